What follows belongs to an exercise in optimizing a design on an open flow for small area, a short achievable clock period and few clock cycles per item; a production flow would make more cautious choices. Only simulation tests tie the RTL to the original design; equivalence was not proved. The runs stand in the order in which they began. Some may have run side by side, so a run need not build on the results above it, and the first need not be the original design. Not every run is shown, and edits may drop behaviour that the tests do not exercise. Power and IR drop assume default switching activity.

$ cat flow/config.mk
export PLATFORM = sky130hd
export DESIGN_NAME = loop_alu
export DESIGN_NICKNAME = loop_alu
export VERILOG_FILES = /design/flow/design.v
export SDC_FILE = /design/flow/constraint.sdc
export NUM_CORES = 4
export LEC_CHECK = 0
export CAP_MARGIN = 30
export CORE_MARGIN = 2
export CORE_UTILIZATION = 30
export SETUP_SLACK_MARGIN = 0.5
export SLEW_MARGIN = 30
$ cat flow/constraint.sdc
create_clock -name core_clock -period 24.0 [get_ports {clk}]
set_input_delay 4.8000 -clock core_clock [delete_from_list [all_inputs] [get_ports {clk}]]
set_output_delay 4.8000 -clock core_clock [all_outputs]
set_load 0.01 [all_outputs]
$ cat flow/design.v
module loop_alu (
    input  wire        clk,
    input  wire        rst,
    input  wire        in_valid,
    output wire        in_ready,
    input  wire [7:0]  opc,
    input  wire [15:0] param,
    input  wire [31:0] sa,
    input  wire [31:0] sb,
    input  wire [31:0] sc,
    input  wire [31:0] dv,
    input  wire [63:0] st,
    output reg         out_valid,
    output reg  [31:0] res,
    output reg  [63:0] st_out,
    output reg  [3:0]  flags       
);
    localparam OP_NOP   = 8'h00, OP_MOV  = 8'h01, OP_IN   = 8'h02, OP_OUT  = 8'h03,
               OP_ADD   = 8'h04, OP_SUB  = 8'h05, OP_NEG  = 8'h06, OP_ABS  = 8'h07,
               OP_MUL   = 8'h08, OP_MULK = 8'h09, OP_MAC  = 8'h0A, OP_SHIFT= 8'h0B,
               OP_LIM   = 8'h0C, OP_DBND = 8'h0D, OP_SEL  = 8'h0E, OP_CMP  = 8'h0F,
               OP_HOLD  = 8'h10, OP_RAMP = 8'h11, OP_FILT = 8'h12, OP_DER  = 8'h15,
               OP_INT   = 8'h16, OP_SQRT = 8'h1A;
    localparam [31:0] MAX32 = 32'h7FFF_FFFF;
    localparam [31:0] MIN32 = 32'h8000_0000;
    localparam [63:0] MAX64 = 64'h7FFF_FFFF_FFFF_FFFF;
    localparam [63:0] MIN64 = 64'h8000_0000_0000_0000;
    reg        rdy;         
    reg        v1;          
    reg        fb1;         
    reg        sq1;         
    reg [7:0]  opc1;
    reg [15:0] prm1;
    reg [32:0] a1;          
    reg [33:0] b1;          
    reg [31:0] c1, d1;
    reg [63:0] s1;
    assign in_ready = rdy;
    wire accept = in_valid & rdy & ~rst;
    wire in_filt  = opc == OP_FILT;
    wire in_sqpos = (opc == OP_SQRT) & ~sa[31] & (|sa[30:0]);
    wire [33:0] b_in = (opc == OP_MULK) ? {{17{param[15]}}, param, 1'b0} :
                       in_filt          ? {2'b00, param, 16'h0000} :
                       (opc == OP_INT)  ? {sb, 2'b00} : {{2{sb[31]}}, sb};
    wire is_mov  = opc1 == OP_MOV;
    wire is_in   = opc1 == OP_IN;
    wire is_out  = opc1 == OP_OUT;
    wire is_add  = opc1 == OP_ADD;
    wire is_sub  = opc1 == OP_SUB;
    wire is_neg  = opc1 == OP_NEG;
    wire is_abs  = opc1 == OP_ABS;
    wire is_mul  = opc1 == OP_MUL;
    wire is_mulk = opc1 == OP_MULK;
    wire is_mac  = opc1 == OP_MAC;
    wire is_shf  = opc1 == OP_SHIFT;
    wire is_lim  = opc1 == OP_LIM;
    wire is_dbnd = opc1 == OP_DBND;
    wire is_sel  = opc1 == OP_SEL;
    wire is_cmp  = opc1 == OP_CMP;
    wire is_hold = opc1 == OP_HOLD;
    wire is_ramp = opc1 == OP_RAMP;
    wire is_filt = opc1 == OP_FILT;
    wire is_der  = opc1 == OP_DER;
    wire is_int  = opc1 == OP_INT;
    wire is_sqrt = opc1 == OP_SQRT;
    wire filt_a = is_filt & ~fb1;
    wire filt_b = is_filt & fb1;
    reg        sq_busy;
    reg [3:0]  sq_cnt;
    wire       sq_last = sq_busy & (sq_cnt == 4'd1);
    wire hold1 = v1 & (filt_a | (sq1 & ~sq_last));
    always @(posedge clk) begin
        if (rst) begin
            v1  <= 1'b0;
            fb1 <= 1'b0;
            rdy <= 1'b1;
        end else begin
            v1  <= accept | hold1;
            fb1 <= v1 & filt_a;
            if (accept)
                rdy <= ~(in_filt | in_sqpos);
            else if (hold1)
                rdy <= filt_a | (sq_busy & (sq_cnt == 4'd2));
            else
                rdy <= 1'b1;
        end
    end
    always @(posedge clk) begin
        if (rdy) begin
            opc1 <= opc;
            prm1 <= param;
            a1   <= {sa[31], sa};
            b1   <= b_in;
            s1   <= st;
            sq1  <= in_sqpos;
        end else if (filt_a) begin
            a1   <= a1 - {s1[63], s1[63:32]};
        end
        c1 <= sc;
        d1 <= dv;
    end
    wire [31:0] a = a1[31:0];
    wire [31:0] b = b1[31:0];
    wire [31:0] c = c1;
    wire [31:0] d = d1;
    wire [63:0] s = s1;
    wire [3:0]  sh4  = prm1[3:0];
    wire [3:0]  jj   = is_mulk ? 4'd15 : sh4;           
    wire [32:0] mx   = filt_a ? {1'b0, s[31:0]} : a1;
    wire [31:0] rc   = (is_mul | is_mac) ? (32'h2000_0000 >> sh4) :
                       is_mulk ? 32'h0000_4000 :
                       filt_a  ? 32'h8000_0000 : 32'h0;
    wire [65:0] d_sh = ({{34{d[31]}}, d} << 15) << (~sh4);
    wire [65:0] addend = is_mac ? d_sh :
                         (is_int | filt_b) ? {{2{s[63]}}, s} : 66'd0;
    wire [65:0] ms, mc;
    lalu_mac u_mac (.x(mx), .y(b1), .negall(filt_a), .addend(addend), .rc(rc), .ms(ms), .mc(mc));
    wire [1:0] fmt = prm1[1:0];
    wire is_outf = is_out & (fmt == 2'd3);
    wire neg_a   = is_neg | ((is_abs | is_outf) & a[31]);
    wire [32:0] ar_x = neg_a ? 33'd0 : {a[31], a};
    wire [32:0] ar_y = is_add ? {b[31], b} : is_sub ? ~{b[31], b} :
                       neg_a  ? ~{a[31], a} : 33'd0;
    wire [32:0] ar   = ar_x + ar_y + {32'd0, is_sub | neg_a};
    wire        ar_ovf = ar[32] != ar[31];
    wire [31:0] ar_res = ar_ovf ? (ar[32] ? MIN32 : MAX32) : ar[31:0];
    wire [32:0] der_d = {a[31], a} - {s[31], s[31:0]};
    wire [32:0] ls_v  = is_der ? der_d : (is_in & fmt == 2'd2) ? {1'b0, a} : {a[31], a};
    wire [4:0]  ls_n  = is_in ? prm1[12:8] : prm1[4:0];
    wire [31:0] ls_sh = ls_v[31:0] << ls_n;
    wire [31:0] ls_mask = 32'hFFFF_FFFF << (~ls_n);
    wire        ls_ovf = |((ls_v[31:0] ^ {32{ls_v[32]}}) & ls_mask);
    wire [31:0] ls_res = ls_ovf ? (ls_v[32] ? MIN32 : MAX32) : ls_sh;
    wire [4:0]  rs_n  = is_out ? prm1[12:8] : prm1[4:0];
    wire [31:0] rs_sh = $signed(a) >>> rs_n;
    wire [31:0] rs_m1 = $signed(a) >>> (rs_n - 5'd1);
    wire        rs_rb = (rs_n != 5'd0) & rs_m1[0];
    wire [31:0] rs_res = rs_sh + {31'd0, rs_rb};
    wire        o2_lo = rs_res[31];
    wire        o2_hi = ~rs_res[31] & (|rs_res[30:16]);
    wire [31:0] o2_res = o2_lo ? 32'd0 : o2_hi ? 32'd65535 : rs_res;
    wire        fi_sign = a[31];
    wire [7:0]  fi_exp  = a[30:23];
    wire [22:0] fi_frac = a[22:0];
    wire [23:0] fi_m    = {fi_exp != 8'd0, fi_frac};
    wire [8:0]  fi_e    = (fi_exp == 8'd0) ? 9'd1 : {1'b0, fi_exp};
    wire        fi_left = fi_e >= 9'd120;
    wire [8:0]  fi_lsh  = fi_e - 9'd120;
    wire [8:0]  fi_rsh  = 9'd120 - fi_e;
    wire        fi_big  = fi_left && (fi_lsh > 9'd8);
    wire [32:0] fi_shl  = {9'b0, fi_m} << fi_lsh[3:0];
    wire [4:0]  fi_r    = (fi_rsh > 9'd25) ? 5'd25 : fi_rsh[4:0];
    wire [48:0] fi_ext  = {fi_m, 25'b0} >> fi_r;
    wire [23:0] fi_q    = fi_ext[48:25];
    wire        fi_g    = fi_ext[24];
    wire        fi_st   = |fi_ext[23:0];
    wire [24:0] fi_qr   = {1'b0, fi_q} + {24'b0, fi_g & (fi_st | fi_q[0])};
    wire [32:0] fi_mag  = fi_left ? fi_shl : {8'b0, fi_qr};
    reg  [31:0] in3_res;
    reg         in3_flag;
    always @(*) begin
        in3_flag = 1'b0;
        if (fi_exp == 8'hFF && fi_frac != 23'd0) begin
            in3_res  = 32'h0;
            in3_flag = 1'b1;
        end else if (fi_exp == 8'hFF || fi_big) begin
            in3_res  = fi_sign ? MIN32 : MAX32;
            in3_flag = 1'b1;
        end else if (!fi_sign) begin
            in3_flag = fi_mag[32:31] != 2'b00;
            in3_res  = in3_flag ? MAX32 : fi_mag[31:0];
        end else begin
            in3_flag = fi_mag > {2'b01, 31'b0};
            in3_res  = in3_flag ? MIN32 : (~fi_mag[31:0] + 32'd1);
        end
    end
    wire [31:0] fo_n0 = ar[31:0];
    wire        fo_z4 = ~|fo_n0[31:16];
    wire [31:0] fo_n1 = fo_z4 ? {fo_n0[15:0], 16'b0} : fo_n0;
    wire        fo_z3 = ~|fo_n1[31:24];
    wire [31:0] fo_n2 = fo_z3 ? {fo_n1[23:0], 8'b0} : fo_n1;
    wire        fo_z2 = ~|fo_n2[31:28];
    wire [31:0] fo_n3 = fo_z2 ? {fo_n2[27:0], 4'b0} : fo_n2;
    wire        fo_z1 = ~|fo_n3[31:30];
    wire [31:0] fo_n4 = fo_z1 ? {fo_n3[29:0], 2'b0} : fo_n3;
    wire        fo_z0 = ~fo_n4[31];
    wire [31:0] fo_norm = fo_z0 ? {fo_n4[30:0], 1'b0} : fo_n4;
    wire [4:0]  fo_lz   = {fo_z4, fo_z3, fo_z2, fo_z1, fo_z0};
    wire [23:0] fo_q    = fo_norm[31:8];
    wire        fo_g    = fo_norm[7];
    wire        fo_st   = |fo_norm[6:0];
    wire [24:0] fo_qr   = {1'b0, fo_q} + {24'b0, fo_g & (fo_st | fo_q[0])};
    wire [7:0]  fo_exp  = 8'd128 - {3'b0, fo_lz} + {7'b0, fo_qr[24]};
    wire [22:0] fo_frac = fo_qr[24] ? fo_qr[23:1] : fo_qr[22:0];
    wire [31:0] out3_res = (a == 32'd0) ? 32'd0 : {a[31], fo_exp, fo_frac};
    wire lt_ab = $signed(a) < $signed(b);
    wire lt_ac = $signed(a) < $signed(c);
    wire lt_bc = $signed(b) < $signed(c);
    wire eq_ab = a == b;
    wire c_pos = ~c[31] & (|c);
    wire [31:0] lim_res = lt_ab ? (lt_bc ? b : c) : (lt_ac ? a : c);
    wire        lim_flg = prm1[0] & (lim_res != a);
    wire [31:0] median = (lt_ab ^ lt_ac) ? a : ((lt_ab == lt_bc) ? b : c);
    reg  [31:0] sel_res;
    always @(*) begin
        case (prm1[1:0])
            2'd0:    sel_res = c_pos ? a : b;
            2'd1:    sel_res = lt_ab ? a : b;
            2'd2:    sel_res = lt_ab ? b : a;
            default: sel_res = median;
        endcase
    end
    reg cmp_true;
    always @(*) begin
        case (prm1[2:0])
            3'd0: cmp_true = eq_ab;
            3'd1: cmp_true = ~eq_ab;
            3'd2: cmp_true = lt_ab;
            3'd3: cmp_true = lt_ab | eq_ab;
            3'd4: cmp_true = ~lt_ab & ~eq_ab;
            3'd5: cmp_true = ~lt_ab;
            default: cmp_true = 1'b0;
        endcase
    end
    wire [31:0] dw   = b[31] ? 32'd0 : b;
    wire [32:0] db_1 = {a[31], a} - {1'b0, dw};
    wire [32:0] db_2 = {a[31], a} + {1'b0, dw};
    wire [31:0] dbnd_res = (~db_1[32] & (|db_1)) ? db_1[31:0] : db_2[32] ? db_2[31:0] : 32'd0;
    wire        b_min = b == MIN32;
    wire [33:0] rp_hi = {{2{d[31]}}, d} + (b[31] ? ~{{2{b[31]}}, b} : {{2{b[31]}}, b})
                        + {33'd0, b[31] & ~b_min};
    wire [33:0] rp_lo = {{2{d[31]}}, d} + (b[31] ? {{2{b[31]}}, b} : ~{{2{b[31]}}, b})
                        + {33'd0, b[31] ? b_min : 1'b1};
    wire        rp_gt = $signed({{2{a[31]}}, a}) > $signed(rp_hi);
    wire        rp_lt = $signed({{2{a[31]}}, a}) < $signed(rp_lo);
    wire [31:0] ramp_res = rp_gt ? rp_hi[31:0] : rp_lt ? rp_lo[31:0] : a;
    reg [33:0] sq_x;
    reg [32:0] sq_rem;
    reg [30:0] sq_root;
    wire [33:0] sq_f = {2'b00, a};
    wire [2:0]  sq_g = (sq_f[33:4]  != 30'd0) ? ((sq_f[33:28] != 6'd0) ? 3'd0 :
                                                 (sq_f[27:22] != 6'd0) ? 3'd1 :
                                                 (sq_f[21:16] != 6'd0) ? 3'd2 :
                                                 (sq_f[15:10] != 6'd0) ? 3'd3 : 3'd4) : 3'd5;
    reg [33:0] sq_fs;
    always @(*) begin
        case (sq_g)
            3'd0: sq_fs = sq_f;
            3'd1: sq_fs = {sq_f[27:0], 6'd0};
            3'd2: sq_fs = {sq_f[21:0], 12'd0};
            3'd3: sq_fs = {sq_f[15:0], 18'd0};
            3'd4: sq_fs = {sq_f[9:0], 24'd0};
            default: sq_fs = {sq_f[3:0], 30'd0};
        endcase
    end
    wire [34:0] st0_rs = {sq_rem, sq_x[33:32]};
    wire [34:0] st0_tr = {2'b00, sq_root, 2'b01};
    wire        st0_ge = st0_rs >= st0_tr;
    wire [34:0] st0_r  = st0_ge ? st0_rs - st0_tr : st0_rs;
    wire [31:0] st0_q  = {sq_root, st0_ge};
    wire [34:0] st1_rs = {st0_r[32:0], sq_x[31:30]};
    wire [34:0] st1_tr = {1'b0, st0_q, 2'b01};
    wire        st1_ge = st1_rs >= st1_tr;
    wire [34:0] st1_r  = st1_ge ? st1_rs - st1_tr : st1_rs;
    wire [32:0] st1_q  = {st0_q, st1_ge};
    wire [34:0] st2_rs = {st1_r[32:0], sq_x[29:28]};
    wire [34:0] st2_tr = {st1_q, 2'b01};
    wire        st2_ge = st2_rs >= st2_tr;
    wire [34:0] st2_r  = st2_ge ? st2_rs - st2_tr : st2_rs;
    wire [31:0] sq_res = {sq_root[29:0], st0_ge, st1_ge} + {31'd0, st2_ge};
    always @(posedge clk) begin
        if (rst) begin
            sq_busy <= 1'b0;
        end else if (v1 & sq1 & ~sq_busy) begin
            sq_busy <= 1'b1;
        end else if (sq_last) begin
            sq_busy <= 1'b0;
        end
        if (~sq_busy) begin
            sq_x    <= sq_fs;
            sq_cnt  <= 4'd11 - {1'b0, sq_g};
            sq_rem  <= 33'd0;
            sq_root <= 31'd0;
        end else begin
            sq_x    <= {sq_x[27:0], 6'd0};
            sq_cnt  <= sq_cnt - 4'd1;
            sq_rem  <= st2_r[32:0];
            sq_root <= {sq_root[27:0], st0_ge, st1_ge, st2_ge};
        end
    end
    reg [31:0] r_s;
    reg [3:0]  f_s;
    always @(*) begin
        r_s = d;
        f_s = 4'b0;
        case (opc1)
            OP_MOV:  r_s = a;
            OP_IN:   case (fmt)
                         2'd0:    r_s = a;
                         2'd3:    begin r_s = in3_res; f_s[0] = in3_flag; end
                         default: begin r_s = ls_res;  f_s[0] = ls_ovf;   end
                     endcase
            OP_OUT:  case (fmt)
                         2'd0:    r_s = a;
                         2'd1:    r_s = rs_res;
                         2'd2:    begin r_s = o2_res; f_s[3] = o2_lo | o2_hi; end
                         default: r_s = out3_res;
                     endcase
            OP_ADD, OP_SUB, OP_NEG, OP_ABS:
                     begin r_s = ar_res; f_s[0] = ar_ovf; end
            OP_SHIFT: if (prm1[5]) r_s = rs_res;
                      else begin r_s = ls_res; f_s[0] = ls_ovf; end
            OP_LIM:  begin r_s = lim_res; f_s[3] = lim_flg; end
            OP_DBND: r_s = dbnd_res;
            OP_SEL:  r_s = sel_res;
            OP_CMP:  r_s = cmp_true ? 32'h4000_0000 : 32'h0;
            OP_HOLD: r_s = c_pos ? a : d;
            OP_RAMP: r_s = ramp_res;
            OP_DER:  begin r_s = ls_res; f_s[0] = ls_ovf; end
            OP_SQRT: r_s = sq1 ? sq_res : 32'd0;
            default: ;
        endcase
    end
    reg        o2;                      
    reg        k_mul, k_mac, k_if, k_fa, k_fb;
    reg [65:0] ms2, mc2;
    reg [63:0] st2;
    reg [31:0] r2;                      
    reg [3:0]  f2;
    reg [3:0]  j2;
    always @(posedge clk) begin
        if (rst) o2 <= 1'b0;
        else     o2 <= v1 & ~hold1;
        k_mul <= is_mul | is_mulk;
        k_mac <= is_mac;
        k_if  <= is_int | filt_b;
        k_fa  <= filt_a;
        k_fb  <= filt_b;
        ms2   <= ms;
        mc2   <= mc;
        st2   <= is_der ? {{32{a[31]}}, a} : s;
        r2    <= r_s;
        f2    <= f_s;
        j2    <= jj;
    end
    wire [65:0] op3  = k_fb ? {{32{st_out[33]}}, st_out[33:0]} : 66'd0;    
    wire [65:0] cs_s = ms2 ^ mc2 ^ op3;
    wire [65:0] cs_c = (ms2 & mc2) | (ms2 & op3) | (mc2 & op3);
    wire [65:0] F    = cs_s + {cs_c[64:0], 1'b0};
    wire [48:0] z0  = F[63:15];
    wire [48:0] Z   = $signed(z0) >>> (~j2);
    wire        z_ovf = (Z[48:31] != 18'd0) && (Z[48:31] != 18'h3FFFF);
    wire [31:0] z_sat = z_ovf ? (Z[48] ? MIN32 : MAX32) : Z[31:0];
    wire [17:0] yh  = Z[48:31];
    wire        yh_m2 = yh == 18'h3FFFE;
    wire        yh_m1 = yh == 18'h3FFFF;
    wire        yh_0  = yh == 18'h00000;
    wire        yh_p1 = yh == 18'h00001;
    wire        mac_bw = Z[30:0] < r2[30:0];
    wire        mac_pin = (r2[31] & ~mac_bw) ? (yh_m2 | yh_m1) :
                          (r2[31] == mac_bw) ? (yh_m1 | yh_0)  : (yh_0 | yh_p1);
    wire        g_ovf  = (F[65:63] != 3'b000) && (F[65:63] != 3'b111);
    wire [63:0] g_sat  = g_ovf ? (F[65] ? MIN64 : MAX64) : F[63:0];
    wire [31:0] g_rnd  = F[63:32] + {31'd0, F[31]};
    wire        g_rovf = ~F[63] & (&F[62:31]);
    wire [31:0] g_nar  = g_ovf ? (F[65] ? MIN32 : MAX32) : g_rovf ? MAX32 : g_rnd;
    always @(posedge clk) begin
        if (rst) out_valid <= 1'b0;
        else     out_valid <= o2;
        res    <= k_if ? g_nar : (k_mul | k_mac) ? z_sat : r2;
        st_out <= k_if ? g_sat : k_fa ? {30'd0, F[65:32]} : st2;
        flags  <= k_if  ? {1'b0, g_ovf, 2'b00} :
                  k_mul ? {2'b00, z_ovf, 1'b0} :
                  k_mac ? {2'b00, ~mac_pin, mac_pin & z_ovf} : f2;
    end
endmodule
module lalu_mac (
    input  wire [32:0] x,
    input  wire [33:0] y,
    input  wire        negall,
    input  wire [65:0] addend,
    input  wire [31:0] rc,
    output wire [65:0] ms,
    output wire [65:0] mc
);
    wire [34:0] xs = {{2{x[32]}}, x};
    wire nb0 = y[1] ^ negall;
    wire on0 = y[0] ^ 1'b0;
    wire tw0 = (y[1] & ~y[0] & ~1'b0) | (~y[1] & y[0] & 1'b0);
    wire [34:0] pp0 = ({35{on0}} & xs) ^ ({35{tw0}} & {xs[33:0],1'b0}) ^ {35{nb0}};
    wire nb1 = y[3] ^ negall;
    wire on1 = y[2] ^ y[1];
    wire tw1 = (y[3] & ~y[2] & ~y[1]) | (~y[3] & y[2] & y[1]);
    wire [34:0] pp1 = ({35{on1}} & xs) ^ ({35{tw1}} & {xs[33:0],1'b0}) ^ {35{nb1}};
    wire nb2 = y[5] ^ negall;
    wire on2 = y[4] ^ y[3];
    wire tw2 = (y[5] & ~y[4] & ~y[3]) | (~y[5] & y[4] & y[3]);
    wire [34:0] pp2 = ({35{on2}} & xs) ^ ({35{tw2}} & {xs[33:0],1'b0}) ^ {35{nb2}};
    wire nb3 = y[7] ^ negall;
    wire on3 = y[6] ^ y[5];
    wire tw3 = (y[7] & ~y[6] & ~y[5]) | (~y[7] & y[6] & y[5]);
    wire [34:0] pp3 = ({35{on3}} & xs) ^ ({35{tw3}} & {xs[33:0],1'b0}) ^ {35{nb3}};
    wire nb4 = y[9] ^ negall;
    wire on4 = y[8] ^ y[7];
    wire tw4 = (y[9] & ~y[8] & ~y[7]) | (~y[9] & y[8] & y[7]);
    wire [34:0] pp4 = ({35{on4}} & xs) ^ ({35{tw4}} & {xs[33:0],1'b0}) ^ {35{nb4}};
    wire nb5 = y[11] ^ negall;
    wire on5 = y[10] ^ y[9];
    wire tw5 = (y[11] & ~y[10] & ~y[9]) | (~y[11] & y[10] & y[9]);
    wire [34:0] pp5 = ({35{on5}} & xs) ^ ({35{tw5}} & {xs[33:0],1'b0}) ^ {35{nb5}};
    wire nb6 = y[13] ^ negall;
    wire on6 = y[12] ^ y[11];
    wire tw6 = (y[13] & ~y[12] & ~y[11]) | (~y[13] & y[12] & y[11]);
    wire [34:0] pp6 = ({35{on6}} & xs) ^ ({35{tw6}} & {xs[33:0],1'b0}) ^ {35{nb6}};
    wire nb7 = y[15] ^ negall;
    wire on7 = y[14] ^ y[13];
    wire tw7 = (y[15] & ~y[14] & ~y[13]) | (~y[15] & y[14] & y[13]);
    wire [34:0] pp7 = ({35{on7}} & xs) ^ ({35{tw7}} & {xs[33:0],1'b0}) ^ {35{nb7}};
    wire nb8 = y[17] ^ negall;
    wire on8 = y[16] ^ y[15];
    wire tw8 = (y[17] & ~y[16] & ~y[15]) | (~y[17] & y[16] & y[15]);
    wire [34:0] pp8 = ({35{on8}} & xs) ^ ({35{tw8}} & {xs[33:0],1'b0}) ^ {35{nb8}};
    wire nb9 = y[19] ^ negall;
    wire on9 = y[18] ^ y[17];
    wire tw9 = (y[19] & ~y[18] & ~y[17]) | (~y[19] & y[18] & y[17]);
    wire [34:0] pp9 = ({35{on9}} & xs) ^ ({35{tw9}} & {xs[33:0],1'b0}) ^ {35{nb9}};
    wire nb10 = y[21] ^ negall;
    wire on10 = y[20] ^ y[19];
    wire tw10 = (y[21] & ~y[20] & ~y[19]) | (~y[21] & y[20] & y[19]);
    wire [34:0] pp10 = ({35{on10}} & xs) ^ ({35{tw10}} & {xs[33:0],1'b0}) ^ {35{nb10}};
    wire nb11 = y[23] ^ negall;
    wire on11 = y[22] ^ y[21];
    wire tw11 = (y[23] & ~y[22] & ~y[21]) | (~y[23] & y[22] & y[21]);
    wire [34:0] pp11 = ({35{on11}} & xs) ^ ({35{tw11}} & {xs[33:0],1'b0}) ^ {35{nb11}};
    wire nb12 = y[25] ^ negall;
    wire on12 = y[24] ^ y[23];
    wire tw12 = (y[25] & ~y[24] & ~y[23]) | (~y[25] & y[24] & y[23]);
    wire [34:0] pp12 = ({35{on12}} & xs) ^ ({35{tw12}} & {xs[33:0],1'b0}) ^ {35{nb12}};
    wire nb13 = y[27] ^ negall;
    wire on13 = y[26] ^ y[25];
    wire tw13 = (y[27] & ~y[26] & ~y[25]) | (~y[27] & y[26] & y[25]);
    wire [34:0] pp13 = ({35{on13}} & xs) ^ ({35{tw13}} & {xs[33:0],1'b0}) ^ {35{nb13}};
    wire nb14 = y[29] ^ negall;
    wire on14 = y[28] ^ y[27];
    wire tw14 = (y[29] & ~y[28] & ~y[27]) | (~y[29] & y[28] & y[27]);
    wire [34:0] pp14 = ({35{on14}} & xs) ^ ({35{tw14}} & {xs[33:0],1'b0}) ^ {35{nb14}};
    wire nb15 = y[31] ^ negall;
    wire on15 = y[30] ^ y[29];
    wire tw15 = (y[31] & ~y[30] & ~y[29]) | (~y[31] & y[30] & y[29]);
    wire [34:0] pp15 = ({35{on15}} & xs) ^ ({35{tw15}} & {xs[33:0],1'b0}) ^ {35{nb15}};
    wire nb16 = y[33] ^ negall;
    wire on16 = y[32] ^ y[31];
    wire tw16 = (y[33] & ~y[32] & ~y[31]) | (~y[33] & y[32] & y[31]);
    wire [34:0] pp16 = ({35{on16}} & xs) ^ ({35{tw16}} & {xs[33:0],1'b0}) ^ {35{nb16}};
    wire s0 = pp0[20] ^ pp1[18];
    wire c0 = pp0[20] & pp1[18];
    wire s1 = pp0[21] ^ pp1[19];
    wire c1 = pp0[21] & pp1[19];
    wire s2 = pp0[22] ^ pp1[20] ^ pp2[18];
    wire c2 = (pp0[22] & pp1[20]) | (pp0[22] & pp2[18]) | (pp1[20] & pp2[18]);
    wire s3 = pp3[16] ^ pp4[14];
    wire c3 = pp3[16] & pp4[14];
    wire s4 = pp0[23] ^ pp1[21] ^ pp2[19];
    wire c4 = (pp0[23] & pp1[21]) | (pp0[23] & pp2[19]) | (pp1[21] & pp2[19]);
    wire s5 = pp3[17] ^ pp4[15];
    wire c5 = pp3[17] & pp4[15];
    wire s6 = pp0[24] ^ pp1[22] ^ pp2[20];
    wire c6 = (pp0[24] & pp1[22]) | (pp0[24] & pp2[20]) | (pp1[22] & pp2[20]);
    wire s7 = pp3[18] ^ pp4[16] ^ pp5[14];
    wire c7 = (pp3[18] & pp4[16]) | (pp3[18] & pp5[14]) | (pp4[16] & pp5[14]);
    wire s8 = pp6[12] ^ pp7[10];
    wire c8 = pp6[12] & pp7[10];
    wire s9 = pp0[25] ^ pp1[23] ^ pp2[21];
    wire c9 = (pp0[25] & pp1[23]) | (pp0[25] & pp2[21]) | (pp1[23] & pp2[21]);
    wire s10 = pp3[19] ^ pp4[17] ^ pp5[15];
    wire c10 = (pp3[19] & pp4[17]) | (pp3[19] & pp5[15]) | (pp4[17] & pp5[15]);
    wire s11 = pp6[13] ^ pp7[11];
    wire c11 = pp6[13] & pp7[11];
    wire s12 = pp0[26] ^ pp1[24] ^ pp2[22];
    wire c12 = (pp0[26] & pp1[24]) | (pp0[26] & pp2[22]) | (pp1[24] & pp2[22]);
    wire s13 = pp3[20] ^ pp4[18] ^ pp5[16];
    wire c13 = (pp3[20] & pp4[18]) | (pp3[20] & pp5[16]) | (pp4[18] & pp5[16]);
    wire s14 = pp6[14] ^ pp7[12] ^ pp8[10];
    wire c14 = (pp6[14] & pp7[12]) | (pp6[14] & pp8[10]) | (pp7[12] & pp8[10]);
    wire s15 = pp9[8] ^ pp10[6];
    wire c15 = pp9[8] & pp10[6];
    wire s16 = pp0[27] ^ pp1[25] ^ pp2[23];
    wire c16 = (pp0[27] & pp1[25]) | (pp0[27] & pp2[23]) | (pp1[25] & pp2[23]);
    wire s17 = pp3[21] ^ pp4[19] ^ pp5[17];
    wire c17 = (pp3[21] & pp4[19]) | (pp3[21] & pp5[17]) | (pp4[19] & pp5[17]);
    wire s18 = pp6[15] ^ pp7[13] ^ pp8[11];
    wire c18 = (pp6[15] & pp7[13]) | (pp6[15] & pp8[11]) | (pp7[13] & pp8[11]);
    wire s19 = pp9[9] ^ pp10[7];
    wire c19 = pp9[9] & pp10[7];
    wire s20 = pp0[28] ^ pp1[26] ^ pp2[24];
    wire c20 = (pp0[28] & pp1[26]) | (pp0[28] & pp2[24]) | (pp1[26] & pp2[24]);
    wire s21 = pp3[22] ^ pp4[20] ^ pp5[18];
    wire c21 = (pp3[22] & pp4[20]) | (pp3[22] & pp5[18]) | (pp4[20] & pp5[18]);
    wire s22 = pp6[16] ^ pp7[14] ^ pp8[12];
    wire c22 = (pp6[16] & pp7[14]) | (pp6[16] & pp8[12]) | (pp7[14] & pp8[12]);
    wire s23 = pp9[10] ^ pp10[8] ^ pp11[6];
    wire c23 = (pp9[10] & pp10[8]) | (pp9[10] & pp11[6]) | (pp10[8] & pp11[6]);
    wire s24 = pp12[4] ^ pp13[2];
    wire c24 = pp12[4] & pp13[2];
    wire s25 = pp0[29] ^ pp1[27] ^ pp2[25];
    wire c25 = (pp0[29] & pp1[27]) | (pp0[29] & pp2[25]) | (pp1[27] & pp2[25]);
    wire s26 = pp3[23] ^ pp4[21] ^ pp5[19];
    wire c26 = (pp3[23] & pp4[21]) | (pp3[23] & pp5[19]) | (pp4[21] & pp5[19]);
    wire s27 = pp6[17] ^ pp7[15] ^ pp8[13];
    wire c27 = (pp6[17] & pp7[15]) | (pp6[17] & pp8[13]) | (pp7[15] & pp8[13]);
    wire s28 = pp9[11] ^ pp10[9] ^ pp11[7];
    wire c28 = (pp9[11] & pp10[9]) | (pp9[11] & pp11[7]) | (pp10[9] & pp11[7]);
    wire s29 = pp12[5] ^ pp13[3];
    wire c29 = pp12[5] & pp13[3];
    wire s30 = pp0[30] ^ pp1[28] ^ pp2[26];
    wire c30 = (pp0[30] & pp1[28]) | (pp0[30] & pp2[26]) | (pp1[28] & pp2[26]);
    wire s31 = pp3[24] ^ pp4[22] ^ pp5[20];
    wire c31 = (pp3[24] & pp4[22]) | (pp3[24] & pp5[20]) | (pp4[22] & pp5[20]);
    wire s32 = pp6[18] ^ pp7[16] ^ pp8[14];
    wire c32 = (pp6[18] & pp7[16]) | (pp6[18] & pp8[14]) | (pp7[16] & pp8[14]);
    wire s33 = pp9[12] ^ pp10[10] ^ pp11[8];
    wire c33 = (pp9[12] & pp10[10]) | (pp9[12] & pp11[8]) | (pp10[10] & pp11[8]);
    wire s34 = pp12[6] ^ pp13[4] ^ pp14[2];
    wire c34 = (pp12[6] & pp13[4]) | (pp12[6] & pp14[2]) | (pp13[4] & pp14[2]);
    wire s35 = pp15[0] ^ nb15;
    wire c35 = pp15[0] & nb15;
    wire s36 = pp0[31] ^ pp1[29] ^ pp2[27];
    wire c36 = (pp0[31] & pp1[29]) | (pp0[31] & pp2[27]) | (pp1[29] & pp2[27]);
    wire s37 = pp3[25] ^ pp4[23] ^ pp5[21];
    wire c37 = (pp3[25] & pp4[23]) | (pp3[25] & pp5[21]) | (pp4[23] & pp5[21]);
    wire s38 = pp6[19] ^ pp7[17] ^ pp8[15];
    wire c38 = (pp6[19] & pp7[17]) | (pp6[19] & pp8[15]) | (pp7[17] & pp8[15]);
    wire s39 = pp9[13] ^ pp10[11] ^ pp11[9];
    wire c39 = (pp9[13] & pp10[11]) | (pp9[13] & pp11[9]) | (pp10[11] & pp11[9]);
    wire s40 = pp12[7] ^ pp13[5] ^ pp14[3];
    wire c40 = (pp12[7] & pp13[5]) | (pp12[7] & pp14[3]) | (pp13[5] & pp14[3]);
    wire s41 = pp15[1] ^ addend[31];
    wire c41 = pp15[1] & addend[31];
    wire s42 = pp0[32] ^ pp1[30] ^ pp2[28];
    wire c42 = (pp0[32] & pp1[30]) | (pp0[32] & pp2[28]) | (pp1[30] & pp2[28]);
    wire s43 = pp3[26] ^ pp4[24] ^ pp5[22];
    wire c43 = (pp3[26] & pp4[24]) | (pp3[26] & pp5[22]) | (pp4[24] & pp5[22]);
    wire s44 = pp6[20] ^ pp7[18] ^ pp8[16];
    wire c44 = (pp6[20] & pp7[18]) | (pp6[20] & pp8[16]) | (pp7[18] & pp8[16]);
    wire s45 = pp9[14] ^ pp10[12] ^ pp11[10];
    wire c45 = (pp9[14] & pp10[12]) | (pp9[14] & pp11[10]) | (pp10[12] & pp11[10]);
    wire s46 = pp12[8] ^ pp13[6] ^ pp14[4];
    wire c46 = (pp12[8] & pp13[6]) | (pp12[8] & pp14[4]) | (pp13[6] & pp14[4]);
    wire s47 = pp15[2] ^ pp16[0] ^ nb16;
    wire c47 = (pp15[2] & pp16[0]) | (pp15[2] & nb16) | (pp16[0] & nb16);
    wire s48 = pp0[33] ^ pp1[31] ^ pp2[29];
    wire c48 = (pp0[33] & pp1[31]) | (pp0[33] & pp2[29]) | (pp1[31] & pp2[29]);
    wire s49 = pp3[27] ^ pp4[25] ^ pp5[23];
    wire c49 = (pp3[27] & pp4[25]) | (pp3[27] & pp5[23]) | (pp4[25] & pp5[23]);
    wire s50 = pp6[21] ^ pp7[19] ^ pp8[17];
    wire c50 = (pp6[21] & pp7[19]) | (pp6[21] & pp8[17]) | (pp7[19] & pp8[17]);
    wire s51 = pp9[15] ^ pp10[13] ^ pp11[11];
    wire c51 = (pp9[15] & pp10[13]) | (pp9[15] & pp11[11]) | (pp10[13] & pp11[11]);
    wire s52 = pp12[9] ^ pp13[7] ^ pp14[5];
    wire c52 = (pp12[9] & pp13[7]) | (pp12[9] & pp14[5]) | (pp13[7] & pp14[5]);
    wire s53 = pp15[3] ^ pp16[1];
    wire c53 = pp15[3] & pp16[1];
    wire s54 = ~pp0[34] ^ pp1[32] ^ pp2[30];
    wire c54 = (~pp0[34] & pp1[32]) | (~pp0[34] & pp2[30]) | (pp1[32] & pp2[30]);
    wire s55 = pp3[28] ^ pp4[26] ^ pp5[24];
    wire c55 = (pp3[28] & pp4[26]) | (pp3[28] & pp5[24]) | (pp4[26] & pp5[24]);
    wire s56 = pp6[22] ^ pp7[20] ^ pp8[18];
    wire c56 = (pp6[22] & pp7[20]) | (pp6[22] & pp8[18]) | (pp7[20] & pp8[18]);
    wire s57 = pp9[16] ^ pp10[14] ^ pp11[12];
    wire c57 = (pp9[16] & pp10[14]) | (pp9[16] & pp11[12]) | (pp10[14] & pp11[12]);
    wire s58 = pp12[10] ^ pp13[8] ^ pp14[6];
    wire c58 = (pp12[10] & pp13[8]) | (pp12[10] & pp14[6]) | (pp13[8] & pp14[6]);
    wire s59 = pp15[4] ^ pp16[2] ^ addend[34];
    wire c59 = (pp15[4] & pp16[2]) | (pp15[4] & addend[34]) | (pp16[2] & addend[34]);
    wire s60 = pp1[33] ^ pp2[31] ^ pp3[29];
    wire c60 = (pp1[33] & pp2[31]) | (pp1[33] & pp3[29]) | (pp2[31] & pp3[29]);
    wire s61 = pp4[27] ^ pp5[25] ^ pp6[23];
    wire c61 = (pp4[27] & pp5[25]) | (pp4[27] & pp6[23]) | (pp5[25] & pp6[23]);
    wire s62 = pp7[21] ^ pp8[19] ^ pp9[17];
    wire c62 = (pp7[21] & pp8[19]) | (pp7[21] & pp9[17]) | (pp8[19] & pp9[17]);
    wire s63 = pp10[15] ^ pp11[13] ^ pp12[11];
    wire c63 = (pp10[15] & pp11[13]) | (pp10[15] & pp12[11]) | (pp11[13] & pp12[11]);
    wire s64 = pp13[9] ^ pp14[7] ^ pp15[5];
    wire c64 = (pp13[9] & pp14[7]) | (pp13[9] & pp15[5]) | (pp14[7] & pp15[5]);
    wire s65 = pp16[3] ^ addend[35];
    wire c65 = pp16[3] & addend[35];
    wire s66 = ~pp1[34] ^ pp2[32] ^ pp3[30];
    wire c66 = (~pp1[34] & pp2[32]) | (~pp1[34] & pp3[30]) | (pp2[32] & pp3[30]);
    wire s67 = pp4[28] ^ pp5[26] ^ pp6[24];
    wire c67 = (pp4[28] & pp5[26]) | (pp4[28] & pp6[24]) | (pp5[26] & pp6[24]);
    wire s68 = pp7[22] ^ pp8[20] ^ pp9[18];
    wire c68 = (pp7[22] & pp8[20]) | (pp7[22] & pp9[18]) | (pp8[20] & pp9[18]);
    wire s69 = pp10[16] ^ pp11[14] ^ pp12[12];
    wire c69 = (pp10[16] & pp11[14]) | (pp10[16] & pp12[12]) | (pp11[14] & pp12[12]);
    wire s70 = pp13[10] ^ pp14[8] ^ pp15[6];
    wire c70 = (pp13[10] & pp14[8]) | (pp13[10] & pp15[6]) | (pp14[8] & pp15[6]);
    wire s71 = pp2[33] ^ pp3[31] ^ pp4[29];
    wire c71 = (pp2[33] & pp3[31]) | (pp2[33] & pp4[29]) | (pp3[31] & pp4[29]);
    wire s72 = pp5[27] ^ pp6[25] ^ pp7[23];
    wire c72 = (pp5[27] & pp6[25]) | (pp5[27] & pp7[23]) | (pp6[25] & pp7[23]);
    wire s73 = pp8[21] ^ pp9[19] ^ pp10[17];
    wire c73 = (pp8[21] & pp9[19]) | (pp8[21] & pp10[17]) | (pp9[19] & pp10[17]);
    wire s74 = pp11[15] ^ pp12[13] ^ pp13[11];
    wire c74 = (pp11[15] & pp12[13]) | (pp11[15] & pp13[11]) | (pp12[13] & pp13[11]);
    wire s75 = pp14[9] ^ pp15[7];
    wire c75 = pp14[9] & pp15[7];
    wire s76 = ~pp2[34] ^ pp3[32] ^ pp4[30];
    wire c76 = (~pp2[34] & pp3[32]) | (~pp2[34] & pp4[30]) | (pp3[32] & pp4[30]);
    wire s77 = pp5[28] ^ pp6[26] ^ pp7[24];
    wire c77 = (pp5[28] & pp6[26]) | (pp5[28] & pp7[24]) | (pp6[26] & pp7[24]);
    wire s78 = pp8[22] ^ pp9[20] ^ pp10[18];
    wire c78 = (pp8[22] & pp9[20]) | (pp8[22] & pp10[18]) | (pp9[20] & pp10[18]);
    wire s79 = pp11[16] ^ pp12[14] ^ pp13[12];
    wire c79 = (pp11[16] & pp12[14]) | (pp11[16] & pp13[12]) | (pp12[14] & pp13[12]);
    wire s80 = pp3[33] ^ pp4[31] ^ pp5[29];
    wire c80 = (pp3[33] & pp4[31]) | (pp3[33] & pp5[29]) | (pp4[31] & pp5[29]);
    wire s81 = pp6[27] ^ pp7[25] ^ pp8[23];
    wire c81 = (pp6[27] & pp7[25]) | (pp6[27] & pp8[23]) | (pp7[25] & pp8[23]);
    wire s82 = pp9[21] ^ pp10[19] ^ pp11[17];
    wire c82 = (pp9[21] & pp10[19]) | (pp9[21] & pp11[17]) | (pp10[19] & pp11[17]);
    wire s83 = pp12[15] ^ pp13[13];
    wire c83 = pp12[15] & pp13[13];
    wire s84 = ~pp3[34] ^ pp4[32] ^ pp5[30];
    wire c84 = (~pp3[34] & pp4[32]) | (~pp3[34] & pp5[30]) | (pp4[32] & pp5[30]);
    wire s85 = pp6[28] ^ pp7[26] ^ pp8[24];
    wire c85 = (pp6[28] & pp7[26]) | (pp6[28] & pp8[24]) | (pp7[26] & pp8[24]);
    wire s86 = pp9[22] ^ pp10[20] ^ pp11[18];
    wire c86 = (pp9[22] & pp10[20]) | (pp9[22] & pp11[18]) | (pp10[20] & pp11[18]);
    wire s87 = pp4[33] ^ pp5[31] ^ pp6[29];
    wire c87 = (pp4[33] & pp5[31]) | (pp4[33] & pp6[29]) | (pp5[31] & pp6[29]);
    wire s88 = pp7[27] ^ pp8[25] ^ pp9[23];
    wire c88 = (pp7[27] & pp8[25]) | (pp7[27] & pp9[23]) | (pp8[25] & pp9[23]);
    wire s89 = pp10[21] ^ pp11[19];
    wire c89 = pp10[21] & pp11[19];
    wire s90 = ~pp4[34] ^ pp5[32] ^ pp6[30];
    wire c90 = (~pp4[34] & pp5[32]) | (~pp4[34] & pp6[30]) | (pp5[32] & pp6[30]);
    wire s91 = pp7[28] ^ pp8[26] ^ pp9[24];
    wire c91 = (pp7[28] & pp8[26]) | (pp7[28] & pp9[24]) | (pp8[26] & pp9[24]);
    wire s92 = pp5[33] ^ pp6[31] ^ pp7[29];
    wire c92 = (pp5[33] & pp6[31]) | (pp5[33] & pp7[29]) | (pp6[31] & pp7[29]);
    wire s93 = pp8[27] ^ pp9[25];
    wire c93 = pp8[27] & pp9[25];
    wire s94 = ~pp5[34] ^ pp6[32] ^ pp7[30];
    wire c94 = (~pp5[34] & pp6[32]) | (~pp5[34] & pp7[30]) | (pp6[32] & pp7[30]);
    wire s95 = pp6[33] ^ pp7[31];
    wire c95 = pp6[33] & pp7[31];
    wire s96 = pp0[12] ^ pp1[10];
    wire c96 = pp0[12] & pp1[10];
    wire s97 = pp0[13] ^ pp1[11];
    wire c97 = pp0[13] & pp1[11];
    wire s98 = pp0[14] ^ pp1[12] ^ pp2[10];
    wire c98 = (pp0[14] & pp1[12]) | (pp0[14] & pp2[10]) | (pp1[12] & pp2[10]);
    wire s99 = pp3[8] ^ pp4[6];
    wire c99 = pp3[8] & pp4[6];
    wire s100 = pp0[15] ^ pp1[13] ^ pp2[11];
    wire c100 = (pp0[15] & pp1[13]) | (pp0[15] & pp2[11]) | (pp1[13] & pp2[11]);
    wire s101 = pp3[9] ^ pp4[7];
    wire c101 = pp3[9] & pp4[7];
    wire s102 = pp0[16] ^ pp1[14] ^ pp2[12];
    wire c102 = (pp0[16] & pp1[14]) | (pp0[16] & pp2[12]) | (pp1[14] & pp2[12]);
    wire s103 = pp3[10] ^ pp4[8] ^ pp5[6];
    wire c103 = (pp3[10] & pp4[8]) | (pp3[10] & pp5[6]) | (pp4[8] & pp5[6]);
    wire s104 = pp6[4] ^ pp7[2];
    wire c104 = pp6[4] & pp7[2];
    wire s105 = pp0[17] ^ pp1[15] ^ pp2[13];
    wire c105 = (pp0[17] & pp1[15]) | (pp0[17] & pp2[13]) | (pp1[15] & pp2[13]);
    wire s106 = pp3[11] ^ pp4[9] ^ pp5[7];
    wire c106 = (pp3[11] & pp4[9]) | (pp3[11] & pp5[7]) | (pp4[9] & pp5[7]);
    wire s107 = pp6[5] ^ pp7[3];
    wire c107 = pp6[5] & pp7[3];
    wire s108 = pp0[18] ^ pp1[16] ^ pp2[14];
    wire c108 = (pp0[18] & pp1[16]) | (pp0[18] & pp2[14]) | (pp1[16] & pp2[14]);
    wire s109 = pp3[12] ^ pp4[10] ^ pp5[8];
    wire c109 = (pp3[12] & pp4[10]) | (pp3[12] & pp5[8]) | (pp4[10] & pp5[8]);
    wire s110 = pp6[6] ^ pp7[4] ^ pp8[2];
    wire c110 = (pp6[6] & pp7[4]) | (pp6[6] & pp8[2]) | (pp7[4] & pp8[2]);
    wire s111 = pp9[0] ^ nb9;
    wire c111 = pp9[0] & nb9;
    wire s112 = pp0[19] ^ pp1[17] ^ pp2[15];
    wire c112 = (pp0[19] & pp1[17]) | (pp0[19] & pp2[15]) | (pp1[17] & pp2[15]);
    wire s113 = pp3[13] ^ pp4[11] ^ pp5[9];
    wire c113 = (pp3[13] & pp4[11]) | (pp3[13] & pp5[9]) | (pp4[11] & pp5[9]);
    wire s114 = pp6[7] ^ pp7[5] ^ pp8[3];
    wire c114 = (pp6[7] & pp7[5]) | (pp6[7] & pp8[3]) | (pp7[5] & pp8[3]);
    wire s115 = pp9[1] ^ addend[19];
    wire c115 = pp9[1] & addend[19];
    wire s116 = s0 ^ pp2[16] ^ pp3[14];
    wire c116 = (s0 & pp2[16]) | (s0 & pp3[14]) | (pp2[16] & pp3[14]);
    wire s117 = pp4[12] ^ pp5[10] ^ pp6[8];
    wire c117 = (pp4[12] & pp5[10]) | (pp4[12] & pp6[8]) | (pp5[10] & pp6[8]);
    wire s118 = pp7[6] ^ pp8[4] ^ pp9[2];
    wire c118 = (pp7[6] & pp8[4]) | (pp7[6] & pp9[2]) | (pp8[4] & pp9[2]);
    wire s119 = pp10[0] ^ nb10 ^ addend[20];
    wire c119 = (pp10[0] & nb10) | (pp10[0] & addend[20]) | (nb10 & addend[20]);
    wire s120 = c0 ^ s1 ^ pp2[17];
    wire c120 = (c0 & s1) | (c0 & pp2[17]) | (s1 & pp2[17]);
    wire s121 = pp3[15] ^ pp4[13] ^ pp5[11];
    wire c121 = (pp3[15] & pp4[13]) | (pp3[15] & pp5[11]) | (pp4[13] & pp5[11]);
    wire s122 = pp6[9] ^ pp7[7] ^ pp8[5];
    wire c122 = (pp6[9] & pp7[7]) | (pp6[9] & pp8[5]) | (pp7[7] & pp8[5]);
    wire s123 = pp9[3] ^ pp10[1] ^ addend[21];
    wire c123 = (pp9[3] & pp10[1]) | (pp9[3] & addend[21]) | (pp10[1] & addend[21]);
    wire s124 = c1 ^ s2 ^ s3;
    wire c124 = (c1 & s2) | (c1 & s3) | (s2 & s3);
    wire s125 = pp5[12] ^ pp6[10] ^ pp7[8];
    wire c125 = (pp5[12] & pp6[10]) | (pp5[12] & pp7[8]) | (pp6[10] & pp7[8]);
    wire s126 = pp8[6] ^ pp9[4] ^ pp10[2];
    wire c126 = (pp8[6] & pp9[4]) | (pp8[6] & pp10[2]) | (pp9[4] & pp10[2]);
    wire s127 = pp11[0] ^ nb11 ^ addend[22];
    wire c127 = (pp11[0] & nb11) | (pp11[0] & addend[22]) | (nb11 & addend[22]);
    wire s128 = c2 ^ c3 ^ s4;
    wire c128 = (c2 & c3) | (c2 & s4) | (c3 & s4);
    wire s129 = s5 ^ pp5[13] ^ pp6[11];
    wire c129 = (s5 & pp5[13]) | (s5 & pp6[11]) | (pp5[13] & pp6[11]);
    wire s130 = pp7[9] ^ pp8[7] ^ pp9[5];
    wire c130 = (pp7[9] & pp8[7]) | (pp7[9] & pp9[5]) | (pp8[7] & pp9[5]);
    wire s131 = pp10[3] ^ pp11[1] ^ addend[23];
    wire c131 = (pp10[3] & pp11[1]) | (pp10[3] & addend[23]) | (pp11[1] & addend[23]);
    wire s132 = c4 ^ c5 ^ s6;
    wire c132 = (c4 & c5) | (c4 & s6) | (c5 & s6);
    wire s133 = s7 ^ s8 ^ pp8[8];
    wire c133 = (s7 & s8) | (s7 & pp8[8]) | (s8 & pp8[8]);
    wire s134 = pp9[6] ^ pp10[4] ^ pp11[2];
    wire c134 = (pp9[6] & pp10[4]) | (pp9[6] & pp11[2]) | (pp10[4] & pp11[2]);
    wire s135 = pp12[0] ^ nb12 ^ addend[24];
    wire c135 = (pp12[0] & nb12) | (pp12[0] & addend[24]) | (nb12 & addend[24]);
    wire s136 = c6 ^ c7 ^ c8;
    wire c136 = (c6 & c7) | (c6 & c8) | (c7 & c8);
    wire s137 = s9 ^ s10 ^ s11;
    wire c137 = (s9 & s10) | (s9 & s11) | (s10 & s11);
    wire s138 = pp8[9] ^ pp9[7] ^ pp10[5];
    wire c138 = (pp8[9] & pp9[7]) | (pp8[9] & pp10[5]) | (pp9[7] & pp10[5]);
    wire s139 = pp11[3] ^ pp12[1] ^ addend[25];
    wire c139 = (pp11[3] & pp12[1]) | (pp11[3] & addend[25]) | (pp12[1] & addend[25]);
    wire s140 = c9 ^ c10 ^ c11;
    wire c140 = (c9 & c10) | (c9 & c11) | (c10 & c11);
    wire s141 = s12 ^ s13 ^ s14;
    wire c141 = (s12 & s13) | (s12 & s14) | (s13 & s14);
    wire s142 = s15 ^ pp11[4] ^ pp12[2];
    wire c142 = (s15 & pp11[4]) | (s15 & pp12[2]) | (pp11[4] & pp12[2]);
    wire s143 = pp13[0] ^ nb13 ^ addend[26];
    wire c143 = (pp13[0] & nb13) | (pp13[0] & addend[26]) | (nb13 & addend[26]);
    wire s144 = c12 ^ c13 ^ c14;
    wire c144 = (c12 & c13) | (c12 & c14) | (c13 & c14);
    wire s145 = c15 ^ s16 ^ s17;
    wire c145 = (c15 & s16) | (c15 & s17) | (s16 & s17);
    wire s146 = s18 ^ s19 ^ pp11[5];
    wire c146 = (s18 & s19) | (s18 & pp11[5]) | (s19 & pp11[5]);
    wire s147 = pp12[3] ^ pp13[1] ^ addend[27];
    wire c147 = (pp12[3] & pp13[1]) | (pp12[3] & addend[27]) | (pp13[1] & addend[27]);
    wire s148 = c16 ^ c17 ^ c18;
    wire c148 = (c16 & c17) | (c16 & c18) | (c17 & c18);
    wire s149 = c19 ^ s20 ^ s21;
    wire c149 = (c19 & s20) | (c19 & s21) | (s20 & s21);
    wire s150 = s22 ^ s23 ^ s24;
    wire c150 = (s22 & s23) | (s22 & s24) | (s23 & s24);
    wire s151 = pp14[0] ^ nb14 ^ addend[28];
    wire c151 = (pp14[0] & nb14) | (pp14[0] & addend[28]) | (nb14 & addend[28]);
    wire s152 = c20 ^ c21 ^ c22;
    wire c152 = (c20 & c21) | (c20 & c22) | (c21 & c22);
    wire s153 = c23 ^ c24 ^ s25;
    wire c153 = (c23 & c24) | (c23 & s25) | (c24 & s25);
    wire s154 = s26 ^ s27 ^ s28;
    wire c154 = (s26 & s27) | (s26 & s28) | (s27 & s28);
    wire s155 = s29 ^ pp14[1] ^ addend[29];
    wire c155 = (s29 & pp14[1]) | (s29 & addend[29]) | (pp14[1] & addend[29]);
    wire s156 = c25 ^ c26 ^ c27;
    wire c156 = (c25 & c26) | (c25 & c27) | (c26 & c27);
    wire s157 = c28 ^ c29 ^ s30;
    wire c157 = (c28 & c29) | (c28 & s30) | (c29 & s30);
    wire s158 = s31 ^ s32 ^ s33;
    wire c158 = (s31 & s32) | (s31 & s33) | (s32 & s33);
    wire s159 = s34 ^ s35 ^ addend[30];
    wire c159 = (s34 & s35) | (s34 & addend[30]) | (s35 & addend[30]);
    wire s160 = c30 ^ c31 ^ c32;
    wire c160 = (c30 & c31) | (c30 & c32) | (c31 & c32);
    wire s161 = c33 ^ c34 ^ c35;
    wire c161 = (c33 & c34) | (c33 & c35) | (c34 & c35);
    wire s162 = s36 ^ s37 ^ s38;
    wire c162 = (s36 & s37) | (s36 & s38) | (s37 & s38);
    wire s163 = s39 ^ s40 ^ s41;
    wire c163 = (s39 & s40) | (s39 & s41) | (s40 & s41);
    wire s164 = c36 ^ c37 ^ c38;
    wire c164 = (c36 & c37) | (c36 & c38) | (c37 & c38);
    wire s165 = c39 ^ c40 ^ c41;
    wire c165 = (c39 & c40) | (c39 & c41) | (c40 & c41);
    wire s166 = s42 ^ s43 ^ s44;
    wire c166 = (s42 & s43) | (s42 & s44) | (s43 & s44);
    wire s167 = s45 ^ s46 ^ s47;
    wire c167 = (s45 & s46) | (s45 & s47) | (s46 & s47);
    wire s168 = c42 ^ c43 ^ c44;
    wire c168 = (c42 & c43) | (c42 & c44) | (c43 & c44);
    wire s169 = c45 ^ c46 ^ c47;
    wire c169 = (c45 & c46) | (c45 & c47) | (c46 & c47);
    wire s170 = s48 ^ s49 ^ s50;
    wire c170 = (s48 & s49) | (s48 & s50) | (s49 & s50);
    wire s171 = s51 ^ s52 ^ s53;
    wire c171 = (s51 & s52) | (s51 & s53) | (s52 & s53);
    wire s172 = c48 ^ c49 ^ c50;
    wire c172 = (c48 & c49) | (c48 & c50) | (c49 & c50);
    wire s173 = c51 ^ c52 ^ c53;
    wire c173 = (c51 & c52) | (c51 & c53) | (c52 & c53);
    wire s174 = s54 ^ s55 ^ s56;
    wire c174 = (s54 & s55) | (s54 & s56) | (s55 & s56);
    wire s175 = s57 ^ s58 ^ s59;
    wire c175 = (s57 & s58) | (s57 & s59) | (s58 & s59);
    wire s176 = c54 ^ c55 ^ c56;
    wire c176 = (c54 & c55) | (c54 & c56) | (c55 & c56);
    wire s177 = c57 ^ c58 ^ c59;
    wire c177 = (c57 & c58) | (c57 & c59) | (c58 & c59);
    wire s178 = s60 ^ s61 ^ s62;
    wire c178 = (s60 & s61) | (s60 & s62) | (s61 & s62);
    wire s179 = s63 ^ s64 ^ s65;
    wire c179 = (s63 & s64) | (s63 & s65) | (s64 & s65);
    wire s180 = c60 ^ c61 ^ c62;
    wire c180 = (c60 & c61) | (c60 & c62) | (c61 & c62);
    wire s181 = c63 ^ c64 ^ c65;
    wire c181 = (c63 & c64) | (c63 & c65) | (c64 & c65);
    wire s182 = s66 ^ s67 ^ s68;
    wire c182 = (s66 & s67) | (s66 & s68) | (s67 & s68);
    wire s183 = s69 ^ s70 ^ pp16[4];
    wire c183 = (s69 & s70) | (s69 & pp16[4]) | (s70 & pp16[4]);
    wire s184 = c66 ^ c67 ^ c68;
    wire c184 = (c66 & c67) | (c66 & c68) | (c67 & c68);
    wire s185 = c69 ^ c70 ^ s71;
    wire c185 = (c69 & c70) | (c69 & s71) | (c70 & s71);
    wire s186 = s72 ^ s73 ^ s74;
    wire c186 = (s72 & s73) | (s72 & s74) | (s73 & s74);
    wire s187 = s75 ^ pp16[5] ^ addend[37];
    wire c187 = (s75 & pp16[5]) | (s75 & addend[37]) | (pp16[5] & addend[37]);
    wire s188 = c71 ^ c72 ^ c73;
    wire c188 = (c71 & c72) | (c71 & c73) | (c72 & c73);
    wire s189 = c74 ^ c75 ^ s76;
    wire c189 = (c74 & c75) | (c74 & s76) | (c75 & s76);
    wire s190 = s77 ^ s78 ^ s79;
    wire c190 = (s77 & s78) | (s77 & s79) | (s78 & s79);
    wire s191 = pp14[10] ^ pp15[8] ^ pp16[6];
    wire c191 = (pp14[10] & pp15[8]) | (pp14[10] & pp16[6]) | (pp15[8] & pp16[6]);
    wire s192 = c76 ^ c77 ^ c78;
    wire c192 = (c76 & c77) | (c76 & c78) | (c77 & c78);
    wire s193 = c79 ^ s80 ^ s81;
    wire c193 = (c79 & s80) | (c79 & s81) | (s80 & s81);
    wire s194 = s82 ^ s83 ^ pp14[11];
    wire c194 = (s82 & s83) | (s82 & pp14[11]) | (s83 & pp14[11]);
    wire s195 = pp15[9] ^ pp16[7] ^ addend[39];
    wire c195 = (pp15[9] & pp16[7]) | (pp15[9] & addend[39]) | (pp16[7] & addend[39]);
    wire s196 = c80 ^ c81 ^ c82;
    wire c196 = (c80 & c81) | (c80 & c82) | (c81 & c82);
    wire s197 = c83 ^ s84 ^ s85;
    wire c197 = (c83 & s84) | (c83 & s85) | (s84 & s85);
    wire s198 = s86 ^ pp12[16] ^ pp13[14];
    wire c198 = (s86 & pp12[16]) | (s86 & pp13[14]) | (pp12[16] & pp13[14]);
    wire s199 = pp14[12] ^ pp15[10] ^ pp16[8];
    wire c199 = (pp14[12] & pp15[10]) | (pp14[12] & pp16[8]) | (pp15[10] & pp16[8]);
    wire s200 = c84 ^ c85 ^ c86;
    wire c200 = (c84 & c85) | (c84 & c86) | (c85 & c86);
    wire s201 = s87 ^ s88 ^ s89;
    wire c201 = (s87 & s88) | (s87 & s89) | (s88 & s89);
    wire s202 = pp12[17] ^ pp13[15] ^ pp14[13];
    wire c202 = (pp12[17] & pp13[15]) | (pp12[17] & pp14[13]) | (pp13[15] & pp14[13]);
    wire s203 = pp15[11] ^ pp16[9] ^ addend[41];
    wire c203 = (pp15[11] & pp16[9]) | (pp15[11] & addend[41]) | (pp16[9] & addend[41]);
    wire s204 = c87 ^ c88 ^ c89;
    wire c204 = (c87 & c88) | (c87 & c89) | (c88 & c89);
    wire s205 = s90 ^ s91 ^ pp10[22];
    wire c205 = (s90 & s91) | (s90 & pp10[22]) | (s91 & pp10[22]);
    wire s206 = pp11[20] ^ pp12[18] ^ pp13[16];
    wire c206 = (pp11[20] & pp12[18]) | (pp11[20] & pp13[16]) | (pp12[18] & pp13[16]);
    wire s207 = pp14[14] ^ pp15[12] ^ pp16[10];
    wire c207 = (pp14[14] & pp15[12]) | (pp14[14] & pp16[10]) | (pp15[12] & pp16[10]);
    wire s208 = c90 ^ c91 ^ s92;
    wire c208 = (c90 & c91) | (c90 & s92) | (c91 & s92);
    wire s209 = s93 ^ pp10[23] ^ pp11[21];
    wire c209 = (s93 & pp10[23]) | (s93 & pp11[21]) | (pp10[23] & pp11[21]);
    wire s210 = pp12[19] ^ pp13[17] ^ pp14[15];
    wire c210 = (pp12[19] & pp13[17]) | (pp12[19] & pp14[15]) | (pp13[17] & pp14[15]);
    wire s211 = pp15[13] ^ pp16[11] ^ addend[43];
    wire c211 = (pp15[13] & pp16[11]) | (pp15[13] & addend[43]) | (pp16[11] & addend[43]);
    wire s212 = c92 ^ c93 ^ s94;
    wire c212 = (c92 & c93) | (c92 & s94) | (c93 & s94);
    wire s213 = pp8[28] ^ pp9[26] ^ pp10[24];
    wire c213 = (pp8[28] & pp9[26]) | (pp8[28] & pp10[24]) | (pp9[26] & pp10[24]);
    wire s214 = pp11[22] ^ pp12[20] ^ pp13[18];
    wire c214 = (pp11[22] & pp12[20]) | (pp11[22] & pp13[18]) | (pp12[20] & pp13[18]);
    wire s215 = pp14[16] ^ pp15[14] ^ pp16[12];
    wire c215 = (pp14[16] & pp15[14]) | (pp14[16] & pp16[12]) | (pp15[14] & pp16[12]);
    wire s216 = c94 ^ s95 ^ pp8[29];
    wire c216 = (c94 & s95) | (c94 & pp8[29]) | (s95 & pp8[29]);
    wire s217 = pp9[27] ^ pp10[25] ^ pp11[23];
    wire c217 = (pp9[27] & pp10[25]) | (pp9[27] & pp11[23]) | (pp10[25] & pp11[23]);
    wire s218 = pp12[21] ^ pp13[19] ^ pp14[17];
    wire c218 = (pp12[21] & pp13[19]) | (pp12[21] & pp14[17]) | (pp13[19] & pp14[17]);
    wire s219 = pp15[15] ^ pp16[13] ^ addend[45];
    wire c219 = (pp15[15] & pp16[13]) | (pp15[15] & addend[45]) | (pp16[13] & addend[45]);
    wire s220 = c95 ^ ~pp6[34] ^ pp7[32];
    wire c220 = (c95 & ~pp6[34]) | (c95 & pp7[32]) | (~pp6[34] & pp7[32]);
    wire s221 = pp8[30] ^ pp9[28] ^ pp10[26];
    wire c221 = (pp8[30] & pp9[28]) | (pp8[30] & pp10[26]) | (pp9[28] & pp10[26]);
    wire s222 = pp11[24] ^ pp12[22] ^ pp13[20];
    wire c222 = (pp11[24] & pp12[22]) | (pp11[24] & pp13[20]) | (pp12[22] & pp13[20]);
    wire s223 = pp14[18] ^ pp15[16] ^ pp16[14];
    wire c223 = (pp14[18] & pp15[16]) | (pp14[18] & pp16[14]) | (pp15[16] & pp16[14]);
    wire s224 = pp7[33] ^ pp8[31] ^ pp9[29];
    wire c224 = (pp7[33] & pp8[31]) | (pp7[33] & pp9[29]) | (pp8[31] & pp9[29]);
    wire s225 = pp10[27] ^ pp11[25] ^ pp12[23];
    wire c225 = (pp10[27] & pp11[25]) | (pp10[27] & pp12[23]) | (pp11[25] & pp12[23]);
    wire s226 = pp13[21] ^ pp14[19] ^ pp15[17];
    wire c226 = (pp13[21] & pp14[19]) | (pp13[21] & pp15[17]) | (pp14[19] & pp15[17]);
    wire s227 = pp16[15] ^ addend[47];
    wire c227 = pp16[15] & addend[47];
    wire s228 = ~pp7[34] ^ pp8[32] ^ pp9[30];
    wire c228 = (~pp7[34] & pp8[32]) | (~pp7[34] & pp9[30]) | (pp8[32] & pp9[30]);
    wire s229 = pp10[28] ^ pp11[26] ^ pp12[24];
    wire c229 = (pp10[28] & pp11[26]) | (pp10[28] & pp12[24]) | (pp11[26] & pp12[24]);
    wire s230 = pp13[22] ^ pp14[20] ^ pp15[18];
    wire c230 = (pp13[22] & pp14[20]) | (pp13[22] & pp15[18]) | (pp14[20] & pp15[18]);
    wire s231 = pp8[33] ^ pp9[31] ^ pp10[29];
    wire c231 = (pp8[33] & pp9[31]) | (pp8[33] & pp10[29]) | (pp9[31] & pp10[29]);
    wire s232 = pp11[27] ^ pp12[25] ^ pp13[23];
    wire c232 = (pp11[27] & pp12[25]) | (pp11[27] & pp13[23]) | (pp12[25] & pp13[23]);
    wire s233 = pp14[21] ^ pp15[19];
    wire c233 = pp14[21] & pp15[19];
    wire s234 = ~pp8[34] ^ pp9[32] ^ pp10[30];
    wire c234 = (~pp8[34] & pp9[32]) | (~pp8[34] & pp10[30]) | (pp9[32] & pp10[30]);
    wire s235 = pp11[28] ^ pp12[26] ^ pp13[24];
    wire c235 = (pp11[28] & pp12[26]) | (pp11[28] & pp13[24]) | (pp12[26] & pp13[24]);
    wire s236 = pp9[33] ^ pp10[31] ^ pp11[29];
    wire c236 = (pp9[33] & pp10[31]) | (pp9[33] & pp11[29]) | (pp10[31] & pp11[29]);
    wire s237 = pp12[27] ^ pp13[25];
    wire c237 = pp12[27] & pp13[25];
    wire s238 = ~pp9[34] ^ pp10[32] ^ pp11[30];
    wire c238 = (~pp9[34] & pp10[32]) | (~pp9[34] & pp11[30]) | (pp10[32] & pp11[30]);
    wire s239 = pp10[33] ^ pp11[31];
    wire c239 = pp10[33] & pp11[31];
    wire s240 = pp0[6] ^ pp1[4];
    wire c240 = pp0[6] & pp1[4];
    wire s241 = pp0[7] ^ pp1[5];
    wire c241 = pp0[7] & pp1[5];
    wire s242 = pp0[8] ^ pp1[6] ^ pp2[4];
    wire c242 = (pp0[8] & pp1[6]) | (pp0[8] & pp2[4]) | (pp1[6] & pp2[4]);
    wire s243 = pp3[2] ^ pp4[0];
    wire c243 = pp3[2] & pp4[0];
    wire s244 = pp0[9] ^ pp1[7] ^ pp2[5];
    wire c244 = (pp0[9] & pp1[7]) | (pp0[9] & pp2[5]) | (pp1[7] & pp2[5]);
    wire s245 = pp3[3] ^ pp4[1];
    wire c245 = pp3[3] & pp4[1];
    wire s246 = pp0[10] ^ pp1[8] ^ pp2[6];
    wire c246 = (pp0[10] & pp1[8]) | (pp0[10] & pp2[6]) | (pp1[8] & pp2[6]);
    wire s247 = pp3[4] ^ pp4[2] ^ pp5[0];
    wire c247 = (pp3[4] & pp4[2]) | (pp3[4] & pp5[0]) | (pp4[2] & pp5[0]);
    wire s248 = nb5 ^ addend[10];
    wire c248 = nb5 & addend[10];
    wire s249 = pp0[11] ^ pp1[9] ^ pp2[7];
    wire c249 = (pp0[11] & pp1[9]) | (pp0[11] & pp2[7]) | (pp1[9] & pp2[7]);
    wire s250 = pp3[5] ^ pp4[3] ^ pp5[1];
    wire c250 = (pp3[5] & pp4[3]) | (pp3[5] & pp5[1]) | (pp4[3] & pp5[1]);
    wire s251 = addend[11] ^ rc[11];
    wire c251 = addend[11] & rc[11];
    wire s252 = s96 ^ pp2[8] ^ pp3[6];
    wire c252 = (s96 & pp2[8]) | (s96 & pp3[6]) | (pp2[8] & pp3[6]);
    wire s253 = pp4[4] ^ pp5[2] ^ pp6[0];
    wire c253 = (pp4[4] & pp5[2]) | (pp4[4] & pp6[0]) | (pp5[2] & pp6[0]);
    wire s254 = nb6 ^ addend[12] ^ rc[12];
    wire c254 = (nb6 & addend[12]) | (nb6 & rc[12]) | (addend[12] & rc[12]);
    wire s255 = c96 ^ s97 ^ pp2[9];
    wire c255 = (c96 & s97) | (c96 & pp2[9]) | (s97 & pp2[9]);
    wire s256 = pp3[7] ^ pp4[5] ^ pp5[3];
    wire c256 = (pp3[7] & pp4[5]) | (pp3[7] & pp5[3]) | (pp4[5] & pp5[3]);
    wire s257 = pp6[1] ^ addend[13] ^ rc[13];
    wire c257 = (pp6[1] & addend[13]) | (pp6[1] & rc[13]) | (addend[13] & rc[13]);
    wire s258 = c97 ^ s98 ^ s99;
    wire c258 = (c97 & s98) | (c97 & s99) | (s98 & s99);
    wire s259 = pp5[4] ^ pp6[2] ^ pp7[0];
    wire c259 = (pp5[4] & pp6[2]) | (pp5[4] & pp7[0]) | (pp6[2] & pp7[0]);
    wire s260 = nb7 ^ addend[14] ^ rc[14];
    wire c260 = (nb7 & addend[14]) | (nb7 & rc[14]) | (addend[14] & rc[14]);
    wire s261 = c98 ^ c99 ^ s100;
    wire c261 = (c98 & c99) | (c98 & s100) | (c99 & s100);
    wire s262 = s101 ^ pp5[5] ^ pp6[3];
    wire c262 = (s101 & pp5[5]) | (s101 & pp6[3]) | (pp5[5] & pp6[3]);
    wire s263 = pp7[1] ^ addend[15] ^ rc[15];
    wire c263 = (pp7[1] & addend[15]) | (pp7[1] & rc[15]) | (addend[15] & rc[15]);
    wire s264 = c100 ^ c101 ^ s102;
    wire c264 = (c100 & c101) | (c100 & s102) | (c101 & s102);
    wire s265 = s103 ^ s104 ^ pp8[0];
    wire c265 = (s103 & s104) | (s103 & pp8[0]) | (s104 & pp8[0]);
    wire s266 = nb8 ^ addend[16] ^ rc[16];
    wire c266 = (nb8 & addend[16]) | (nb8 & rc[16]) | (addend[16] & rc[16]);
    wire s267 = c102 ^ c103 ^ c104;
    wire c267 = (c102 & c103) | (c102 & c104) | (c103 & c104);
    wire s268 = s105 ^ s106 ^ s107;
    wire c268 = (s105 & s106) | (s105 & s107) | (s106 & s107);
    wire s269 = pp8[1] ^ addend[17] ^ rc[17];
    wire c269 = (pp8[1] & addend[17]) | (pp8[1] & rc[17]) | (addend[17] & rc[17]);
    wire s270 = c105 ^ c106 ^ c107;
    wire c270 = (c105 & c106) | (c105 & c107) | (c106 & c107);
    wire s271 = s108 ^ s109 ^ s110;
    wire c271 = (s108 & s109) | (s108 & s110) | (s109 & s110);
    wire s272 = s111 ^ addend[18] ^ rc[18];
    wire c272 = (s111 & addend[18]) | (s111 & rc[18]) | (addend[18] & rc[18]);
    wire s273 = c108 ^ c109 ^ c110;
    wire c273 = (c108 & c109) | (c108 & c110) | (c109 & c110);
    wire s274 = c111 ^ s112 ^ s113;
    wire c274 = (c111 & s112) | (c111 & s113) | (s112 & s113);
    wire s275 = s114 ^ s115 ^ rc[19];
    wire c275 = (s114 & s115) | (s114 & rc[19]) | (s115 & rc[19]);
    wire s276 = c112 ^ c113 ^ c114;
    wire c276 = (c112 & c113) | (c112 & c114) | (c113 & c114);
    wire s277 = c115 ^ s116 ^ s117;
    wire c277 = (c115 & s116) | (c115 & s117) | (s116 & s117);
    wire s278 = s118 ^ s119 ^ rc[20];
    wire c278 = (s118 & s119) | (s118 & rc[20]) | (s119 & rc[20]);
    wire s279 = c116 ^ c117 ^ c118;
    wire c279 = (c116 & c117) | (c116 & c118) | (c117 & c118);
    wire s280 = c119 ^ s120 ^ s121;
    wire c280 = (c119 & s120) | (c119 & s121) | (s120 & s121);
    wire s281 = s122 ^ s123 ^ rc[21];
    wire c281 = (s122 & s123) | (s122 & rc[21]) | (s123 & rc[21]);
    wire s282 = c120 ^ c121 ^ c122;
    wire c282 = (c120 & c121) | (c120 & c122) | (c121 & c122);
    wire s283 = c123 ^ s124 ^ s125;
    wire c283 = (c123 & s124) | (c123 & s125) | (s124 & s125);
    wire s284 = s126 ^ s127 ^ rc[22];
    wire c284 = (s126 & s127) | (s126 & rc[22]) | (s127 & rc[22]);
    wire s285 = c124 ^ c125 ^ c126;
    wire c285 = (c124 & c125) | (c124 & c126) | (c125 & c126);
    wire s286 = c127 ^ s128 ^ s129;
    wire c286 = (c127 & s128) | (c127 & s129) | (s128 & s129);
    wire s287 = s130 ^ s131 ^ rc[23];
    wire c287 = (s130 & s131) | (s130 & rc[23]) | (s131 & rc[23]);
    wire s288 = c128 ^ c129 ^ c130;
    wire c288 = (c128 & c129) | (c128 & c130) | (c129 & c130);
    wire s289 = c131 ^ s132 ^ s133;
    wire c289 = (c131 & s132) | (c131 & s133) | (s132 & s133);
    wire s290 = s134 ^ s135 ^ rc[24];
    wire c290 = (s134 & s135) | (s134 & rc[24]) | (s135 & rc[24]);
    wire s291 = c132 ^ c133 ^ c134;
    wire c291 = (c132 & c133) | (c132 & c134) | (c133 & c134);
    wire s292 = c135 ^ s136 ^ s137;
    wire c292 = (c135 & s136) | (c135 & s137) | (s136 & s137);
    wire s293 = s138 ^ s139 ^ rc[25];
    wire c293 = (s138 & s139) | (s138 & rc[25]) | (s139 & rc[25]);
    wire s294 = c136 ^ c137 ^ c138;
    wire c294 = (c136 & c137) | (c136 & c138) | (c137 & c138);
    wire s295 = c139 ^ s140 ^ s141;
    wire c295 = (c139 & s140) | (c139 & s141) | (s140 & s141);
    wire s296 = s142 ^ s143 ^ rc[26];
    wire c296 = (s142 & s143) | (s142 & rc[26]) | (s143 & rc[26]);
    wire s297 = c140 ^ c141 ^ c142;
    wire c297 = (c140 & c141) | (c140 & c142) | (c141 & c142);
    wire s298 = c143 ^ s144 ^ s145;
    wire c298 = (c143 & s144) | (c143 & s145) | (s144 & s145);
    wire s299 = s146 ^ s147 ^ rc[27];
    wire c299 = (s146 & s147) | (s146 & rc[27]) | (s147 & rc[27]);
    wire s300 = c144 ^ c145 ^ c146;
    wire c300 = (c144 & c145) | (c144 & c146) | (c145 & c146);
    wire s301 = c147 ^ s148 ^ s149;
    wire c301 = (c147 & s148) | (c147 & s149) | (s148 & s149);
    wire s302 = s150 ^ s151 ^ rc[28];
    wire c302 = (s150 & s151) | (s150 & rc[28]) | (s151 & rc[28]);
    wire s303 = c148 ^ c149 ^ c150;
    wire c303 = (c148 & c149) | (c148 & c150) | (c149 & c150);
    wire s304 = c151 ^ s152 ^ s153;
    wire c304 = (c151 & s152) | (c151 & s153) | (s152 & s153);
    wire s305 = s154 ^ s155 ^ rc[29];
    wire c305 = (s154 & s155) | (s154 & rc[29]) | (s155 & rc[29]);
    wire s306 = c152 ^ c153 ^ c154;
    wire c306 = (c152 & c153) | (c152 & c154) | (c153 & c154);
    wire s307 = c155 ^ s156 ^ s157;
    wire c307 = (c155 & s156) | (c155 & s157) | (s156 & s157);
    wire s308 = s158 ^ s159 ^ rc[30];
    wire c308 = (s158 & s159) | (s158 & rc[30]) | (s159 & rc[30]);
    wire s309 = c156 ^ c157 ^ c158;
    wire c309 = (c156 & c157) | (c156 & c158) | (c157 & c158);
    wire s310 = c159 ^ s160 ^ s161;
    wire c310 = (c159 & s160) | (c159 & s161) | (s160 & s161);
    wire s311 = s162 ^ s163 ^ rc[31];
    wire c311 = (s162 & s163) | (s162 & rc[31]) | (s163 & rc[31]);
    wire s312 = c160 ^ c161 ^ c162;
    wire c312 = (c160 & c161) | (c160 & c162) | (c161 & c162);
    wire s313 = c163 ^ s164 ^ s165;
    wire c313 = (c163 & s164) | (c163 & s165) | (s164 & s165);
    wire s314 = s166 ^ s167 ^ addend[32];
    wire c314 = (s166 & s167) | (s166 & addend[32]) | (s167 & addend[32]);
    wire s315 = c164 ^ c165 ^ c166;
    wire c315 = (c164 & c165) | (c164 & c166) | (c165 & c166);
    wire s316 = c167 ^ s168 ^ s169;
    wire c316 = (c167 & s168) | (c167 & s169) | (s168 & s169);
    wire s317 = s170 ^ s171 ^ addend[33];
    wire c317 = (s170 & s171) | (s170 & addend[33]) | (s171 & addend[33]);
    wire s318 = c168 ^ c169 ^ c170;
    wire c318 = (c168 & c169) | (c168 & c170) | (c169 & c170);
    wire s319 = c171 ^ s172 ^ s173;
    wire c319 = (c171 & s172) | (c171 & s173) | (s172 & s173);
    wire s320 = s174 ^ s175 ^ 1'b1;
    wire c320 = (s174 & s175) | (s174 & 1'b1) | (s175 & 1'b1);
    wire s321 = c172 ^ c173 ^ c174;
    wire c321 = (c172 & c173) | (c172 & c174) | (c173 & c174);
    wire s322 = c175 ^ s176 ^ s177;
    wire c322 = (c175 & s176) | (c175 & s177) | (s176 & s177);
    wire s323 = s178 ^ s179 ^ 1'b1;
    wire c323 = (s178 & s179) | (s178 & 1'b1) | (s179 & 1'b1);
    wire s324 = c176 ^ c177 ^ c178;
    wire c324 = (c176 & c177) | (c176 & c178) | (c177 & c178);
    wire s325 = c179 ^ s180 ^ s181;
    wire c325 = (c179 & s180) | (c179 & s181) | (s180 & s181);
    wire s326 = s182 ^ s183 ^ addend[36];
    wire c326 = (s182 & s183) | (s182 & addend[36]) | (s183 & addend[36]);
    wire s327 = c180 ^ c181 ^ c182;
    wire c327 = (c180 & c181) | (c180 & c182) | (c181 & c182);
    wire s328 = c183 ^ s184 ^ s185;
    wire c328 = (c183 & s184) | (c183 & s185) | (s184 & s185);
    wire s329 = s186 ^ s187 ^ 1'b1;
    wire c329 = (s186 & s187) | (s186 & 1'b1) | (s187 & 1'b1);
    wire s330 = c184 ^ c185 ^ c186;
    wire c330 = (c184 & c185) | (c184 & c186) | (c185 & c186);
    wire s331 = c187 ^ s188 ^ s189;
    wire c331 = (c187 & s188) | (c187 & s189) | (s188 & s189);
    wire s332 = s190 ^ s191 ^ addend[38];
    wire c332 = (s190 & s191) | (s190 & addend[38]) | (s191 & addend[38]);
    wire s333 = c188 ^ c189 ^ c190;
    wire c333 = (c188 & c189) | (c188 & c190) | (c189 & c190);
    wire s334 = c191 ^ s192 ^ s193;
    wire c334 = (c191 & s192) | (c191 & s193) | (s192 & s193);
    wire s335 = s194 ^ s195 ^ 1'b1;
    wire c335 = (s194 & s195) | (s194 & 1'b1) | (s195 & 1'b1);
    wire s336 = c192 ^ c193 ^ c194;
    wire c336 = (c192 & c193) | (c192 & c194) | (c193 & c194);
    wire s337 = c195 ^ s196 ^ s197;
    wire c337 = (c195 & s196) | (c195 & s197) | (s196 & s197);
    wire s338 = s198 ^ s199 ^ addend[40];
    wire c338 = (s198 & s199) | (s198 & addend[40]) | (s199 & addend[40]);
    wire s339 = c196 ^ c197 ^ c198;
    wire c339 = (c196 & c197) | (c196 & c198) | (c197 & c198);
    wire s340 = c199 ^ s200 ^ s201;
    wire c340 = (c199 & s200) | (c199 & s201) | (s200 & s201);
    wire s341 = s202 ^ s203 ^ 1'b1;
    wire c341 = (s202 & s203) | (s202 & 1'b1) | (s203 & 1'b1);
    wire s342 = c200 ^ c201 ^ c202;
    wire c342 = (c200 & c201) | (c200 & c202) | (c201 & c202);
    wire s343 = c203 ^ s204 ^ s205;
    wire c343 = (c203 & s204) | (c203 & s205) | (s204 & s205);
    wire s344 = s206 ^ s207 ^ addend[42];
    wire c344 = (s206 & s207) | (s206 & addend[42]) | (s207 & addend[42]);
    wire s345 = c204 ^ c205 ^ c206;
    wire c345 = (c204 & c205) | (c204 & c206) | (c205 & c206);
    wire s346 = c207 ^ s208 ^ s209;
    wire c346 = (c207 & s208) | (c207 & s209) | (s208 & s209);
    wire s347 = s210 ^ s211 ^ 1'b1;
    wire c347 = (s210 & s211) | (s210 & 1'b1) | (s211 & 1'b1);
    wire s348 = c208 ^ c209 ^ c210;
    wire c348 = (c208 & c209) | (c208 & c210) | (c209 & c210);
    wire s349 = c211 ^ s212 ^ s213;
    wire c349 = (c211 & s212) | (c211 & s213) | (s212 & s213);
    wire s350 = s214 ^ s215 ^ addend[44];
    wire c350 = (s214 & s215) | (s214 & addend[44]) | (s215 & addend[44]);
    wire s351 = c212 ^ c213 ^ c214;
    wire c351 = (c212 & c213) | (c212 & c214) | (c213 & c214);
    wire s352 = c215 ^ s216 ^ s217;
    wire c352 = (c215 & s216) | (c215 & s217) | (s216 & s217);
    wire s353 = s218 ^ s219 ^ 1'b1;
    wire c353 = (s218 & s219) | (s218 & 1'b1) | (s219 & 1'b1);
    wire s354 = c216 ^ c217 ^ c218;
    wire c354 = (c216 & c217) | (c216 & c218) | (c217 & c218);
    wire s355 = c219 ^ s220 ^ s221;
    wire c355 = (c219 & s220) | (c219 & s221) | (s220 & s221);
    wire s356 = s222 ^ s223 ^ addend[46];
    wire c356 = (s222 & s223) | (s222 & addend[46]) | (s223 & addend[46]);
    wire s357 = c220 ^ c221 ^ c222;
    wire c357 = (c220 & c221) | (c220 & c222) | (c221 & c222);
    wire s358 = c223 ^ s224 ^ s225;
    wire c358 = (c223 & s224) | (c223 & s225) | (s224 & s225);
    wire s359 = s226 ^ s227 ^ 1'b1;
    wire c359 = (s226 & s227) | (s226 & 1'b1) | (s227 & 1'b1);
    wire s360 = c224 ^ c225 ^ c226;
    wire c360 = (c224 & c225) | (c224 & c226) | (c225 & c226);
    wire s361 = c227 ^ s228 ^ s229;
    wire c361 = (c227 & s228) | (c227 & s229) | (s228 & s229);
    wire s362 = s230 ^ pp16[16] ^ addend[48];
    wire c362 = (s230 & pp16[16]) | (s230 & addend[48]) | (pp16[16] & addend[48]);
    wire s363 = c228 ^ c229 ^ c230;
    wire c363 = (c228 & c229) | (c228 & c230) | (c229 & c230);
    wire s364 = s231 ^ s232 ^ s233;
    wire c364 = (s231 & s232) | (s231 & s233) | (s232 & s233);
    wire s365 = pp16[17] ^ addend[49] ^ 1'b1;
    wire c365 = (pp16[17] & addend[49]) | (pp16[17] & 1'b1) | (addend[49] & 1'b1);
    wire s366 = c231 ^ c232 ^ c233;
    wire c366 = (c231 & c232) | (c231 & c233) | (c232 & c233);
    wire s367 = s234 ^ s235 ^ pp14[22];
    wire c367 = (s234 & s235) | (s234 & pp14[22]) | (s235 & pp14[22]);
    wire s368 = pp15[20] ^ pp16[18] ^ addend[50];
    wire c368 = (pp15[20] & pp16[18]) | (pp15[20] & addend[50]) | (pp16[18] & addend[50]);
    wire s369 = c234 ^ c235 ^ s236;
    wire c369 = (c234 & c235) | (c234 & s236) | (c235 & s236);
    wire s370 = s237 ^ pp14[23] ^ pp15[21];
    wire c370 = (s237 & pp14[23]) | (s237 & pp15[21]) | (pp14[23] & pp15[21]);
    wire s371 = pp16[19] ^ addend[51] ^ 1'b1;
    wire c371 = (pp16[19] & addend[51]) | (pp16[19] & 1'b1) | (addend[51] & 1'b1);
    wire s372 = c236 ^ c237 ^ s238;
    wire c372 = (c236 & c237) | (c236 & s238) | (c237 & s238);
    wire s373 = pp12[28] ^ pp13[26] ^ pp14[24];
    wire c373 = (pp12[28] & pp13[26]) | (pp12[28] & pp14[24]) | (pp13[26] & pp14[24]);
    wire s374 = pp15[22] ^ pp16[20] ^ addend[52];
    wire c374 = (pp15[22] & pp16[20]) | (pp15[22] & addend[52]) | (pp16[20] & addend[52]);
    wire s375 = c238 ^ s239 ^ pp12[29];
    wire c375 = (c238 & s239) | (c238 & pp12[29]) | (s239 & pp12[29]);
    wire s376 = pp13[27] ^ pp14[25] ^ pp15[23];
    wire c376 = (pp13[27] & pp14[25]) | (pp13[27] & pp15[23]) | (pp14[25] & pp15[23]);
    wire s377 = pp16[21] ^ addend[53] ^ 1'b1;
    wire c377 = (pp16[21] & addend[53]) | (pp16[21] & 1'b1) | (addend[53] & 1'b1);
    wire s378 = c239 ^ ~pp10[34] ^ pp11[32];
    wire c378 = (c239 & ~pp10[34]) | (c239 & pp11[32]) | (~pp10[34] & pp11[32]);
    wire s379 = pp12[30] ^ pp13[28] ^ pp14[26];
    wire c379 = (pp12[30] & pp13[28]) | (pp12[30] & pp14[26]) | (pp13[28] & pp14[26]);
    wire s380 = pp15[24] ^ pp16[22] ^ addend[54];
    wire c380 = (pp15[24] & pp16[22]) | (pp15[24] & addend[54]) | (pp16[22] & addend[54]);
    wire s381 = pp11[33] ^ pp12[31] ^ pp13[29];
    wire c381 = (pp11[33] & pp12[31]) | (pp11[33] & pp13[29]) | (pp12[31] & pp13[29]);
    wire s382 = pp14[27] ^ pp15[25] ^ pp16[23];
    wire c382 = (pp14[27] & pp15[25]) | (pp14[27] & pp16[23]) | (pp15[25] & pp16[23]);
    wire s383 = addend[55] ^ 1'b1;
    wire c383 = addend[55] & 1'b1;
    wire s384 = ~pp11[34] ^ pp12[32] ^ pp13[30];
    wire c384 = (~pp11[34] & pp12[32]) | (~pp11[34] & pp13[30]) | (pp12[32] & pp13[30]);
    wire s385 = pp14[28] ^ pp15[26] ^ pp16[24];
    wire c385 = (pp14[28] & pp15[26]) | (pp14[28] & pp16[24]) | (pp15[26] & pp16[24]);
    wire s386 = pp12[33] ^ pp13[31] ^ pp14[29];
    wire c386 = (pp12[33] & pp13[31]) | (pp12[33] & pp14[29]) | (pp13[31] & pp14[29]);
    wire s387 = pp15[27] ^ pp16[25];
    wire c387 = pp15[27] & pp16[25];
    wire s388 = ~pp12[34] ^ pp13[32] ^ pp14[30];
    wire c388 = (~pp12[34] & pp13[32]) | (~pp12[34] & pp14[30]) | (pp13[32] & pp14[30]);
    wire s389 = pp13[33] ^ pp14[31];
    wire c389 = pp13[33] & pp14[31];
    wire s390 = pp0[2] ^ pp1[0];
    wire c390 = pp0[2] & pp1[0];
    wire s391 = pp0[3] ^ pp1[1];
    wire c391 = pp0[3] & pp1[1];
    wire s392 = pp0[4] ^ pp1[2] ^ pp2[0];
    wire c392 = (pp0[4] & pp1[2]) | (pp0[4] & pp2[0]) | (pp1[2] & pp2[0]);
    wire s393 = nb2 ^ addend[4];
    wire c393 = nb2 & addend[4];
    wire s394 = pp0[5] ^ pp1[3] ^ pp2[1];
    wire c394 = (pp0[5] & pp1[3]) | (pp0[5] & pp2[1]) | (pp1[3] & pp2[1]);
    wire s395 = addend[5] ^ rc[5];
    wire c395 = addend[5] & rc[5];
    wire s396 = s240 ^ pp2[2] ^ pp3[0];
    wire c396 = (s240 & pp2[2]) | (s240 & pp3[0]) | (pp2[2] & pp3[0]);
    wire s397 = nb3 ^ addend[6] ^ rc[6];
    wire c397 = (nb3 & addend[6]) | (nb3 & rc[6]) | (addend[6] & rc[6]);
    wire s398 = c240 ^ s241 ^ pp2[3];
    wire c398 = (c240 & s241) | (c240 & pp2[3]) | (s241 & pp2[3]);
    wire s399 = pp3[1] ^ addend[7] ^ rc[7];
    wire c399 = (pp3[1] & addend[7]) | (pp3[1] & rc[7]) | (addend[7] & rc[7]);
    wire s400 = c241 ^ s242 ^ s243;
    wire c400 = (c241 & s242) | (c241 & s243) | (s242 & s243);
    wire s401 = nb4 ^ addend[8] ^ rc[8];
    wire c401 = (nb4 & addend[8]) | (nb4 & rc[8]) | (addend[8] & rc[8]);
    wire s402 = c242 ^ c243 ^ s244;
    wire c402 = (c242 & c243) | (c242 & s244) | (c243 & s244);
    wire s403 = s245 ^ addend[9] ^ rc[9];
    wire c403 = (s245 & addend[9]) | (s245 & rc[9]) | (addend[9] & rc[9]);
    wire s404 = c244 ^ c245 ^ s246;
    wire c404 = (c244 & c245) | (c244 & s246) | (c245 & s246);
    wire s405 = s247 ^ s248 ^ rc[10];
    wire c405 = (s247 & s248) | (s247 & rc[10]) | (s248 & rc[10]);
    wire s406 = c246 ^ c247 ^ c248;
    wire c406 = (c246 & c247) | (c246 & c248) | (c247 & c248);
    wire s407 = s249 ^ s250 ^ s251;
    wire c407 = (s249 & s250) | (s249 & s251) | (s250 & s251);
    wire s408 = c249 ^ c250 ^ c251;
    wire c408 = (c249 & c250) | (c249 & c251) | (c250 & c251);
    wire s409 = s252 ^ s253 ^ s254;
    wire c409 = (s252 & s253) | (s252 & s254) | (s253 & s254);
    wire s410 = c252 ^ c253 ^ c254;
    wire c410 = (c252 & c253) | (c252 & c254) | (c253 & c254);
    wire s411 = s255 ^ s256 ^ s257;
    wire c411 = (s255 & s256) | (s255 & s257) | (s256 & s257);
    wire s412 = c255 ^ c256 ^ c257;
    wire c412 = (c255 & c256) | (c255 & c257) | (c256 & c257);
    wire s413 = s258 ^ s259 ^ s260;
    wire c413 = (s258 & s259) | (s258 & s260) | (s259 & s260);
    wire s414 = c258 ^ c259 ^ c260;
    wire c414 = (c258 & c259) | (c258 & c260) | (c259 & c260);
    wire s415 = s261 ^ s262 ^ s263;
    wire c415 = (s261 & s262) | (s261 & s263) | (s262 & s263);
    wire s416 = c261 ^ c262 ^ c263;
    wire c416 = (c261 & c262) | (c261 & c263) | (c262 & c263);
    wire s417 = s264 ^ s265 ^ s266;
    wire c417 = (s264 & s265) | (s264 & s266) | (s265 & s266);
    wire s418 = c264 ^ c265 ^ c266;
    wire c418 = (c264 & c265) | (c264 & c266) | (c265 & c266);
    wire s419 = s267 ^ s268 ^ s269;
    wire c419 = (s267 & s268) | (s267 & s269) | (s268 & s269);
    wire s420 = c267 ^ c268 ^ c269;
    wire c420 = (c267 & c268) | (c267 & c269) | (c268 & c269);
    wire s421 = s270 ^ s271 ^ s272;
    wire c421 = (s270 & s271) | (s270 & s272) | (s271 & s272);
    wire s422 = c270 ^ c271 ^ c272;
    wire c422 = (c270 & c271) | (c270 & c272) | (c271 & c272);
    wire s423 = s273 ^ s274 ^ s275;
    wire c423 = (s273 & s274) | (s273 & s275) | (s274 & s275);
    wire s424 = c273 ^ c274 ^ c275;
    wire c424 = (c273 & c274) | (c273 & c275) | (c274 & c275);
    wire s425 = s276 ^ s277 ^ s278;
    wire c425 = (s276 & s277) | (s276 & s278) | (s277 & s278);
    wire s426 = c276 ^ c277 ^ c278;
    wire c426 = (c276 & c277) | (c276 & c278) | (c277 & c278);
    wire s427 = s279 ^ s280 ^ s281;
    wire c427 = (s279 & s280) | (s279 & s281) | (s280 & s281);
    wire s428 = c279 ^ c280 ^ c281;
    wire c428 = (c279 & c280) | (c279 & c281) | (c280 & c281);
    wire s429 = s282 ^ s283 ^ s284;
    wire c429 = (s282 & s283) | (s282 & s284) | (s283 & s284);
    wire s430 = c282 ^ c283 ^ c284;
    wire c430 = (c282 & c283) | (c282 & c284) | (c283 & c284);
    wire s431 = s285 ^ s286 ^ s287;
    wire c431 = (s285 & s286) | (s285 & s287) | (s286 & s287);
    wire s432 = c285 ^ c286 ^ c287;
    wire c432 = (c285 & c286) | (c285 & c287) | (c286 & c287);
    wire s433 = s288 ^ s289 ^ s290;
    wire c433 = (s288 & s289) | (s288 & s290) | (s289 & s290);
    wire s434 = c288 ^ c289 ^ c290;
    wire c434 = (c288 & c289) | (c288 & c290) | (c289 & c290);
    wire s435 = s291 ^ s292 ^ s293;
    wire c435 = (s291 & s292) | (s291 & s293) | (s292 & s293);
    wire s436 = c291 ^ c292 ^ c293;
    wire c436 = (c291 & c292) | (c291 & c293) | (c292 & c293);
    wire s437 = s294 ^ s295 ^ s296;
    wire c437 = (s294 & s295) | (s294 & s296) | (s295 & s296);
    wire s438 = c294 ^ c295 ^ c296;
    wire c438 = (c294 & c295) | (c294 & c296) | (c295 & c296);
    wire s439 = s297 ^ s298 ^ s299;
    wire c439 = (s297 & s298) | (s297 & s299) | (s298 & s299);
    wire s440 = c297 ^ c298 ^ c299;
    wire c440 = (c297 & c298) | (c297 & c299) | (c298 & c299);
    wire s441 = s300 ^ s301 ^ s302;
    wire c441 = (s300 & s301) | (s300 & s302) | (s301 & s302);
    wire s442 = c300 ^ c301 ^ c302;
    wire c442 = (c300 & c301) | (c300 & c302) | (c301 & c302);
    wire s443 = s303 ^ s304 ^ s305;
    wire c443 = (s303 & s304) | (s303 & s305) | (s304 & s305);
    wire s444 = c303 ^ c304 ^ c305;
    wire c444 = (c303 & c304) | (c303 & c305) | (c304 & c305);
    wire s445 = s306 ^ s307 ^ s308;
    wire c445 = (s306 & s307) | (s306 & s308) | (s307 & s308);
    wire s446 = c306 ^ c307 ^ c308;
    wire c446 = (c306 & c307) | (c306 & c308) | (c307 & c308);
    wire s447 = s309 ^ s310 ^ s311;
    wire c447 = (s309 & s310) | (s309 & s311) | (s310 & s311);
    wire s448 = c309 ^ c310 ^ c311;
    wire c448 = (c309 & c310) | (c309 & c311) | (c310 & c311);
    wire s449 = s312 ^ s313 ^ s314;
    wire c449 = (s312 & s313) | (s312 & s314) | (s313 & s314);
    wire s450 = c312 ^ c313 ^ c314;
    wire c450 = (c312 & c313) | (c312 & c314) | (c313 & c314);
    wire s451 = s315 ^ s316 ^ s317;
    wire c451 = (s315 & s316) | (s315 & s317) | (s316 & s317);
    wire s452 = c315 ^ c316 ^ c317;
    wire c452 = (c315 & c316) | (c315 & c317) | (c316 & c317);
    wire s453 = s318 ^ s319 ^ s320;
    wire c453 = (s318 & s319) | (s318 & s320) | (s319 & s320);
    wire s454 = c318 ^ c319 ^ c320;
    wire c454 = (c318 & c319) | (c318 & c320) | (c319 & c320);
    wire s455 = s321 ^ s322 ^ s323;
    wire c455 = (s321 & s322) | (s321 & s323) | (s322 & s323);
    wire s456 = c321 ^ c322 ^ c323;
    wire c456 = (c321 & c322) | (c321 & c323) | (c322 & c323);
    wire s457 = s324 ^ s325 ^ s326;
    wire c457 = (s324 & s325) | (s324 & s326) | (s325 & s326);
    wire s458 = c324 ^ c325 ^ c326;
    wire c458 = (c324 & c325) | (c324 & c326) | (c325 & c326);
    wire s459 = s327 ^ s328 ^ s329;
    wire c459 = (s327 & s328) | (s327 & s329) | (s328 & s329);
    wire s460 = c327 ^ c328 ^ c329;
    wire c460 = (c327 & c328) | (c327 & c329) | (c328 & c329);
    wire s461 = s330 ^ s331 ^ s332;
    wire c461 = (s330 & s331) | (s330 & s332) | (s331 & s332);
    wire s462 = c330 ^ c331 ^ c332;
    wire c462 = (c330 & c331) | (c330 & c332) | (c331 & c332);
    wire s463 = s333 ^ s334 ^ s335;
    wire c463 = (s333 & s334) | (s333 & s335) | (s334 & s335);
    wire s464 = c333 ^ c334 ^ c335;
    wire c464 = (c333 & c334) | (c333 & c335) | (c334 & c335);
    wire s465 = s336 ^ s337 ^ s338;
    wire c465 = (s336 & s337) | (s336 & s338) | (s337 & s338);
    wire s466 = c336 ^ c337 ^ c338;
    wire c466 = (c336 & c337) | (c336 & c338) | (c337 & c338);
    wire s467 = s339 ^ s340 ^ s341;
    wire c467 = (s339 & s340) | (s339 & s341) | (s340 & s341);
    wire s468 = c339 ^ c340 ^ c341;
    wire c468 = (c339 & c340) | (c339 & c341) | (c340 & c341);
    wire s469 = s342 ^ s343 ^ s344;
    wire c469 = (s342 & s343) | (s342 & s344) | (s343 & s344);
    wire s470 = c342 ^ c343 ^ c344;
    wire c470 = (c342 & c343) | (c342 & c344) | (c343 & c344);
    wire s471 = s345 ^ s346 ^ s347;
    wire c471 = (s345 & s346) | (s345 & s347) | (s346 & s347);
    wire s472 = c345 ^ c346 ^ c347;
    wire c472 = (c345 & c346) | (c345 & c347) | (c346 & c347);
    wire s473 = s348 ^ s349 ^ s350;
    wire c473 = (s348 & s349) | (s348 & s350) | (s349 & s350);
    wire s474 = c348 ^ c349 ^ c350;
    wire c474 = (c348 & c349) | (c348 & c350) | (c349 & c350);
    wire s475 = s351 ^ s352 ^ s353;
    wire c475 = (s351 & s352) | (s351 & s353) | (s352 & s353);
    wire s476 = c351 ^ c352 ^ c353;
    wire c476 = (c351 & c352) | (c351 & c353) | (c352 & c353);
    wire s477 = s354 ^ s355 ^ s356;
    wire c477 = (s354 & s355) | (s354 & s356) | (s355 & s356);
    wire s478 = c354 ^ c355 ^ c356;
    wire c478 = (c354 & c355) | (c354 & c356) | (c355 & c356);
    wire s479 = s357 ^ s358 ^ s359;
    wire c479 = (s357 & s358) | (s357 & s359) | (s358 & s359);
    wire s480 = c357 ^ c358 ^ c359;
    wire c480 = (c357 & c358) | (c357 & c359) | (c358 & c359);
    wire s481 = s360 ^ s361 ^ s362;
    wire c481 = (s360 & s361) | (s360 & s362) | (s361 & s362);
    wire s482 = c360 ^ c361 ^ c362;
    wire c482 = (c360 & c361) | (c360 & c362) | (c361 & c362);
    wire s483 = s363 ^ s364 ^ s365;
    wire c483 = (s363 & s364) | (s363 & s365) | (s364 & s365);
    wire s484 = c363 ^ c364 ^ c365;
    wire c484 = (c363 & c364) | (c363 & c365) | (c364 & c365);
    wire s485 = s366 ^ s367 ^ s368;
    wire c485 = (s366 & s367) | (s366 & s368) | (s367 & s368);
    wire s486 = c366 ^ c367 ^ c368;
    wire c486 = (c366 & c367) | (c366 & c368) | (c367 & c368);
    wire s487 = s369 ^ s370 ^ s371;
    wire c487 = (s369 & s370) | (s369 & s371) | (s370 & s371);
    wire s488 = c369 ^ c370 ^ c371;
    wire c488 = (c369 & c370) | (c369 & c371) | (c370 & c371);
    wire s489 = s372 ^ s373 ^ s374;
    wire c489 = (s372 & s373) | (s372 & s374) | (s373 & s374);
    wire s490 = c372 ^ c373 ^ c374;
    wire c490 = (c372 & c373) | (c372 & c374) | (c373 & c374);
    wire s491 = s375 ^ s376 ^ s377;
    wire c491 = (s375 & s376) | (s375 & s377) | (s376 & s377);
    wire s492 = c375 ^ c376 ^ c377;
    wire c492 = (c375 & c376) | (c375 & c377) | (c376 & c377);
    wire s493 = s378 ^ s379 ^ s380;
    wire c493 = (s378 & s379) | (s378 & s380) | (s379 & s380);
    wire s494 = c378 ^ c379 ^ c380;
    wire c494 = (c378 & c379) | (c378 & c380) | (c379 & c380);
    wire s495 = s381 ^ s382 ^ s383;
    wire c495 = (s381 & s382) | (s381 & s383) | (s382 & s383);
    wire s496 = c381 ^ c382 ^ c383;
    wire c496 = (c381 & c382) | (c381 & c383) | (c382 & c383);
    wire s497 = s384 ^ s385 ^ addend[56];
    wire c497 = (s384 & s385) | (s384 & addend[56]) | (s385 & addend[56]);
    wire s498 = c384 ^ c385 ^ s386;
    wire c498 = (c384 & c385) | (c384 & s386) | (c385 & s386);
    wire s499 = s387 ^ addend[57] ^ 1'b1;
    wire c499 = (s387 & addend[57]) | (s387 & 1'b1) | (addend[57] & 1'b1);
    wire s500 = c386 ^ c387 ^ s388;
    wire c500 = (c386 & c387) | (c386 & s388) | (c387 & s388);
    wire s501 = pp15[28] ^ pp16[26] ^ addend[58];
    wire c501 = (pp15[28] & pp16[26]) | (pp15[28] & addend[58]) | (pp16[26] & addend[58]);
    wire s502 = c388 ^ s389 ^ pp15[29];
    wire c502 = (c388 & s389) | (c388 & pp15[29]) | (s389 & pp15[29]);
    wire s503 = pp16[27] ^ addend[59] ^ 1'b1;
    wire c503 = (pp16[27] & addend[59]) | (pp16[27] & 1'b1) | (addend[59] & 1'b1);
    wire s504 = c389 ^ ~pp13[34] ^ pp14[32];
    wire c504 = (c389 & ~pp13[34]) | (c389 & pp14[32]) | (~pp13[34] & pp14[32]);
    wire s505 = pp15[30] ^ pp16[28] ^ addend[60];
    wire c505 = (pp15[30] & pp16[28]) | (pp15[30] & addend[60]) | (pp16[28] & addend[60]);
    wire s506 = pp14[33] ^ pp15[31] ^ pp16[29];
    wire c506 = (pp14[33] & pp15[31]) | (pp14[33] & pp16[29]) | (pp15[31] & pp16[29]);
    wire s507 = addend[61] ^ 1'b1;
    wire c507 = addend[61] & 1'b1;
    wire s508 = ~pp14[34] ^ pp15[32] ^ pp16[30];
    wire c508 = (~pp14[34] & pp15[32]) | (~pp14[34] & pp16[30]) | (pp15[32] & pp16[30]);
    wire s509 = pp15[33] ^ pp16[31];
    wire c509 = pp15[33] & pp16[31];
    wire s510 = pp0[0] ^ nb0;
    wire c510 = pp0[0] & nb0;
    wire s511 = pp0[1] ^ addend[1];
    wire c511 = pp0[1] & addend[1];
    wire s512 = s390 ^ nb1 ^ addend[2];
    wire c512 = (s390 & nb1) | (s390 & addend[2]) | (nb1 & addend[2]);
    wire s513 = c390 ^ s391 ^ addend[3];
    wire c513 = (c390 & s391) | (c390 & addend[3]) | (s391 & addend[3]);
    wire s514 = c391 ^ s392 ^ s393;
    wire c514 = (c391 & s392) | (c391 & s393) | (s392 & s393);
    wire s515 = c392 ^ c393 ^ s394;
    wire c515 = (c392 & c393) | (c392 & s394) | (c393 & s394);
    wire s516 = c394 ^ c395 ^ s396;
    wire c516 = (c394 & c395) | (c394 & s396) | (c395 & s396);
    wire s517 = c396 ^ c397 ^ s398;
    wire c517 = (c396 & c397) | (c396 & s398) | (c397 & s398);
    wire s518 = c398 ^ c399 ^ s400;
    wire c518 = (c398 & c399) | (c398 & s400) | (c399 & s400);
    wire s519 = c400 ^ c401 ^ s402;
    wire c519 = (c400 & c401) | (c400 & s402) | (c401 & s402);
    wire s520 = c402 ^ c403 ^ s404;
    wire c520 = (c402 & c403) | (c402 & s404) | (c403 & s404);
    wire s521 = c404 ^ c405 ^ s406;
    wire c521 = (c404 & c405) | (c404 & s406) | (c405 & s406);
    wire s522 = c406 ^ c407 ^ s408;
    wire c522 = (c406 & c407) | (c406 & s408) | (c407 & s408);
    wire s523 = c408 ^ c409 ^ s410;
    wire c523 = (c408 & c409) | (c408 & s410) | (c409 & s410);
    wire s524 = c410 ^ c411 ^ s412;
    wire c524 = (c410 & c411) | (c410 & s412) | (c411 & s412);
    wire s525 = c412 ^ c413 ^ s414;
    wire c525 = (c412 & c413) | (c412 & s414) | (c413 & s414);
    wire s526 = c414 ^ c415 ^ s416;
    wire c526 = (c414 & c415) | (c414 & s416) | (c415 & s416);
    wire s527 = c416 ^ c417 ^ s418;
    wire c527 = (c416 & c417) | (c416 & s418) | (c417 & s418);
    wire s528 = c418 ^ c419 ^ s420;
    wire c528 = (c418 & c419) | (c418 & s420) | (c419 & s420);
    wire s529 = c420 ^ c421 ^ s422;
    wire c529 = (c420 & c421) | (c420 & s422) | (c421 & s422);
    wire s530 = c422 ^ c423 ^ s424;
    wire c530 = (c422 & c423) | (c422 & s424) | (c423 & s424);
    wire s531 = c424 ^ c425 ^ s426;
    wire c531 = (c424 & c425) | (c424 & s426) | (c425 & s426);
    wire s532 = c426 ^ c427 ^ s428;
    wire c532 = (c426 & c427) | (c426 & s428) | (c427 & s428);
    wire s533 = c428 ^ c429 ^ s430;
    wire c533 = (c428 & c429) | (c428 & s430) | (c429 & s430);
    wire s534 = c430 ^ c431 ^ s432;
    wire c534 = (c430 & c431) | (c430 & s432) | (c431 & s432);
    wire s535 = c432 ^ c433 ^ s434;
    wire c535 = (c432 & c433) | (c432 & s434) | (c433 & s434);
    wire s536 = c434 ^ c435 ^ s436;
    wire c536 = (c434 & c435) | (c434 & s436) | (c435 & s436);
    wire s537 = c436 ^ c437 ^ s438;
    wire c537 = (c436 & c437) | (c436 & s438) | (c437 & s438);
    wire s538 = c438 ^ c439 ^ s440;
    wire c538 = (c438 & c439) | (c438 & s440) | (c439 & s440);
    wire s539 = c440 ^ c441 ^ s442;
    wire c539 = (c440 & c441) | (c440 & s442) | (c441 & s442);
    wire s540 = c442 ^ c443 ^ s444;
    wire c540 = (c442 & c443) | (c442 & s444) | (c443 & s444);
    wire s541 = c444 ^ c445 ^ s446;
    wire c541 = (c444 & c445) | (c444 & s446) | (c445 & s446);
    wire s542 = c446 ^ c447 ^ s448;
    wire c542 = (c446 & c447) | (c446 & s448) | (c447 & s448);
    wire s543 = c448 ^ c449 ^ s450;
    wire c543 = (c448 & c449) | (c448 & s450) | (c449 & s450);
    wire s544 = c450 ^ c451 ^ s452;
    wire c544 = (c450 & c451) | (c450 & s452) | (c451 & s452);
    wire s545 = c452 ^ c453 ^ s454;
    wire c545 = (c452 & c453) | (c452 & s454) | (c453 & s454);
    wire s546 = c454 ^ c455 ^ s456;
    wire c546 = (c454 & c455) | (c454 & s456) | (c455 & s456);
    wire s547 = c456 ^ c457 ^ s458;
    wire c547 = (c456 & c457) | (c456 & s458) | (c457 & s458);
    wire s548 = c458 ^ c459 ^ s460;
    wire c548 = (c458 & c459) | (c458 & s460) | (c459 & s460);
    wire s549 = c460 ^ c461 ^ s462;
    wire c549 = (c460 & c461) | (c460 & s462) | (c461 & s462);
    wire s550 = c462 ^ c463 ^ s464;
    wire c550 = (c462 & c463) | (c462 & s464) | (c463 & s464);
    wire s551 = c464 ^ c465 ^ s466;
    wire c551 = (c464 & c465) | (c464 & s466) | (c465 & s466);
    wire s552 = c466 ^ c467 ^ s468;
    wire c552 = (c466 & c467) | (c466 & s468) | (c467 & s468);
    wire s553 = c468 ^ c469 ^ s470;
    wire c553 = (c468 & c469) | (c468 & s470) | (c469 & s470);
    wire s554 = c470 ^ c471 ^ s472;
    wire c554 = (c470 & c471) | (c470 & s472) | (c471 & s472);
    wire s555 = c472 ^ c473 ^ s474;
    wire c555 = (c472 & c473) | (c472 & s474) | (c473 & s474);
    wire s556 = c474 ^ c475 ^ s476;
    wire c556 = (c474 & c475) | (c474 & s476) | (c475 & s476);
    wire s557 = c476 ^ c477 ^ s478;
    wire c557 = (c476 & c477) | (c476 & s478) | (c477 & s478);
    wire s558 = c478 ^ c479 ^ s480;
    wire c558 = (c478 & c479) | (c478 & s480) | (c479 & s480);
    wire s559 = c480 ^ c481 ^ s482;
    wire c559 = (c480 & c481) | (c480 & s482) | (c481 & s482);
    wire s560 = c482 ^ c483 ^ s484;
    wire c560 = (c482 & c483) | (c482 & s484) | (c483 & s484);
    wire s561 = c484 ^ c485 ^ s486;
    wire c561 = (c484 & c485) | (c484 & s486) | (c485 & s486);
    wire s562 = c486 ^ c487 ^ s488;
    wire c562 = (c486 & c487) | (c486 & s488) | (c487 & s488);
    wire s563 = c488 ^ c489 ^ s490;
    wire c563 = (c488 & c489) | (c488 & s490) | (c489 & s490);
    wire s564 = c490 ^ c491 ^ s492;
    wire c564 = (c490 & c491) | (c490 & s492) | (c491 & s492);
    wire s565 = c492 ^ c493 ^ s494;
    wire c565 = (c492 & c493) | (c492 & s494) | (c493 & s494);
    wire s566 = c494 ^ c495 ^ s496;
    wire c566 = (c494 & c495) | (c494 & s496) | (c495 & s496);
    wire s567 = c496 ^ c497 ^ s498;
    wire c567 = (c496 & c497) | (c496 & s498) | (c497 & s498);
    wire s568 = c498 ^ c499 ^ s500;
    wire c568 = (c498 & c499) | (c498 & s500) | (c499 & s500);
    wire s569 = c500 ^ c501 ^ s502;
    wire c569 = (c500 & c501) | (c500 & s502) | (c501 & s502);
    wire s570 = c502 ^ c503 ^ s504;
    wire c570 = (c502 & c503) | (c502 & s504) | (c503 & s504);
    wire s571 = c504 ^ c505 ^ s506;
    wire c571 = (c504 & c505) | (c504 & s506) | (c505 & s506);
    wire s572 = c506 ^ c507 ^ s508;
    wire c572 = (c506 & c507) | (c506 & s508) | (c507 & s508);
    wire s573 = c508 ^ s509 ^ addend[63];
    wire c573 = (c508 & s509) | (c508 & addend[63]) | (s509 & addend[63]);
    wire s574 = c509 ^ ~pp15[34] ^ pp16[32];
    wire c574 = (c509 & ~pp15[34]) | (c509 & pp16[32]) | (~pp15[34] & pp16[32]);
    wire s575 = pp16[33] ^ addend[65];
    wire c575 = pp16[33] & addend[65];
    wire s576 = s510 ^ addend[0];
    wire c576 = s510 & addend[0];
    wire s577 = c510 ^ s511 ^ rc[1];
    wire c577 = (c510 & s511) | (c510 & rc[1]) | (s511 & rc[1]);
    wire s578 = c511 ^ s512 ^ rc[2];
    wire c578 = (c511 & s512) | (c511 & rc[2]) | (s512 & rc[2]);
    wire s579 = c512 ^ s513 ^ rc[3];
    wire c579 = (c512 & s513) | (c512 & rc[3]) | (s513 & rc[3]);
    wire s580 = c513 ^ s514 ^ rc[4];
    wire c580 = (c513 & s514) | (c513 & rc[4]) | (s514 & rc[4]);
    wire s581 = c514 ^ s515 ^ s395;
    wire c581 = (c514 & s515) | (c514 & s395) | (s515 & s395);
    wire s582 = c515 ^ s516 ^ s397;
    wire c582 = (c515 & s516) | (c515 & s397) | (s516 & s397);
    wire s583 = c516 ^ s517 ^ s399;
    wire c583 = (c516 & s517) | (c516 & s399) | (s517 & s399);
    wire s584 = c517 ^ s518 ^ s401;
    wire c584 = (c517 & s518) | (c517 & s401) | (s518 & s401);
    wire s585 = c518 ^ s519 ^ s403;
    wire c585 = (c518 & s519) | (c518 & s403) | (s519 & s403);
    wire s586 = c519 ^ s520 ^ s405;
    wire c586 = (c519 & s520) | (c519 & s405) | (s520 & s405);
    wire s587 = c520 ^ s521 ^ s407;
    wire c587 = (c520 & s521) | (c520 & s407) | (s521 & s407);
    wire s588 = c521 ^ s522 ^ s409;
    wire c588 = (c521 & s522) | (c521 & s409) | (s522 & s409);
    wire s589 = c522 ^ s523 ^ s411;
    wire c589 = (c522 & s523) | (c522 & s411) | (s523 & s411);
    wire s590 = c523 ^ s524 ^ s413;
    wire c590 = (c523 & s524) | (c523 & s413) | (s524 & s413);
    wire s591 = c524 ^ s525 ^ s415;
    wire c591 = (c524 & s525) | (c524 & s415) | (s525 & s415);
    wire s592 = c525 ^ s526 ^ s417;
    wire c592 = (c525 & s526) | (c525 & s417) | (s526 & s417);
    wire s593 = c526 ^ s527 ^ s419;
    wire c593 = (c526 & s527) | (c526 & s419) | (s527 & s419);
    wire s594 = c527 ^ s528 ^ s421;
    wire c594 = (c527 & s528) | (c527 & s421) | (s528 & s421);
    wire s595 = c528 ^ s529 ^ s423;
    wire c595 = (c528 & s529) | (c528 & s423) | (s529 & s423);
    wire s596 = c529 ^ s530 ^ s425;
    wire c596 = (c529 & s530) | (c529 & s425) | (s530 & s425);
    wire s597 = c530 ^ s531 ^ s427;
    wire c597 = (c530 & s531) | (c530 & s427) | (s531 & s427);
    wire s598 = c531 ^ s532 ^ s429;
    wire c598 = (c531 & s532) | (c531 & s429) | (s532 & s429);
    wire s599 = c532 ^ s533 ^ s431;
    wire c599 = (c532 & s533) | (c532 & s431) | (s533 & s431);
    wire s600 = c533 ^ s534 ^ s433;
    wire c600 = (c533 & s534) | (c533 & s433) | (s534 & s433);
    wire s601 = c534 ^ s535 ^ s435;
    wire c601 = (c534 & s535) | (c534 & s435) | (s535 & s435);
    wire s602 = c535 ^ s536 ^ s437;
    wire c602 = (c535 & s536) | (c535 & s437) | (s536 & s437);
    wire s603 = c536 ^ s537 ^ s439;
    wire c603 = (c536 & s537) | (c536 & s439) | (s537 & s439);
    wire s604 = c537 ^ s538 ^ s441;
    wire c604 = (c537 & s538) | (c537 & s441) | (s538 & s441);
    wire s605 = c538 ^ s539 ^ s443;
    wire c605 = (c538 & s539) | (c538 & s443) | (s539 & s443);
    wire s606 = c539 ^ s540 ^ s445;
    wire c606 = (c539 & s540) | (c539 & s445) | (s540 & s445);
    wire s607 = c540 ^ s541 ^ s447;
    wire c607 = (c540 & s541) | (c540 & s447) | (s541 & s447);
    wire s608 = c541 ^ s542 ^ s449;
    wire c608 = (c541 & s542) | (c541 & s449) | (s542 & s449);
    wire s609 = c542 ^ s543 ^ s451;
    wire c609 = (c542 & s543) | (c542 & s451) | (s543 & s451);
    wire s610 = c543 ^ s544 ^ s453;
    wire c610 = (c543 & s544) | (c543 & s453) | (s544 & s453);
    wire s611 = c544 ^ s545 ^ s455;
    wire c611 = (c544 & s545) | (c544 & s455) | (s545 & s455);
    wire s612 = c545 ^ s546 ^ s457;
    wire c612 = (c545 & s546) | (c545 & s457) | (s546 & s457);
    wire s613 = c546 ^ s547 ^ s459;
    wire c613 = (c546 & s547) | (c546 & s459) | (s547 & s459);
    wire s614 = c547 ^ s548 ^ s461;
    wire c614 = (c547 & s548) | (c547 & s461) | (s548 & s461);
    wire s615 = c548 ^ s549 ^ s463;
    wire c615 = (c548 & s549) | (c548 & s463) | (s549 & s463);
    wire s616 = c549 ^ s550 ^ s465;
    wire c616 = (c549 & s550) | (c549 & s465) | (s550 & s465);
    wire s617 = c550 ^ s551 ^ s467;
    wire c617 = (c550 & s551) | (c550 & s467) | (s551 & s467);
    wire s618 = c551 ^ s552 ^ s469;
    wire c618 = (c551 & s552) | (c551 & s469) | (s552 & s469);
    wire s619 = c552 ^ s553 ^ s471;
    wire c619 = (c552 & s553) | (c552 & s471) | (s553 & s471);
    wire s620 = c553 ^ s554 ^ s473;
    wire c620 = (c553 & s554) | (c553 & s473) | (s554 & s473);
    wire s621 = c554 ^ s555 ^ s475;
    wire c621 = (c554 & s555) | (c554 & s475) | (s555 & s475);
    wire s622 = c555 ^ s556 ^ s477;
    wire c622 = (c555 & s556) | (c555 & s477) | (s556 & s477);
    wire s623 = c556 ^ s557 ^ s479;
    wire c623 = (c556 & s557) | (c556 & s479) | (s557 & s479);
    wire s624 = c557 ^ s558 ^ s481;
    wire c624 = (c557 & s558) | (c557 & s481) | (s558 & s481);
    wire s625 = c558 ^ s559 ^ s483;
    wire c625 = (c558 & s559) | (c558 & s483) | (s559 & s483);
    wire s626 = c559 ^ s560 ^ s485;
    wire c626 = (c559 & s560) | (c559 & s485) | (s560 & s485);
    wire s627 = c560 ^ s561 ^ s487;
    wire c627 = (c560 & s561) | (c560 & s487) | (s561 & s487);
    wire s628 = c561 ^ s562 ^ s489;
    wire c628 = (c561 & s562) | (c561 & s489) | (s562 & s489);
    wire s629 = c562 ^ s563 ^ s491;
    wire c629 = (c562 & s563) | (c562 & s491) | (s563 & s491);
    wire s630 = c563 ^ s564 ^ s493;
    wire c630 = (c563 & s564) | (c563 & s493) | (s564 & s493);
    wire s631 = c564 ^ s565 ^ s495;
    wire c631 = (c564 & s565) | (c564 & s495) | (s565 & s495);
    wire s632 = c565 ^ s566 ^ s497;
    wire c632 = (c565 & s566) | (c565 & s497) | (s566 & s497);
    wire s633 = c566 ^ s567 ^ s499;
    wire c633 = (c566 & s567) | (c566 & s499) | (s567 & s499);
    wire s634 = c567 ^ s568 ^ s501;
    wire c634 = (c567 & s568) | (c567 & s501) | (s568 & s501);
    wire s635 = c568 ^ s569 ^ s503;
    wire c635 = (c568 & s569) | (c568 & s503) | (s569 & s503);
    wire s636 = c569 ^ s570 ^ s505;
    wire c636 = (c569 & s570) | (c569 & s505) | (s570 & s505);
    wire s637 = c570 ^ s571 ^ s507;
    wire c637 = (c570 & s571) | (c570 & s507) | (s571 & s507);
    wire s638 = c571 ^ s572 ^ addend[62];
    wire c638 = (c571 & s572) | (c571 & addend[62]) | (s572 & addend[62]);
    wire s639 = c572 ^ s573 ^ 1'b1;
    wire c639 = (c572 & s573) | (c572 & 1'b1) | (s573 & 1'b1);
    wire s640 = c573 ^ s574 ^ addend[64];
    wire c640 = (c573 & s574) | (c573 & addend[64]) | (s574 & addend[64]);
    wire s641 = c574 ^ s575 ^ 1'b1;
    wire c641 = (c574 & s575) | (c574 & 1'b1) | (s575 & 1'b1);
    assign ms[0] = s576;
    assign mc[0] = rc[0];
    assign ms[1] = c576;
    assign mc[1] = s577;
    assign ms[2] = c577;
    assign mc[2] = s578;
    assign ms[3] = c578;
    assign mc[3] = s579;
    assign ms[4] = c579;
    assign mc[4] = s580;
    assign ms[5] = c580;
    assign mc[5] = s581;
    assign ms[6] = c581;
    assign mc[6] = s582;
    assign ms[7] = c582;
    assign mc[7] = s583;
    assign ms[8] = c583;
    assign mc[8] = s584;
    assign ms[9] = c584;
    assign mc[9] = s585;
    assign ms[10] = c585;
    assign mc[10] = s586;
    assign ms[11] = c586;
    assign mc[11] = s587;
    assign ms[12] = c587;
    assign mc[12] = s588;
    assign ms[13] = c588;
    assign mc[13] = s589;
    assign ms[14] = c589;
    assign mc[14] = s590;
    assign ms[15] = c590;
    assign mc[15] = s591;
    assign ms[16] = c591;
    assign mc[16] = s592;
    assign ms[17] = c592;
    assign mc[17] = s593;
    assign ms[18] = c593;
    assign mc[18] = s594;
    assign ms[19] = c594;
    assign mc[19] = s595;
    assign ms[20] = c595;
    assign mc[20] = s596;
    assign ms[21] = c596;
    assign mc[21] = s597;
    assign ms[22] = c597;
    assign mc[22] = s598;
    assign ms[23] = c598;
    assign mc[23] = s599;
    assign ms[24] = c599;
    assign mc[24] = s600;
    assign ms[25] = c600;
    assign mc[25] = s601;
    assign ms[26] = c601;
    assign mc[26] = s602;
    assign ms[27] = c602;
    assign mc[27] = s603;
    assign ms[28] = c603;
    assign mc[28] = s604;
    assign ms[29] = c604;
    assign mc[29] = s605;
    assign ms[30] = c605;
    assign mc[30] = s606;
    assign ms[31] = c606;
    assign mc[31] = s607;
    assign ms[32] = c607;
    assign mc[32] = s608;
    assign ms[33] = c608;
    assign mc[33] = s609;
    assign ms[34] = c609;
    assign mc[34] = s610;
    assign ms[35] = c610;
    assign mc[35] = s611;
    assign ms[36] = c611;
    assign mc[36] = s612;
    assign ms[37] = c612;
    assign mc[37] = s613;
    assign ms[38] = c613;
    assign mc[38] = s614;
    assign ms[39] = c614;
    assign mc[39] = s615;
    assign ms[40] = c615;
    assign mc[40] = s616;
    assign ms[41] = c616;
    assign mc[41] = s617;
    assign ms[42] = c617;
    assign mc[42] = s618;
    assign ms[43] = c618;
    assign mc[43] = s619;
    assign ms[44] = c619;
    assign mc[44] = s620;
    assign ms[45] = c620;
    assign mc[45] = s621;
    assign ms[46] = c621;
    assign mc[46] = s622;
    assign ms[47] = c622;
    assign mc[47] = s623;
    assign ms[48] = c623;
    assign mc[48] = s624;
    assign ms[49] = c624;
    assign mc[49] = s625;
    assign ms[50] = c625;
    assign mc[50] = s626;
    assign ms[51] = c626;
    assign mc[51] = s627;
    assign ms[52] = c627;
    assign mc[52] = s628;
    assign ms[53] = c628;
    assign mc[53] = s629;
    assign ms[54] = c629;
    assign mc[54] = s630;
    assign ms[55] = c630;
    assign mc[55] = s631;
    assign ms[56] = c631;
    assign mc[56] = s632;
    assign ms[57] = c632;
    assign mc[57] = s633;
    assign ms[58] = c633;
    assign mc[58] = s634;
    assign ms[59] = c634;
    assign mc[59] = s635;
    assign ms[60] = c635;
    assign mc[60] = s636;
    assign ms[61] = c636;
    assign mc[61] = s637;
    assign ms[62] = c637;
    assign mc[62] = s638;
    assign ms[63] = c638;
    assign mc[63] = s639;
    assign ms[64] = c639;
    assign mc[64] = s640;
    assign ms[65] = c640;
    assign mc[65] = s641;
endmodule
$ cat flow/run.sh
#!/bin/bash
# synth_recipe.tcl (not shown) runs the flow's synth.tcl, then flattens the netlist and writes it again
# the make line also repeats each setting of config.mk as NAME=value (left out here)
make -C /OpenROAD-flow-scripts/flow DESIGN_CONFIG=/design/flow/config.mk WORK_HOME=/design/flow/orfs CLKGATE_MAP_FILE= SYNTH_SCRIPT=/design/flow/synth_recipe.tcl finish
==> qor.txt, run 1 <==
Slowest stage cell, crit path -> o32ai_1
R2R setup slack -> 10.50 ns
Relative slew slack -> 11.84%
Crit path launch type -> flip-flop
Area leader, netlist -> fa_1
Core area -> 0.3406 mm²
Starting Density -> 30.19%
Total gr overflow -> 0
Drt initial violations -> 17630
IO buf count -> 320
Share of layout cells above drive strength 1 -> 8.620%
Largest family of logic cells by synthesized area -> compound AO/OA/AOI/OAI gates
Mux cell area share after synthesis -> 5.501%
Leak -> 47.89 nW
VDD IR max -> 0.0002858 V
Clock latency on the worst-skew pair -> 0.91 ns
Final setup viols -> 0
Post-DRT Antenna Nets -> 0
Slew Limit Fails -> 0
PwrDens -> 139.4 mW/mm²
Root Buffer -> clkbuf_16
PnR worst setup slack -> 10.50 ns
Hold-fix buffers at CTS -> 0
Placed cell area -> 0.1127 mm²
Ys async rst share -> 0%
Period minus WS final -> 13.50 ns
Post-synthesis simple-gate area fraction -> 15.63%
Worst EP required -> 24.74 ns
DP HPWL -> 487000 µm
Hold_sp -> st2[37]$_DFF_P_
Worst path most repeated cell -> inv_1
FMAX -> 0.07409 GHz
Vias -> 111700
Avg Cell Area, Syn -> 7.784 µm²
Worst hold margin -> 0.4272 ns
Placer Congestion -> 1.100
IO Pins -> 321
Post-cts sizing count -> 0
Drt first pass iters -> 10
Final Cycle Share -> 56.24%
Vias in the first global route -> 103400
CP arrival -> 14.23 ns
Synthesized flop and latch total -> 661
Compound-Gate Fraction of Synth Area -> 26.16%
Die area -> 0.3475 mm²
RR Endpoint -> r2[24]$_DFF_P_
TritonCTS Buffers -> 93
Cell Area, Synth -> 0.1028 mm²
Rows -> 214
Mapped Cells -> 13210
Nets -> 14670
Drt total wl -> 631800 µm
Worst-path maximum fanout -> 68
Dpl ws -> 10.61 ns
Initial antenna violation count -> 120
Worst Hold Class -> reg -> reg
Vias per cell -> 6.279
Final hold violation count -> 0
DR DRC count -> 0
Routed wire per std cell -> 35.50 µm
# fillers -> 36320
Syn Nets -> 14760
Sequential fraction of the synthesis area -> 14.34%
Post-synthesis cell type count -> 138
Status -> timing/DRC/antenna clean
CTS tree -> built
Post-synthesis adder-cell area fraction -> 20.83%
Main flop type after synthesis -> dfxtp_1
DIE WIDTH -> 589.5 µm
Yosys top cell area share -> 12.23%
Clk_skew -> 0.08675 ns
CTS H-Tree Depth -> 3
Vert. Die Dim -> 589.5 µm
XOR/XNOR Fraction of Synth Area -> 9.692%
RSZ-0062 raised after global routing -> false
Worst reg-to-reg path cell count -> 45
Min-Delay Endpoint -> st_out[37]$_DFF_P_
Syn. warnings -> 1
Hold depth -> 2
Kind of critical path -> reg -> reg
Post-route cell area -> 0.1161 mm²
Setup TNS -> 0 ns
Clock-pin slew of the registers on the worst-case setup and hold paths -> 0.06 ns
Total setup buffers inserted after CTS -> 0
Delay of the slowest critical-path stage -> 0.91 ns
Most area-consuming cells after synthesis -> fa_1, dfxtp_1, ha_1
Area added between synthesis and finish -> 12.93%
Clock sinks -> 661
GR Util All Layers -> 34.95%
Measured slew at the worst slew-check pin -> 1.309 ns
Max_cap viols -> 0
EDFF count, synth -> 151
Reg2Reg Launch Point -> prm1[0]$_DFFE_PP_
Clock Path Buffers -> 4
Largest net degree at the start of global routing -> 83
Global-route wire length before repair -> 857600 µm
Worst setup EP type -> flip-flop
cell usage in the layout, fill, tap and decap left out, types with 75 or more instances in the layout:
master,instances
a211oi_1,168
a21o_1,280
a21oi_1,978
a221o_1,77
a221oi_1,106
a22oi_1,79
a31oi_1,122
and2_1,147
and3_1,82
buf_4,465
clkbuf_16,96
clkdlybuf4s50_1,319
dfxtp_1,503
edfxtp_1,151
fa_1,628
ha_1,701
inv_1,1113
mux2_2,78
mux2i_1,279
nand2_1,941
nand2b_1,122
nand3_1,221
nand4_1,129
nor2_1,1005
nor2b_1,103
nor3_1,221
nor4_1,81
o211ai_1,103
o21a_1,82
o21ai_0,805
o221ai_1,75
o22ai_1,537
xnor2_1,757
xor2_1,336
through the flow:
step | cells | utilization (%) | power (mW)
6_report | 17800 | 34.09 | 16.18
3_5_place_dp | 17550 | 33.08 | 14.28
3_3_place_gp | 17550 | 33.01 | 14.17
5_1_grt | 17730 | 34.04 | 17.16
4_1_cts | 17720 | 34.01 | 15.79
2_1_floorplan | 13210 | - | 9.377
critical path: cells and delay by family (launching register included):
kind	cells	cell delay [ns]
AO/OA/AOI/OAI	16	4.74
AND/OR/NAND/NOR	14	3.91
adder cells (fa/ha/maj)	6	2.24
buffers and inverters	9	2.04
flip-flops	1	0.32
final cells by class:
| cell class | count | area, µm² | share of cell area, % |
|---|---|---|---|
| clock inverter | 51 | 511.7 | 0.4407 |
| sequential | 661 | 14760 | 12.71 |
| inverter | 1134 | 4264 | 3.672 |
| tap | 4536 | 5675 | 4.888 |
| multi-input combinational | 10430 | 81230 | 69.95 |
| timing repair buffer | 794 | 6850 | 5.899 |
| clock buffer | 118 | 2655 | 2.286 |
| antenna | 70 | 175.2 | 0.1509 |
how the worst max path moves through the flow:
stage                     startpoint             end  slack (ns)  cells past startpoint
2_1_floorplan       a1[31]$_DFFE_PP_  r2[27]$_DFF_P_       13.24                     45
3_3_place_gp   sq_root[0]$_SDFF_PN0_  r2[31]$_DFF_P_       10.59                     53
3_5_place_dp   sq_root[0]$_SDFF_PN0_  r2[31]$_DFF_P_       10.61                     53
4_1_cts        sq_root[0]$_SDFF_PN0_  r2[31]$_DFF_P_       10.45                     53
5_1_grt        sq_root[0]$_SDFF_PN0_  r2[31]$_DFF_P_        9.66                     54
6_report           prm1[0]$_DFFE_PP_  r2[24]$_DFF_P_       10.50                     45
sequential cells by signal, summed over array words and instances (netlist names), 33 cells and up:
name and flops:
b1 34, mc2 65, a1 33, sq_rem 33, sq_x 34, s1 64, st_out 64, st2 64
ms2 66
metal layers:
metal	track usage (%)	wire length, µm
met1	44.12	244100
met2	48.97	250000
met3	12.00	80530
met4	25.70	56310
met5	0.5200	862
cell families after synthesis:
logic type      count (synthesis)
simple gates                 3367
buf+inv                      2116
mux                           464
flops                         661
compound gates               4129
xor+xnor                     1137
fa+ha+maj                    1336
where the power goes:
group | leakage, nW | internal, mW | switching, mW
Sequential | 5.87 | 1.43 | 0.179
Combinational | 40.5 | 4.65 | 8.45
Clock | 1.54 | 0.843 | 0.630
synthesized netlist by cell type, drive strengths merged (72+ instances only):
library cell  instances
a211o                72
a211oi              182
a21o                280
a21oi              1011
a221o                78
a221oi              111
a22oi                79
a31oi               128
and2                155
and3                 86
buf                 162
clkbuf              820
dfxtp               510
edfxtp              151
fa                  628
ha                  704
inv                1125
mux2                 79
mux2i               312
mux4                 73
nand2               947
nand2b              124
nand3               224
nand4               129
nor2               1025
nor2b               103
nor3                241
nor4                 92
o211ai              104
o21a                 82
o21ai               841
o221ai               76
o22ai               538
o31ai                80
xnor2               800
xor2                337
Testbench counts, summed over its fixed seeds: cycles 35,929, items 32,000.
==> inputs of run 2 (changes only) <==
--- a/flow/design.v
+++ b/flow/design.v
@@ -28,5 +28,9 @@
     reg        rdy;         
     reg        v1;          
-    reg        fb1;         
+    reg        fa1;         
+    reg        ad_s1;       
+    reg        ad_m1;       
+    reg        ar_add1, ar_sub1, ar_neg1, ar_abs1, ar_der1, ar_flt1;    
+    reg        cl_cmp1, cl_ramp1, cl_dbnd1, cl_lim1;                     
     reg        sq1;         
     reg [7:0]  opc1;
@@ -34,5 +38,5 @@
     reg [32:0] a1;          
     reg [33:0] b1;          
-    reg [31:0] c1, d1;
+    reg [31:0] c1, d1;      
     reg [63:0] s1;
     assign in_ready = rdy;
@@ -64,22 +68,20 @@
     wire is_int  = opc1 == OP_INT;
     wire is_sqrt = opc1 == OP_SQRT;
-    wire filt_a = is_filt & ~fb1;
-    wire filt_b = is_filt & fb1;
+    wire filt_a = fa1;
+    wire filt_b = is_filt & ~fa1;
     reg        sq_busy;
-    reg [3:0]  sq_cnt;
-    wire       sq_last = sq_busy & (sq_cnt == 4'd1);
+    reg [4:0]  sq_cnt;
+    wire       sq_last = sq_busy & (sq_cnt == 5'd1);
     wire hold1 = v1 & (filt_a | (sq1 & ~sq_last));
     always @(posedge clk) begin
         if (rst) begin
             v1  <= 1'b0;
-            fb1 <= 1'b0;
             rdy <= 1'b1;
         end else begin
             v1  <= accept | hold1;
-            fb1 <= v1 & filt_a;
             if (accept)
                 rdy <= ~(in_filt | in_sqpos);
             else if (hold1)
-                rdy <= filt_a | (sq_busy & (sq_cnt == 4'd2));
+                rdy <= filt_a | (sq_busy & (sq_cnt == 5'd2));
             else
                 rdy <= 1'b1;
@@ -87,15 +89,28 @@
     end
     always @(posedge clk) begin
+        fa1   <= rdy & in_filt;
+        ad_s1 <= rdy ? (opc == OP_INT) : fa1;
+        ad_m1 <= rdy & (opc == OP_MAC);
         if (rdy) begin
-            opc1 <= opc;
-            prm1 <= param;
-            a1   <= {sa[31], sa};
+            opc1    <= opc;
+            ar_add1 <= opc == OP_ADD;
+            ar_sub1 <= opc == OP_SUB;
+            ar_neg1 <= opc == OP_NEG;
+            ar_abs1 <= opc == OP_ABS;
+            ar_der1 <= opc == OP_DER;
+            ar_flt1 <= in_filt;
+            cl_cmp1 <= (opc == OP_LIM) | (opc == OP_SEL) | (opc == OP_CMP);
+            cl_ramp1 <= opc == OP_RAMP;
+            cl_dbnd1 <= opc == OP_DBND;
+            cl_lim1 <= opc == OP_LIM;
+            a1   <= in_filt ? {1'b0, st[31:0]} : {sa[31], sa};
             b1   <= b_in;
             s1   <= st;
             sq1  <= in_sqpos;
         end else if (filt_a) begin
-            a1   <= a1 - {s1[63], s1[63:32]};
+            a1   <= ar;                  
         end
-        c1 <= sc;
+        prm1 <= param;
+        c1 <= in_filt ? sa : sc;
         d1 <= dv;
     end
@@ -107,24 +122,22 @@
     wire [3:0]  sh4  = prm1[3:0];
     wire [3:0]  jj   = is_mulk ? 4'd15 : sh4;           
-    wire [32:0] mx   = filt_a ? {1'b0, s[31:0]} : a1;
     wire [31:0] rc   = (is_mul | is_mac) ? (32'h2000_0000 >> sh4) :
                        is_mulk ? 32'h0000_4000 :
                        filt_a  ? 32'h8000_0000 : 32'h0;
     wire [65:0] d_sh = ({{34{d[31]}}, d} << 15) << (~sh4);
-    wire [65:0] addend = is_mac ? d_sh :
-                         (is_int | filt_b) ? {{2{s[63]}}, s} : 66'd0;
+    wire [65:0] addend = ad_m1 ? d_sh : ad_s1 ? {{2{s[63]}}, s} : 66'd0;
     wire [65:0] ms, mc;
-    lalu_mac u_mac (.x(mx), .y(b1), .negall(filt_a), .addend(addend), .rc(rc), .ms(ms), .mc(mc));
+    lalu_mac u_mac (.x(a1), .y(b1), .negall(filt_a), .addend(addend), .rc(rc), .ms(ms), .mc(mc));
     wire [1:0] fmt = prm1[1:0];
-    wire is_outf = is_out & (fmt == 2'd3);
-    wire neg_a   = is_neg | ((is_abs | is_outf) & a[31]);
-    wire [32:0] ar_x = neg_a ? 33'd0 : {a[31], a};
-    wire [32:0] ar_y = is_add ? {b[31], b} : is_sub ? ~{b[31], b} :
-                       neg_a  ? ~{a[31], a} : 33'd0;
-    wire [32:0] ar   = ar_x + ar_y + {32'd0, is_sub | neg_a};
+    wire neg_a   = ar_neg1 | (ar_abs1 & a[31]);
+    wire [32:0] ar_x = ar_flt1 ? {c[31], c} : neg_a ? 33'd0 : {a[31], a};
+    wire [32:0] ar_y = ar_add1 ? {b[31], b} : ar_sub1 ? ~{b[31], b} :
+                       neg_a   ? ~{a[31], a} :
+                       ar_der1 ? ~{s[31], s[31:0]} :
+                       ar_flt1 ? ~{s[63], s[63:32]} : 33'd0;
+    wire [32:0] ar   = ar_x + ar_y + {32'd0, ar_sub1 | neg_a | ar_der1 | ar_flt1};
     wire        ar_ovf = ar[32] != ar[31];
     wire [31:0] ar_res = ar_ovf ? (ar[32] ? MIN32 : MAX32) : ar[31:0];
-    wire [32:0] der_d = {a[31], a} - {s[31], s[31:0]};
-    wire [32:0] ls_v  = is_der ? der_d : (is_in & fmt == 2'd2) ? {1'b0, a} : {a[31], a};
+    wire [32:0] ls_v  = is_der ? ar : (is_in & fmt == 2'd2) ? {1'b0, a} : {a[31], a};
     wire [4:0]  ls_n  = is_in ? prm1[12:8] : prm1[4:0];
     wire [31:0] ls_sh = ls_v[31:0] << ls_n;
@@ -132,80 +145,80 @@
     wire        ls_ovf = |((ls_v[31:0] ^ {32{ls_v[32]}}) & ls_mask);
     wire [31:0] ls_res = ls_ovf ? (ls_v[32] ? MIN32 : MAX32) : ls_sh;
-    wire [4:0]  rs_n  = is_out ? prm1[12:8] : prm1[4:0];
-    wire [31:0] rs_sh = $signed(a) >>> rs_n;
-    wire [31:0] rs_m1 = $signed(a) >>> (rs_n - 5'd1);
-    wire        rs_rb = (rs_n != 5'd0) & rs_m1[0];
-    wire [31:0] rs_res = rs_sh + {31'd0, rs_rb};
-    wire        o2_lo = rs_res[31];
-    wire        o2_hi = ~rs_res[31] & (|rs_res[30:16]);
-    wire [31:0] o2_res = o2_lo ? 32'd0 : o2_hi ? 32'd65535 : rs_res;
-    wire        fi_sign = a[31];
+    wire        is_inf3 = is_in & (fmt == 2'd3);
     wire [7:0]  fi_exp  = a[30:23];
-    wire [22:0] fi_frac = a[22:0];
-    wire [23:0] fi_m    = {fi_exp != 8'd0, fi_frac};
-    wire [8:0]  fi_e    = (fi_exp == 8'd0) ? 9'd1 : {1'b0, fi_exp};
-    wire        fi_left = fi_e >= 9'd120;
-    wire [8:0]  fi_lsh  = fi_e - 9'd120;
-    wire [8:0]  fi_rsh  = 9'd120 - fi_e;
-    wire        fi_big  = fi_left && (fi_lsh > 9'd8);
-    wire [32:0] fi_shl  = {9'b0, fi_m} << fi_lsh[3:0];
-    wire [4:0]  fi_r    = (fi_rsh > 9'd25) ? 5'd25 : fi_rsh[4:0];
-    wire [48:0] fi_ext  = {fi_m, 25'b0} >> fi_r;
-    wire [23:0] fi_q    = fi_ext[48:25];
-    wire        fi_g    = fi_ext[24];
-    wire        fi_st   = |fi_ext[23:0];
-    wire [24:0] fi_qr   = {1'b0, fi_q} + {24'b0, fi_g & (fi_st | fi_q[0])};
-    wire [32:0] fi_mag  = fi_left ? fi_shl : {8'b0, fi_qr};
-    reg  [31:0] in3_res;
-    reg         in3_flag;
-    always @(*) begin
-        in3_flag = 1'b0;
-        if (fi_exp == 8'hFF && fi_frac != 23'd0) begin
-            in3_res  = 32'h0;
-            in3_flag = 1'b1;
-        end else if (fi_exp == 8'hFF || fi_big) begin
-            in3_res  = fi_sign ? MIN32 : MAX32;
-            in3_flag = 1'b1;
-        end else if (!fi_sign) begin
-            in3_flag = fi_mag[32:31] != 2'b00;
-            in3_res  = in3_flag ? MAX32 : fi_mag[31:0];
-        end else begin
-            in3_flag = fi_mag > {2'b01, 31'b0};
-            in3_res  = in3_flag ? MIN32 : (~fi_mag[31:0] + 32'd1);
-        end
-    end
-    wire [31:0] fo_n0 = ar[31:0];
-    wire        fo_z4 = ~|fo_n0[31:16];
-    wire [31:0] fo_n1 = fo_z4 ? {fo_n0[15:0], 16'b0} : fo_n0;
-    wire        fo_z3 = ~|fo_n1[31:24];
+    wire [7:0]  fi_e    = (fi_exp == 8'd0) ? 8'd1 : fi_exp;
+    wire [30:0] fi_w    = {fi_exp != 8'd0, a[22:0], 7'd0};
+    wire [6:0]  fi_rsh  = ~fi_e[6:0];
+    wire        fi_zero = fi_rsh[6:5] != 2'd0;           
+    wire [31:0] rs_in   = is_inf3 ? {1'b0, fi_w} : a;
+    wire [4:0]  rs_n    = is_inf3 ? fi_rsh[4:0] : is_out ? prm1[12:8] : prm1[4:0];
+    wire        rs_ar   = ~is_inf3 & a[31];
+    wire [32:0] rs_t    = {rs_ar, rs_in, 1'b0} >> rs_n | ~({33{1'b1}} >> rs_n) & {33{rs_ar}};
+    wire [31:0] rs_low  = ~({32{1'b1}} << rs_n);
+    wire        rs_st   = |(rs_in & (rs_low >> 1));
+    wire [31:0] rs_q    = fi_zero & is_inf3 ? 32'd0 : rs_t[32:1];
+    wire        rs_g    = ~(fi_zero & is_inf3) & rs_t[0];
+    wire        fi_neg  = is_inf3 & a[31];
+    wire        rs_rb   = is_inf3 ? rs_g & (rs_st | rs_q[0]) : rs_g;
+    wire [31:0] rs_pre  = rs_q ^ {32{fi_neg}};
+    wire        rs_inc  = fi_neg ^ rs_rb;
+    wire        fi_nan  = (fi_exp == 8'hFF) & (a[22:0] != 23'd0);
+    wire        fi_big  = fi_exp[7] & ~fi_nan;                
+    wire        fi_min  = a[31] & (fi_exp == 8'd128) & (a[22:0] == 23'd0);    
+    wire [31:0] in3_res  = fi_nan ? 32'd0 : fi_big ? (a[31] ? MIN32 : MAX32) : rs_pre;
+    wire        in3_inc  = ~(fi_nan | fi_big) & rs_inc;
+    wire        in3_flag = fi_nan | (fi_big & ~fi_min);
+    wire        fo_z4 = (a[31:15] == 17'h00000) | (a[31:15] == 17'h1FFFF);
+    wire [31:0] fo_n1 = fo_z4 ? {a[15:0], 16'b0} : a;
+    wire        fo_z3 = (fo_n1[31:23] == 9'h000) | (fo_n1[31:23] == 9'h1FF);
     wire [31:0] fo_n2 = fo_z3 ? {fo_n1[23:0], 8'b0} : fo_n1;
-    wire        fo_z2 = ~|fo_n2[31:28];
+    wire        fo_z2 = (fo_n2[31:27] == 5'h00) | (fo_n2[31:27] == 5'h1F);
     wire [31:0] fo_n3 = fo_z2 ? {fo_n2[27:0], 4'b0} : fo_n2;
-    wire        fo_z1 = ~|fo_n3[31:30];
+    wire        fo_z1 = (fo_n3[31:29] == 3'h0) | (fo_n3[31:29] == 3'h7);
     wire [31:0] fo_n4 = fo_z1 ? {fo_n3[29:0], 2'b0} : fo_n3;
-    wire        fo_z0 = ~fo_n4[31];
-    wire [31:0] fo_norm = fo_z0 ? {fo_n4[30:0], 1'b0} : fo_n4;
-    wire [4:0]  fo_lz   = {fo_z4, fo_z3, fo_z2, fo_z1, fo_z0};
-    wire [23:0] fo_q    = fo_norm[31:8];
-    wire        fo_g    = fo_norm[7];
-    wire        fo_st   = |fo_norm[6:0];
-    wire [24:0] fo_qr   = {1'b0, fo_q} + {24'b0, fo_g & (fo_st | fo_q[0])};
-    wire [7:0]  fo_exp  = 8'd128 - {3'b0, fo_lz} + {7'b0, fo_qr[24]};
-    wire [22:0] fo_frac = fo_qr[24] ? fo_qr[23:1] : fo_qr[22:0];
-    wire [31:0] out3_res = (a == 32'd0) ? 32'd0 : {a[31], fo_exp, fo_frac};
-    wire lt_ab = $signed(a) < $signed(b);
-    wire lt_ac = $signed(a) < $signed(c);
-    wire lt_bc = $signed(b) < $signed(c);
-    wire eq_ab = a == b;
-    wire c_pos = ~c[31] & (|c);
-    wire [31:0] lim_res = lt_ab ? (lt_bc ? b : c) : (lt_ac ? a : c);
-    wire        lim_flg = prm1[0] & (lim_res != a);
-    wire [31:0] median = (lt_ab ^ lt_ac) ? a : ((lt_ab == lt_bc) ? b : c);
+    wire        fo_z0 = fo_n4[31] == fo_n4[30];
+    wire [31:0] fo_an = fo_z0 ? {fo_n4[30:0], 1'b0} : fo_n4;
+    wire [4:0]  fo_sh = {fo_z4, fo_z3, fo_z2, fo_z1, fo_z0};
+    wire        is_outf = is_out & (fmt == 2'd3);
+    wire        b_min  = b == MIN32;
+    wire [33:0] bx     = {{2{b[31]}}, b};
+    wire [33:0] dw     = b[31] ? 34'd0 : bx;                        
+    wire [33:0] rp_hop = b[31] ? ~bx : bx;                          
+    wire        rp_hc  = b[31] & ~b_min;
+    wire [33:0] rp_lop = b[31] ? bx : ~bx;                          
+    wire        rp_lc  = b[31] ? b_min : 1'b1;
+    wire [33:0] cl_hi  = {{2{d[31]}}, d} + rp_hop + {33'd0, rp_hc};
+    wire [33:0] cl_lo  = {{2{d[31]}}, d} + rp_lop + {33'd0, rp_lc};
+    wire [34:0] cl_a   = {{3{a[31]}}, a};
+    wire [34:0] cl_nd  = cl_ramp1 ? ~{{3{d[31]}}, d} : {35{1'b1}};
+    wire [33:0] cl_h1  = cl_cmp1 ? {{2{c[31]}}, c} : cl_dbnd1 ? dw : rp_hop;
+    wire        cl_h1c = cl_ramp1 & rp_hc;
+    wire [33:0] cl_l1  = cl_cmp1 ? bx : cl_dbnd1 ? ~dw : rp_lop;
+    wire        cl_l1c = cl_dbnd1 | (cl_ramp1 & rp_lc);
+    wire [34:0] cl_nh  = ~{cl_h1[33], cl_h1};
+    wire [34:0] cl_nl  = ~{cl_l1[33], cl_l1};
+    wire [34:0] c1_s   = cl_a ^ cl_nd ^ cl_nh;
+    wire [34:0] c1_c   = (cl_a & cl_nd) | (cl_a & cl_nh) | (cl_nd & cl_nh);
+    wire [34:0] c2_s   = cl_a ^ cl_nd ^ cl_nl;
+    wire [34:0] c2_c   = (cl_a & cl_nd) | (cl_a & cl_nl) | (cl_nd & cl_nl);
+    wire [34:0] cl_s1  = c1_s + {c1_c[33:0], ~cl_h1c} + 35'd1;
+    wire [34:0] cl_s2  = c2_s + {c2_c[33:0], ~cl_l1c} + 35'd1;
+    wire        cl_gt  = ~cl_s1[34] & (|cl_s1[33:0]);
+    wire        cl_lt  = cl_s2[34];
+    wire        cl_z1  = cl_s1 == 35'd0;
+    wire        cl_z2  = cl_s2 == 35'd0;
+    wire        lt_bc  = $signed(b) < $signed(c);
+    wire        c_pos  = ~c[31] & (|c);
+    wire [31:0] lim_res  = cl_gt ? c : cl_lt ? (lt_bc ? b : c) : a;
+    wire [31:0] ramp_res = cl_gt ? cl_hi[31:0] : cl_lt ? cl_lo[31:0] : a;
+    wire        lim_flg = prm1[0] & (cl_gt | (cl_lt & ~(~lt_bc & cl_z1)));
+    wire [31:0] dbnd_res = cl_gt ? cl_s1[31:0] : cl_lt ? cl_s2[31:0] : 32'd0;
+    wire [31:0] median = (cl_lt ^ ~cl_gt) ? a : ((cl_lt == lt_bc) ? b : c);
     reg  [31:0] sel_res;
     always @(*) begin
         case (prm1[1:0])
             2'd0:    sel_res = c_pos ? a : b;
-            2'd1:    sel_res = lt_ab ? a : b;
-            2'd2:    sel_res = lt_ab ? b : a;
+            2'd1:    sel_res = cl_lt ? a : b;
+            2'd2:    sel_res = cl_lt ? b : a;
             default: sel_res = median;
         endcase
@@ -214,59 +227,33 @@
     always @(*) begin
         case (prm1[2:0])
-            3'd0: cmp_true = eq_ab;
-            3'd1: cmp_true = ~eq_ab;
-            3'd2: cmp_true = lt_ab;
-            3'd3: cmp_true = lt_ab | eq_ab;
-            3'd4: cmp_true = ~lt_ab & ~eq_ab;
-            3'd5: cmp_true = ~lt_ab;
+            3'd0: cmp_true = cl_z2;
+            3'd1: cmp_true = ~cl_z2;
+            3'd2: cmp_true = cl_lt;
+            3'd3: cmp_true = cl_lt | cl_z2;
+            3'd4: cmp_true = ~cl_lt & ~cl_z2;
+            3'd5: cmp_true = ~cl_lt;
             default: cmp_true = 1'b0;
         endcase
     end
-    wire [31:0] dw   = b[31] ? 32'd0 : b;
-    wire [32:0] db_1 = {a[31], a} - {1'b0, dw};
-    wire [32:0] db_2 = {a[31], a} + {1'b0, dw};
-    wire [31:0] dbnd_res = (~db_1[32] & (|db_1)) ? db_1[31:0] : db_2[32] ? db_2[31:0] : 32'd0;
-    wire        b_min = b == MIN32;
-    wire [33:0] rp_hi = {{2{d[31]}}, d} + (b[31] ? ~{{2{b[31]}}, b} : {{2{b[31]}}, b})
-                        + {33'd0, b[31] & ~b_min};
-    wire [33:0] rp_lo = {{2{d[31]}}, d} + (b[31] ? {{2{b[31]}}, b} : ~{{2{b[31]}}, b})
-                        + {33'd0, b[31] ? b_min : 1'b1};
-    wire        rp_gt = $signed({{2{a[31]}}, a}) > $signed(rp_hi);
-    wire        rp_lt = $signed({{2{a[31]}}, a}) < $signed(rp_lo);
-    wire [31:0] ramp_res = rp_gt ? rp_hi[31:0] : rp_lt ? rp_lo[31:0] : a;
-    reg [33:0] sq_x;
+    reg [31:0] sq_x;
     reg [32:0] sq_rem;
     reg [30:0] sq_root;
-    wire [33:0] sq_f = {2'b00, a};
-    wire [2:0]  sq_g = (sq_f[33:4]  != 30'd0) ? ((sq_f[33:28] != 6'd0) ? 3'd0 :
-                                                 (sq_f[27:22] != 6'd0) ? 3'd1 :
-                                                 (sq_f[21:16] != 6'd0) ? 3'd2 :
-                                                 (sq_f[15:10] != 6'd0) ? 3'd3 : 3'd4) : 3'd5;
-    reg [33:0] sq_fs;
-    always @(*) begin
-        case (sq_g)
-            3'd0: sq_fs = sq_f;
-            3'd1: sq_fs = {sq_f[27:0], 6'd0};
-            3'd2: sq_fs = {sq_f[21:0], 12'd0};
-            3'd3: sq_fs = {sq_f[15:0], 18'd0};
-            3'd4: sq_fs = {sq_f[9:0], 24'd0};
-            default: sq_fs = {sq_f[3:0], 30'd0};
-        endcase
-    end
-    wire [34:0] st0_rs = {sq_rem, sq_x[33:32]};
-    wire [34:0] st0_tr = {2'b00, sq_root, 2'b01};
-    wire        st0_ge = st0_rs >= st0_tr;
-    wire [34:0] st0_r  = st0_ge ? st0_rs - st0_tr : st0_rs;
+    wire [2:0]  sq_g = (a[31:28] != 4'd0) ? 3'd0 :
+                       (a[27:24] != 4'd0) ? 3'd1 :
+                       (a[23:20] != 4'd0) ? 3'd2 :
+                       (a[19:16] != 4'd0) ? 3'd3 :
+                       (a[15:12] != 4'd0) ? 3'd4 :
+                       (a[11:8]  != 4'd0) ? 3'd5 :
+                       (a[7:4]   != 4'd0) ? 3'd6 : 3'd7;
+    wire [31:0] sq_fs = a << {sq_g, 2'b00};
+    wire [35:0] st0_rs = {1'b0, sq_rem, sq_x[31:30]};
+    wire [35:0] st0_d  = st0_rs - {3'b000, sq_root, 2'b01};
+    wire        st0_ge = ~st0_d[35];
+    wire [35:0] st0_r  = st0_ge ? st0_d : st0_rs;
     wire [31:0] st0_q  = {sq_root, st0_ge};
-    wire [34:0] st1_rs = {st0_r[32:0], sq_x[31:30]};
-    wire [34:0] st1_tr = {1'b0, st0_q, 2'b01};
-    wire        st1_ge = st1_rs >= st1_tr;
-    wire [34:0] st1_r  = st1_ge ? st1_rs - st1_tr : st1_rs;
-    wire [32:0] st1_q  = {st0_q, st1_ge};
-    wire [34:0] st2_rs = {st1_r[32:0], sq_x[29:28]};
-    wire [34:0] st2_tr = {st1_q, 2'b01};
-    wire        st2_ge = st2_rs >= st2_tr;
-    wire [34:0] st2_r  = st2_ge ? st2_rs - st2_tr : st2_rs;
-    wire [31:0] sq_res = {sq_root[29:0], st0_ge, st1_ge} + {31'd0, st2_ge};
+    wire [35:0] st1_rs = {st0_r[33:0], sq_x[29:28]};
+    wire [35:0] st1_d  = st1_rs - {2'b00, st0_q, 2'b01};
+    wire        st1_ge = ~st1_d[35];
+    wire [35:0] st1_r  = st1_ge ? st1_d : st1_rs;
     always @(posedge clk) begin
         if (rst) begin
@@ -279,35 +266,39 @@
         if (~sq_busy) begin
             sq_x    <= sq_fs;
-            sq_cnt  <= 4'd11 - {1'b0, sq_g};
+            sq_cnt  <= 5'd16 - {2'b0, sq_g};
             sq_rem  <= 33'd0;
             sq_root <= 31'd0;
         end else begin
-            sq_x    <= {sq_x[27:0], 6'd0};
-            sq_cnt  <= sq_cnt - 4'd1;
-            sq_rem  <= st2_r[32:0];
-            sq_root <= {sq_root[27:0], st0_ge, st1_ge, st2_ge};
+            sq_x    <= {sq_x[27:0], 4'd0};
+            sq_cnt  <= sq_cnt - 5'd1;
+            sq_rem  <= st1_r[32:0];
+            sq_root <= {sq_root[28:0], st0_ge, st1_ge};
         end
     end
     reg [31:0] r_s;
     reg [3:0]  f_s;
+    reg        i_s;       
+    reg        c_s;       
     always @(*) begin
         r_s = d;
         f_s = 4'b0;
+        i_s = 1'b0;
+        c_s = 1'b0;
         case (opc1)
             OP_MOV:  r_s = a;
             OP_IN:   case (fmt)
                          2'd0:    r_s = a;
-                         2'd3:    begin r_s = in3_res; f_s[0] = in3_flag; end
+                         2'd3:    begin r_s = in3_res; f_s[0] = in3_flag; i_s = in3_inc; end
                          default: begin r_s = ls_res;  f_s[0] = ls_ovf;   end
                      endcase
             OP_OUT:  case (fmt)
                          2'd0:    r_s = a;
-                         2'd1:    r_s = rs_res;
-                         2'd2:    begin r_s = o2_res; f_s[3] = o2_lo | o2_hi; end
-                         default: r_s = out3_res;
+                         2'd1:    begin r_s = rs_pre; i_s = rs_inc; end
+                         2'd2:    begin r_s = rs_pre; i_s = rs_inc; c_s = 1'b1; end
+                         default: r_s = fo_an;
                      endcase
             OP_ADD, OP_SUB, OP_NEG, OP_ABS:
                      begin r_s = ar_res; f_s[0] = ar_ovf; end
-            OP_SHIFT: if (prm1[5]) r_s = rs_res;
+            OP_SHIFT: if (prm1[5]) begin r_s = rs_pre; i_s = rs_inc; end
                       else begin r_s = ls_res; f_s[0] = ls_ovf; end
             OP_LIM:  begin r_s = lim_res; f_s[3] = lim_flg; end
@@ -318,5 +309,5 @@
             OP_RAMP: r_s = ramp_res;
             OP_DER:  begin r_s = ls_res; f_s[0] = ls_ovf; end
-            OP_SQRT: r_s = sq1 ? sq_res : 32'd0;
+            OP_SQRT: begin r_s = sq1 ? st0_q : 32'd0; i_s = sq1 & st1_ge; end
             default: ;
         endcase
@@ -329,4 +320,8 @@
     reg [3:0]  f2;
     reg [3:0]  j2;
+    reg        k_of;                    
+    reg        i2, c2;
+    reg [4:0]  of_sh;
+    reg        of_z;
     always @(posedge clk) begin
         if (rst) o2 <= 1'b0;
@@ -342,12 +337,51 @@
         r2    <= r_s;
         f2    <= f_s;
+        i2    <= i_s;
+        c2    <= c_s;
         j2    <= jj;
+        k_of  <= is_outf;
+        of_sh <= fo_sh;
+        of_z  <= a == 32'd0;
     end
-    wire [65:0] op3  = k_fb ? {{32{st_out[33]}}, st_out[33:0]} : 66'd0;    
+    reg  [65:0] F3;
+    wire [65:0] op3  = k_fb ? {{32{F3[65]}}, F3[65:32]} : 66'd0;    
     wire [65:0] cs_s = ms2 ^ mc2 ^ op3;
     wire [65:0] cs_c = (ms2 & mc2) | (ms2 & op3) | (mc2 & op3);
     wire [65:0] F    = cs_s + {cs_c[64:0], 1'b0};
-    wire [48:0] z0  = F[63:15];
-    wire [48:0] Z   = $signed(z0) >>> (~j2);
+    wire [31:0] rr    = r2 + {31'd0, i2};
+    wire        o2_lo = rr[31];
+    wire        o2_hi = ~rr[31] & (|rr[30:16]);
+    wire [31:0] of_mag  = r2[31] ? (~r2 + 32'd1) : r2;
+    wire        of_m31  = of_mag[31];
+    wire [31:0] of_norm = of_m31 ? of_mag : {of_mag[30:0], 1'b0};
+    wire [23:0] of_q    = of_norm[31:8];
+    wire        of_g    = of_norm[7];
+    wire        of_st   = |of_norm[6:0];
+    wire [24:0] of_qr   = {1'b0, of_q} + {24'b0, of_g & (of_st | of_q[0])};
+    wire [7:0]  of_exp  = 8'd127 - {3'b0, of_sh} + {7'b0, of_m31} + {7'b0, of_qr[24]};
+    wire [22:0] of_frac = of_qr[24] ? of_qr[23:1] : of_qr[22:0];
+    wire [31:0] of_res  = of_z ? 32'd0 : {r2[31], of_exp, of_frac};
+    wire [31:0] r_f = k_of ? of_res : (c2 & o2_lo) ? 32'd0 : (c2 & o2_hi) ? 32'd65535 : rr;
+    wire [3:0]  f_f = {f2[3] | (c2 & (o2_lo | o2_hi)), f2[2:0]};
+    reg        o3;
+    reg        k_mul3, k_mac3, k_if3;
+    reg [63:0] st3;
+    reg [31:0] r3;                      
+    reg [3:0]  f3;
+    reg [3:0]  j3;
+    always @(posedge clk) begin
+        if (rst) o3 <= 1'b0;
+        else     o3 <= o2;
+        k_mul3 <= k_mul;
+        k_mac3 <= k_mac;
+        k_if3  <= k_if;
+        F3     <= F;
+        st3    <= st2;
+        r3     <= r_f;
+        f3     <= f_f;
+        j3     <= j2;
+    end
+    wire [48:0] z0  = F3[63:15];
+    wire [48:0] Z   = $signed(z0) >>> (~j3);
     wire        z_ovf = (Z[48:31] != 18'd0) && (Z[48:31] != 18'h3FFFF);
     wire [31:0] z_sat = z_ovf ? (Z[48] ? MIN32 : MAX32) : Z[31:0];
@@ -357,20 +391,20 @@
     wire        yh_0  = yh == 18'h00000;
     wire        yh_p1 = yh == 18'h00001;
-    wire        mac_bw = Z[30:0] < r2[30:0];
-    wire        mac_pin = (r2[31] & ~mac_bw) ? (yh_m2 | yh_m1) :
-                          (r2[31] == mac_bw) ? (yh_m1 | yh_0)  : (yh_0 | yh_p1);
-    wire        g_ovf  = (F[65:63] != 3'b000) && (F[65:63] != 3'b111);
-    wire [63:0] g_sat  = g_ovf ? (F[65] ? MIN64 : MAX64) : F[63:0];
-    wire [31:0] g_rnd  = F[63:32] + {31'd0, F[31]};
-    wire        g_rovf = ~F[63] & (&F[62:31]);
-    wire [31:0] g_nar  = g_ovf ? (F[65] ? MIN32 : MAX32) : g_rovf ? MAX32 : g_rnd;
+    wire        mac_bw = Z[30:0] < r3[30:0];
+    wire        mac_pin = (r3[31] & ~mac_bw) ? (yh_m2 | yh_m1) :
+                          (r3[31] == mac_bw) ? (yh_m1 | yh_0)  : (yh_0 | yh_p1);
+    wire        g_ovf  = (F3[65:63] != 3'b000) && (F3[65:63] != 3'b111);
+    wire [63:0] g_sat  = g_ovf ? (F3[65] ? MIN64 : MAX64) : F3[63:0];
+    wire [31:0] g_rnd  = F3[63:32] + {31'd0, F3[31]};
+    wire        g_rovf = ~F3[63] & (&F3[62:31]);
+    wire [31:0] g_nar  = g_ovf ? (F3[65] ? MIN32 : MAX32) : g_rovf ? MAX32 : g_rnd;
     always @(posedge clk) begin
         if (rst) out_valid <= 1'b0;
-        else     out_valid <= o2;
-        res    <= k_if ? g_nar : (k_mul | k_mac) ? z_sat : r2;
-        st_out <= k_if ? g_sat : k_fa ? {30'd0, F[65:32]} : st2;
-        flags  <= k_if  ? {1'b0, g_ovf, 2'b00} :
-                  k_mul ? {2'b00, z_ovf, 1'b0} :
-                  k_mac ? {2'b00, ~mac_pin, mac_pin & z_ovf} : f2;
+        else     out_valid <= o3;
+        res    <= k_if3 ? g_nar : (k_mul3 | k_mac3) ? z_sat : r3;
+        st_out <= k_if3 ? g_sat : st3;
+        flags  <= k_if3  ? {1'b0, g_ovf, 2'b00} :
+                  k_mul3 ? {2'b00, z_ovf, 1'b0} :
+                  k_mac3 ? {2'b00, ~mac_pin, mac_pin & z_ovf} : f3;
     end
 endmodule
@@ -388,69 +422,69 @@
     wire on0 = y[0] ^ 1'b0;
     wire tw0 = (y[1] & ~y[0] & ~1'b0) | (~y[1] & y[0] & 1'b0);
-    wire [34:0] pp0 = ({35{on0}} & xs) ^ ({35{tw0}} & {xs[33:0],1'b0}) ^ {35{nb0}};
+    wire [34:0] pp0 = {35{nb0}} ^ (tw0 ? {xs[33:0],1'b0} : ({35{on0}} & xs));
     wire nb1 = y[3] ^ negall;
     wire on1 = y[2] ^ y[1];
     wire tw1 = (y[3] & ~y[2] & ~y[1]) | (~y[3] & y[2] & y[1]);
-    wire [34:0] pp1 = ({35{on1}} & xs) ^ ({35{tw1}} & {xs[33:0],1'b0}) ^ {35{nb1}};
+    wire [34:0] pp1 = {35{nb1}} ^ (tw1 ? {xs[33:0],1'b0} : ({35{on1}} & xs));
     wire nb2 = y[5] ^ negall;
     wire on2 = y[4] ^ y[3];
     wire tw2 = (y[5] & ~y[4] & ~y[3]) | (~y[5] & y[4] & y[3]);
-    wire [34:0] pp2 = ({35{on2}} & xs) ^ ({35{tw2}} & {xs[33:0],1'b0}) ^ {35{nb2}};
+    wire [34:0] pp2 = {35{nb2}} ^ (tw2 ? {xs[33:0],1'b0} : ({35{on2}} & xs));
     wire nb3 = y[7] ^ negall;
     wire on3 = y[6] ^ y[5];
     wire tw3 = (y[7] & ~y[6] & ~y[5]) | (~y[7] & y[6] & y[5]);
-    wire [34:0] pp3 = ({35{on3}} & xs) ^ ({35{tw3}} & {xs[33:0],1'b0}) ^ {35{nb3}};
+    wire [34:0] pp3 = {35{nb3}} ^ (tw3 ? {xs[33:0],1'b0} : ({35{on3}} & xs));
     wire nb4 = y[9] ^ negall;
     wire on4 = y[8] ^ y[7];
     wire tw4 = (y[9] & ~y[8] & ~y[7]) | (~y[9] & y[8] & y[7]);
-    wire [34:0] pp4 = ({35{on4}} & xs) ^ ({35{tw4}} & {xs[33:0],1'b0}) ^ {35{nb4}};
+    wire [34:0] pp4 = {35{nb4}} ^ (tw4 ? {xs[33:0],1'b0} : ({35{on4}} & xs));
     wire nb5 = y[11] ^ negall;
     wire on5 = y[10] ^ y[9];
     wire tw5 = (y[11] & ~y[10] & ~y[9]) | (~y[11] & y[10] & y[9]);
-    wire [34:0] pp5 = ({35{on5}} & xs) ^ ({35{tw5}} & {xs[33:0],1'b0}) ^ {35{nb5}};
+    wire [34:0] pp5 = {35{nb5}} ^ (tw5 ? {xs[33:0],1'b0} : ({35{on5}} & xs));
     wire nb6 = y[13] ^ negall;
     wire on6 = y[12] ^ y[11];
     wire tw6 = (y[13] & ~y[12] & ~y[11]) | (~y[13] & y[12] & y[11]);
-    wire [34:0] pp6 = ({35{on6}} & xs) ^ ({35{tw6}} & {xs[33:0],1'b0}) ^ {35{nb6}};
+    wire [34:0] pp6 = {35{nb6}} ^ (tw6 ? {xs[33:0],1'b0} : ({35{on6}} & xs));
     wire nb7 = y[15] ^ negall;
     wire on7 = y[14] ^ y[13];
     wire tw7 = (y[15] & ~y[14] & ~y[13]) | (~y[15] & y[14] & y[13]);
-    wire [34:0] pp7 = ({35{on7}} & xs) ^ ({35{tw7}} & {xs[33:0],1'b0}) ^ {35{nb7}};
+    wire [34:0] pp7 = {35{nb7}} ^ (tw7 ? {xs[33:0],1'b0} : ({35{on7}} & xs));
     wire nb8 = y[17] ^ negall;
     wire on8 = y[16] ^ y[15];
     wire tw8 = (y[17] & ~y[16] & ~y[15]) | (~y[17] & y[16] & y[15]);
-    wire [34:0] pp8 = ({35{on8}} & xs) ^ ({35{tw8}} & {xs[33:0],1'b0}) ^ {35{nb8}};
+    wire [34:0] pp8 = {35{nb8}} ^ (tw8 ? {xs[33:0],1'b0} : ({35{on8}} & xs));
     wire nb9 = y[19] ^ negall;
     wire on9 = y[18] ^ y[17];
     wire tw9 = (y[19] & ~y[18] & ~y[17]) | (~y[19] & y[18] & y[17]);
-    wire [34:0] pp9 = ({35{on9}} & xs) ^ ({35{tw9}} & {xs[33:0],1'b0}) ^ {35{nb9}};
+    wire [34:0] pp9 = {35{nb9}} ^ (tw9 ? {xs[33:0],1'b0} : ({35{on9}} & xs));
     wire nb10 = y[21] ^ negall;
     wire on10 = y[20] ^ y[19];
     wire tw10 = (y[21] & ~y[20] & ~y[19]) | (~y[21] & y[20] & y[19]);
-    wire [34:0] pp10 = ({35{on10}} & xs) ^ ({35{tw10}} & {xs[33:0],1'b0}) ^ {35{nb10}};
+    wire [34:0] pp10 = {35{nb10}} ^ (tw10 ? {xs[33:0],1'b0} : ({35{on10}} & xs));
     wire nb11 = y[23] ^ negall;
     wire on11 = y[22] ^ y[21];
     wire tw11 = (y[23] & ~y[22] & ~y[21]) | (~y[23] & y[22] & y[21]);
-    wire [34:0] pp11 = ({35{on11}} & xs) ^ ({35{tw11}} & {xs[33:0],1'b0}) ^ {35{nb11}};
+    wire [34:0] pp11 = {35{nb11}} ^ (tw11 ? {xs[33:0],1'b0} : ({35{on11}} & xs));
     wire nb12 = y[25] ^ negall;
     wire on12 = y[24] ^ y[23];
     wire tw12 = (y[25] & ~y[24] & ~y[23]) | (~y[25] & y[24] & y[23]);
-    wire [34:0] pp12 = ({35{on12}} & xs) ^ ({35{tw12}} & {xs[33:0],1'b0}) ^ {35{nb12}};
+    wire [34:0] pp12 = {35{nb12}} ^ (tw12 ? {xs[33:0],1'b0} : ({35{on12}} & xs));
     wire nb13 = y[27] ^ negall;
     wire on13 = y[26] ^ y[25];
     wire tw13 = (y[27] & ~y[26] & ~y[25]) | (~y[27] & y[26] & y[25]);
-    wire [34:0] pp13 = ({35{on13}} & xs) ^ ({35{tw13}} & {xs[33:0],1'b0}) ^ {35{nb13}};
+    wire [34:0] pp13 = {35{nb13}} ^ (tw13 ? {xs[33:0],1'b0} : ({35{on13}} & xs));
     wire nb14 = y[29] ^ negall;
     wire on14 = y[28] ^ y[27];
     wire tw14 = (y[29] & ~y[28] & ~y[27]) | (~y[29] & y[28] & y[27]);
-    wire [34:0] pp14 = ({35{on14}} & xs) ^ ({35{tw14}} & {xs[33:0],1'b0}) ^ {35{nb14}};
+    wire [34:0] pp14 = {35{nb14}} ^ (tw14 ? {xs[33:0],1'b0} : ({35{on14}} & xs));
     wire nb15 = y[31] ^ negall;
     wire on15 = y[30] ^ y[29];
     wire tw15 = (y[31] & ~y[30] & ~y[29]) | (~y[31] & y[30] & y[29]);
-    wire [34:0] pp15 = ({35{on15}} & xs) ^ ({35{tw15}} & {xs[33:0],1'b0}) ^ {35{nb15}};
+    wire [34:0] pp15 = {35{nb15}} ^ (tw15 ? {xs[33:0],1'b0} : ({35{on15}} & xs));
     wire nb16 = y[33] ^ negall;
     wire on16 = y[32] ^ y[31];
     wire tw16 = (y[33] & ~y[32] & ~y[31]) | (~y[33] & y[32] & y[31]);
-    wire [34:0] pp16 = ({35{on16}} & xs) ^ ({35{tw16}} & {xs[33:0],1'b0}) ^ {35{nb16}};
+    wire [34:0] pp16 = {35{nb16}} ^ (tw16 ? {xs[33:0],1'b0} : ({35{on16}} & xs));
     wire s0 = pp0[20] ^ pp1[18];
     wire c0 = pp0[20] & pp1[18];
==> flow/flow/run.sh (new file) <==
#!/bin/bash
# The standard layout (standard.sh, unchanged synthesis and steps); only the
# timing-repair passes aim for extra setup slack, so they work on paths that already meet
# the design's clock period.  Each make run's output goes to its own log here.
set -euo pipefail
bash standard.sh synth > synth.log 2>&1
bash standard.sh SETUP_SLACK_MARGIN=17 finish > finish.log 2>&1
==> flow/standard.sh (new file) <==
#!/bin/bash
# synth_recipe.tcl (not shown) runs the flow's synth.tcl, then flattens the netlist and writes it again
# the make line also repeats each setting of config.mk as NAME=value (left out here)
make -C /OpenROAD-flow-scripts/flow DESIGN_CONFIG=/design/flow/config.mk WORK_HOME=/design/flow/orfs CLKGATE_MAP_FILE= SYNTH_SCRIPT=/design/flow/synth_recipe.tcl "${@:-finish}"
removed: flow/run.sh
==> run 2 against run 1 <==
  * Now fails the layout checks on antenna rules
  * Global-route usage is 0.78 points higher
  * Count of clock-buffer cells in the layout is 13 higher
  * Sequential share of layout area is 3.0 points higher
  * Routed wire length is 0.60% higher
  * Design area is 1.9% higher
  * Cell count is 2.8% lower
  * Synthesized cell count is 3.6% lower
  * Register-to-register slack better by 6.2 ns
  * Critical path depth is 27 lower
  * Via count is 2.3% lower
  * Sequential power is 35% higher
  * Largest cell class unchanged
  * Highest routed layer unchanged
==> qor.txt, run 2 <==
Total gr overflow -> 0
Crit path launch type -> flip-flop
CTS H-Tree Depth -> 3
Most frequent cells in the layout -> nand2_1, inv_1, a21oi_1
Avg Cell Area, Syn -> 7.922 µm²
Clock Path Buffers -> 4
Core area -> 0.3340 mm²
Relative slew slack -> 9.800%
Combinational Power Share -> 69.5%
Slew Limit Fails -> 0
Die area -> 0.3409 mm²
Delay of the slowest critical-path stage -> 0.76 ns
Vias per cell -> 6.310
Hold_sp -> st2[46]$_DFF_P_
Worst EP required -> 24.76 ns
Worst reg-to-reg path cell count -> 18
Measured slew at the worst slew-check pin -> 1.319 ns
Reg area -> 0.01855 mm²
Hold depth -> 0
Starting Density -> 30.20%
Sequential fraction of the synthesis area -> 18.37%
Final Cycle Share -> 30.44%
CP arrival -> 8.07 ns
Final Core Density -> 35.44%
Drt initial violations -> 17540
Setup TNS -> 0 ns
Routed wire per std cell -> 36.73 µm
Area added between synthesis and finish -> 17.35%
Period minus WS final -> 7.305 ns
Reg power frac -> 16.8%
IO Pins -> 321
Mapped Cells -> 12730
VDD IR max -> 0.0003277 V
Placer Congestion -> 1.107
Most area-consuming cells after synthesis -> dfxtp_1, fa_1, ha_1
CTS tree -> built
Vias in the first global route -> 99670
Pwr Total -> 13.01 mW
Max_cap viols -> 0
Dpl ws -> 14.78 ns
FMAX -> 0.1369 GHz
Worst-path maximum fanout -> 45
Global-route wire length before repair -> 851500 µm
PnR worst setup slack -> 16.70 ns
P_int -> 6.217 mW
Most common cell after layout, fill and taps aside -> nand2_1
Initial antenna violation count -> 108
Most frequent cell after synthesis -> nand2_1
Drt first pass iters -> 8
TritonCTS Buffers -> 108
Share of layout cells above drive strength 1 -> 11.34%
Clock-pin slew of the registers on the worst-case setup and hold paths -> 0.07 ns
Area leader, netlist -> dfxtp_1
Rows -> 212
PwrDens -> 109.9 mW/mm²
RR Endpoint -> r2[13]$_DFF_P_
Top delay family on crit path -> compound AO/OA/AOI/OAI gates
Main flop type after synthesis -> dfxtp_1
Syn. warnings -> 1
Min-Delay Endpoint -> st3[46]$_DFF_P_
DIE WIDTH -> 583.8 µm
Nets -> 14130
Drt total wl -> 635600 µm
R2R setup slack -> 16.70 ns
Cell Chain, Critical Path -> buf_4 -> buf_4 -> nand4_1 -> or4_1 -> a2111oi_2 -> o211ai_1 -> a211o_1 -> a21o_1 -> and2_4 -> o311ai_4 -> buf_4 -> inv_4 -> nor3_2 -> o31ai_1 -> a211oi_2 -> nand4_1 -> a221oi_2 -> o211ai_1
Synthesized flop and latch total -> 851
Slowest stage cell, crit path -> buf_4
GR Util All Layers -> 35.73%
Top cells by instance count after synthesis -> nand2_1, inv_1, a21oi_1
Status -> complete, but fails checks
Clock network fraction of total power -> 13.8%
Leak -> 48.65 nW
Final hold violation count -> 0
Vert. Die Dim -> 583.8 µm
Layout check faults -> antenna rules
Cell Area, Synth -> 0.1009 mm²
DP HPWL -> 474200 µm
Clock latency on the worst-skew pair -> 0.91 ns
Worst path most repeated cell -> buf_4
DR DRC count -> 0
Clock sinks -> 851
Worst Hold Class -> reg -> reg
Largest net degree at the start of global routing -> 128
RSZ-0062 raised after global routing -> true
Clk_skew -> 0.1081 ns
Psw -> 6.796 mW
Yosys top cell area share -> 13.93%
EDFF count, synth -> 149
Worst setup EP type -> flip-flop
IO buf count -> 320
# fillers -> 34890
Post-synthesis cell type count -> 108
WP buf/inv -> 4
Ys async rst share -> 0%
Reg2Reg Launch Point -> a1[18]$_DFFE_PP_
Critical Path Stages -> 18
Final setup viols -> 0
Root Buffer -> clkbuf_16
Vias -> 109200
Multi-input combinational cell area -> 0.07737 mm²
Kind of critical path -> reg -> reg
Top flop regs -> F3 x66, ms2 x66, mc2 x65
Syn Nets -> 14120
Switching share of total power -> 52.22%
Post-DRT Antenna Nets -> 1
==> run 2: cell count changes after synthesis, moves of 67 or more <==
cell,delta
ha_1,-223
inv_1,-67
nand2_1,+222
xor2_1,+113
a21o_1,-92
o22ai_1,-457
dfxtp_1,+192
a22oi_1,+482
nor2_1,-112
o21ai_0,-111
xnor2_1,-262
==> run 2: cell type report <==
type	count	area share, %
Antenna cell	91	0.1924
Inverter	1070	3.426
Timing Repair Buffer	935	7.517
Clock buffer	131	2.479
Multi-Input combinational cell	9774	65.37
Sequential cell	851	15.67
Clock inverter	66	0.7061
Tap cell	4387	4.638
==> run 2: through the flow <==
step           hold slack [ns]  std cells  area, µm²
3_5_place_dp            0.3121      16870     110200
2_1_floorplan           0.3096      12730     100900
3_3_place_gp            0.3099      16870     110200
6_report                0.3217      17310     118400
4_1_cts                 0.3161      17150     116300
5_1_grt                 0.3194      17220     118200
==> run 2: logic make-up after synthesis <==
| logic type | after synthesis | share of synthesized area, % |
|---|---|---|
| compound gates | 3754 | 24.50 |
| flops | 851 | 18.37 |
| mux | 466 | 5.416 |
| buf+inv | 2109 | 7.911 |
| fa+ha+maj | 1176 | 19.72 |
| simple gates | 3389 | 15.52 |
| xor+xnor | 987 | 8.570 |
==> run 2: timing repair <==
item                                   CTS  global route
pin swaps                               46            96
setup endpoints to repair              151            82
gates resized for setup                288           237
hold buffers                             0             0
gates cloned                            13             8
setup buffers                           70            59
endpoints found under the hold margin    0             0
==> run 2: metal layers <==
metal  part of all wire [%]  GRT usage [%]  wire [µm]
met1                     38          45.13     243700
met2                     40          49.88     251200
met3                     14          13.62      87150
met4                    8.3          24.27      52810
met5                   0.12              0        794
==> run 2: power by group through the flow <==
stage               sequential (mW)  clock (mW)  combinational, mW
floorplan                      1.99           0               4.99
global placement               2.20           0               8.35
detailed placement             2.20           0               8.44
CTS                            2.17        1.80               8.58
global route                   2.18        1.85               9.67
finish                         2.18        1.79               9.04
==> run 2: how the worst max path moves through the flow <==
stage                endpoint  slack [ns]              from
6_report       r2[13]$_DFF_P_       16.70  a1[18]$_DFFE_PP_
5_1_grt         r2[6]$_DFF_P_       16.86  b1[31]$_DFFE_PP_
4_1_cts        r2[13]$_DFF_P_       16.95  a1[31]$_DFFE_PP_
3_5_place_dp   r2[13]$_DFF_P_       14.78  b1[31]$_DFFE_PP_
3_3_place_gp   r2[13]$_DFF_P_       14.90  b1[31]$_DFFE_PP_
2_1_floorplan   r2[9]$_DFF_P_       17.03  b1[31]$_DFFE_PP_
Testbench counts for the RTL of run 2, summed over its fixed seeds: cycles 36,928, items 32,000.
==> inputs of run 3 (changes only) <==
--- a/flow/design.v
+++ b/flow/design.v
@@ -32,5 +32,5 @@
     reg        ad_m1;       
     reg        ar_add1, ar_sub1, ar_neg1, ar_abs1, ar_der1, ar_flt1;    
-    reg        cl_cmp1, cl_ramp1, cl_dbnd1, cl_lim1;                     
+    reg        cl_cmp1, cl_ramp1, cl_dbnd1, cl_lim1, cl_sel1;            
     reg        sq1;         
     reg [7:0]  opc1;
@@ -104,4 +104,5 @@
             cl_dbnd1 <= opc == OP_DBND;
             cl_lim1 <= opc == OP_LIM;
+            cl_sel1 <= opc == OP_SEL;
             a1   <= in_filt ? {1'b0, st[31:0]} : {sa[31], sa};
             b1   <= b_in;
@@ -210,18 +211,16 @@
     wire        lt_bc  = $signed(b) < $signed(c);
     wire        c_pos  = ~c[31] & (|c);
-    wire [31:0] lim_res  = cl_gt ? c : cl_lt ? (lt_bc ? b : c) : a;
-    wire [31:0] ramp_res = cl_gt ? cl_hi[31:0] : cl_lt ? cl_lo[31:0] : a;
+    wire [1:0]  sm     = prm1[1:0];
+    wire        cl_q   = cl_lim1 | cl_ramp1 | cl_dbnd1;
+    wire        cl_sg  = cl_q ? cl_gt : (cl_sel1 & (sm == 2'd3)) & cl_gt & ~cl_lt;
+    wire        cl_sl  = cl_q ? cl_lt : cl_sel1 & ((sm == 2'd3) ? (cl_lt & ~cl_gt) : (sm != 2'd0)) & cl_lt;
+    wire [31:0] bc_lo  = lt_bc ? b : c;       
+    wire [31:0] bc_hi  = lt_bc ? c : b;       
+    wire [31:0] v_gt   = cl_lim1 ? c : cl_ramp1 ? cl_hi[31:0] : cl_dbnd1 ? cl_s1[31:0] : bc_hi;
+    wire [31:0] v_lt   = cl_lim1 ? bc_lo : cl_ramp1 ? cl_lo[31:0] : cl_dbnd1 ? cl_s2[31:0] :
+                         (sm == 2'd1) ? a : (sm == 2'd2) ? b : bc_lo;
+    wire [31:0] v_no   = cl_dbnd1 ? 32'd0 : (cl_q | sm[1]) ? a : (sm == 2'd1) ? b : (c_pos ? a : b);
+    wire [31:0] cl_res = cl_sg ? v_gt : cl_sl ? v_lt : v_no;
     wire        lim_flg = prm1[0] & (cl_gt | (cl_lt & ~(~lt_bc & cl_z1)));
-    wire [31:0] dbnd_res = cl_gt ? cl_s1[31:0] : cl_lt ? cl_s2[31:0] : 32'd0;
-    wire [31:0] median = (cl_lt ^ ~cl_gt) ? a : ((cl_lt == lt_bc) ? b : c);
-    reg  [31:0] sel_res;
-    always @(*) begin
-        case (prm1[1:0])
-            2'd0:    sel_res = c_pos ? a : b;
-            2'd1:    sel_res = cl_lt ? a : b;
-            2'd2:    sel_res = cl_lt ? b : a;
-            default: sel_res = median;
-        endcase
-    end
     reg cmp_true;
     always @(*) begin
@@ -302,10 +301,10 @@
             OP_SHIFT: if (prm1[5]) begin r_s = rs_pre; i_s = rs_inc; end
                       else begin r_s = ls_res; f_s[0] = ls_ovf; end
-            OP_LIM:  begin r_s = lim_res; f_s[3] = lim_flg; end
-            OP_DBND: r_s = dbnd_res;
-            OP_SEL:  r_s = sel_res;
+            OP_LIM:  begin r_s = cl_res; f_s[3] = lim_flg; end
+            OP_DBND: r_s = cl_res;
+            OP_SEL:  r_s = cl_res;
             OP_CMP:  r_s = cmp_true ? 32'h4000_0000 : 32'h0;
             OP_HOLD: r_s = c_pos ? a : d;
-            OP_RAMP: r_s = ramp_res;
+            OP_RAMP: r_s = cl_res;
             OP_DER:  begin r_s = ls_res; f_s[0] = ls_ovf; end
             OP_SQRT: begin r_s = sq1 ? st0_q : 32'd0; i_s = sq1 & st1_ge; end
--- a/flow/flow/run.sh
+++ b/flow/flow/run.sh
@@ -5,3 +5,3 @@
 set -euo pipefail
 bash standard.sh synth > synth.log 2>&1
-bash standard.sh SETUP_SLACK_MARGIN=17 finish > finish.log 2>&1
+bash standard.sh SETUP_SLACK_MARGIN=18 finish > finish.log 2>&1
==> run 3 against run 2 <==
  * The run now finishes clean
  * Clock skew down 0.0099 ns
  * Combinational power decreased by 4.8%
  * Routed wire length is 4.0% higher
  * Die area increased by 0.44%
  * Non-clock buffer count up 110
  * Clock power fell by 6%
  * Area after synthesis rose by 0.44%
  * Synthesized cell count hardly changed
  * Register-to-register slack better by 0.83 ns
  * Worst hold slack lost 0.068 ns
  * Critical path type is now in -> reg
  * Critical endpoint is now rdy$_SDFF_PP1_
==> qor.txt, run 3 <==
Worst Hold Class -> reg -> reg
Initial antenna violation count -> 122
R2R setup slack -> 17.53 ns
Drt initial violations -> 18810
Drt first pass iters -> 9
DP Cell Count -> 17020
CTS tree -> built
Leak -> 49.76 nW
Post-DRT Antenna Nets -> 0
Most frequent cells in the layout -> nand2_1, inv_1, a21oi_1
Nets -> 14310
Most common cell after layout, fill and taps aside -> nand2_1
Total gr overflow -> 0
DIE WIDTH -> 585.1 µm
Non-Filler Instances -> 17630
Routed wire per std cell -> 37.50 µm
Sequential fraction of the synthesis area -> 18.35%
IO Pins -> 321
CTS H-Tree Depth -> 3
Vias in the first global route -> 103400
Drt total wl -> 661100 µm
Clock sinks -> 853
Worst-path maximum fanout -> 3
Worst EP required -> 24.64 ns
Share of layout cells above drive strength 1 -> 15.97%
Clock-pin slew of the registers on the worst-case setup and hold paths -> 0.07 ns
Avg Cell Area, Syn -> 7.953 µm²
EDFF count, synth -> 151
DP HPWL -> 478700 µm
Syn. warnings -> 1
Most area-consuming cells after synthesis -> dfxtp_1, fa_1, ha_1
Rows -> 213
RR Endpoint -> r2[0]$_DFF_P_
Final Cycle Share -> 27.00%
Starting Density -> 30.12%
Most frequent cell after synthesis -> nand2_1
Hold_sp -> k_if$_DFF_P_
Multi-input combinational cell area -> 0.07976 mm²
Clock Path Buffers -> 3
Vert. Die Dim -> 585.1 µm
Dpl ws -> 15.30 ns
Hold depth -> 0
Top cells by instance count after synthesis -> nand2_1, inv_1, a21oi_1
Worst setup EP type -> flip-flop
Reg2Reg Launch Point -> b1[31]$_DFFE_PP_
Pwr Total -> 12.51 mW
Global-route wire length before repair -> 879600 µm
Final Core Density -> 36.35%
Period minus WS final -> 6.480 ns
Min-Delay Endpoint -> k_if3$_DFF_P_
Hold-fix buffers at CTS -> 0
Die area -> 0.3424 mm²
Top flop regs -> F3 x66, ms2 x66, mc2 x65
Core area -> 0.3363 mm²
Main flop type after synthesis -> dfxtp_1
Final setup viols -> 0
FMAX -> 0.1543 GHz
Worst reg-to-reg path cell count -> 27
Relative slew slack -> 14.17%
VDD IR max -> 0.0002421 V
CP arrival -> 7.12 ns
Max_cap viols -> 0
# fillers -> 35000
TritonCTS Buffers -> 100
Crit path launch type -> input port
Synthesized flop and latch total -> 853
Post-synthesis cell type count -> 113
PnR worst setup slack -> 17.52 ns
Measured slew at the worst slew-check pin -> 1.283 ns
Clock latency on the worst-skew pair -> 0.87 ns
Clk_skew -> 0.09811 ns
Mapped Cells -> 12740
Reg area -> 0.01874 mm²
RSZ-0062 raised after global routing -> true
Final hold violation count -> 0
PwrDens -> 102.4 mW/mm²
Root Buffer -> clkbuf_16
Placer Congestion -> 1.116
Vias per cell -> 6.380
Area leader, netlist -> dfxtp_1
Slew Limit Fails -> 0
GR Util All Layers -> 37.06%
Area added between synthesis and finish -> 20.67%
Yosys top cell area share -> 13.87%
Ys async rst share -> 0%
Kind of critical path -> in -> reg
Largest net degree at the start of global routing -> 79
DR DRC count -> 0
Vias -> 112500
Status -> timing/DRC/antenna clean
Syn Nets -> 14150
IO buf count -> 320
Setup TNS -> 0 ns
Cell Area, Synth -> 0.1013 mm²
-- run 3: cell families after synthesis --
logic type      count (synthesis)  share of synthesized area, %
mux                           465                         5.304
fa+ha+maj                    1194                         19.86
simple gates                 3332                         15.40
compound gates               3867                         25.15
buf+inv                      2080                         7.749
flops                         853                         18.35
xor+xnor                      948                         8.196
-- run 3: worst max-delay path by stage --
stage,end,depth (start not counted),from
CTS,rdy$_SDFF_PP1_,9,sa[26]
detailed placement,rdy$_SDFF_PP1_,9,sa[25]
global placement,rdy$_SDFF_PP1_,9,sa[23]
finish,rdy$_SDFF_PP1_,6,sa[31]
global route,r2[12]$_DFF_P_,28,b1[31]$_DFFE_PP_
floorplan,r2[9]$_DFF_P_,24,b1[31]$_DFFE_PP_
-- run 3: critical path: stages --
cell and delay (ns):
clkdlybuf4s50_1 0.98, nor4_2 0.13, buf_4 0.24, nor2_4 0.39, nor3_4 0.07, a31oi_4 0.49
-- run 3: area by class of cell --
class	instances	share of cell area, %
diodes	128	0.2620
flip-flops and latches	853	15.33
clock buffers	124	2.220
well taps	4515	4.621
repair inverters	6	0.06039
repair buffers	1045	8.150
inverters	1083	3.409
clock inverters	64	0.7031
multi-input cells	9811	65.25
-- run 3: per-layer routing --
layer	wire, µm	track usage, %	up-vias	share of wire [%]
met2	256600	50.23	9585	39
li1	-	-	45620	-
met5	1033	1.401	-	0.16
met3	99340	17.27	2820	15
met4	68130	31.79	78	10
met1	235900	43.54	54380	36
-- run 3: per-stage QoR --
step                      hold WS, ns  instance area, µm²
after floorplan                0.3096              102300
after global placement         0.3106              111100
after detailed placement       0.3121              111300
after CTS                      0.2474              119400
after global routing           0.2444              122000
final                          0.2535              122200
-- run 3: timing repair --
| item | in CTS | in global routing |
|---|---|---|
| setup endpoints to repair | 325 | 259 |
| gates resized for setup | 1271 | 376 |
| cloned | 26 | 8 |
| pin swaps | 180 | 153 |
| setup buffers | 167 | 91 |
-- run 3: power breakdown --
group / switching [mW] / total [mW] / internal, mW
logic: 5.38 / 8.61 / 3.23
registers: 0.368 / 2.21 / 1.84
clock network: 0.769 / 1.69 / 0.924
Testbench counts for the RTL of run 3, summed over its fixed seeds: cycles 36,928, items 32,000.

[re-timing with driven ports]
How much do the figures lean on ideal ports? The routed layouts below were timed once more, with nothing changed but the port constraints.
Step 1 (the two cells are an assumption about what drives the block):
set clk [get_ports {clk}]
set_driving_cell -lib_cell sky130_fd_sc_hd__clkbuf_16 $clk
set_driving_cell -lib_cell sky130_fd_sc_hd__buf_2 [delete_from_list [all_inputs] $clk]
Step 2 also shifts input and output timing later by t, the mid clock arrival at the registers, as if the neighbouring blocks saw the same clock.
Three values: ideal, step 1, step 2; two values: the first two.
| run | t, ns | setup WS [ns] | latest minus earliest clock arrival (ns) | worst data-port slew with drivers (ns) |
|---|---|---|---|---|
| run 1 | 0.977 | 10.503 / 10.503 / 10.503 | 0.087 / 0.088 | 0.19 |
| run 2 | 0.964 | 16.695 / 16.695 / 16.183 | 0.117 / 0.117 | 0.11 |
| run 3 | 0.904 | 17.520 / 17.529 / 16.652 | 0.104 / 0.104 | 0.10 |
For run 3, which loses most, drivers alone change the setup slack by +0.009 ns; drivers and shift together by -0.868 ns.
